Context: an optimization exercise on an open-source flow, tuned for small area, a short achievable clock period and few clock cycles per item. The choices shown serve that exercise and are no tape-out recipe. The RTL was checked by simulation tests, not by an equivalence proof against the original design. Order is by start time. A run may have started before the one above it ended, and the first run may already hold edits. Some runs may be left out. An edit can pass the tests and still lose a function that they never use. No activity file was given, so power comes from the tool's default toggle rates.

==> design.v <==
module rs_line_decoder (
    input  wire         clk,
    input  wire         rst,
    input  wire         in_valid,
    output wire         in_ready,
    input  wire [639:0] in_line,
    input  wire [36:0]  in_addr,
    output wire         out_valid,
    output wire [575:0] out_words,
    output wire         out_poison,
    output wire [2:0]   out_nerr
);
    function automatic [7:0] gf_mul(input [7:0] a, input [7:0] b);
        integer i;
        reg [7:0] p;
        reg [7:0] aa;
        begin
            p  = 8'h00;
            aa = a;
            for (i = 0; i < 8; i = i + 1) begin
                if (b[i]) p = p ^ aa;
                aa = {aa[6:0], 1'b0} ^ (aa[7] ? 8'h1d : 8'h00);
            end
            gf_mul = p;
        end
    endfunction
    function automatic [7:0] gf_inv(input [7:0] a);
        begin
            case (a)
      8'h00: gf_inv = 8'h00;
      8'h01: gf_inv = 8'h01;
      8'h02: gf_inv = 8'h8e;
      8'h03: gf_inv = 8'hf4;
      8'h04: gf_inv = 8'h47;
      8'h05: gf_inv = 8'ha7;
      8'h06: gf_inv = 8'h7a;
      8'h07: gf_inv = 8'hba;
      8'h08: gf_inv = 8'had;
      8'h09: gf_inv = 8'h9d;
      8'h0a: gf_inv = 8'hdd;
      8'h0b: gf_inv = 8'h98;
      8'h0c: gf_inv = 8'h3d;
      8'h0d: gf_inv = 8'haa;
      8'h0e: gf_inv = 8'h5d;
      8'h0f: gf_inv = 8'h96;
      8'h10: gf_inv = 8'hd8;
      8'h11: gf_inv = 8'h72;
      8'h12: gf_inv = 8'hc0;
      8'h13: gf_inv = 8'h58;
      8'h14: gf_inv = 8'he0;
      8'h15: gf_inv = 8'h3e;
      8'h16: gf_inv = 8'h4c;
      8'h17: gf_inv = 8'h66;
      8'h18: gf_inv = 8'h90;
      8'h19: gf_inv = 8'hde;
      8'h1a: gf_inv = 8'h55;
      8'h1b: gf_inv = 8'h80;
      8'h1c: gf_inv = 8'ha0;
      8'h1d: gf_inv = 8'h83;
      8'h1e: gf_inv = 8'h4b;
      8'h1f: gf_inv = 8'h2a;
      8'h20: gf_inv = 8'h6c;
      8'h21: gf_inv = 8'hed;
      8'h22: gf_inv = 8'h39;
      8'h23: gf_inv = 8'h51;
      8'h24: gf_inv = 8'h60;
      8'h25: gf_inv = 8'h56;
      8'h26: gf_inv = 8'h2c;
      8'h27: gf_inv = 8'h8a;
      8'h28: gf_inv = 8'h70;
      8'h29: gf_inv = 8'hd0;
      8'h2a: gf_inv = 8'h1f;
      8'h2b: gf_inv = 8'h4a;
      8'h2c: gf_inv = 8'h26;
      8'h2d: gf_inv = 8'h8b;
      8'h2e: gf_inv = 8'h33;
      8'h2f: gf_inv = 8'h6e;
      8'h30: gf_inv = 8'h48;
      8'h31: gf_inv = 8'h89;
      8'h32: gf_inv = 8'h6f;
      8'h33: gf_inv = 8'h2e;
      8'h34: gf_inv = 8'ha4;
      8'h35: gf_inv = 8'hc3;
      8'h36: gf_inv = 8'h40;
      8'h37: gf_inv = 8'h5e;
      8'h38: gf_inv = 8'h50;
      8'h39: gf_inv = 8'h22;
      8'h3a: gf_inv = 8'hcf;
      8'h3b: gf_inv = 8'ha9;
      8'h3c: gf_inv = 8'hab;
      8'h3d: gf_inv = 8'h0c;
      8'h3e: gf_inv = 8'h15;
      8'h3f: gf_inv = 8'he1;
      8'h40: gf_inv = 8'h36;
      8'h41: gf_inv = 8'h5f;
      8'h42: gf_inv = 8'hf8;
      8'h43: gf_inv = 8'hd5;
      8'h44: gf_inv = 8'h92;
      8'h45: gf_inv = 8'h4e;
      8'h46: gf_inv = 8'ha6;
      8'h47: gf_inv = 8'h04;
      8'h48: gf_inv = 8'h30;
      8'h49: gf_inv = 8'h88;
      8'h4a: gf_inv = 8'h2b;
      8'h4b: gf_inv = 8'h1e;
      8'h4c: gf_inv = 8'h16;
      8'h4d: gf_inv = 8'h67;
      8'h4e: gf_inv = 8'h45;
      8'h4f: gf_inv = 8'h93;
      8'h50: gf_inv = 8'h38;
      8'h51: gf_inv = 8'h23;
      8'h52: gf_inv = 8'h68;
      8'h53: gf_inv = 8'h8c;
      8'h54: gf_inv = 8'h81;
      8'h55: gf_inv = 8'h1a;
      8'h56: gf_inv = 8'h25;
      8'h57: gf_inv = 8'h61;
      8'h58: gf_inv = 8'h13;
      8'h59: gf_inv = 8'hc1;
      8'h5a: gf_inv = 8'hcb;
      8'h5b: gf_inv = 8'h63;
      8'h5c: gf_inv = 8'h97;
      8'h5d: gf_inv = 8'h0e;
      8'h5e: gf_inv = 8'h37;
      8'h5f: gf_inv = 8'h41;
      8'h60: gf_inv = 8'h24;
      8'h61: gf_inv = 8'h57;
      8'h62: gf_inv = 8'hca;
      8'h63: gf_inv = 8'h5b;
      8'h64: gf_inv = 8'hb9;
      8'h65: gf_inv = 8'hc4;
      8'h66: gf_inv = 8'h17;
      8'h67: gf_inv = 8'h4d;
      8'h68: gf_inv = 8'h52;
      8'h69: gf_inv = 8'h8d;
      8'h6a: gf_inv = 8'hef;
      8'h6b: gf_inv = 8'hb3;
      8'h6c: gf_inv = 8'h20;
      8'h6d: gf_inv = 8'hec;
      8'h6e: gf_inv = 8'h2f;
      8'h6f: gf_inv = 8'h32;
      8'h70: gf_inv = 8'h28;
      8'h71: gf_inv = 8'hd1;
      8'h72: gf_inv = 8'h11;
      8'h73: gf_inv = 8'hd9;
      8'h74: gf_inv = 8'he9;
      8'h75: gf_inv = 8'hfb;
      8'h76: gf_inv = 8'hda;
      8'h77: gf_inv = 8'h79;
      8'h78: gf_inv = 8'hdb;
      8'h79: gf_inv = 8'h77;
      8'h7a: gf_inv = 8'h06;
      8'h7b: gf_inv = 8'hbb;
      8'h7c: gf_inv = 8'h84;
      8'h7d: gf_inv = 8'hcd;
      8'h7e: gf_inv = 8'hfe;
      8'h7f: gf_inv = 8'hfc;
      8'h80: gf_inv = 8'h1b;
      8'h81: gf_inv = 8'h54;
      8'h82: gf_inv = 8'ha1;
      8'h83: gf_inv = 8'h1d;
      8'h84: gf_inv = 8'h7c;
      8'h85: gf_inv = 8'hcc;
      8'h86: gf_inv = 8'he4;
      8'h87: gf_inv = 8'hb0;
      8'h88: gf_inv = 8'h49;
      8'h89: gf_inv = 8'h31;
      8'h8a: gf_inv = 8'h27;
      8'h8b: gf_inv = 8'h2d;
      8'h8c: gf_inv = 8'h53;
      8'h8d: gf_inv = 8'h69;
      8'h8e: gf_inv = 8'h02;
      8'h8f: gf_inv = 8'hf5;
      8'h90: gf_inv = 8'h18;
      8'h91: gf_inv = 8'hdf;
      8'h92: gf_inv = 8'h44;
      8'h93: gf_inv = 8'h4f;
      8'h94: gf_inv = 8'h9b;
      8'h95: gf_inv = 8'hbc;
      8'h96: gf_inv = 8'h0f;
      8'h97: gf_inv = 8'h5c;
      8'h98: gf_inv = 8'h0b;
      8'h99: gf_inv = 8'hdc;
      8'h9a: gf_inv = 8'hbd;
      8'h9b: gf_inv = 8'h94;
      8'h9c: gf_inv = 8'hac;
      8'h9d: gf_inv = 8'h09;
      8'h9e: gf_inv = 8'hc7;
      8'h9f: gf_inv = 8'ha2;
      8'ha0: gf_inv = 8'h1c;
      8'ha1: gf_inv = 8'h82;
      8'ha2: gf_inv = 8'h9f;
      8'ha3: gf_inv = 8'hc6;
      8'ha4: gf_inv = 8'h34;
      8'ha5: gf_inv = 8'hc2;
      8'ha6: gf_inv = 8'h46;
      8'ha7: gf_inv = 8'h05;
      8'ha8: gf_inv = 8'hce;
      8'ha9: gf_inv = 8'h3b;
      8'haa: gf_inv = 8'h0d;
      8'hab: gf_inv = 8'h3c;
      8'hac: gf_inv = 8'h9c;
      8'had: gf_inv = 8'h08;
      8'hae: gf_inv = 8'hbe;
      8'haf: gf_inv = 8'hb7;
      8'hb0: gf_inv = 8'h87;
      8'hb1: gf_inv = 8'he5;
      8'hb2: gf_inv = 8'hee;
      8'hb3: gf_inv = 8'h6b;
      8'hb4: gf_inv = 8'heb;
      8'hb5: gf_inv = 8'hf2;
      8'hb6: gf_inv = 8'hbf;
      8'hb7: gf_inv = 8'haf;
      8'hb8: gf_inv = 8'hc5;
      8'hb9: gf_inv = 8'h64;
      8'hba: gf_inv = 8'h07;
      8'hbb: gf_inv = 8'h7b;
      8'hbc: gf_inv = 8'h95;
      8'hbd: gf_inv = 8'h9a;
      8'hbe: gf_inv = 8'hae;
      8'hbf: gf_inv = 8'hb6;
      8'hc0: gf_inv = 8'h12;
      8'hc1: gf_inv = 8'h59;
      8'hc2: gf_inv = 8'ha5;
      8'hc3: gf_inv = 8'h35;
      8'hc4: gf_inv = 8'h65;
      8'hc5: gf_inv = 8'hb8;
      8'hc6: gf_inv = 8'ha3;
      8'hc7: gf_inv = 8'h9e;
      8'hc8: gf_inv = 8'hd2;
      8'hc9: gf_inv = 8'hf7;
      8'hca: gf_inv = 8'h62;
      8'hcb: gf_inv = 8'h5a;
      8'hcc: gf_inv = 8'h85;
      8'hcd: gf_inv = 8'h7d;
      8'hce: gf_inv = 8'ha8;
      8'hcf: gf_inv = 8'h3a;
      8'hd0: gf_inv = 8'h29;
      8'hd1: gf_inv = 8'h71;
      8'hd2: gf_inv = 8'hc8;
      8'hd3: gf_inv = 8'hf6;
      8'hd4: gf_inv = 8'hf9;
      8'hd5: gf_inv = 8'h43;
      8'hd6: gf_inv = 8'hd7;
      8'hd7: gf_inv = 8'hd6;
      8'hd8: gf_inv = 8'h10;
      8'hd9: gf_inv = 8'h73;
      8'hda: gf_inv = 8'h76;
      8'hdb: gf_inv = 8'h78;
      8'hdc: gf_inv = 8'h99;
      8'hdd: gf_inv = 8'h0a;
      8'hde: gf_inv = 8'h19;
      8'hdf: gf_inv = 8'h91;
      8'he0: gf_inv = 8'h14;
      8'he1: gf_inv = 8'h3f;
      8'he2: gf_inv = 8'he6;
      8'he3: gf_inv = 8'hf0;
      8'he4: gf_inv = 8'h86;
      8'he5: gf_inv = 8'hb1;
      8'he6: gf_inv = 8'he2;
      8'he7: gf_inv = 8'hf1;
      8'he8: gf_inv = 8'hfa;
      8'he9: gf_inv = 8'h74;
      8'hea: gf_inv = 8'hf3;
      8'heb: gf_inv = 8'hb4;
      8'hec: gf_inv = 8'h6d;
      8'hed: gf_inv = 8'h21;
      8'hee: gf_inv = 8'hb2;
      8'hef: gf_inv = 8'h6a;
      8'hf0: gf_inv = 8'he3;
      8'hf1: gf_inv = 8'he7;
      8'hf2: gf_inv = 8'hb5;
      8'hf3: gf_inv = 8'hea;
      8'hf4: gf_inv = 8'h03;
      8'hf5: gf_inv = 8'h8f;
      8'hf6: gf_inv = 8'hd3;
      8'hf7: gf_inv = 8'hc9;
      8'hf8: gf_inv = 8'h42;
      8'hf9: gf_inv = 8'hd4;
      8'hfa: gf_inv = 8'he8;
      8'hfb: gf_inv = 8'h75;
      8'hfc: gf_inv = 8'h7f;
      8'hfd: gf_inv = 8'hff;
      8'hfe: gf_inv = 8'h7e;
      default: gf_inv = 8'hfd;
            endcase
        end
    endfunction
    function automatic [7:0] alpha_pow(input integer j);
        begin
            case (j)
                0: alpha_pow = 8'h01;
                1: alpha_pow = 8'h02;
                2: alpha_pow = 8'h04;
                3: alpha_pow = 8'h08;
                4: alpha_pow = 8'h10;
                5: alpha_pow = 8'h20;
                6: alpha_pow = 8'h40;
                default: alpha_pow = 8'h80;
            endcase
        end
    endfunction
    function automatic [7:0] alpha_neg(input integer i);
        begin
            case (i)
                0: alpha_neg = 8'h01;
                1: alpha_neg = 8'h8e;
                2: alpha_neg = 8'h47;
                3: alpha_neg = 8'had;
                default: alpha_neg = 8'hd8;
            endcase
        end
    endfunction
    localparam [2:0] S_IDLE  = 3'd0,
                     S_SYN   = 3'd1,
                     S_BM    = 3'd2,
                     S_OMEGA = 3'd3,
                     S_CHIEN = 3'd4,
                     S_DONE  = 3'd5;
    reg [2:0]  state;
    reg [7:0]  sym [0:79];      
    reg [36:0] addr;
    reg [6:0]  cnt;             
    reg [2:0]  step;            
    reg [7:0]  synd [0:7];
    reg [7:0]  lam  [0:4];      
    reg [7:0]  bpol [0:4];      
    reg [7:0]  gam;
    reg [3:0]  len;             
    reg [7:0]  omg  [0:3];      
    reg [7:0]  lam_t [0:4];     
    reg [7:0]  omg_t [0:3];     
    reg [6:0]  nroots;
    integer i, j;
    reg [7:0] delta;
    reg [7:0] lam_next [0:4];
    always @(*) begin
        delta = 8'h00;
        for (i = 0; i < 5; i = i + 1)
            if (i <= step)
                delta = delta ^ gf_mul(lam[i], synd[{29'd0, step} - i]);
        for (i = 0; i < 5; i = i + 1) begin
            lam_next[i] = gf_mul(gam, lam[i]);
            if (i > 0)
                lam_next[i] = lam_next[i] ^ gf_mul(delta, bpol[i-1]);
        end
    end
    always @(*) begin
        for (i = 0; i < 4; i = i + 1) begin
            omg[i] = 8'h00;
            for (j = 0; j <= i; j = j + 1)
                omg[i] = omg[i] ^ gf_mul(synd[j], lam[i - j]);
        end
    end
    reg [7:0] lam_val, lam_odd, omg_val, err_val;
    always @(*) begin
        lam_val = 8'h00;
        for (i = 0; i < 5; i = i + 1) lam_val = lam_val ^ lam_t[i];
        lam_odd = lam_t[1] ^ lam_t[3];
        omg_val = 8'h00;
        for (i = 0; i < 4; i = i + 1) omg_val = omg_val ^ omg_t[i];
        err_val = gf_mul(omg_val, gf_inv(lam_odd));
    end
    always @(posedge clk) begin
        if (rst) begin
            state <= S_IDLE;
        end else begin
            case (state)
                S_IDLE: begin
                    if (in_valid) begin
                        for (i = 0; i < 8; i = i + 1) begin
                            for (j = 0; j < 9; j = j + 1)
                                sym[79 - (9*i + j)] <= in_line[80*i + 8*j +: 8];
                            sym[7 - i] <= in_line[80*i + 72 +: 8];
                        end
                        addr <= in_addr;
                        for (j = 0; j < 8; j = j + 1) synd[j] <= 8'h00;
                        cnt   <= 7'd79;
                        state <= S_SYN;
                    end
                end
                S_SYN: begin
                    for (j = 0; j < 8; j = j + 1)
                        synd[j] <= gf_mul(synd[j], alpha_pow(j)) ^ sym[cnt];
                    if (cnt == 7'd0) begin
                        for (i = 0; i < 5; i = i + 1) begin
                            lam[i]  <= (i == 0) ? 8'h01 : 8'h00;
                            bpol[i] <= (i == 0) ? 8'h01 : 8'h00;
                        end
                        gam   <= 8'h01;
                        len   <= 4'd0;
                        step  <= 3'd0;
                        state <= S_BM;
                    end else begin
                        cnt <= cnt - 7'd1;
                    end
                end
                S_BM: begin
                    for (i = 0; i < 5; i = i + 1) lam[i] <= lam_next[i];
                    if (delta != 8'h00 && {len, 1'b0} <= {2'b00, step}) begin
                        for (i = 0; i < 5; i = i + 1) bpol[i] <= lam[i];
                        gam <= delta;
                        len <= {1'b0, step} + 4'd1 - len;
                    end else begin
                        bpol[0] <= 8'h00;
                        for (i = 1; i < 5; i = i + 1) bpol[i] <= bpol[i-1];
                    end
                    if (step == 3'd7)
                        state <= S_OMEGA;
                    step <= step + 3'd1;
                end
                S_OMEGA: begin
                    for (i = 0; i < 4; i = i + 1) omg_t[i] <= omg[i];
                    for (i = 0; i < 5; i = i + 1) lam_t[i] <= lam[i];
                    nroots <= 7'd0;
                    cnt    <= 7'd0;
                    state  <= S_CHIEN;
                end
                S_CHIEN: begin
                    if (lam_val == 8'h00) begin
                        sym[cnt] <= sym[cnt] ^ err_val;
                        nroots   <= nroots + 7'd1;
                    end
                    for (i = 0; i < 5; i = i + 1) lam_t[i] <= gf_mul(lam_t[i], alpha_neg(i));
                    for (i = 0; i < 4; i = i + 1) omg_t[i] <= gf_mul(omg_t[i], alpha_neg(i));
                    if (cnt == 7'd79)
                        state <= S_DONE;
                    cnt <= cnt + 7'd1;
                end
                S_DONE: begin
                    state <= S_IDLE;
                end
                default: state <= S_IDLE;
            endcase
        end
    end
    wire poison = (len > 4'd4) || ({3'b000, len} != nroots);
    assign in_ready   = (state == S_IDLE);
    assign out_valid  = (state == S_DONE);
    assign out_poison = poison;
    assign out_nerr   = poison ? 3'd0 : len[2:0];
    genvar gw, gb;
    generate
        for (gw = 0; gw < 8; gw = gw + 1) begin : g_word
            wire [71:0] data;
            for (gb = 0; gb < 9; gb = gb + 1) begin : g_byte
                assign data[8*gb +: 8] = sym[79 - (9*gw + gb)];
            end
            assign out_words[72*gw +: 72] = poison
                ? {8'hff, 20'h00000, 4'h0, addr, gw[2:0]}
                : data;
        end
    endgenerate
endmodule
==> run.sh <==
#!/bin/bash
# synth_recipe.tcl (not shown) runs the flow's synth.tcl, then flattens the netlist and writes it again
# the make line also repeats each setting of config.mk as NAME=value (left out here)
make -C /OpenROAD-flow-scripts/flow DESIGN_CONFIG=/design/flow/config.mk WORK_HOME=/design/flow/orfs CLKGATE_MAP_FILE= SYNTH_SCRIPT=/design/flow/synth_recipe.tcl finish
==> config.mk <==
export PLATFORM = sky130hd
export DESIGN_NAME = rs_line_decoder
export DESIGN_NICKNAME = rs_line_decoder
export VERILOG_FILES = /design/flow/design.v
export SDC_FILE = /design/flow/constraint.sdc
export NUM_CORES = 4
export LEC_CHECK = 0
export CAP_MARGIN = 20
export CORE_MARGIN = 2
export CORE_UTILIZATION = 35
export PLACE_DENSITY = 0.45
export SLEW_MARGIN = 20
==> constraint.sdc <==
create_clock -name core_clock -period 9.0 [get_ports {clk}]
set_input_delay 1.8000 -clock core_clock [delete_from_list [all_inputs] [get_ports {clk}]]
set_output_delay 1.8000 -clock core_clock [all_outputs]
set_load 0.01 [all_outputs]
==> results of run 1 <==
per-stage QoR:
step | total power [W] | worst slack (ns) | util (%) | area [sq um] | std cells
after floorplan | 0.0160 | 2.51 | - | 96800 | 10300
after global placement | 0.0205 | 1.42 | 41.2 | 114000 | 14700
after detailed placement | 0.0205 | 1.34 | 41.2 | 114000 | 14700
after CTS | 0.0275 | 0.752 | 43.3 | 119000 | 15000
after global routing | 0.0285 | 0.503 | 43.3 | 119000 | 15000
final | 0.0278 | 0.486 | 43.4 | 120000 | 15100
power groups by stage:
stage	logic (W)	clock network [W]	registers, W
6_report	0.0131	0.00702	0.00770
2_1_floorplan	0.00854	0	0.00744
3_3_place_gp	0.0127	0	0.00777
3_5_place_dp	0.0127	0	0.00777
5_1_grt	0.0136	0.00724	0.00766
4_1_cts	0.0128	0.00702	0.00765
sequential cells by signal (all words and copies together) (netlist names), named ones only:
name    flops
gam         8
nroots      7
state       3
cnt         7
len         4
bpol       32
lam        40
addr       37
omg_t      32
sym      1024
step        3
synd       64
lam_t      40
path summary, 6_finish.rpt:
path                     from             end  depth (start not counted)
hold reg to reg   lam_t[1][1]     lam_t[1][0]                          2
hold / removal    lam_t[1][1]     lam_t[1][0]                          2
setup / recovery    nroots[5]  out_words[310]                          9
setup reg to reg      step[0]       lam[2][5]                         19
worst max-delay path: stages (launching register included):
cell	delay, ns
edfxtp_1	0.42
nor3_1	0.92
nand3_4	0.84
nor2_4	0.35
buf_4	0.68
buf_4	0.75
buf_4	0.76
nand2_1	0.11
nand2_1	0.19
clkdlybuf4s50_1	0.61
per-layer routing:
layer / global-route usage [%] / routed length [um] / vias up
li1: - / - / 37500
met5: 0 / 389 / -
met4: 34.6 / 58800 / 58
met3: 15.2 / 81100 / 1461
met1: 54.9 / 236000 / 47400
met2: 66.4 / 278000 / 7126
cells in the final DEF (no fill, tap or decap), drive strengths merged, types with 88 or more instances in the layout:
master         Yosys  layout
nand2           2501    2501
xnor2           1337    1337
edfxtp          1298    1298
clkdlybuf4s50      0    1261
nor2             806     806
o21ai            639     639
a21oi            485     485
xor2             377     377
mux4             340     340
buf              231     328
and2             242     242
clkbuf           645     181
diode              0     143
a22oi            116     116
nand3            108     108
clkinv             8      89
or3               88      88
cell families (layout without fill, tap and decap cells):
| kind of cell | count (synthesis) | count (layout) | share of synthesized area, % |
|---|---|---|---|
| AND/OR/NAND/NOR | 3992 | 3992 | 17.2 |
| AO/OA/AOI/OAI | 1721 | 1721 | 10.9 |
| XOR/XNOR | 1803 | 1803 | 17.8 |
| multiplexers | 453 | 453 | 9.16 |
| buffers and inverters | 954 | 1965 | 3.98 |
| other | 0 | 143 | 0 |
| flip-flops | 1308 | 1308 | 40.5 |
| adder cells (fa/ha/maj) | 36 | 36 | 0.481 |
cell type report:
class / count / area [sq um]
fillers: 27000 / 156000
clock buffers: 181 / 4100
repair buffers: 1589 / 15400
clock inverters: 117 / 1460
diodes: 143 / 358
multi-input cells: 8005 / 54300
well taps: 3705 / 4640
flip-flops and latches: 1308 / 39200
inverters: 78 / 293
==> results.py, run 1 <==
metrics = {
    "outcome": {
        "status": "complete, no violations",
    },
    "synth": {
        "synth-main-ff-cell": "edfxtp_1",
        "ys_warn_count": 8,
        "synth_edf_count": 1298,
        "ys_ff_latch": 1308,
        "synthesis.area_sq_mm": 0.0968,
        "ys_async_sr_fraction_pct": 0,
        "synth_cell_types": 117,
        "avgSynthCellArea_sq_um": 9.42,
        "yosys-top-cells-area": "edfxtp_1 40%, xnor2_1 12%, nand2_1 9.7%",
        "yosysSeqAreaShare_pct": 40.5,
        "synth_area_leader_cell": "edfxtp_1",
        "synth_common_cells": "2,499 x nand2_1, 1,331 x xnor2_1, 1,298 x edfxtp_1, 801 x nor2_1, 644 x clkbuf_1",
        "synth_nets": 11000,
        "synth_top_area_share_pct": 40.3,
        "synthCells": 10300,
        "post-synth-top-count-cell": "nand2_1",
    },
    "sta": {
        "tightest_slew_ns": 1.26,
        "finalSetupViolCount": 0,
        "slew_headroom_pct": 15.5,
        "rsz0062_at_grt": "false",
        "drv_slew": 0,
        "period_minus_slack_ns": 8.51,
        "fin_setup_tns_ns": 0,
        "finalHoldViolCount": 0,
        "period_share_pct": 94.6,
        "fmax_mhz": 117,
        "finalClockSkew_ns": 0.0896,
        "whs_ns": 0.561,
    },
    "pwr": {
        "seqPwrFrac_pct": 27.7,
        "p_leak_nw": 42.4,
        "p_clk_share_pct": 25.2,
        "internal-power_w": 0.0165,
        "power.share.combinational_pct": 47.1,
        "power.switching_w": 0.0113,
        "power_density_mw_per_mm2": 233,
        "p_sw_share_pct": 40.6,
        "ir_worst_vdd_mv": 0.317,
    },
    "detailed_routing": {
        "drc": 0,
        "routed_wl_mm": 655,
        "final_antenna_net_count": 0,
        "routed_via_density": 6.19,
        "firstDrtPassIters": 11,
        "first_iter_violations": 15200,
        "vias": 93600,
        "wl_per_cell_um": 43.3,
    },
    "worst_setup_path": {
        "cp-end-kind": "output port",
        "worstPathMaxFanout": 81,
        "startpoint_type": "flop",
        "crit_required_ns": 7.20,
        "crit_arrival_ns": 6.71,
        "path_class": "reg -> out",
        "r2r_slack_ns": 1.30,
    },
    "clock_tree": {
        "cts_tree": "built",
        "cts_made_buffers": 160,
        "cts_max_path_buffers": 3,
        "cts_hold_buf": 0,
        "cts_root_buf": "clkbuf_16",
        "htree_levels": 4,
        "clock-sinks": 1308,
        "cts_resized": 0,
        "worstSkewPairLatency_ns": 0.90,
        "postCtsSetupBuffers": 0,
        "path_clk_slew_ns": 0.06,
    },
    "flow_run": {
        "cap_violations": 0,
    },
    "placed_design": {
        "gp_congestion": 1.10,
        "dpl.hpwl_mm": 511,
        "portBuffers": 1261,
    },
    "grt": {
        "first_global_vias": 85600,
        "grt_pass1_wl_mm": 842,
        "track_usage_pct": 45.3,
        "grt-ovfl-total": 0,
        "antenna_found_initial": 247,
        "grt_max_degree": 191,
    },
    "floorplan": {
        "io_pins": 1262,
        "rows": 193,
        "start_util_pct": 35.1,
        "die-height_um": 530,
        "fp.dieW_um": 530,
        "dieArea_sq_mm": 0.281,
        "core_area_sq_mm": 0.276,
    },
    "finish": {
        "synthToLayoutAreaGrowth_pct": 23.7,
        "drive_above_1_share_pct": 10.0,
        "layout.nets": 11900,
    },
    "hold_path": {
        "hold_path_class": "reg -> reg",
    },
}
Testbench counts, summed over its fixed seeds: cycles 328,320, lines 1,920.
==> run 2: changes to the inputs <==
--- a/design.v
+++ b/design.v
@@ -12,2 +12,5 @@
 );
+    function automatic [7:0] xt(input [7:0] a);
+        xt = {a[6:0], 1'b0} ^ (a[7] ? 8'h1d : 8'h00);
+    endfunction
     function automatic [7:0] gf_mul(input [7:0] a, input [7:0] b);
@@ -21,3 +24,3 @@
                 if (b[i]) p = p ^ aa;
-                aa = {aa[6:0], 1'b0} ^ (aa[7] ? 8'h1d : 8'h00);
+                aa = xt(aa);
             end
@@ -26,2 +29,14 @@
     endfunction
+    function automatic [7:0] apow(input integer e);
+        integer i, ee;
+        reg [7:0] p;
+        begin
+            ee = e % 255;
+            if (ee < 0) ee = ee + 255;
+            p = 8'h01;
+            for (i = 0; i < 255; i = i + 1)
+                if (i < ee) p = xt(p);
+            apow = p;
+        end
+    endfunction
     function automatic [7:0] gf_inv(input [7:0] a);
@@ -288,167 +303,447 @@
     endfunction
-    function automatic [7:0] alpha_pow(input integer j);
+    function automatic integer bytepos(input integer p);
+        integer m;
         begin
-            case (j)
-                0: alpha_pow = 8'h01;
-                1: alpha_pow = 8'h02;
-                2: alpha_pow = 8'h04;
-                3: alpha_pow = 8'h08;
-                4: alpha_pow = 8'h10;
-                5: alpha_pow = 8'h20;
-                6: alpha_pow = 8'h40;
-                default: alpha_pow = 8'h80;
-            endcase
-        end
-    endfunction
-    function automatic [7:0] alpha_neg(input integer i);
-        begin
-            case (i)
-                0: alpha_neg = 8'h01;
-                1: alpha_neg = 8'h8e;
-                2: alpha_neg = 8'h47;
-                3: alpha_neg = 8'had;
-                default: alpha_neg = 8'hd8;
-            endcase
+            if (p >= 8) begin
+                m = 79 - p;
+                bytepos = 80 * (m / 9) + 8 * (m % 9);
+            end else begin
+                bytepos = 80 * (7 - p) + 72;
+            end
         end
     endfunction
-    localparam [2:0] S_IDLE  = 3'd0,
-                     S_SYN   = 3'd1,
-                     S_BM    = 3'd2,
-                     S_OMEGA = 3'd3,
-                     S_CHIEN = 3'd4,
-                     S_DONE  = 3'd5;
-    reg [2:0]  state;
-    reg [7:0]  sym [0:79];      
-    reg [36:0] addr;
-    reg [6:0]  cnt;             
-    reg [2:0]  step;            
-    reg [7:0]  synd [0:7];
-    reg [7:0]  lam  [0:4];      
-    reg [7:0]  bpol [0:4];      
-    reg [7:0]  gam;
-    reg [3:0]  len;             
-    reg [7:0]  omg  [0:3];      
-    reg [7:0]  lam_t [0:4];     
-    reg [7:0]  omg_t [0:3];     
-    reg [6:0]  nroots;
+    genvar gi, gj, gt;
     integer i, j;
-    reg [7:0] delta;
-    reg [7:0] lam_next [0:4];
-    always @(*) begin
-        delta = 8'h00;
-        for (i = 0; i < 5; i = i + 1)
-            if (i <= step)
-                delta = delta ^ gf_mul(lam[i], synd[{29'd0, step} - i]);
-        for (i = 0; i < 5; i = i + 1) begin
-            lam_next[i] = gf_mul(gam, lam[i]);
-            if (i > 0)
-                lam_next[i] = lam_next[i] ^ gf_mul(delta, bpol[i-1]);
+    reg  [3:0]  rd_cnt;          
+    reg  [63:0] mreg;            
+    reg         m_v, m_first, m_last;
+    reg  [7:0]  S [0:7];
+    reg         s_full;          
+    wire [63:0] chunk;
+    generate
+        for (gi = 0; gi < 8; gi = gi + 1) begin : g_rd
+            wire [7:0] cand [0:15];
+            for (gt = 0; gt < 16; gt = gt + 1) begin : g_c
+                if (gt < 10) begin : g_v
+                    localparam integer BP = bytepos(79 - 8 * gt - gi);
+                    assign cand[gt] = in_line[BP +: 8];
+                end else begin : g_z
+                    assign cand[gt] = 8'h00;
+                end
+            end
+            assign chunk[8*gi +: 8] = cand[rd_cnt];
         end
-    end
-    always @(*) begin
-        for (i = 0; i < 4; i = i + 1) begin
-            omg[i] = 8'h00;
-            for (j = 0; j <= i; j = j + 1)
-                omg[i] = omg[i] ^ gf_mul(synd[j], lam[i - j]);
+    endgenerate
+    wire [7:0] S_nx [0:7];
+    generate
+        for (gj = 0; gj < 8; gj = gj + 1) begin : g_syn
+            localparam [7:0] CS = apow(8 * gj);
+            wire [7:0] t [0:8];
+            assign t[0] = m_first ? 8'h00 : gf_mul(S[gj], CS);
+            for (gi = 0; gi < 8; gi = gi + 1) begin : g_l
+                localparam [7:0] CL = apow(gj * (7 - gi));
+                assign t[gi+1] = t[gi] ^ gf_mul(mreg[8*gi +: 8], CL);
+            end
+            assign S_nx[gj] = t[8];
         end
+    endgenerate
+    wire ring_free;
+    wire accept;
+    wire kill;
+    wire bm_idle;
+    wire bm_take_d;              
+    wire bm_take_s;              
+    wire bm_take = bm_take_d | bm_take_s;
+    wire fin_horner = m_v && m_last;
+    wire rd_en0 = (!s_full || bm_take_s) && !(fin_horner && !bm_idle);
+    wire rd_en  = in_valid && (rd_cnt < 4'd10) && ((rd_cnt != 4'd0) || rd_en0);
+    assign kill      = !in_valid && (rd_cnt != 4'd0);
+    assign in_ready  = ((rd_cnt == 4'd9) || (rd_cnt == 4'd10)) && ring_free;
+    assign accept    = in_valid && in_ready;
+    assign bm_take_d = fin_horner && bm_idle && !kill;
+    assign bm_take_s = s_full && bm_idle;
+    always @(posedge clk) begin
+        if (rst) begin
+            rd_cnt <= 4'd0;
+            m_v    <= 1'b0;
+            s_full <= 1'b0;
+        end else begin
+            if (kill) begin
+                rd_cnt <= 4'd0;
+                m_v    <= 1'b0;
+                if (rd_cnt == 4'd10) s_full <= 1'b0;
+            end else begin
+                if (accept)
+                    rd_cnt <= 4'd0;
+                else if (rd_en)
+                    rd_cnt <= rd_cnt + 4'd1;
+                m_v <= rd_en;
+                if (fin_horner && !bm_take_d)
+                    s_full <= 1'b1;
+                else if (bm_take_s)
+                    s_full <= 1'b0;
+            end
+        end
+        mreg    <= chunk;
+        m_first <= (rd_cnt == 4'd0);
+        m_last  <= (rd_cnt == 4'd9);
+        if (m_v)
+            for (j = 0; j < 8; j = j + 1) S[j] <= S_nx[j];
     end
-    reg [7:0] lam_val, lam_odd, omg_val, err_val;
+    localparam [1:0] B_IDLE = 2'd0, B_IT = 2'd1, B_OM = 2'd2, B_DONE = 2'd3;
+    reg  [1:0] bst;
+    reg  [2:0] bstep;
+    reg        bom2;             
+    reg        bm_pre;           
+    reg  [7:0] SR  [0:7];        
+    reg  [7:0] H   [0:3];        
+    reg  [7:0] lam [0:4];
+    reg  [7:0] bp  [0:4];
+    reg  [7:0] gam;
+    reg  [3:0] blen;
+    reg  [7:0] omg [0:3];
+    wire       c_take;
+    wire [7:0] dprod [0:4];
+    assign dprod[0] = gf_mul(lam[0], SR[0]);
+    generate
+        for (gi = 1; gi < 5; gi = gi + 1) begin : g_dp
+            assign dprod[gi] = gf_mul(lam[gi], H[gi-1]);
+        end
+    endgenerate
+    wire [7:0] delta = dprod[0] ^ dprod[1] ^ dprod[2] ^ dprod[3] ^ dprod[4];
+    reg  [7:0] gop [0:4];
     always @(*) begin
-        lam_val = 8'h00;
-        for (i = 0; i < 5; i = i + 1) lam_val = lam_val ^ lam_t[i];
-        lam_odd = lam_t[1] ^ lam_t[3];
-        omg_val = 8'h00;
-        for (i = 0; i < 4; i = i + 1) omg_val = omg_val ^ omg_t[i];
-        err_val = gf_mul(omg_val, gf_inv(lam_odd));
+        for (i = 0; i < 5; i = i + 1) gop[i] = gam;
+        if (bst == B_OM) begin
+            if (!bom2) begin
+                gop[0] = SR[7]; gop[1] = SR[6]; gop[2] = SR[5]; gop[3] = 8'h00; gop[4] = 8'h00;
+            end else begin
+                gop[0] = SR[7]; gop[1] = 8'h00; gop[2] = 8'h00; gop[3] = 8'h00; gop[4] = 8'h00;
+            end
+        end
     end
+    wire [7:0] gprod [0:4];
+    wire [7:0] lam_nx [0:4];
+    generate
+        for (gi = 0; gi < 5; gi = gi + 1) begin : g_gp
+            assign gprod[gi] = gf_mul(gop[gi], lam[gi]);
+            if (gi == 0) begin : g_l0
+                assign lam_nx[gi] = gprod[gi];
+            end else begin : g_ln
+                assign lam_nx[gi] = gprod[gi] ^ gf_mul(delta, bp[gi-1]);
+            end
+        end
+    endgenerate
+    wire [7:0] gsum = gprod[0] ^ gprod[1] ^ gprod[2];
+    wire s_zero_src;
+    wire [7:0] Ssrc [0:7];
+    generate
+        for (gj = 0; gj < 8; gj = gj + 1) begin : g_ss
+            assign Ssrc[gj] = bm_take_d ? S_nx[gj] : S[gj];
+        end
+    endgenerate
+    wire syn_zero = ((SR[0] | SR[1] | SR[2] | SR[3] | SR[4] | SR[5] | SR[6] | SR[7]) == 8'h00);
+    assign bm_idle = (bst == B_IDLE) || ((bst == B_DONE) && c_take);
     always @(posedge clk) begin
         if (rst) begin
-            state <= S_IDLE;
+            bst <= B_IDLE;
+        end else if (kill && bm_pre && (bst != B_IDLE)) begin
+            bst <= B_IDLE;
         end else begin
-            case (state)
-                S_IDLE: begin
-                    if (in_valid) begin
-                        for (i = 0; i < 8; i = i + 1) begin
-                            for (j = 0; j < 9; j = j + 1)
-                                sym[79 - (9*i + j)] <= in_line[80*i + 8*j +: 8];
-                            sym[7 - i] <= in_line[80*i + 72 +: 8];
-                        end
-                        addr <= in_addr;
-                        for (j = 0; j < 8; j = j + 1) synd[j] <= 8'h00;
-                        cnt   <= 7'd79;
-                        state <= S_SYN;
+            case (bst)
+                B_IDLE, B_DONE: begin
+                    if (bm_take) begin
+                        bst <= B_IT;
+                    end else if (bst == B_DONE && c_take) begin
+                        bst <= B_IDLE;
                     end
                 end
-                S_SYN: begin
-                    for (j = 0; j < 8; j = j + 1)
-                        synd[j] <= gf_mul(synd[j], alpha_pow(j)) ^ sym[cnt];
-                    if (cnt == 7'd0) begin
-                        for (i = 0; i < 5; i = i + 1) begin
-                            lam[i]  <= (i == 0) ? 8'h01 : 8'h00;
-                            bpol[i] <= (i == 0) ? 8'h01 : 8'h00;
-                        end
-                        gam   <= 8'h01;
-                        len   <= 4'd0;
-                        step  <= 3'd0;
-                        state <= S_BM;
-                    end else begin
-                        cnt <= cnt - 7'd1;
-                    end
+                B_IT: begin
+                    if (bstep == 3'd0 && syn_zero)
+                        bst <= B_DONE;
+                    else if (bstep == 3'd7)
+                        bst <= B_OM;
+                end
+                B_OM: begin
+                    if (bom2) bst <= B_DONE;
                 end
-                S_BM: begin
-                    for (i = 0; i < 5; i = i + 1) lam[i] <= lam_next[i];
-                    if (delta != 8'h00 && {len, 1'b0} <= {2'b00, step}) begin
-                        for (i = 0; i < 5; i = i + 1) bpol[i] <= lam[i];
-                        gam <= delta;
-                        len <= {1'b0, step} + 4'd1 - len;
+                default: bst <= B_IDLE;
+            endcase
+        end
+        if (accept) bm_pre <= 1'b0;
+        if (bm_take) begin
+            bm_pre <= (rd_cnt == 4'd10) && !accept;
+            for (j = 0; j < 8; j = j + 1) SR[j] <= Ssrc[j];
+            for (j = 0; j < 4; j = j + 1) H[j] <= 8'h00;
+            for (j = 0; j < 5; j = j + 1) begin
+                lam[j] <= (j == 0) ? 8'h01 : 8'h00;
+                bp[j]  <= (j == 0) ? 8'h01 : 8'h00;
+            end
+            gam   <= 8'h01;
+            blen  <= 4'd0;
+            bstep <= 3'd0;
+            bom2  <= 1'b0;
+        end else if (bst == B_IT) begin
+            for (j = 0; j < 5; j = j + 1) lam[j] <= lam_nx[j];
+            if (delta != 8'h00 && {blen, 1'b0} <= {2'b00, bstep}) begin
+                for (j = 0; j < 5; j = j + 1) bp[j] <= lam[j];
+                gam  <= delta;
+                blen <= {1'b0, bstep} + 4'd1 - blen;
+            end else begin
+                bp[0] <= 8'h00;
+                for (j = 1; j < 5; j = j + 1) bp[j] <= bp[j-1];
+            end
+            bstep <= bstep + 3'd1;
+            if (bstep == 3'd7) begin
+                for (j = 0; j < 8; j = j + 1) SR[j] <= SR[(j + 4) % 8];
+                H[0] <= SR[3]; H[1] <= SR[2]; H[2] <= SR[1]; H[3] <= 8'h00;
+            end else begin
+                for (j = 0; j < 8; j = j + 1) SR[j] <= SR[(j + 1) % 8];
+                H[0] <= SR[0]; H[1] <= H[0]; H[2] <= H[1]; H[3] <= H[2];
+            end
+            if (bstep == 3'd0 && syn_zero) begin
+                for (j = 0; j < 4; j = j + 1) omg[j] <= 8'h00;
+            end
+        end else if (bst == B_OM) begin
+            if (!bom2) begin
+                omg[3] <= delta;
+                omg[2] <= gsum;
+                for (j = 0; j < 8; j = j + 1) SR[j] <= SR[(j + 6) % 8];
+                H[0] <= SR[5]; H[1] <= 8'h00; H[2] <= 8'h00; H[3] <= 8'h00;
+                bom2 <= 1'b1;
+            end else begin
+                omg[1] <= delta;
+                omg[0] <= gsum;
+            end
+        end
+    end
+    reg        c_busy, c_run;
+    reg  [3:0] cw;               
+    reg  [8:0] cex;              
+    reg  [2:0] ccnt;             
+    reg  [3:0] clen;
+    reg  [7:0] R [0:4];
+    reg  [7:0] W [0:3];
+    assign c_take = (bst == B_DONE) && (!c_busy || out_valid) && !(kill && bm_pre);
+    wire [8:0] lroot;
+    wire [7:0] l_odd [0:8];
+    wire [7:0] l_om  [0:8];
+    generate
+        for (gi = 0; gi < 9; gi = gi + 1) begin : g_ch
+            localparam [7:0] A1 = apow(gi);
+            localparam [7:0] A2 = apow(2 * gi);
+            localparam [7:0] A3 = apow(3 * gi);
+            localparam [7:0] A4 = apow(4 * gi);
+            wire [7:0] lt1 = gf_mul(R[1], A1);
+            wire [7:0] lt2 = gf_mul(R[2], A2);
+            wire [7:0] lt3 = gf_mul(R[3], A3);
+            wire [7:0] lt4 = gf_mul(R[4], A4);
+            wire [7:0] lv  = R[0] ^ lt1 ^ lt2 ^ lt3 ^ lt4;
+            assign l_odd[gi] = lt1 ^ lt3;
+            assign l_om[gi]  = W[0] ^ gf_mul(W[1], A1) ^ gf_mul(W[2], A2) ^ gf_mul(W[3], A3);
+            if (gi == 8) begin : g_last
+                assign lroot[gi] = (lv == 8'h00) && (cw != 4'd8) && !cex[gi];
+            end else begin : g_n
+                assign lroot[gi] = (lv == 8'h00) && !cex[gi];
+            end
+        end
+    endgenerate
+    reg  [3:0] pick;
+    reg        any_root;
+    reg  [8:0] pick_oh;
+    always @(*) begin
+        pick = 4'd0;
+        any_root = 1'b0;
+        for (i = 8; i >= 0; i = i - 1)
+            if (lroot[i]) begin
+                pick = i[3:0];
+                any_root = 1'b1;
+            end
+        pick_oh = 9'd0;
+        pick_oh[pick] = any_root;
+    end
+    reg  [7:0] pk_odd, pk_om;
+    always @(*) begin
+        pk_odd = 8'h00;
+        pk_om  = 8'h00;
+        for (i = 0; i < 9; i = i + 1)
+            if (pick_oh[i]) begin
+                pk_odd = pk_odd | l_odd[i];
+                pk_om  = pk_om | l_om[i];
+            end
+    end
+    wire more_roots = |(lroot & ~pick_oh);
+    wire last_root  = any_root && ({1'b0, ccnt} + 4'd1 == clen);
+    wire advance    = c_run && !(any_root && more_roots && !last_root);
+    wire c_end      = c_run && (last_root || (advance && cw == 4'd8));
+    reg        x_v;
+    reg  [3:0] x_w, x_b;
+    reg  [7:0] x_odd, x_om;
+    reg  [3:0] x_fw;             
+    reg        x_fin, x_poi;
+    reg        f_v;
+    reg  [3:0] f_w, f_b;
+    reg  [7:0] f_inv, f_om;
+    reg  [3:0] f_fw;
+    reg        f_fin, f_poi;
+    reg  [3:0] e_w [0:3];
+    reg  [3:0] e_b [0:3];
+    reg  [7:0] e_v [0:3];
+    reg  [3:0] e_ok;             
+    reg  [2:0] e_n;
+    reg  [3:0] fw;               
+    reg        cfin, cpoi;
+    always @(posedge clk) begin
+        if (rst) begin
+            c_busy <= 1'b0;
+            c_run  <= 1'b0;
+            x_v    <= 1'b0;
+            x_fin  <= 1'b0;
+            f_v    <= 1'b0;
+            f_fin  <= 1'b0;
+            e_ok   <= 4'd0;
+            e_n    <= 3'd0;
+            fw     <= 4'd0;
+            cfin   <= 1'b0;
+        end else begin
+            if (c_take) begin
+                c_busy <= 1'b1;
+                clen   <= blen;
+                ccnt   <= 3'd0;
+                cw     <= 4'd0;
+                cex    <= 9'd0;
+                c_run  <= (blen != 4'd0) && (blen <= 4'd4);
+                x_v    <= 1'b0;
+                x_fw   <= 4'd0;
+                x_fin  <= (blen == 4'd0) || (blen > 4'd4);
+                x_poi  <= (blen > 4'd4);
+                f_v    <= 1'b0;
+                f_fin  <= 1'b0;
+                f_fw   <= 4'd0;
+                e_ok   <= 4'd0;
+                e_n    <= 3'd0;
+                fw     <= 4'd0;
+                cfin   <= 1'b0;
+                cpoi   <= 1'b0;
+            end else begin
+                if (out_valid) c_busy <= 1'b0;
+                if (c_run) begin
+                    if (c_end) c_run <= 1'b0;
+                    if (any_root) ccnt <= ccnt + 3'd1;
+                    if (advance) begin
+                        cw  <= cw + 4'd1;
+                        cex <= 9'd0;
                     end else begin
-                        bpol[0] <= 8'h00;
-                        for (i = 1; i < 5; i = i + 1) bpol[i] <= bpol[i-1];
+                        cex <= cex | pick_oh;
                     end
-                    if (step == 3'd7)
-                        state <= S_OMEGA;
-                    step <= step + 3'd1;
                 end
-                S_OMEGA: begin
-                    for (i = 0; i < 4; i = i + 1) omg_t[i] <= omg[i];
-                    for (i = 0; i < 5; i = i + 1) lam_t[i] <= lam[i];
-                    nroots <= 7'd0;
-                    cnt    <= 7'd0;
-                    state  <= S_CHIEN;
+                x_v   <= c_run && any_root;
+                x_w   <= cw;
+                x_b   <= pick;
+                x_odd <= pk_odd;
+                x_om  <= pk_om;
+                if (c_run) begin
+                    x_fw  <= advance ? cw + 4'd1 : cw;
+                    x_fin <= c_end;
+                    x_poi <= c_end && !last_root;
                 end
-                S_CHIEN: begin
-                    if (lam_val == 8'h00) begin
-                        sym[cnt] <= sym[cnt] ^ err_val;
-                        nroots   <= nroots + 7'd1;
-                    end
-                    for (i = 0; i < 5; i = i + 1) lam_t[i] <= gf_mul(lam_t[i], alpha_neg(i));
-                    for (i = 0; i < 4; i = i + 1) omg_t[i] <= gf_mul(omg_t[i], alpha_neg(i));
-                    if (cnt == 7'd79)
-                        state <= S_DONE;
-                    cnt <= cnt + 7'd1;
+                f_v   <= x_v;
+                f_w   <= x_w;
+                f_b   <= x_b;
+                f_inv <= gf_inv(x_odd);
+                f_om  <= x_om;
+                f_fw  <= x_fw;
+                f_fin <= x_fin;
+                f_poi <= x_poi;
+                if (f_v) begin
+                    e_w[e_n[1:0]] <= f_w;
+                    e_b[e_n[1:0]] <= f_b;
+                    e_v[e_n[1:0]] <= gf_mul(f_om, f_inv);
+                    e_ok[e_n[1:0]] <= 1'b1;
+                    e_n <= e_n + 3'd1;
                 end
-                S_DONE: begin
-                    state <= S_IDLE;
+                fw   <= f_fw;
+                if (f_fin && !cfin) begin
+                    cfin <= 1'b1;
+                    cpoi <= f_poi;
                 end
-                default: state <= S_IDLE;
-            endcase
+            end
         end
     end
-    wire poison = (len > 4'd4) || ({3'b000, len} != nroots);
-    assign in_ready   = (state == S_IDLE);
-    assign out_valid  = (state == S_DONE);
-    assign out_poison = poison;
-    assign out_nerr   = poison ? 3'd0 : len[2:0];
-    genvar gw, gb;
+    always @(posedge clk) begin
+        if (c_take) R[0] <= lam[0];
+        if (c_take) W[0] <= omg[0];
+    end
     generate
-        for (gw = 0; gw < 8; gw = gw + 1) begin : g_word
-            wire [71:0] data;
-            for (gb = 0; gb < 9; gb = gb + 1) begin : g_byte
-                assign data[8*gb +: 8] = sym[79 - (9*gw + gb)];
-            end
-            assign out_words[72*gw +: 72] = poison
-                ? {8'hff, 20'h00000, 4'h0, addr, gw[2:0]}
-                : data;
+        for (gi = 1; gi < 5; gi = gi + 1) begin : g_rr
+            localparam [7:0] CI = apow(-79 * gi);
+            localparam [7:0] CU = apow(9 * gi);
+            always @(posedge clk) begin
+                if (c_take) R[gi] <= gf_mul(lam[gi], CI);
+                else if (c_run && advance) R[gi] <= gf_mul(R[gi], CU);
+            end
+            if (gi < 4) begin : g_w
+                always @(posedge clk) begin
+                    if (c_take) W[gi] <= gf_mul(omg[gi], CI);
+                    else if (c_run && advance) W[gi] <= gf_mul(W[gi], CU);
+                end
+            end
         end
     endgenerate
+    localparam [2:0] PH0 = 3'd3;     
+    reg  [71:0] RW [0:7];
+    reg  [2:0]  ph;                  
+    reg         r_busy;
+    reg  [7:0]  wdone;
+    reg         pmode;
+    reg  [36:0] r_addr;
+    reg  [71:0] corr;
+    reg  [7:0]  need;
+    always @(*) begin
+        corr = 72'd0;
+        need = 8'd0;
+        for (i = 0; i < 4; i = i + 1) begin
+            if (e_ok[i] && e_w[i] < 4'd8) need[e_w[i][2:0]] = 1'b1;
+            for (j = 0; j < 9; j = j + 1)
+                if (e_ok[i] && e_w[i] == {1'b0, ph} && e_b[i] == j)
+                    corr[8*j +: 8] = corr[8*j +: 8] | e_v[i];
+        end
+    end
+    wire        resolved = cfin || ({1'b0, ph} < fw);
+    wire        apply    = r_busy && c_busy && !pmode && !wdone[ph] && resolved;
+    wire [71:0] pw       = {8'hff, 20'h00000, 4'h0, r_addr, ph};
+    wire [71:0] head_new = pmode ? pw : (apply ? (RW[0] ^ corr) : RW[0]);
+    assign out_valid = r_busy && c_busy && (ph == 3'd0) && cfin &&
+                       (cpoi ? (pmode && (&wdone)) : (&(wdone | ~need)));
+    assign ring_free = !r_busy || out_valid;
+    always @(posedge clk) begin
+        if (rst) begin
+            r_busy <= 1'b0;
+        end else if (accept) begin
+            r_busy <= 1'b1;
+        end else if (out_valid) begin
+            r_busy <= 1'b0;
+        end
+        if (accept) begin
+            for (j = 0; j < 8; j = j + 1)
+                RW[j] <= in_line[80 * ((j + PH0) % 8) +: 72];
+            ph     <= PH0;
+            wdone  <= 8'd0;
+            pmode  <= 1'b0;
+            r_addr <= in_addr;
+        end else begin
+            for (j = 0; j < 7; j = j + 1) RW[j] <= RW[j+1];
+            RW[7] <= head_new;
+            ph    <= ph + 3'd1;
+            if (r_busy && c_busy && cfin && cpoi && !pmode) begin
+                pmode <= 1'b1;
+                wdone <= 8'd0;
+            end else if (pmode || apply) begin
+                wdone[ph] <= 1'b1;
+            end
+        end
+    end
+    assign out_words  = {RW[7], RW[6], RW[5], RW[4], RW[3], RW[2], RW[1], RW[0]};
+    assign out_poison = cpoi;
+    assign out_nerr   = cpoi ? 3'd0 : clen[2:0];
 endmodule
==> results.py, run 2 <==
metrics = {
    "outcome": {
        "status": "failed layout checks",
        "check-failures": "max-capacitance violations, max-slew violations",
    },
    "worst_setup_path": {
        "r2r_slack_ns": 1.99,
        "worstReg2RegEnd": "lam[3][7]",
        "worstPathMaxFanout": 17,
        "cp-startpoint": "lam[1][5]",
        "rr_worst_depth": 16,
        "cp-end-kind": "flop",
        "crit_arrival_ns": 7.73,
        "timing.rr.start": "lam[1][5]",
        "crit_required_ns": 9.71,
        "path_class": "reg -> reg",
        "startpoint_type": "flop",
    },
    "synth": {
        "synth_common_cells": "2,658 x nand2_1, 2,123 x xnor2_1, 800 x dfxtp_1, 637 x xor2_1, 625 x clkbuf_1",
        "yosysSeqAreaShare_pct": 31.5,
        "synthCells": 10700,
        "synth_cell_types": 90,
        "ys_async_sr_fraction_pct": 0,
        "synth-main-ff-cell": "dfxtp_1",
        "synth_edf_count": 409,
        "yosys-top-cells-area": "xnor2_1 21%, dfxtp_1 18%, edfxtp_1 14%",
        "avgSynthCellArea_sq_um": 8.40,
        "synthesis.area_sq_mm": 0.0899,
        "synth_top_area_share_pct": 20.7,
        "synth_area_leader_cell": "xnor2_1",
        "ys_warn_count": 11,
        "synth_nets": 11400,
        "ys_ff_latch": 1209,
        "post-synth-top-count-cell": "nand2_1",
    },
    "sta": {
        "drv_slew": 4,
        "period_minus_slack_ns": 7.01,
        "finalHoldViolCount": 0,
        "rsz0062_at_grt": "false",
        "finalClockSkew_ns": 0.0692,
        "tightest_slew_ns": 1.53,
        "finalSetupViolCount": 0,
        "slew_headroom_pct": -2.08,
        "period_share_pct": 77.9,
        "fmax_mhz": 143,
        "fin_setup_tns_ns": 0,
    },
    "clock_tree": {
        "path_clk_slew_ns": 0.07,
        "cts_hold_buf": 0,
        "cts_resized": 0,
        "cts_root_buf": "clkbuf_16",
        "cts_tree": "built",
        "worstSkewPairLatency_ns": 0.92,
        "postCtsSetupBuffers": 0,
        "cts_made_buffers": 150,
        "htree_levels": 4,
        "cts_max_path_buffers": 3,
        "clock-sinks": 1209,
    },
    "grt": {
        "grt_pass1_wl_mm": 950,
        "first_global_vias": 87500,
        "track_usage_pct": 56.1,
        "grt-ovfl-total": 0,
        "antenna_found_initial": 294,
        "grt_max_degree": 176,
    },
    "finish": {
        "layout.nets": 12400,
        "drive_above_1_share_pct": 6.89,
        "seq_area_sq_mm": 0.0283,
        "final_cell_mix": "2,636 x nand2_1, 2,102 x xnor2_1, 1,253 x clkdlybuf4s50_1, 772 x dfxtp_1, 632 x xor2_1",
        "synthToLayoutAreaGrowth_pct": 25.5,
        "fillerInstances": 25100,
        "multi_input_area_sq_mm": 0.0586,
        "design_area_sq_mm": 0.113,
        "largest_register": "RW",
        "largest_reg_flops": 576,
        "layout_commonest_cell": "nand2_1",
    },
    "detailed_routing": {
        "vias": 98500,
        "drc": 0,
        "firstDrtPassIters": 13,
        "final_antenna_net_count": 0,
        "wl_per_cell_um": 48.2,
        "routed_via_density": 6.40,
        "first_iter_violations": 19100,
        "routed_wl_mm": 742,
    },
    "placed_design": {
        "placed_cell_area_sq_mm": 0.106,
        "dpl.hpwl_mm": 593,
        "gp_congestion": 1.16,
        "portBuffers": 1261,
    },
    "flow_run": {
        "cap_violations": 1,
    },
    "floorplan": {
        "core_area_sq_mm": 0.256,
        "start_util_pct": 35.1,
        "die-height_um": 511,
        "dieArea_sq_mm": 0.261,
        "io_pins": 1262,
        "rows": 186,
        "fp.dieW_um": 511,
    },
    "hold_path": {
        "hold_depth": 0,
        "holdPathEnd": "W[0][0]",
        "hold_start": "omg[0][0]",
        "hold_path_class": "reg -> reg",
    },
}
==> run 2: final cells by class <==
class / count / area share [%]
timing repair buffer: 1571 / 13.5
clock buffer: 201 / 3.89
inverter: 75 / 0.257
clock inverter: 80 / 0.839
multi-input combinational: 8604 / 52.0
sequential: 1209 / 25.1
tap: 3384 / 3.76
antenna: 279 / 0.619
==> run 2: cells by family (layout without fill, tap and decap cells) <==
logic type | after synthesis | after routing | share of synthesized area (%)
compound gates | 1606 | 1606 | 11.7
xor+xnor | 2974 | 2974 | 32.1
fa+ha+maj | 59 | 59 | 0.830
buf+inv | 892 | 1927 | 3.92
flops | 1209 | 1209 | 31.5
mux | 274 | 274 | 3.26
other cells | 0 | 279 | 0
simple gates | 3691 | 3691 | 16.7
==> run 2: critical path: stages, from the launching register on <==
cell and delay [ns]:
dfxtp_1 0.75, buf_4 0.43, xnor2_1 0.23, xor2_1 0.70, nand2_1 0.18, xnor2_1 0.25, xnor2_1 0.15, xnor3_1 0.60
xor3_1 0.44, buf_4 0.24, xnor3_1 0.89, nand2_1 0.60, o21ai_0 0.32, a22oi_1 0.15, xnor2_1 0.36, mux2i_1 0.13
nor2_1 0.34
==> run 2: how the worst max path moves through the flow <==
stage | slack [ns] | cells past startpoint | endpoint
2_1_floorplan | 2.84 | 20 | R[1][0]
3_3_place_gp | 2.14 | 18 | x_fin
3_5_place_dp | 2.20 | 18 | x_fin
4_1_cts | 2.19 | 18 | x_fin
5_1_grt | 1.97 | 18 | x_fin
6_report | 1.99 | 16 | lam[3][7]
==> run 2: stage by stage <==
stage	hold WS, ns	utilization (%)	worst slack, ns	cells
2_1_floorplan	0.400	-	2.84	10700
3_3_place_gp	0.402	41.4	2.14	14800
3_5_place_dp	0.405	41.4	2.20	14800
4_1_cts	0.419	43.5	2.19	15100
5_1_grt	0.423	43.8	1.97	15200
6_report	0.420	44.0	1.99	15400
==> run 2: layer usage <==
layer	wire [um]	global-route usage [%]
met1	245000	58.1
met2	300000	76.5
met3	103000	33.0
met4	91800	56.2
met5	1850	4.31
Testbench counts for the RTL of run 2, summed over its fixed seeds: cycles 33,424, lines 1,920.
Power of run 2 is left out: the tool's default activity adds up to more than one toggle a clock period on the data nets, which glitch-free logic cannot reach.
==> run 3: changes to the inputs <==
--- a/design.v
+++ b/design.v
@@ -362,3 +362,3 @@
     assign accept    = in_valid && in_ready;
-    assign bm_take_d = fin_horner && bm_idle && !kill;
+    assign bm_take_d = fin_horner && bm_idle;
     assign bm_take_s = s_full && bm_idle;
@@ -445,3 +445,5 @@
     wire syn_zero = ((SR[0] | SR[1] | SR[2] | SR[3] | SR[4] | SR[5] | SR[6] | SR[7]) == 8'h00);
-    assign bm_idle = (bst == B_IDLE) || ((bst == B_DONE) && c_take);
+    wire bm_fin_now = ((bst == B_OM) && bom2) || ((bst == B_IT) && (bstep == 3'd0) && syn_zero);
+    wire bm_has     = bm_fin_now || (bst == B_DONE);
+    assign bm_idle = (bst == B_IDLE) || (bm_has && c_take);
     always @(posedge clk) begin
@@ -449,3 +451,3 @@
             bst <= B_IDLE;
-        end else if (kill && bm_pre && (bst != B_IDLE)) begin
+        end else if (kill && ((bm_pre && (bst != B_IDLE)) || (bm_take && (rd_cnt == 4'd10)))) begin
             bst <= B_IDLE;
@@ -462,3 +464,3 @@
                     if (bstep == 3'd0 && syn_zero)
-                        bst <= B_DONE;
+                        bst <= bm_take ? B_IT : (c_take ? B_IDLE : B_DONE);
                     else if (bstep == 3'd7)
@@ -467,3 +469,3 @@
                 B_OM: begin
-                    if (bom2) bst <= B_DONE;
+                    if (bom2) bst <= bm_take ? B_IT : (c_take ? B_IDLE : B_DONE);
                 end
@@ -516,2 +518,3 @@
                 omg[0] <= gsum;
+                bom2 <= 1'b0;
             end
@@ -526,3 +529,8 @@
     reg  [7:0] W [0:3];
-    assign c_take = (bst == B_DONE) && (!c_busy || out_valid) && !(kill && bm_pre);
+    assign c_take = bm_has && (!c_busy || out_valid) && !(kill && bm_pre);
+    wire [7:0] om_h [0:3];
+    assign om_h[0] = (bst == B_OM) ? gsum  : omg[0];
+    assign om_h[1] = (bst == B_OM) ? delta : omg[1];
+    assign om_h[2] = omg[2];
+    assign om_h[3] = omg[3];
     wire [8:0] lroot;
@@ -544,3 +552,3 @@
             if (gi == 8) begin : g_last
-                assign lroot[gi] = (lv == 8'h00) && (cw != 4'd8) && !cex[gi];
+                assign lroot[gi] = (lv == 8'h00) && !cw8 && !cex[gi];
             end else begin : g_n
@@ -551,15 +559,13 @@
     reg  [3:0] pick;
-    reg        any_root;
     reg  [8:0] pick_oh;
+    reg  [8:0] below;            
     always @(*) begin
+        below[0] = 1'b0;
+        for (i = 1; i < 9; i = i + 1) below[i] = below[i-1] | lroot[i-1];
+        pick_oh = lroot & ~below;
         pick = 4'd0;
-        any_root = 1'b0;
-        for (i = 8; i >= 0; i = i - 1)
-            if (lroot[i]) begin
-                pick = i[3:0];
-                any_root = 1'b1;
-            end
-        pick_oh = 9'd0;
-        pick_oh[pick] = any_root;
+        for (i = 0; i < 9; i = i + 1)
+            if (pick_oh[i]) pick = pick | i[3:0];
     end
+    wire any_root = |lroot;
     reg  [7:0] pk_odd, pk_om;
@@ -574,6 +580,8 @@
     end
-    wire more_roots = |(lroot & ~pick_oh);
-    wire last_root  = any_root && ({1'b0, ccnt} + 4'd1 == clen);
-    wire advance    = c_run && !(any_root && more_roots && !last_root);
-    wire c_end      = c_run && (last_root || (advance && cw == 4'd8));
+    wire more_roots = |(lroot & below);
+    reg  last_cnt;               
+    wire last_root  = any_root && last_cnt;
+    wire advance    = !(any_root && more_roots);
+    reg  cw8;                    
+    wire c_end      = c_run && (last_root || (advance && cw8));
     reg        x_v;
@@ -581,4 +589,2 @@
     reg  [7:0] x_odd, x_om;
-    reg  [3:0] x_fw;             
-    reg        x_fin, x_poi;
     reg        f_v;
@@ -586,4 +592,2 @@
     reg  [7:0] f_inv, f_om;
-    reg  [3:0] f_fw;
-    reg        f_fin, f_poi;
     reg  [3:0] e_w [0:3];
@@ -592,5 +596,4 @@
     reg  [3:0] e_ok;             
-    reg  [2:0] e_n;
-    reg  [3:0] fw;               
-    reg        cfin, cpoi;
+    reg  [1:0] e_n;
+    reg        cpoi;             
     always @(posedge clk) begin
@@ -600,29 +603,19 @@
             x_v    <= 1'b0;
-            x_fin  <= 1'b0;
             f_v    <= 1'b0;
-            f_fin  <= 1'b0;
             e_ok   <= 4'd0;
-            e_n    <= 3'd0;
-            fw     <= 4'd0;
-            cfin   <= 1'b0;
         end else begin
             if (c_take) begin
-                c_busy <= 1'b1;
-                clen   <= blen;
-                ccnt   <= 3'd0;
-                cw     <= 4'd0;
-                cex    <= 9'd0;
-                c_run  <= (blen != 4'd0) && (blen <= 4'd4);
-                x_v    <= 1'b0;
-                x_fw   <= 4'd0;
-                x_fin  <= (blen == 4'd0) || (blen > 4'd4);
-                x_poi  <= (blen > 4'd4);
-                f_v    <= 1'b0;
-                f_fin  <= 1'b0;
-                f_fw   <= 4'd0;
-                e_ok   <= 4'd0;
-                e_n    <= 3'd0;
-                fw     <= 4'd0;
-                cfin   <= 1'b0;
-                cpoi   <= 1'b0;
+                c_busy   <= 1'b1;
+                clen     <= blen;
+                ccnt     <= 3'd0;
+                last_cnt <= (blen == 4'd1);
+                cw       <= 4'd0;
+                cw8      <= 1'b0;
+                cex      <= 9'd0;
+                c_run    <= (blen != 4'd0) && (blen <= 4'd4);
+                cpoi     <= (blen > 4'd4);
+                x_v      <= 1'b0;
+                f_v      <= 1'b0;
+                e_ok     <= 4'd0;
+                e_n      <= 2'd0;
             end else begin
@@ -630,6 +623,13 @@
                 if (c_run) begin
-                    if (c_end) c_run <= 1'b0;
-                    if (any_root) ccnt <= ccnt + 3'd1;
+                    if (c_end) begin
+                        c_run <= 1'b0;
+                        cpoi  <= !last_root;
+                    end
+                    if (any_root) begin
+                        ccnt     <= ccnt + 3'd1;
+                        last_cnt <= ({1'b0, ccnt} + 4'd2 == clen);
+                    end
                     if (advance) begin
                         cw  <= cw + 4'd1;
+                        cw8 <= (cw == 4'd7);
                         cex <= 9'd0;
@@ -639,31 +639,7 @@
                 end
-                x_v   <= c_run && any_root;
-                x_w   <= cw;
-                x_b   <= pick;
-                x_odd <= pk_odd;
-                x_om  <= pk_om;
-                if (c_run) begin
-                    x_fw  <= advance ? cw + 4'd1 : cw;
-                    x_fin <= c_end;
-                    x_poi <= c_end && !last_root;
-                end
-                f_v   <= x_v;
-                f_w   <= x_w;
-                f_b   <= x_b;
-                f_inv <= gf_inv(x_odd);
-                f_om  <= x_om;
-                f_fw  <= x_fw;
-                f_fin <= x_fin;
-                f_poi <= x_poi;
+                x_v <= c_run && any_root;
+                f_v <= x_v;
                 if (f_v) begin
-                    e_w[e_n[1:0]] <= f_w;
-                    e_b[e_n[1:0]] <= f_b;
-                    e_v[e_n[1:0]] <= gf_mul(f_om, f_inv);
-                    e_ok[e_n[1:0]] <= 1'b1;
-                    e_n <= e_n + 3'd1;
-                end
-                fw   <= f_fw;
-                if (f_fin && !cfin) begin
-                    cfin <= 1'b1;
-                    cpoi <= f_poi;
+                    e_ok[e_n] <= 1'b1;
+                    e_n <= e_n + 2'd1;
                 end
@@ -671,6 +647,21 @@
         end
+        x_w   <= cw;
+        x_b   <= pick;
+        x_odd <= pk_odd;
+        x_om  <= pk_om;
+        f_w   <= x_w;
+        f_b   <= x_b;
+        f_inv <= gf_inv(x_odd);
+        f_om  <= x_om;
+        if (f_v) begin
+            e_w[e_n] <= f_w;
+            e_b[e_n] <= f_b;
+            e_v[e_n] <= gf_mul(f_om, f_inv);
+        end
     end
+    wire c_stop = c_busy && !c_run;
+    wire cfin   = c_stop && !x_v && !f_v;
     always @(posedge clk) begin
         if (c_take) R[0] <= lam[0];
-        if (c_take) W[0] <= omg[0];
+        if (c_take) W[0] <= om_h[0];
     end
@@ -682,3 +673,3 @@
                 if (c_take) R[gi] <= gf_mul(lam[gi], CI);
-                else if (c_run && advance) R[gi] <= gf_mul(R[gi], CU);
+                else if (advance) R[gi] <= gf_mul(R[gi], CU);
             end
@@ -686,4 +677,4 @@
                 always @(posedge clk) begin
-                    if (c_take) W[gi] <= gf_mul(omg[gi], CI);
-                    else if (c_run && advance) W[gi] <= gf_mul(W[gi], CU);
+                    if (c_take) W[gi] <= gf_mul(om_h[gi], CI);
+                    else if (advance) W[gi] <= gf_mul(W[gi], CU);
                 end
@@ -692,3 +683,3 @@
     endgenerate
-    localparam [2:0] PH0 = 3'd3;     
+    localparam [2:0] PH0 = 3'd2;     
     reg  [71:0] RW [0:7];
@@ -711,3 +702,4 @@
     end
-    wire        resolved = cfin || ({1'b0, ph} < fw);
+    wire        resolved = (c_stop || ({1'b0, ph} < cw)) &&
+                           !(x_v && x_w == {1'b0, ph}) && !(f_v && f_w == {1'b0, ph});
     wire        apply    = r_busy && c_busy && !pmode && !wdone[ph] && resolved;
--- a/config.mk
+++ b/config.mk
@@ -7,3 +7,3 @@
 export LEC_CHECK = 0
-export CAP_MARGIN = 20
+export CAP_MARGIN = 40
 export CORE_MARGIN = 2
@@ -11,2 +11,2 @@
 export PLACE_DENSITY = 0.45
-export SLEW_MARGIN = 20
+export SLEW_MARGIN = 40
==> results.py, run 3 <==
metrics = {
    "placed_design": {
        "dp_slack_ns": 2.96,
        "gp_congestion": 1.18,
        "placed_cell_area_sq_mm": 0.104,
        "dpl.hpwl_mm": 574,
        "dp.cells": 14800,
        "portBuffers": 1261,
    },
    "floorplan": {
        "core_area_sq_mm": 0.251,
        "start_util_pct": 35.1,
        "die-height_um": 505,
        "rows": 184,
        "fp.dieW_um": 505,
        "io_pins": 1262,
        "dieArea_sq_mm": 0.255,
    },
    "pwr": {
        "power_density_mw_per_mm2": 284,
        "internal-power_w": 0.0170,
        "power.share.combinational_pct": 56.3,
        "p_clk_share_pct": 21.3,
        "ir_worst_vdd_mv": 0.441,
        "p_sw_share_pct": 45.7,
        "power.switching_w": 0.0144,
        "seqPwrFrac_pct": 22.4,
        "p_leak_nw": 39.3,
    },
    "synth": {
        "yosysSeqAreaShare_pct": 31.4,
        "synth_area_leader_cell": "xnor2_1",
        "post-synth-top-count-cell": "nand2_1",
        "ys_ff_latch": 1198,
        "avgSynthCellArea_sq_um": 8.18,
        "synth_top_area_share_pct": 22.6,
        "yosys-top-cells-area": "xnor2_1 23%, dfxtp_1 19%, edfxtp_1 12%",
        "synth_cell_types": 84,
        "synthCells": 10700,
        "synth_nets": 11500,
        "synth_common_cells": "2,703 x nand2_1, 2,274 x xnor2_1, 839 x dfxtp_1, 701 x xor2_1, 618 x clkbuf_1",
        "ys_warn_count": 11,
        "synth_edf_count": 359,
        "synthesis.area_sq_mm": 0.0879,
        "synth-main-ff-cell": "dfxtp_1",
        "ys_async_sr_fraction_pct": 0,
    },
    "detailed_routing": {
        "vias": 95700,
        "routed_wl_mm": 716,
        "first_iter_violations": 17800,
        "firstDrtPassIters": 13,
        "final_antenna_net_count": 0,
        "drc": 0,
        "wl_per_cell_um": 46.8,
        "routed_via_density": 6.26,
    },
    "clock_tree": {
        "worstSkewPairLatency_ns": 0.89,
        "cts_tree": "built",
        "postCtsSetupBuffers": 0,
        "path_clk_slew_ns": 0.06,
        "cts_max_path_buffers": 3,
        "htree_levels": 4,
        "clock-sinks": 1198,
        "cts_resized": 0,
        "cts_hold_buf": 0,
        "cts_root_buf": "clkbuf_16",
        "cts_made_buffers": 149,
    },
    "flow_run": {
        "cap_violations": 1,
    },
    "worst_setup_path": {
        "crit_required_ns": 9.73,
        "startpoint_type": "flop",
        "cp-end-kind": "flop",
        "path_class": "reg -> reg",
        "worstPathMaxFanout": 27,
        "crit_arrival_ns": 7.20,
    },
    "grt": {
        "antenna_found_initial": 304,
        "grt-ovfl-total": 0,
        "grt_pass1_wl_mm": 915,
        "use_met2_pct": 72.5,
        "track_usage_pct": 54.8,
        "grt_max_degree": 157,
        "grt.met1_usage_pct": 59.0,
        "first_global_vias": 86000,
        "top_usage_layer": "met2",
        "grt_use_met3_pct": 32.5,
    },
    "finish": {
        "layout.nets": 12300,
        "drive_above_1_share_pct": 7.40,
        "multi_input_area_sq_mm": 0.0580,
        "largest_register": "RW",
        "largest_reg_flops": 576,
        "synthToLayoutAreaGrowth_pct": 25.8,
        "seq_area_sq_mm": 0.0276,
        "layout_commonest_cell": "nand2_1",
        "fillerInstances": 24700,
        "final_cell_mix": "2,683 x nand2_1, 2,223 x xnor2_1, 1,238 x clkdlybuf4s50_1, 787 x dfxtp_1, 684 x xor2_1",
        "design_area_sq_mm": 0.111,
        "layout.cells.non_filler": 15300,
    },
    "sta": {
        "slew_headroom_pct": -23.6,
        "period_share_pct": 71.9,
        "finalClockSkew_ns": 0.100,
        "period_minus_slack_ns": 6.47,
        "drv_slew": 3,
        "tightest_slew_ns": 1.85,
        "finalHoldViolCount": 0,
        "whs_ns": 0.335,
        "rsz0062_at_grt": "false",
        "layout_setup_ws_ns": 2.53,
        "fin_setup_tns_ns": 0,
        "finalSetupViolCount": 0,
        "fmax_mhz": 155,
    },
    "outcome": {
        "check-failures": "max-capacitance violations, max-slew violations",
        "status": "failed layout checks",
    },
    "hold_path": {
        "hold_path_class": "reg -> reg",
    },
}
-- run 3: cell count changes after synthesis, sizes merged, moves of 24 or more --
cell	before	now
mux2i	226	158
nand3	87	112
o22ai	26	59
xor2	641	717
xnor3	156	73
nand2	2658	2703
edfxtp	409	359
xnor2	2146	2284
dfxtp	800	839
o21ai	310	286
-- run 3: area by class of cell --
class                   instances  share of cell area [%]
clock inverters                74                   0.899
flip-flops and latches       1198                    25.0
diodes                        220                   0.497
multi-input cells            8641                    52.4
clock buffers                 200                    3.89
repair buffers               1524                    13.3
well taps                    3348                    3.78
inverters                      76                   0.265
-- run 3: worst paths after layout --
path | startpoint | slack (ns) | cells past startpoint | endpoint
max | lam[3][5] | 2.53 | 14 | lam[4][4]
min | x_b[2] | 0.33 | 0 | f_b[2]
max reg2reg | lam[3][5] | 2.53 | 14 | lam[4][4]
min reg2reg | x_b[2] | 0.33 | 0 | f_b[2]
-- run 3: layer usage --
layer | up-vias | part of all wire [%]
met2 | 8801 | 39
met1 | 46700 | 34
met4 | 119 | 12
li1 | 37400 | -
met3 | 2553 | 15
met5 | - | 0.50
-- run 3: power groups by stage --
stage | Sequential [W] | Combinational, W | Clock [W]
6_report | 0.00704 | 0.0177 | 0.00668
3_3_place_gp | 0.00711 | 0.0162 | 0
5_1_grt | 0.00704 | 0.0177 | 0.00682
3_5_place_dp | 0.00713 | 0.0164 | 0
4_1_cts | 0.00701 | 0.0164 | 0.00663
2_1_floorplan | 0.00685 | 0.0106 | 0
-- run 3: cell families after synthesis --
logic type	share of synthesized area, %
AO/OA/AOI/OAI	11.7
AND/OR/NAND/NOR	17.0
multiplexers	2.48
XOR/XNOR	32.5
flip-flops	31.4
adder cells (fa/ha/maj)	0.888
buffers and inverters	4.06
-- run 3: stage by stage --
step                total power, W  util (%)
CTS                         0.0300      43.7
floorplan                   0.0174         -
finish                      0.0314      44.1
global route                0.0316      44.0
detailed placement          0.0235      41.5
global placement            0.0233      41.3
-- run 3: critical path: stages, from the launching register on --
cell      delay (ns)
dfxtp_1         0.87
buf_4           0.42
xnor2_1         0.13
xnor2_1         0.78
nand2_1         0.13
xnor3_1         0.24
xnor3_1         0.39
xnor3_1         0.36
xor3_2          1.03
xnor3_1         0.88
nand2_1         0.17
xnor3_1         0.39
xnor2_1         0.20
xnor2_1         0.09
a211oi_1        0.24
Testbench counts for the RTL of run 3, summed over its fixed seeds: cycles 31,546, lines 1,920.
==> run 4: changes to the inputs <==
--- a/config.mk
+++ b/config.mk
@@ -11,2 +11,3 @@
 export PLACE_DENSITY = 0.45
+export SETUP_SLACK_MARGIN = 4.5
 export SLEW_MARGIN = 40
==> results.py, run 4 <==
metrics = {
    "outcome": {
        "status": "failed layout checks",
        "check-failures": "max-capacitance violations, max-slew violations",
    },
    "floorplan": {
        "fp.dieW_um": 505,
        "core_area_sq_mm": 0.251,
        "dieArea_sq_mm": 0.255,
        "rows": 184,
        "io_pins": 1262,
        "start_util_pct": 35.1,
        "die-height_um": 505,
    },
    "finish": {
        "layout.nets": 12800,
        "synthToLayoutAreaGrowth_pct": 34.8,
        "largest_register": "RW",
        "drive_above_1_share_pct": 13.7,
        "final_cell_mix": "2,657 x nand2_1, 2,074 x xnor2_1, 1,234 x clkdlybuf4s50_1, 750 x dfxtp_1, 628 x xor2_1",
        "layout_commonest_cell": "nand2_1",
        "finish.utilization_pct": 47.3,
        "largest_reg_flops": 576,
        "fillerInstances": 23600,
        "seq_area_sq_mm": 0.0278,
        "multi_input_area_sq_mm": 0.0614,
    },
    "synth": {
        "synth-main-ff-cell": "dfxtp_1",
        "ys_ff_latch": 1198,
        "ys_async_sr_fraction_pct": 0,
        "post-synth-top-count-cell": "nand2_1",
        "avgSynthCellArea_sq_um": 8.18,
        "synth_common_cells": "2,703 x nand2_1, 2,274 x xnor2_1, 839 x dfxtp_1, 701 x xor2_1, 618 x clkbuf_1",
        "synthesis.area_sq_mm": 0.0879,
        "ys_warn_count": 11,
        "yosys-top-cells-area": "xnor2_1 23%, dfxtp_1 19%, edfxtp_1 12%",
        "synth_area_leader_cell": "xnor2_1",
        "synth_cell_types": 84,
        "synth_top_area_share_pct": 22.6,
        "synth_nets": 11500,
        "yosysSeqAreaShare_pct": 31.4,
        "synthCells": 10700,
        "synth_edf_count": 359,
    },
    "worst_setup_path": {
        "rr_worst_depth": 18,
        "worstReg2RegEnd": "lam[1][3]",
        "crit_arrival_ns": 6.23,
        "r2r_slack_ns": 3.53,
        "cp-end-kind": "flop",
        "worstPathMaxFanout": 7,
        "crit_required_ns": 9.77,
        "startpoint_type": "flop",
        "timing.rr.start": "lam[4][6]",
        "path_class": "reg -> reg",
    },
    "sta": {
        "period_share_pct": 60.7,
        "fin_setup_tns_ns": 0,
        "rsz0062_at_grt": "true",
        "drv_slew": 9,
        "finalHoldViolCount": 0,
        "slew_headroom_pct": -21.7,
        "fmax_mhz": 183,
        "tightest_slew_ns": 1.83,
        "whs_ns": 0.354,
        "finalClockSkew_ns": 0.0526,
        "finalSetupViolCount": 0,
        "period_minus_slack_ns": 5.47,
    },
    "pwr": {
        "power_w": 0.0310,
        "internal-power_w": 0.0169,
        "p_sw_share_pct": 45.6,
        "p_clk_share_pct": 21.0,
        "power.share.combinational_pct": 56.3,
        "power_density_mw_per_mm2": 262,
        "ir_worst_vdd_mv": 0.428,
        "seqPwrFrac_pct": 22.7,
        "power.switching_w": 0.0142,
        "p_leak_nw": 43.1,
    },
    "clock_tree": {
        "clock-sinks": 1198,
        "cts_made_buffers": 148,
        "htree_levels": 4,
        "cts_root_buf": "clkbuf_16",
        "worstSkewPairLatency_ns": 0.94,
        "path_clk_slew_ns": 0.07,
        "cts_tree": "built",
        "cts_max_path_buffers": 3,
    },
    "hold_path": {
        "hold_start": "x_w[3]",
        "holdPathEnd": "f_w[3]",
        "hold_path_class": "reg -> reg",
        "hold_depth": 0,
    },
    "grt": {
        "track_usage_pct": 55.8,
        "grt_pass1_wl_mm": 937,
        "first_global_vias": 89500,
        "grt-ovfl-total": 0,
        "antenna_found_initial": 283,
        "grt_max_degree": 129,
    },
    "placed_design": {
        "portBuffers": 1261,
        "gp_congestion": 1.14,
        "dpl.hpwl_mm": 574,
    },
    "detailed_routing": {
        "first_iter_violations": 20200,
        "firstDrtPassIters": 14,
        "routed_wl_mm": 748,
        "drc": 0,
        "vias": 102000,
        "wl_per_cell_um": 47.6,
        "routed_via_density": 6.46,
        "final_antenna_net_count": 0,
    },
    "flow_run": {
        "cap_violations": 2,
    },
}
run 4: cells by family (layout without fill, tap and decap cells):
group / Yosys count / in the layout / share of synthesized area, %
simple gates: 3720 / 3725 / 17.0
buf+inv: 907 / 2299 / 4.06
flops: 1198 / 1198 / 31.4
mux: 200 / 200 / 2.48
other cells: 0 / 214 / 0
xor+xnor: 3089 / 3095 / 32.5
compound gates: 1570 / 1570 / 11.7
fa+ha+maj: 62 / 62 / 0.888
run 4: metal layers:
layer | GRT usage [%] | vias to the layer above | share of wire (%)
met5 | 2.80 | - | 0.26
met1 | 60.7 | 49500 | 34
li1 | - | 38300 | -
met3 | 31.1 | 3348 | 15
met2 | 75.4 | 10200 | 39
met4 | 52.8 | 96 | 12
run 4: worst max path at each step:
stage / start / to / cells past startpoint
6_report: lam[4][6] / lam[1][3] / 18
5_1_grt: lam[4][6] / lam[1][3] / 20
4_1_cts: e_w[0][0] / in_ready / 12
3_5_place_dp: in_valid / cex[7] / 10
3_3_place_gp: lam[1][5] / gam[0] / 15
2_1_floorplan: R[1][1] / R[1][0] / 16
run 4: critical path, stage by stage, from the launching register on:
cell,delay (ns)
dfxtp_4,0.46
buf_12,0.16
buf_12,0.14
xor3_2,0.47
buf_6,0.16
buf_4,0.14
nand2_2,0.08
xnor2_2,0.13
xnor2_1,0.15
xnor3_2,0.45
xnor3_4,0.66
buf_4,0.27
xnor2_4,0.33
xor2_4,0.26
nand2_1,0.20
xnor2_4,0.52
xnor2_2,0.20
xnor2_1,0.17
a211oi_1,0.34
run 4: metrics by stage:
stage	std cells	worst slack (ns)	instance area [sq um]
after floorplan	10700	4.51	88000
after global placement	14800	2.76	104000
after detailed placement	14800	2.85	104000
after CTS	15300	3.80	114000
after global routing	15600	3.54	118000
final	15700	3.53	119000
run 4: cell type report:
cell class | count | area share (%)
clock inverter | 65 | 0.730
tap | 3348 | 3.53
timing repair buffer | 1945 | 16.2
clock buffer | 210 | 3.55
sequential | 1198 | 23.4
timing repair inverter | 3 | 0.0401
antenna | 214 | 0.452
inverter | 76 | 0.289
multi-input combinational | 8652 | 51.8
run 4: repair_timing:
| item | 4_1_cts | 5_1_grt |
|---|---|---|
| endpoints found under the setup margin | 973 | 426 |
| hold endpoints to repair | 0 | 0 |
| setup buffers | 264 | 159 |
| gates resized for setup | 461 | 317 |
| pin swaps | 122 | 158 |
| hold buffers | 0 | 0 |
| gates cloned | 19 | 10 |
run 4: power groups by stage:
stage	logic (W)	registers (W)	clock network, W
5_1_grt	0.0176	0.00705	0.00662
2_1_floorplan	0.0106	0.00685	0
6_report	0.0175	0.00705	0.00652
4_1_cts	0.0164	0.00702	0.00641
3_3_place_gp	0.0161	0.00713	0
3_5_place_dp	0.0163	0.00714	0
==> run 5: changes to the inputs <==
--- a/design.v
+++ b/design.v
@@ -316,4 +316,8 @@
     integer i, j;
+    localparam integer K   = 16;         
+    localparam integer NCH = 80 / K;     
+    localparam [3:0] C_LAST = NCH - 1;
+    localparam [3:0] C_DONE = NCH;
     reg  [3:0]  rd_cnt;          
-    reg  [63:0] mreg;            
+    reg  [8*K-1:0] mreg;         
     reg         m_v, m_first, m_last;
@@ -321,9 +325,9 @@
     reg         s_full;          
-    wire [63:0] chunk;
+    wire [8*K-1:0] chunk;
     generate
-        for (gi = 0; gi < 8; gi = gi + 1) begin : g_rd
+        for (gi = 0; gi < K; gi = gi + 1) begin : g_rd
             wire [7:0] cand [0:15];
             for (gt = 0; gt < 16; gt = gt + 1) begin : g_c
-                if (gt < 10) begin : g_v
-                    localparam integer BP = bytepos(79 - 8 * gt - gi);
+                if (gt < NCH) begin : g_v
+                    localparam integer BP = bytepos(79 - K * gt - gi);
                     assign cand[gt] = in_line[BP +: 8];
@@ -339,10 +343,10 @@
         for (gj = 0; gj < 8; gj = gj + 1) begin : g_syn
-            localparam [7:0] CS = apow(8 * gj);
-            wire [7:0] t [0:8];
+            localparam [7:0] CS = apow(K * gj);
+            wire [7:0] t [0:K];
             assign t[0] = m_first ? 8'h00 : gf_mul(S[gj], CS);
-            for (gi = 0; gi < 8; gi = gi + 1) begin : g_l
-                localparam [7:0] CL = apow(gj * (7 - gi));
+            for (gi = 0; gi < K; gi = gi + 1) begin : g_l
+                localparam [7:0] CL = apow(gj * (K - 1 - gi));
                 assign t[gi+1] = t[gi] ^ gf_mul(mreg[8*gi +: 8], CL);
             end
-            assign S_nx[gj] = t[8];
+            assign S_nx[gj] = t[K];
         end
@@ -358,5 +362,5 @@
     wire rd_en0 = (!s_full || bm_take_s) && !(fin_horner && !bm_idle);
-    wire rd_en  = in_valid && (rd_cnt < 4'd10) && ((rd_cnt != 4'd0) || rd_en0);
+    wire rd_en  = in_valid && (rd_cnt < C_DONE) && ((rd_cnt != 4'd0) || rd_en0);
     assign kill      = !in_valid && (rd_cnt != 4'd0);
-    assign in_ready  = ((rd_cnt == 4'd9) || (rd_cnt == 4'd10)) && ring_free;
+    assign in_ready  = ((rd_cnt == C_LAST) || (rd_cnt == C_DONE)) && ring_free;
     assign accept    = in_valid && in_ready;
@@ -373,3 +377,3 @@
                 m_v    <= 1'b0;
-                if (rd_cnt == 4'd10) s_full <= 1'b0;
+                if (rd_cnt == C_DONE) s_full <= 1'b0;
             end else begin
@@ -388,3 +392,3 @@
         m_first <= (rd_cnt == 4'd0);
-        m_last  <= (rd_cnt == 4'd9);
+        m_last  <= (rd_cnt == C_LAST);
         if (m_v)
@@ -444,4 +448,6 @@
     endgenerate
-    wire syn_zero = ((SR[0] | SR[1] | SR[2] | SR[3] | SR[4] | SR[5] | SR[6] | SR[7]) == 8'h00);
-    wire bm_fin_now = ((bst == B_OM) && bom2) || ((bst == B_IT) && (bstep == 3'd0) && syn_zero);
+    reg  syn_zero;               
+    wire src_zero = ((Ssrc[0] | Ssrc[1] | Ssrc[2] | Ssrc[3] | Ssrc[4] | Ssrc[5] | Ssrc[6] | Ssrc[7]) == 8'h00);
+    wire s0_nz = (Ssrc[0] != 8'h00);
+    wire bm_fin_now = ((bst == B_OM) && bom2) || ((bst == B_IT) && syn_zero);
     wire bm_has     = bm_fin_now || (bst == B_DONE);
@@ -451,3 +457,3 @@
             bst <= B_IDLE;
-        end else if (kill && ((bm_pre && (bst != B_IDLE)) || (bm_take && (rd_cnt == 4'd10)))) begin
+        end else if (kill && ((bm_pre && (bst != B_IDLE)) || (bm_take && (rd_cnt == C_DONE)))) begin
             bst <= B_IDLE;
@@ -463,3 +469,3 @@
                 B_IT: begin
-                    if (bstep == 3'd0 && syn_zero)
+                    if (syn_zero)
                         bst <= bm_take ? B_IT : (c_take ? B_IDLE : B_DONE);
@@ -476,13 +482,17 @@
         if (bm_take) begin
-            bm_pre <= (rd_cnt == 4'd10) && !accept;
-            for (j = 0; j < 8; j = j + 1) SR[j] <= Ssrc[j];
-            for (j = 0; j < 4; j = j + 1) H[j] <= 8'h00;
-            for (j = 0; j < 5; j = j + 1) begin
-                lam[j] <= (j == 0) ? 8'h01 : 8'h00;
-                bp[j]  <= (j == 0) ? 8'h01 : 8'h00;
-            end
-            gam   <= 8'h01;
-            blen  <= 4'd0;
-            bstep <= 3'd0;
+            bm_pre <= (rd_cnt == C_DONE) && !accept;
+            for (j = 0; j < 8; j = j + 1) SR[j] <= Ssrc[(j + 1) % 8];
+            H[0] <= Ssrc[0];
+            for (j = 1; j < 4; j = j + 1) H[j] <= 8'h00;
+            lam[0] <= 8'h01;
+            lam[1] <= Ssrc[0];
+            for (j = 2; j < 5; j = j + 1) lam[j] <= 8'h00;
+            bp[0] <= s0_nz ? 8'h01 : 8'h00;
+            bp[1] <= s0_nz ? 8'h00 : 8'h01;
+            for (j = 2; j < 5; j = j + 1) bp[j] <= 8'h00;
+            gam   <= s0_nz ? Ssrc[0] : 8'h01;
+            blen  <= {3'd0, s0_nz};
+            bstep <= 3'd1;
             bom2  <= 1'b0;
+            syn_zero <= src_zero;
         end else if (bst == B_IT) begin
@@ -505,5 +515,2 @@
             end
-            if (bstep == 3'd0 && syn_zero) begin
-                for (j = 0; j < 4; j = j + 1) omg[j] <= 8'h00;
-            end
         end else if (bst == B_OM) begin
@@ -683,3 +690,3 @@
     endgenerate
-    localparam [2:0] PH0 = 3'd2;     
+    localparam [2:0] PH0 = 3'd3;     
     reg  [71:0] RW [0:7];
@@ -690,2 +697,4 @@
     reg  [36:0] r_addr;
+    reg  [3:0]  em;
+    reg  [8:0]  e_boh [0:3];
     reg  [71:0] corr;
@@ -698,3 +707,3 @@
             for (j = 0; j < 9; j = j + 1)
-                if (e_ok[i] && e_w[i] == {1'b0, ph} && e_b[i] == j)
+                if (em[i] && e_boh[i][j])
                     corr[8*j +: 8] = corr[8*j +: 8] | e_v[i];
@@ -702,2 +711,15 @@
     end
+    wire [2:0]  ph_nx    = accept ? PH0 : ph + 3'd1;
+    always @(posedge clk) begin
+        for (i = 0; i < 4; i = i + 1) begin
+            if (c_take)
+                em[i] <= 1'b0;
+            else if (f_v && e_n == i)
+                em[i] <= (f_w == {1'b0, ph_nx});
+            else
+                em[i] <= e_ok[i] && (e_w[i] == {1'b0, ph_nx});
+            if (f_v && e_n == i)
+                for (j = 0; j < 9; j = j + 1) e_boh[i][j] <= (f_b == j);
+        end
+    end
     wire        resolved = (c_stop || ({1'b0, ph} < cw)) &&
@@ -707,4 +729,14 @@
     wire [71:0] head_new = pmode ? pw : (apply ? (RW[0] ^ corr) : RW[0]);
-    assign out_valid = r_busy && c_busy && (ph == 3'd0) && cfin &&
-                       (cpoi ? (pmode && (&wdone)) : (&(wdone | ~need)));
+    wire ready7 = r_busy && c_busy && cfin && (ph == 3'd7) &&
+                  (cpoi ? (pmode && (&(wdone | 8'h80)))
+                        : (&(wdone | {apply, 7'd0} | ~need)));
+    reg  ov_r, op_r;
+    reg  [2:0] on_r;
+    always @(posedge clk) begin
+        if (rst) ov_r <= 1'b0;
+        else     ov_r <= ready7;
+        op_r <= cpoi;
+        on_r <= cpoi ? 3'd0 : clen[2:0];
+    end
+    assign out_valid = ov_r;
     assign ring_free = !r_busy || out_valid;
@@ -721,3 +753,2 @@
                 RW[j] <= in_line[80 * ((j + PH0) % 8) +: 72];
-            ph     <= PH0;
             wdone  <= 8'd0;
@@ -728,3 +759,2 @@
             RW[7] <= head_new;
-            ph    <= ph + 3'd1;
             if (r_busy && c_busy && cfin && cpoi && !pmode) begin
@@ -736,6 +766,7 @@
         end
+        ph <= ph_nx;
     end
     assign out_words  = {RW[7], RW[6], RW[5], RW[4], RW[3], RW[2], RW[1], RW[0]};
-    assign out_poison = cpoi;
-    assign out_nerr   = cpoi ? 3'd0 : clen[2:0];
+    assign out_poison = op_r;
+    assign out_nerr   = on_r;
 endmodule
--- a/config.mk
+++ b/config.mk
@@ -9,4 +9,4 @@
 export CORE_MARGIN = 2
-export CORE_UTILIZATION = 35
-export PLACE_DENSITY = 0.45
+export CORE_UTILIZATION = 45
+export PLACE_DENSITY = 0.6
 export SETUP_SLACK_MARGIN = 4.5
==> results.py, run 5 <==
metrics = {
    "outcome": {
        "status": "did not finish",
        "stop_stage": "global routing",
        "tool.error": "[ERROR GRT-0116] Global routing finished with congestion. Check the congestion regions in the DRC Viewer.",
    },
    "synth": {
        "synth_cell_types": 87,
        "synth_edf_count": 413,
        "ys_async_sr_fraction_pct": 0,
        "yosys-top-cells-area": "xnor2_1 27%, dfxtp_1 18%, edfxtp_1 13%",
        "synth_top_area_share_pct": 27.4,
        "ys_warn_count": 12,
        "avgSynthCellArea_sq_um": 8.34,
        "synth_common_cells": "3,106 x xnor2_1, 2,699 x nand2_1, 890 x xor2_1, 871 x dfxtp_1, 655 x clkbuf_1",
        "synth_area_leader_cell": "xnor2_1",
        "yosysSeqAreaShare_pct": 30.1,
        "post-synth-top-count-cell": "xnor2_1",
        "ys_ff_latch": 1284,
        "synth-main-ff-cell": "dfxtp_1",
        "synth_nets": 12600,
        "synthCells": 11900,
        "synthesis.area_sq_mm": 0.0992,
    },
    "clock_tree": {
        "cts_made_buffers": 146,
        "clock-sinks": 1284,
        "cts_root_buf": "clkbuf_16",
        "htree_levels": 4,
        "cts_hold_buf": 0,
        "cts_max_path_buffers": 3,
    },
    "floorplan": {
        "rows": 172,
        "start_util_pct": 45.2,
        "die-height_um": 473,
        "io_pins": 1262,
        "fp.dieW_um": 473,
    },
    "placed_design": {
        "portBuffers": 1261,
        "gp_congestion": 1.27,
        "dpl.hpwl_mm": 593,
    },
    "grt": {
        "grt_max_degree": 174,
        "first_global_vias": 108000,
        "grt-ovfl-total": 292,
        "track_usage_pct": 73.0,
        "grt_pass1_wl_mm": 1100,
    },
}
## run 5: changes by cell type after synthesis, sizes merged, moves of 37 or more
cell / previous run / this run
a22oi: 383 / 448
a31oi: 60 / 157
a21oi: 387 / 320
edfxtp: 359 / 413
nand3: 112 / 64
o22ai: 59 / 22
xor2: 717 / 901
xnor2: 2284 / 3113
clkbuf: 618 / 656
a222oi: 66 / 1
## run 5: worst min path at each step
stage	cells after the start	slack (ns)	end	startpoint
floorplan	0	0.31	f_b[0]	x_b[0]
global placement	0	0.32	f_om[4]	x_om[4]
detailed placement	0	0.31	f_om[2]	x_om[2]
CTS	0	0.33	f_om[2]	x_om[2]
## run 5: per-layer routing
metal  track usage, %  overflow
met1             75.0         1
met2             88.4       180
met3             59.7         1
met4             65.7       110
met5             31.2         0
## run 5: repair_timing
item | in CTS
gates cloned | 10
pin swaps | 57
setup endpoints to repair | 247
gates resized for setup | 387
setup buffers | 215
## run 5: cell families after synthesis
kind of cell / synth area share [%]
xor+xnor: 37.9
simple gates: 14.7
compound gates: 10.2
flops: 30.1
buf+inv: 3.91
mux: 2.41
fa+ha+maj: 0.797
## run 5: per-stage QoR
step	hold slack (ns)	setup slack, ns	area [sq um]	instances	utilization (%)
after floorplan	0.310	4.51	99200	11900	-
after detailed placement	0.314	3.06	116000	15400	52.7
after CTS	0.328	4.37	125000	15900	56.9
after global placement	0.315	2.87	115000	15400	52.2
Testbench counts for the RTL of run 5, summed over its fixed seeds: cycles 24,840, lines 1,920.
==> run 6: changes to the inputs <==
--- a/design.v
+++ b/design.v
@@ -451,5 +451,7 @@
     wire s0_nz = (Ssrc[0] != 8'h00);
-    wire bm_fin_now = ((bst == B_OM) && bom2) || ((bst == B_IT) && syn_zero);
-    wire bm_has     = bm_fin_now || (bst == B_DONE);
-    assign bm_idle = (bst == B_IDLE) || (bm_has && c_take);
+    reg  bhand;                  
+    wire bm_has  = ((bst == B_OM) && !bhand) || ((bst == B_IT) && syn_zero) || (bst == B_DONE);
+    assign bm_idle = (bst == B_IDLE) ||
+                     ((bst == B_OM) && bom2 && (bhand || c_take)) ||
+                     (((bst == B_DONE) || ((bst == B_IT) && syn_zero)) && c_take);
     always @(posedge clk) begin
@@ -475,3 +477,3 @@
                 B_OM: begin
-                    if (bom2) bst <= bm_take ? B_IT : (c_take ? B_IDLE : B_DONE);
+                    if (bom2) bst <= bm_take ? B_IT : ((bhand || c_take) ? B_IDLE : B_DONE);
                 end
@@ -517,4 +519,2 @@
             if (!bom2) begin
-                omg[3] <= delta;
-                omg[2] <= gsum;
                 for (j = 0; j < 8; j = j + 1) SR[j] <= SR[(j + 6) % 8];
@@ -523,7 +523,18 @@
             end else begin
+                bom2 <= 1'b0;
+            end
+        end
+        if (bst == B_OM) begin
+            if (!bom2) begin
+                omg[3] <= delta;
+                omg[2] <= gsum;
+            end else begin
                 omg[1] <= delta;
                 omg[0] <= gsum;
-                bom2 <= 1'b0;
             end
         end
+        if (bm_take)
+            bhand <= 1'b0;
+        else if ((bst == B_OM) && !bom2 && c_take)
+            bhand <= 1'b1;
     end
@@ -537,7 +548,13 @@
     assign c_take = bm_has && (!c_busy || out_valid) && !(kill && bm_pre);
+    reg  wpend, adv_d;
     wire [7:0] om_h [0:3];
-    assign om_h[0] = (bst == B_OM) ? gsum  : omg[0];
-    assign om_h[1] = (bst == B_OM) ? delta : omg[1];
+    assign om_h[0] = ((bst == B_OM) && bom2) ? gsum  : omg[0];
+    assign om_h[1] = ((bst == B_OM) && bom2) ? delta : omg[1];
     assign om_h[2] = omg[2];
     assign om_h[3] = omg[3];
+    always @(posedge clk) begin
+        if (rst) wpend <= 1'b0;
+        else     wpend <= c_take;
+        adv_d <= advance;
+    end
     wire [8:0] lroot;
@@ -578,2 +595,3 @@
     reg  [7:0] pk_odd, pk_om;
+    reg  [8:0] x_poh;            
     always @(*) begin
@@ -581,7 +599,6 @@
         pk_om  = 8'h00;
-        for (i = 0; i < 9; i = i + 1)
-            if (pick_oh[i]) begin
-                pk_odd = pk_odd | l_odd[i];
-                pk_om  = pk_om | l_om[i];
-            end
+        for (i = 0; i < 9; i = i + 1) begin
+            if (pick_oh[i]) pk_odd = pk_odd | l_odd[i];
+            if (x_poh[i])   pk_om  = pk_om | l_om[i];
+        end
     end
@@ -592,6 +609,6 @@
     reg  cw8;                    
-    wire c_end      = c_run && (last_root || (advance && cw8));
+    wire c_end      = c_run && (last_root || (advance && !cw8 && (cw == 4'd7)));
     reg        x_v;
     reg  [3:0] x_w, x_b;
-    reg  [7:0] x_odd, x_om;
+    reg  [7:0] x_odd;
     reg        f_v;
@@ -618,4 +635,4 @@
                 last_cnt <= (blen == 4'd1);
-                cw       <= 4'd0;
-                cw8      <= 1'b0;
+                cw       <= 4'd8;
+                cw8      <= 1'b1;
                 cex      <= 9'd0;
@@ -639,4 +656,4 @@
                     if (advance) begin
-                        cw  <= cw + 4'd1;
-                        cw8 <= (cw == 4'd7);
+                        cw  <= cw8 ? 4'd0 : cw + 4'd1;
+                        cw8 <= 1'b0;
                         cex <= 9'd0;
@@ -657,3 +674,3 @@
         x_odd <= pk_odd;
-        x_om  <= pk_om;
+        x_poh <= pick_oh;
         f_w   <= x_w;
@@ -661,3 +678,3 @@
         f_inv <= gf_inv(x_odd);
-        f_om  <= x_om;
+        f_om  <= pk_om;
         if (f_v) begin
@@ -672,3 +689,3 @@
         if (c_take) R[0] <= lam[0];
-        if (c_take) W[0] <= om_h[0];
+        if (wpend) W[0] <= om_h[0];
     end
@@ -676,7 +693,8 @@
         for (gi = 1; gi < 5; gi = gi + 1) begin : g_rr
-            localparam [7:0] CI = apow(-79 * gi);
-            localparam [7:0] CU = apow(9 * gi);
+            localparam [7:0] CI = apow(-7 * gi);     
+            localparam [7:0] C8 = apow(-72 * gi);    
+            localparam [7:0] CU = apow(9 * gi);      
             always @(posedge clk) begin
                 if (c_take) R[gi] <= gf_mul(lam[gi], CI);
-                else if (advance) R[gi] <= gf_mul(R[gi], CU);
+                else if (advance) R[gi] <= cw8 ? gf_mul(R[gi], C8) : gf_mul(R[gi], CU);
             end
@@ -684,4 +702,4 @@
                 always @(posedge clk) begin
-                    if (c_take) W[gi] <= gf_mul(om_h[gi], CI);
-                    else if (advance) W[gi] <= gf_mul(W[gi], CU);
+                    if (wpend) W[gi] <= gf_mul(om_h[gi], CI);
+                    else if (adv_d) W[gi] <= (x_w == 4'd8) ? gf_mul(W[gi], C8) : gf_mul(W[gi], CU);
                 end
@@ -724,3 +742,3 @@
     end
-    wire        resolved = (c_stop || ({1'b0, ph} < cw)) &&
+    wire        resolved = (c_stop || (!cw8 && ({1'b0, ph} < cw))) &&
                            !(x_v && x_w == {1'b0, ph}) && !(f_v && f_w == {1'b0, ph});
--- a/config.mk
+++ b/config.mk
@@ -7,7 +7,7 @@
 export LEC_CHECK = 0
-export CAP_MARGIN = 40
+export CAP_MARGIN = 60
 export CORE_MARGIN = 2
-export CORE_UTILIZATION = 45
-export PLACE_DENSITY = 0.6
-export SETUP_SLACK_MARGIN = 4.5
-export SLEW_MARGIN = 40
+export CORE_UTILIZATION = 35
+export PLACE_DENSITY = 0.45
+export SETUP_SLACK_MARGIN = 4
+export SLEW_MARGIN = 60
==> results.py, run 6 <==
metrics = {
    "sta": {
        "period_share_pct": 70.9,
        "rsz0062_at_grt": "true",
        "finalHoldViolCount": 0,
        "slew_headroom_pct": -31.8,
        "fmax_mhz": 157,
        "drv_slew": 4,
        "finalSetupViolCount": 0,
        "tightest_slew_ns": 1.96,
        "period_minus_slack_ns": 6.38,
        "finalClockSkew_ns": 0.0762,
        "fin_setup_tns_ns": 0,
    },
    "detailed_routing": {
        "drc": 0,
        "routed_via_density": 6.50,
        "vias": 114000,
        "wl_per_cell_um": 51.1,
        "final_antenna_net_count": 0,
        "first_iter_violations": 22700,
        "routed_wl_mm": 899,
        "firstDrtPassIters": 17,
    },
    "finish": {
        "multi_input_area_sq_mm": 0.0743,
        "largest_register": "RW",
        "synthToLayoutAreaGrowth_pct": 35.6,
        "fillerInstances": 26700,
        "seq_area_sq_mm": 0.0305,
        "layout_commonest_cell": "xnor2_1",
        "drive_above_1_share_pct": 17.8,
        "final_cell_mix": "2,681 x xnor2_1, 2,654 x nand2_1, 1,162 x clkdlybuf4s50_1, 734 x xor2_1, 607 x nor2_1",
        "layout.nets": 14100,
        "largest_reg_flops": 576,
        "reg_top3": "RW (576), mreg (128), S (64)",
    },
    "hold_path": {
        "hold_path_class": "reg -> reg",
        "hold_depth": 0,
        "holdPathEnd": "f_w[3]",
        "hold_start": "x_w[3]",
    },
    "floorplan": {
        "die-height_um": 538,
        "start_util_pct": 35.1,
        "core_area_sq_mm": 0.285,
        "rows": 196,
        "dieArea_sq_mm": 0.290,
        "fp.dieW_um": 538,
        "io_pins": 1262,
    },
    "worst_setup_path": {
        "timing.rr.start": "lam[4][4]",
        "worstReg2RegEnd": "lam[1][2]",
        "crit_arrival_ns": 7.03,
        "path_class": "reg -> reg",
        "cp-end-kind": "flop",
        "crit_required_ns": 9.65,
        "worstPathMaxFanout": 11,
        "rr_worst_depth": 16,
        "r2r_slack_ns": 2.62,
        "startpoint_type": "flop",
    },
    "grt": {
        "antenna_found_initial": 263,
        "first_global_vias": 101000,
        "grt_pass1_wl_mm": 1140,
        "grt_max_degree": 118,
        "grt-ovfl-total": 0,
        "track_usage_pct": 60.8,
    },
    "synth": {
        "synth-main-ff-cell": "dfxtp_1",
        "avgSynthCellArea_sq_um": 8.24,
        "synth_nets": 12900,
        "synth_cell_types": 79,
        "ys_ff_latch": 1288,
        "ys_warn_count": 12,
        "ys_async_sr_fraction_pct": 0,
        "synth_area_leader_cell": "xnor2_1",
        "synthesis.area_sq_mm": 0.100,
        "synth_top_area_share_pct": 28.2,
        "yosys-top-cells-area": "xnor2_1 28%, dfxtp_1 18%, edfxtp_1 12%",
        "yosysSeqAreaShare_pct": 29.9,
        "synth_edf_count": 413,
        "post-synth-top-count-cell": "xnor2_1",
        "synthCells": 12100,
        "synth_common_cells": "3,221 x xnor2_1, 2,721 x nand2_1, 891 x xor2_1, 875 x dfxtp_1, 702 x clkbuf_1",
    },
    "clock_tree": {
        "path_clk_slew_ns": 0.06,
        "cts_max_path_buffers": 4,
        "worstSkewPairLatency_ns": 1.02,
        "htree_levels": 4,
        "cts_tree": "built",
        "cts_made_buffers": 160,
        "clock-sinks": 1288,
        "cts_root_buf": "clkbuf_16",
        "cts_hold_buf": 0,
    },
    "outcome": {
        "check-failures": "max-capacitance violations, max-slew violations",
        "status": "failed layout checks",
    },
    "placed_design": {
        "portBuffers": 1261,
        "gp_congestion": 1.21,
        "dpl.hpwl_mm": 694,
    },
    "flow_run": {
        "cap_violations": 2,
    },
}
[run 6: changes by cell type after synthesis, moves of 17 or more]
cell | previous run | this run
nor2_1 | 579 | 628
o211ai_1 | 109 | 89
xnor3_1 | 72 | 53
mux2i_1 | 194 | 159
xnor2_1 | 3106 | 3221
nand2_1 | 2699 | 2721
clkbuf_1 | 655 | 702
inv_1 | 80 | 97
o21ai_0 | 285 | 266
a21oi_1 | 319 | 403
[run 6: cells by family (layout without fill, tap and decap cells)]
group           count (synthesis)  in the layout  share of synthesized area, %
other cells                     0            311                             0
compound gates               1618           1618                          10.4
buf+inv                      1037           2424                          4.00
simple gates                 3740           3742                          14.9
mux                           194            194                          2.14
flops                        1288           1288                          29.9
xor+xnor                     4194           4195                          37.8
fa+ha+maj                      60             60                         0.759
[run 6: critical path: stages, from the launching register on]
cell     delay (ns)
dfxtp_1        0.41
buf_4          0.35
xnor2_2        0.23
xnor2_1        0.33
nand2_1        0.13
xnor3_1        0.37
xnor3_1        0.38
xnor3_1        0.23
xnor3_4        0.56
xnor3_2        0.46
buf_4          0.17
buf_4          0.13
nand2_1        0.06
xnor2_1        0.30
xor2_1         0.16
xnor2_1        1.49
a21oi_1        0.23
[run 6: timing repair]
action	CTS	global route
cloned	1	7
setup buffers	33	111
resized for setup	112	180
pin swaps	21	68
endpoints found under the setup margin	128	118
[run 6: worst max path at each step]
stage	start	end	slack, ns	depth (start not counted)
4_1_cts	lam[1][6]	lam[4][2]	3.93	18
5_1_grt	lam[4][4]	lam[1][2]	2.59	16
2_1_floorplan	in_valid	H[0][0]	4.06	10
6_report	lam[4][4]	lam[1][2]	2.62	16
3_5_place_dp	in_valid	syn_zero	2.62	16
3_3_place_gp	in_valid	lam[4][6]	2.46	13
[run 6: per-layer routing]
layer | routed length (um) | track usage, % | vias to the layer above
met5 | 5420 | 14.2 | -
met4 | 128000 | 67.0 | 144
met3 | 141000 | 41.2 | 4710
met2 | 349000 | 80.7 | 12300
met1 | 276000 | 58.2 | 55000
li1 | - | - | 42300
[run 6: layout make-up]
type | instances | area share, %
diodes | 311 | 0.574
multi-input cells | 9809 | 54.8
flip-flops and latches | 1288 | 22.5
well taps | 3762 | 3.47
clock buffers | 210 | 3.30
clock inverters | 82 | 0.824
inverters | 110 | 0.348
repair buffers | 2022 | 14.2
[run 6: through the flow]
step                      setup WS, ns  utilization, %  instance area [sq um]  hold WS (ns)  std cells
after floorplan                   4.06               -                 100000         0.310      12100
after global placement            2.46            41.2                 117000         0.364      16600
after detailed placement          2.62            43.3                 123000         0.372      16700
after CTS                         3.93            45.6                 130000         0.387      17100
after global routing              2.59            47.4                 135000         0.392      17400
final                             2.62            47.6                 136000         0.396      17600
Testbench counts for the RTL of run 6, summed over its fixed seeds: cycles 24,488, lines 1,920.
Power of run 6 is not shown: default switching activity piles up to over one toggle a cycle in this logic, so the estimate is an artifact.
==> run 7: changes to the inputs <==
--- a/config.mk
+++ b/config.mk
@@ -9,5 +9,6 @@
 export CORE_MARGIN = 2
-export CORE_UTILIZATION = 35
-export PLACE_DENSITY = 0.45
-export SETUP_SLACK_MARGIN = 4
+export CORE_UTILIZATION = 30
+export GPL_TIMING_DRIVEN = 1
+export PLACE_DENSITY = 0.4
+export SETUP_SLACK_MARGIN = 3
 export SLEW_MARGIN = 60
==> results.py, run 7 <==
metrics = {
    "synth": {
        "ys_warn_count": 12,
        "synth_cell_types": 79,
        "yosysSeqAreaShare_pct": 29.9,
        "synthCells": 12100,
        "synth_edf_count": 413,
        "synth_common_cells": "3,221 x xnor2_1, 2,721 x nand2_1, 891 x xor2_1, 875 x dfxtp_1, 702 x clkbuf_1",
        "synthesis.area_sq_mm": 0.100,
        "yosys-top-cells-area": "xnor2_1 28%, dfxtp_1 18%, edfxtp_1 12%",
        "synth-main-ff-cell": "dfxtp_1",
        "ys_ff_latch": 1288,
        "synth_area_leader_cell": "xnor2_1",
        "post-synth-top-count-cell": "xnor2_1",
        "synth_nets": 12900,
        "ys_async_sr_fraction_pct": 0,
        "synth_top_area_share_pct": 28.2,
        "avgSynthCellArea_sq_um": 8.24,
    },
    "sta": {
        "rsz0062_at_grt": "false",
        "fmax_mhz": 169,
        "period_share_pct": 65.9,
        "drv_slew": 0,
        "finalSetupViolCount": 0,
        "finalClockSkew_ns": 0.0930,
        "period_minus_slack_ns": 5.93,
        "finalHoldViolCount": 0,
        "fin_setup_tns_ns": 0,
        "tightest_slew_ns": 0.860,
        "slew_headroom_pct": 42.7,
    },
    "finish": {
        "largest_register": "RW",
        "synthToLayoutAreaGrowth_pct": 33.0,
        "final_cell_mix": "2,760 x xnor2_1, 2,679 x nand2_1, 1,141 x clkdlybuf4s50_1, 751 x xor2_1, 612 x nor2_1",
        "largest_reg_flops": 576,
        "layout_commonest_cell": "xnor2_1",
        "layout.nets": 14000,
        "seq_area_sq_mm": 0.0304,
        "fillerInstances": 33600,
        "drive_above_1_share_pct": 15.9,
        "reg_top3": "RW (576), mreg (128), S (64)",
        "multi_input_area_sq_mm": 0.0727,
    },
    "floorplan": {
        "dieArea_sq_mm": 0.338,
        "io_pins": 1262,
        "fp.dieW_um": 581,
        "rows": 211,
        "core_area_sq_mm": 0.331,
        "die-height_um": 581,
        "start_util_pct": 30.2,
    },
    "flow_run": {
        "cap_violations": 0,
    },
    "grt": {
        "grt-ovfl-total": 0,
        "first_global_vias": 97600,
        "grt_max_degree": 108,
        "track_usage_pct": 52.6,
        "antenna_found_initial": 270,
        "grt_pass1_wl_mm": 1140,
    },
    "worst_setup_path": {
        "crit_required_ns": 9.66,
        "startpoint_type": "flop",
        "cp-end-kind": "flop",
        "path_class": "reg -> reg",
        "worstPathMaxFanout": 17,
        "timing.rr.start": "lam[1][6]",
        "r2r_slack_ns": 3.07,
        "worstReg2RegEnd": "lam[1][3]",
        "crit_arrival_ns": 6.59,
        "rr_worst_depth": 17,
    },
    "detailed_routing": {
        "routed_wl_mm": 898,
        "drc": 0,
        "final_antenna_net_count": 0,
        "vias": 107000,
        "wl_per_cell_um": 49.7,
        "firstDrtPassIters": 10,
        "first_iter_violations": 16600,
        "routed_via_density": 5.94,
    },
    "hold_path": {
        "holdPathEnd": "f_b[3]",
        "hold_path_class": "reg -> reg",
        "hold_depth": 0,
        "hold_start": "x_b[3]",
    },
    "outcome": {
        "status": "complete, no violations",
    },
    "placed_design": {
        "portBuffers": 1261,
        "dpl.hpwl_mm": 717,
        "gp_congestion": 1.21,
    },
    "clock_tree": {
        "path_clk_slew_ns": 0.07,
        "cts_hold_buf": 0,
        "htree_levels": 4,
        "cts_root_buf": "clkbuf_16",
        "clock-sinks": 1288,
        "cts_tree": "built",
        "cts_made_buffers": 167,
        "worstSkewPairLatency_ns": 1.00,
        "cts_max_path_buffers": 4,
    },
}
==> run 7: cell counts after synthesis <==
No cell type changed its count.
==> run 7: stage by stage <==
stage	setup WS [ns]	util [%]	instance area (sq um)	hold slack (ns)	std cells
final	3.07	40.2	133000	0.365	18100
after global routing	3.01	40.0	132000	0.383	17900
after CTS	3.00	39.2	130000	0.370	17700
after detailed placement	2.55	37.5	124000	0.348	17400
after global placement	2.23	35.6	118000	0.368	17200
after floorplan	3.45	-	100000	0.310	12100
==> run 7: kinds of logic after synthesis <==
| logic type | after synthesis | share of synthesized area [%] |
|---|---|---|
| buffers and inverters | 1037 | 4.00 |
| flip-flops | 1288 | 29.9 |
| AND/OR/NAND/NOR | 3740 | 14.9 |
| multiplexers | 194 | 2.14 |
| adder cells (fa/ha/maj) | 60 | 0.759 |
| XOR/XNOR | 4194 | 37.8 |
| AO/OA/AOI/OAI | 1618 | 10.4 |
==> run 7: routing by layer <==
| layer | wire length, um | vias up | track usage (%) | share of wire, % |
|---|---|---|---|---|
| met2 | 370000 | 9056 | 72.6 | 41 |
| met4 | 113000 | 122 | 56.4 | 13 |
| li1 | - | 42000 | - | - |
| met3 | 118000 | 3084 | 29.6 | 13 |
| met5 | 1710 | - | 2.66 | 0.19 |
| met1 | 295000 | 53100 | 53.3 | 33 |
==> run 7: repair_timing <==
action / CTS / global route
gates cloned: 1 / 0
resized for setup: 4 / 4
pin swaps: 1 / 2
setup buffers: 1 / 5
setup endpoints to repair: 43 / 35
==> run 7: cell type report <==
| class | instances | share of cell area, % |
|---|---|---|
| Sequential cell | 1288 | 22.9 |
| Antenna cell | 303 | 0.570 |
| Clock inverter | 71 | 0.642 |
| Inverter | 110 | 0.332 |
| Tap cell | 4366 | 4.11 |
| Multi-Input combinational cell | 9807 | 54.7 |
| Timing Repair Buffer | 1899 | 13.2 |
| Clock buffer | 234 | 3.58 |
==> run 7: worst max path at each step <==
stage	startpoint	endpoint	cells after the start
CTS	R[2][1]	R[4][1]	15
global route	lam[1][6]	lam[4][3]	16
detailed placement	R[2][1]	R[4][1]	15
global placement	R[2][6]	R[4][6]	15
finish	lam[1][6]	lam[1][3]	17
floorplan	in_valid	H[0][0]	10
==> run 7: critical path: stages, from the launching register on <==
cell and delay, ns:
edfxtp_1 0.55, buf_4 0.28, xor3_1 0.40, nand2_1 0.10, xnor2_1 0.37, xnor3_1 0.47, xnor3_1 0.42, xnor3_1 0.27
xnor3_1 0.35, buf_4 0.42, xnor3_1 0.53, xor2_1 0.30, nand2_1 0.11, xor2_1 0.19, xnor2_1 0.23, xnor2_1 0.12
xnor2_1 0.37, mux2i_1 0.14
Power of run 7 is left out for the same reason.
==> run 8: changes to the inputs <==
--- a/design.v
+++ b/design.v
@@ -609,3 +609,3 @@
     reg  cw8;                    
-    wire c_end      = c_run && (last_root || (advance && !cw8 && (cw == 4'd7)));
+    wire c_end      = c_run && (last_root || (advance && cw8));
     reg        x_v;
@@ -635,4 +635,4 @@
                 last_cnt <= (blen == 4'd1);
-                cw       <= 4'd8;
-                cw8      <= 1'b1;
+                cw       <= 4'd0;
+                cw8      <= 1'b0;
                 cex      <= 9'd0;
@@ -656,4 +656,4 @@
                     if (advance) begin
-                        cw  <= cw8 ? 4'd0 : cw + 4'd1;
-                        cw8 <= 1'b0;
+                        cw  <= cw + 4'd1;
+                        cw8 <= (cw == 4'd7);
                         cex <= 9'd0;
@@ -682,7 +682,8 @@
             e_b[e_n] <= f_b;
-            e_v[e_n] <= gf_mul(f_om, f_inv);
+            e_v[e_n] <= f_val;
         end
     end
+    wire [7:0] f_val = gf_mul(f_om, f_inv);      
     wire c_stop = c_busy && !c_run;
-    wire cfin   = c_stop && !x_v && !f_v;
+    wire cfin   = c_stop && !(x_v && !x_w[3]) && !(f_v && !f_w[3]);
     always @(posedge clk) begin
@@ -693,4 +694,3 @@
         for (gi = 1; gi < 5; gi = gi + 1) begin : g_rr
-            localparam [7:0] CI = apow(-7 * gi);     
-            localparam [7:0] C8 = apow(-72 * gi);    
+            localparam [7:0] CI = apow(-79 * gi);    
             localparam [7:0] CU = apow(9 * gi);      
@@ -698,3 +698,3 @@
                 if (c_take) R[gi] <= gf_mul(lam[gi], CI);
-                else if (advance) R[gi] <= cw8 ? gf_mul(R[gi], C8) : gf_mul(R[gi], CU);
+                else if (advance) R[gi] <= gf_mul(R[gi], CU);
             end
@@ -703,3 +703,3 @@
                     if (wpend) W[gi] <= gf_mul(om_h[gi], CI);
-                    else if (adv_d) W[gi] <= (x_w == 4'd8) ? gf_mul(W[gi], C8) : gf_mul(W[gi], CU);
+                    else if (adv_d) W[gi] <= gf_mul(W[gi], CU);
                 end
@@ -708,3 +708,3 @@
     endgenerate
-    localparam [2:0] PH0 = 3'd3;     
+    localparam [2:0] PH0 = 3'd4;     
     reg  [71:0] RW [0:7];
@@ -728,2 +728,5 @@
         end
+        for (j = 0; j < 9; j = j + 1)
+            if (f_v && (f_w == {1'b0, ph}) && (f_b == j))
+                corr[8*j +: 8] = corr[8*j +: 8] | f_val;
     end
@@ -742,4 +745,4 @@
     end
-    wire        resolved = (c_stop || (!cw8 && ({1'b0, ph} < cw))) &&
-                           !(x_v && x_w == {1'b0, ph}) && !(f_v && f_w == {1'b0, ph});
+    wire        resolved = (c_stop || ({1'b0, ph} < cw)) &&
+                           !(x_v && x_w == {1'b0, ph});
     wire        apply    = r_busy && c_busy && !pmode && !wdone[ph] && resolved;
==> results.py, run 8 <==
metrics = {
    "detailed_routing": {
        "first_iter_violations": 17300,
        "routed_wl_mm": 900,
        "drc": 0,
        "routed_via_density": 5.96,
        "final_antenna_net_count": 0,
        "wl_per_cell_um": 50.1,
        "firstDrtPassIters": 10,
        "vias": 107000,
    },
    "floorplan": {
        "die-height_um": 582,
        "dieArea_sq_mm": 0.339,
        "rows": 212,
        "fp.dieW_um": 582,
        "io_pins": 1262,
        "start_util_pct": 30.1,
        "core_area_sq_mm": 0.333,
    },
    "clock_tree": {
        "cts_root_buf": "clkbuf_16",
        "cts_made_buffers": 167,
        "cts_tree": "built",
        "cts_max_path_buffers": 4,
        "htree_levels": 4,
        "path_clk_slew_ns": 0.06,
        "clock-sinks": 1288,
        "worstSkewPairLatency_ns": 0.98,
    },
    "sta": {
        "period_minus_slack_ns": 5.84,
        "rsz0062_at_grt": "false",
        "fmax_mhz": 171,
        "slew_headroom_pct": 44.2,
        "finalSetupViolCount": 0,
        "fin_setup_tns_ns": 0,
        "drv_slew": 0,
        "finalHoldViolCount": 0,
        "period_share_pct": 64.8,
        "tightest_slew_ns": 0.837,
        "finalClockSkew_ns": 0.121,
    },
    "synth": {
        "synth_area_leader_cell": "xnor2_1",
        "synthesis.area_sq_mm": 0.100,
        "synthXorXnorAreaFrac_pct": 37.9,
        "ys_warn_count": 12,
        "synth_cell_types": 84,
        "yosysSeqAreaShare_pct": 29.9,
        "yosys-top-cells-area": "xnor2_1 27%, dfxtp_1 17%, edfxtp_1 12%",
        "synth_compound_area_share_pct": 10.2,
        "synth_top_area_share_pct": 26.8,
        "synth_nets": 12700,
        "synth-simple-area-share_pct": 14.9,
        "synth_adder_area_share_pct": 0.779,
        "ys_async_sr_fraction_pct": 0,
        "avgSynthCellArea_sq_um": 8.36,
        "synth_common_cells": "3,060 x xnor2_1, 2,732 x nand2_1, 888 x xor2_1, 875 x dfxtp_1, 708 x clkbuf_1",
        "synth.area.mux_share_pct": 2.53,
        "post-synth-top-count-cell": "xnor2_1",
        "synth-main-ff-cell": "dfxtp_1",
        "ys_ff_latch": 1288,
        "synth_edf_count": 413,
        "synth_comb_area_leader": "XOR/XNOR gates",
        "synthCells": 12000,
    },
    "grt": {
        "track_usage_pct": 52.5,
        "antenna_found_initial": 270,
        "grt_pass1_wl_mm": 1130,
        "first_global_vias": 97900,
        "grt_max_degree": 115,
        "grt-ovfl-total": 0,
    },
    "finish": {
        "seq_area_sq_mm": 0.0304,
        "synthToLayoutAreaGrowth_pct": 33.2,
        "drive_above_1_share_pct": 16.0,
        "largest_reg_flops": 576,
        "multi_input_area_sq_mm": 0.0728,
        "layout.nets": 13900,
        "finish.utilization_pct": 40.1,
        "layout_commonest_cell": "nand2_1",
        "final_cell_mix": "2,654 x nand2_1, 2,623 x xnor2_1, 1,201 x clkdlybuf4s50_1, 777 x xor2_1, 599 x dfxtp_1",
        "largest_register": "RW",
        "reg_top3": "RW (576), mreg (128), S (64)",
        "fillerInstances": 33300,
    },
    "worst_setup_path": {
        "crit_path_top_delay_cell": "xnor3_2",
        "cp_cell_sequence": "buf_4, xor3_1, nand2_1, xnor2_1, xnor2_1, xnor3_1, xnor3_2, xnor3_2, xor3_4, xor3_1, nand2_1, xor2_1, xnor2_1, xnor2_1, a21oi_1",
        "path_class": "reg -> reg",
        "worstPathMaxFanout": 23,
        "crit_required_ns": 9.62,
        "cp-end-kind": "flop",
        "cp_common_cell": "xnor2_1",
        "startpoint_type": "flop",
        "critPathMaxStageDelay_ns": 0.74,
        "rr_worst_depth": 15,
        "crit_arrival_ns": 6.46,
    },
    "outcome": {
        "status": "complete, no violations",
    },
    "placed_design": {
        "dpl.hpwl_mm": 730,
        "portBuffers": 1261,
        "gp_congestion": 1.12,
    },
    "hold_path": {
        "hold_path_class": "reg -> reg",
        "hold_depth": 0,
    },
    "flow_run": {
        "cap_violations": 0,
    },
}
run 8: worst paths after layout:
path               end      start  slack (ns)
max          lam[1][3]  lam[2][6]        3.16
min             f_b[2]     x_b[2]        0.33
max reg2reg  lam[1][3]  lam[2][6]        3.16
min reg2reg     f_b[2]     x_b[2]        0.33
run 8: routing by layer:
metal	part of all wire, %	vias to the layer above	track usage, %	routed length, um
li1	-	41800	-	-
met3	11	3116	23.7	99900
met5	0.13	-	1.64	1140
met4	13	95	56.1	116000
met1	33	53100	54.0	298000
met2	43	9149	76.2	384000
run 8: critical path, delay by kind of cell (launching register included):
family                    cells  cell delay [ns]
AOI/OAI and AO/OA             1             0.09
xor gates and xnor gates     11             4.34
buffers and inverters         1             0.35
DFF                           1             0.52
and+or+nand+nor               2             0.25
run 8: cells by family after synthesis:
family | after synthesis
AO/OA/AOI/OAI | 1574
XOR/XNOR | 4097
adder cells (fa/ha/maj) | 62
AND/OR/NAND/NOR | 3728
multiplexers | 233
flip-flops | 1288
buffers and inverters | 1005
run 8: stage by stage:
step	worst slack (ns)	hold WS, ns	cell area [sq um]	cells
CTS	3.09	0.333	131000	17600
detailed placement	2.93	0.318	125000	17300
global route	3.00	0.333	133000	17800
floorplan	3.39	0.310	100000	12000
global placement	2.76	0.314	118000	17100
finish	3.16	0.326	133000	18000
run 8: what timing repair did:
item / 4_1_cts / 5_1_grt
hold buffers: 0 / 0
gates resized for setup: 0 / 1
endpoints found under the setup margin: 0 / 5
setup buffers: 0 / 5
run 8: cell type report:
type	instances	area share, %
diodes	288	0.540
clock buffers	221	3.57
clock inverters	86	0.720
inverters	89	0.265
multi-input cells	9695	54.6
flip-flops and latches	1288	22.8
well taps	4387	4.12
repair buffers	1918	13.5
Testbench counts for the RTL of run 8, summed over its fixed seeds: cycles 22,984, lines 1,920.
Power of run 8 is left out for the same reason.
==> run 9: changes to the inputs <==
--- a/config.mk
+++ b/config.mk
@@ -7,8 +7,9 @@
 export LEC_CHECK = 0
-export CAP_MARGIN = 60
+export CAP_MARGIN = 70
 export CORE_MARGIN = 2
-export CORE_UTILIZATION = 30
+export CORE_UTILIZATION = 28
+export GPL_ROUTABILITY_DRIVEN = 1
 export GPL_TIMING_DRIVEN = 1
-export PLACE_DENSITY = 0.4
+export PLACE_DENSITY = 0.38
 export SETUP_SLACK_MARGIN = 3
-export SLEW_MARGIN = 60
+export SLEW_MARGIN = 70
==> results.py, run 9 <==
metrics = {
    "worst_setup_path": {
        "path_delay_family": "XOR/XNOR gates",
        "cp-end-kind": "flop",
        "crit_buf_inv": 3,
        "crit_required_ns": 9.64,
        "worstPathMaxFanout": 22,
        "critPathMaxStageDelay_ns": 0.61,
        "startpoint_type": "flop",
        "cp_cell_sequence": "buf_4, xnor2_2, xor2_4, nand2_1, xnor3_1, xnor3_1, xnor3_1, xnor2_2, buf_8, xor3_4, buf_16, xor3_2, xor2_2, nand2_1, xor2_1, xnor2_1, a21oi_1",
        "crit_arrival_ns": 6.58,
        "path_class": "reg -> reg",
        "cp_common_cell": "xnor3_1",
        "crit_path_top_delay_cell": "xor3_4",
    },
    "sta": {
        "finalSetupViolCount": 0,
        "period_share_pct": 66.0,
        "period_minus_slack_ns": 5.94,
        "fin_setup_tns_ns": 0,
        "drv_slew": 0,
        "finalClockSkew_ns": 0.127,
        "rsz0062_at_grt": "false",
        "finalHoldViolCount": 0,
        "slew_headroom_pct": 50.5,
        "fmax_mhz": 168,
        "tightest_slew_ns": 0.742,
    },
    "outcome": {
        "status": "complete, no violations",
    },
    "hold_path": {
        "hold_path_class": "reg -> reg",
    },
    "detailed_routing": {
        "vias": 105000,
        "routed_wl_mm": 888,
        "firstDrtPassIters": 7,
        "routed_via_density": 5.57,
        "wl_per_cell_um": 47.0,
        "first_iter_violations": 15100,
        "drc": 0,
        "final_antenna_net_count": 0,
    },
    "clock_tree": {
        "path_clk_slew_ns": 0.07,
        "cts_max_path_buffers": 4,
        "worstSkewPairLatency_ns": 1.00,
        "clock-sinks": 1288,
        "htree_levels": 4,
        "cts_tree": "built",
        "cts_made_buffers": 169,
        "cts_root_buf": "clkbuf_16",
    },
    "placed_design": {
        "gp_congestion": 1.14,
        "placed_cell_area_sq_mm": 0.134,
        "dpl.hpwl_mm": 732,
        "portBuffers": 1261,
    },
    "synth": {
        "yosys-top-cells-area": "xnor2_1 27%, dfxtp_1 17%, edfxtp_1 12%",
        "synth_top_area_share_pct": 26.8,
        "synth_edf_count": 413,
        "avgSynthCellArea_sq_um": 8.36,
        "synth_cell_types": 84,
        "ys_async_sr_fraction_pct": 0,
        "ys_warn_count": 12,
        "post-synth-top-count-cell": "xnor2_1",
        "synthesis.area_sq_mm": 0.100,
        "ys_ff_latch": 1288,
        "synth_area_leader_cell": "xnor2_1",
        "yosysSeqAreaShare_pct": 29.9,
        "synthCells": 12000,
        "synth_nets": 12700,
        "synth-main-ff-cell": "dfxtp_1",
        "synth_common_cells": "3,060 x xnor2_1, 2,732 x nand2_1, 888 x xor2_1, 875 x dfxtp_1, 708 x clkbuf_1",
    },
    "grt": {
        "grt_max_degree": 73,
        "track_usage_pct": 48.0,
        "grt_pass1_wl_mm": 1120,
        "antenna_found_initial": 275,
        "grt-ovfl-total": 0,
        "first_global_vias": 98700,
    },
    "finish": {
        "drive_above_1_share_pct": 23.4,
        "largest_register": "RW",
        "largest_reg_flops": 576,
        "synthToLayoutAreaGrowth_pct": 42.4,
        "reg_top3": "RW (576), mreg (128), S (64)",
        "final_cell_mix": "2,651 x nand2_1, 2,289 x xnor2_1, 1,188 x clkdlybuf4s50_1, 722 x xnor2_2, 688 x xor2_1",
        "layout_commonest_cell": "nand2_1",
        "design_area_sq_mm": 0.143,
        "layout.nets": 14300,
    },
    "floorplan": {
        "rows": 219,
        "die-height_um": 602,
        "fp.dieW_um": 602,
        "io_pins": 1262,
        "core_area_sq_mm": 0.356,
        "start_util_pct": 28.1,
        "dieArea_sq_mm": 0.363,
    },
    "flow_run": {
        "cap_violations": 0,
    },
}
run 9: metrics by stage:
step	setup WS [ns]	util [%]	hold WS, ns	std cells
after floorplan	3.39	-	0.310	12000
after global placement	1.71	33.4	0.317	17500
after detailed placement	2.82	37.6	0.312	18100
after CTS	3.03	39.2	0.328	18400
after global routing	2.99	39.9	0.333	18700
final	3.06	40.1	0.326	18900
run 9: layout make-up:
cell class	count	area [sq um]
Antenna cell	421	1050
Clock buffer	239	4850
Clock inverter	72	865
Fill cell	35700	213000
Inverter	89	378
Multi-Input combinational cell	9694	77600
Sequential cell	1288	30700
Tap cell	4751	5940
Timing Repair Buffer	2348	21300
run 9: cell families (layout without fill, tap and decap cells):
kind of cell,Yosys count,count (layout),share of synthesized area (%)
adders and majority gates,62,62,0.779
AOI/OAI and AO/OA,1574,1574,10.2
and+or+nand+nor,3728,3728,14.9
buffers and inverters,1005,2748,3.86
muxes,233,233,2.53
DFF,1288,1288,29.9
xor gates and xnor gates,4097,4097,37.9
other,0,421,0
run 9: what timing repair did:
action	CTS	global route
setup endpoints to repair	0	1
gates resized for setup	0	2
hold endpoints to repair	0	0
hold buffers	0	0
setup buffers	0	3
run 9: path summary, 6_finish.rpt:
check	from	to	depth (start not counted)	slack (ns)
worst min-delay path	x_b[2]	f_b[2]	0	0.33
worst max-delay path	lam[1][7]	lam[1][4]	17	3.06
worst max register to register	lam[1][7]	lam[1][4]	17	3.06
worst min register to register	x_b[2]	f_b[2]	0	0.33
run 9: metal layers:
layer | global-route usage (%) | wire (um)
met1 | 49.4 | 299000
met2 | 71.4 | 387000
met3 | 18.5 | 87300
met4 | 52.6 | 114000
met5 | 0.211 | 840
run 9: worst reg2reg max path: stages (launching register included):
cell and delay, ns:
edfxtp_1 0.53, buf_4 0.29, xnor2_2 0.29, xor2_4 0.33, nand2_1 0.16, xnor3_1 0.35
xnor3_1 0.40, xnor3_1 0.54, xnor2_2 0.21, buf_8 0.30, xor3_4 0.61, buf_16 0.19
xor3_2 0.45, xor2_2 0.28, nand2_1 0.11, xor2_1 0.20, xnor2_1 0.31, a21oi_1 0.11
Power of run 9 is left out for the same reason.
==> run 10: changes to the inputs <==
--- a/design.v
+++ b/design.v
@@ -451,2 +451,3 @@
     wire s0_nz = (Ssrc[0] != 8'h00);
+    wire s1_nz = (Ssrc[1] != 8'h00);
     reg  bhand;                  
@@ -485,14 +486,20 @@
             bm_pre <= (rd_cnt == C_DONE) && !accept;
-            for (j = 0; j < 8; j = j + 1) SR[j] <= Ssrc[(j + 1) % 8];
-            H[0] <= Ssrc[0];
-            for (j = 1; j < 4; j = j + 1) H[j] <= 8'h00;
-            lam[0] <= 8'h01;
-            lam[1] <= Ssrc[0];
-            for (j = 2; j < 5; j = j + 1) lam[j] <= 8'h00;
-            bp[0] <= s0_nz ? 8'h01 : 8'h00;
-            bp[1] <= s0_nz ? 8'h00 : 8'h01;
-            for (j = 2; j < 5; j = j + 1) bp[j] <= 8'h00;
-            gam   <= s0_nz ? Ssrc[0] : 8'h01;
-            blen  <= {3'd0, s0_nz};
-            bstep <= 3'd1;
+            for (j = 0; j < 8; j = j + 1) SR[j] <= Ssrc[(j + 2) % 8];
+            H[0] <= Ssrc[1];
+            H[1] <= Ssrc[0];
+            H[2] <= 8'h00;
+            H[3] <= 8'h00;
+            lam[0] <= s0_nz ? Ssrc[0] : 8'h01;
+            lam[1] <= s0_nz ? Ssrc[1] : 8'h00;
+            lam[2] <= s0_nz ? 8'h00 : Ssrc[1];
+            lam[3] <= 8'h00;
+            lam[4] <= 8'h00;
+            bp[0] <= (!s0_nz && s1_nz) ? 8'h01 : 8'h00;
+            bp[1] <= s0_nz ? 8'h01 : 8'h00;
+            bp[2] <= (!s0_nz && !s1_nz) ? 8'h01 : 8'h00;
+            bp[3] <= 8'h00;
+            bp[4] <= 8'h00;
+            gam   <= s0_nz ? Ssrc[0] : (s1_nz ? Ssrc[1] : 8'h01);
+            blen  <= s0_nz ? 4'd1 : (s1_nz ? 4'd2 : 4'd0);
+            bstep <= 3'd2;
             bom2  <= 1'b0;
--- a/config.mk
+++ b/config.mk
@@ -7,9 +7,8 @@
 export LEC_CHECK = 0
-export CAP_MARGIN = 70
+export CAP_MARGIN = 60
 export CORE_MARGIN = 2
-export CORE_UTILIZATION = 28
-export GPL_ROUTABILITY_DRIVEN = 1
+export CORE_UTILIZATION = 30
 export GPL_TIMING_DRIVEN = 1
-export PLACE_DENSITY = 0.38
+export PLACE_DENSITY = 0.4
 export SETUP_SLACK_MARGIN = 3
-export SLEW_MARGIN = 70
+export SLEW_MARGIN = 60
==> results.py, run 10 <==
metrics = {
    "clock_tree": {
        "clock-sinks": 1288,
        "cts_hold_buf": 0,
        "cts_resized": 0,
        "cts_max_path_buffers": 4,
        "postCtsSetupBuffers": 0,
        "cts_tree": "built",
        "htree_levels": 4,
        "cts_root_buf": "clkbuf_16",
        "worstSkewPairLatency_ns": 1.02,
        "cts_made_buffers": 167,
        "path_clk_slew_ns": 0.06,
    },
    "floorplan": {
        "die-height_um": 581,
        "rows": 211,
        "core_area_sq_mm": 0.331,
        "fp.dieW_um": 581,
        "start_util_pct": 30.2,
        "io_pins": 1262,
        "dieArea_sq_mm": 0.337,
    },
    "synth": {
        "synth_cell_types": 85,
        "synth_adder_area_share_pct": 0.792,
        "synth_nets": 12700,
        "synth_top_area_share_pct": 27.3,
        "synth-simple-area-share_pct": 15.0,
        "ys_async_sr_fraction_pct": 0,
        "synthesis.area_sq_mm": 0.0998,
        "yosysSeqAreaShare_pct": 30.3,
        "synthXorXnorAreaFrac_pct": 37.8,
        "ys_warn_count": 12,
        "post-synth-top-count-cell": "xnor2_1",
        "ys_ff_latch": 1288,
        "synth_compound_area_share_pct": 10.0,
        "synth_common_cells": "3,109 x xnor2_1, 2,767 x nand2_1, 943 x xor2_1, 840 x dfxtp_1, 692 x clkbuf_1",
        "avgSynthCellArea_sq_um": 8.33,
        "synth_comb_area_leader": "XOR/XNOR gates",
        "synthCells": 12000,
        "synth-main-ff-cell": "dfxtp_1",
        "synth.area.mux_share_pct": 2.13,
        "synth_edf_count": 448,
        "yosys-top-cells-area": "xnor2_1 27%, dfxtp_1 17%, edfxtp_1 13%",
        "synth_area_leader_cell": "xnor2_1",
    },
    "grt": {
        "grt_max_degree": 94,
        "track_usage_pct": 54.4,
        "grt_pass1_wl_mm": 1170,
        "first_global_vias": 98900,
        "grt-ovfl-total": 0,
        "antenna_found_initial": 375,
    },
    "worst_setup_path": {
        "path_delay_family": "XOR/XNOR gates",
        "crit_arrival_ns": 6.59,
        "startpoint_type": "flop",
        "crit_buf_inv": 2,
        "cp_common_cell": "xnor2_1",
        "crit_path_top_delay_cell": "xor3_2",
        "cp-end-kind": "flop",
        "critPathMaxStageDelay_ns": 0.74,
        "worstReg2RegEnd": "lam[1][6]",
        "timing.rr.start": "lam[4][6]",
        "cp.depth": 16,
        "rr_worst_depth": 16,
        "cp_cell_sequence": "buf_4, xor3_2, nand2_2, xor2_1, xor3_1, xnor3_1, xnor3_1, xor3_2, xnor3_2, xor2_4, buf_6, nand2_1, xnor2_1, xnor2_1, xnor2_1, o22ai_1",
        "worstPathMaxFanout": 21,
        "crit_required_ns": 9.66,
        "crit_path_end": "lam[1][6]",
        "cp-startpoint": "lam[4][6]",
        "path_class": "reg -> reg",
        "r2r_slack_ns": 3.07,
    },
    "detailed_routing": {
        "vias": 110000,
        "wl_per_cell_um": 51.6,
        "routed_wl_mm": 927,
        "drc": 0,
        "final_antenna_net_count": 0,
        "routed_via_density": 6.11,
        "first_iter_violations": 19000,
        "firstDrtPassIters": 9,
    },
    "sta": {
        "drv_slew": 0,
        "rsz0062_at_grt": "false",
        "period_minus_slack_ns": 5.93,
        "slew_headroom_pct": 24.5,
        "finalSetupViolCount": 0,
        "finalClockSkew_ns": 0.101,
        "period_share_pct": 65.9,
        "tightest_slew_ns": 1.13,
        "fmax_mhz": 169,
        "fin_setup_tns_ns": 0,
        "finalHoldViolCount": 0,
    },
    "finish": {
        "layout.nets": 13900,
        "reg_top3": "RW (576), mreg (128), S (64)",
        "fillerInstances": 33300,
        "seq_area_sq_mm": 0.0308,
        "synthToLayoutAreaGrowth_pct": 34.5,
        "drive_above_1_share_pct": 16.8,
        "final_cell_mix": "2,710 x nand2_1, 2,616 x xnor2_1, 1,179 x clkdlybuf4s50_1, 806 x xor2_1, 561 x dfxtp_1",
        "largest_register": "RW",
        "largest_reg_flops": 576,
        "finish.utilization_pct": 40.6,
        "layout.cells.non_filler": 18000,
        "layout_commonest_cell": "nand2_1",
        "multi_input_area_sq_mm": 0.0732,
    },
    "placed_design": {
        "portBuffers": 1261,
        "dp.cells": 17300,
        "dpl.hpwl_mm": 733,
        "gp_congestion": 1.17,
    },
    "hold_path": {
        "hold_path_class": "reg -> reg",
    },
    "outcome": {
        "status": "complete, no violations",
    },
    "flow_run": {
        "cap_violations": 0,
    },
}
run 10: cell types whose count changed after synthesis, moves of 17 or more:
cell,delta
xnor3_1,-25
xnor2_1,+49
a21oi_1,-32
buf_1,+22
a22oi_1,-17
dfxtp_1,-35
nand2_1,+35
nor2_1,-45
mux2i_1,-43
xor2_1,+55
xor3_1,-17
inv_1,+23
edfxtp_1,+35
run 10: per-layer routing:
metal  global-route usage, %  up-vias  part of all wire (%)
met3                    35.2     3565                    15
li1                        -    41700                     -
met4                    55.0      121                    12
met5                    3.54        -                  0.21
met2                    74.8    10100                    41
met1                    53.6    54500                    32
run 10: worst min path at each step:
stage                start     end  slack, ns  cells past startpoint
finish              x_b[2]  f_b[2]       0.36                      0
global route        x_b[2]  f_b[2]       0.35                      0
CTS                 x_b[2]  f_b[2]       0.35                      0
detailed placement  x_b[2]  f_b[2]       0.32                      0
global placement    x_b[0]  f_b[0]       0.32                      0
floorplan           x_b[0]  f_b[0]       0.31                      0
run 10: cell type report:
type	instances	share of cell area, %
Sequential cell	1288	22.9
Multi-Input combinational cell	9678	54.5
Timing Repair Buffer	1913	13.3
Clock buffer	234	3.61
Antenna cell	319	0.594
Tap cell	4366	4.07
Clock inverter	73	0.669
Inverter	110	0.321
run 10: metrics by stage:
step                hold slack, ns  area (sq um)  setup slack [ns]
floorplan                    0.310         99800              3.85
global placement             0.320        118000              2.10
detailed placement           0.316        125000              2.92
CTS                          0.347        130000              3.11
global route                 0.354        134000              3.00
finish                       0.357        134000              3.07
run 10: cells by family after synthesis:
group | count (synthesis)
XOR/XNOR | 4154
flip-flops | 1288
AO/OA/AOI/OAI | 1529
buffers and inverters | 1019
AND/OR/NAND/NOR | 3738
adder cells (fa/ha/maj) | 63
multiplexers | 194
Testbench counts for the RTL of run 10, summed over its fixed seeds: cycles 22,584, lines 1,920.
Power of run 10 is left out for the same reason.
==> run 11: changes to the inputs <==
--- a/config.mk
+++ b/config.mk
@@ -12,3 +12,3 @@
 export PLACE_DENSITY = 0.4
-export SETUP_SLACK_MARGIN = 3
+export SETUP_SLACK_MARGIN = 4.5
 export SLEW_MARGIN = 60
==> results.py, run 11 <==
metrics = {
    "outcome": {
        "status": "complete, no violations",
    },
    "clock_tree": {
        "path_clk_slew_ns": 0.06,
        "clock-sinks": 1288,
        "cts_root_buf": "clkbuf_16",
        "cts_max_path_buffers": 4,
        "htree_levels": 4,
        "cts_tree": "built",
        "cts_made_buffers": 169,
        "worstSkewPairLatency_ns": 0.96,
    },
    "worst_setup_path": {
        "r2r_slack_ns": 4.10,
        "crit_path_end": "lam[2][2]",
        "path_class": "reg -> reg",
        "startpoint_type": "flop",
        "rr_worst_depth": 17,
        "cp-end-kind": "flop",
        "cp_cell_sequence": "buf_6, buf_12, xor3_2, nand2_2, xor2_1, xnor3_1, xnor3_1, xnor3_1, xor3_4, xnor3_2, buf_12, xor2_4, nand2_1, xnor2_2, xnor2_1, xnor2_2, o21ai_0",
        "cp-startpoint": "lam[1][6]",
        "crit_path_top_delay_cell": "xor3_4",
        "crit_arrival_ns": 5.51,
        "cp_common_cell": "xnor3_1",
        "critPathMaxStageDelay_ns": 0.49,
        "worstPathMaxFanout": 8,
        "worstReg2RegEnd": "lam[2][2]",
        "crit_required_ns": 9.61,
        "timing.rr.start": "lam[1][6]",
    },
    "sta": {
        "fmax_mhz": 204,
        "whs_ns": 0.328,
        "fin_setup_tns_ns": 0,
        "finalHoldViolCount": 0,
        "period_minus_slack_ns": 4.90,
        "tightest_slew_ns": 1.10,
        "finalClockSkew_ns": 0.0969,
        "slew_headroom_pct": 26.9,
        "drv_slew": 0,
        "rsz0062_at_grt": "true",
        "period_share_pct": 54.4,
        "finalSetupViolCount": 0,
    },
    "finish": {
        "final_cell_mix": "2,661 x nand2_1, 2,454 x xnor2_1, 1,184 x clkdlybuf4s50_1, 721 x xor2_1, 661 x buf_4",
        "layout_commonest_cell": "nand2_1",
        "fillerInstances": 32600,
        "reg_top3": "RW (576), mreg (128), S (64)",
        "design_area_sq_mm": 0.142,
        "layout.nets": 14200,
        "synthToLayoutAreaGrowth_pct": 42.1,
        "finish.utilization_pct": 42.9,
        "drive_above_1_share_pct": 21.5,
        "largest_reg_flops": 576,
        "largest_register": "RW",
    },
    "synth": {
        "avgSynthCellArea_sq_um": 8.33,
        "post-synth-top-count-cell": "xnor2_1",
        "ys_ff_latch": 1288,
        "synth_edf_count": 448,
        "synth_top_area_share_pct": 27.3,
        "synthCells": 12000,
        "ys_async_sr_fraction_pct": 0,
        "synthesis.area_sq_mm": 0.0998,
        "synth-main-ff-cell": "dfxtp_1",
        "yosysSeqAreaShare_pct": 30.3,
        "synth_nets": 12700,
        "synth_cell_types": 85,
        "synth_common_cells": "3,109 x xnor2_1, 2,767 x nand2_1, 943 x xor2_1, 840 x dfxtp_1, 692 x clkbuf_1",
        "synth_area_leader_cell": "xnor2_1",
        "ys_warn_count": 12,
        "yosys-top-cells-area": "xnor2_1 27%, dfxtp_1 17%, edfxtp_1 13%",
    },
    "floorplan": {
        "io_pins": 1262,
        "die-height_um": 581,
        "core_area_sq_mm": 0.331,
        "dieArea_sq_mm": 0.337,
        "start_util_pct": 30.2,
        "rows": 211,
        "fp.dieW_um": 581,
    },
    "grt": {
        "grt_pass1_wl_mm": 1180,
        "antenna_found_initial": 344,
        "grt_max_degree": 112,
        "track_usage_pct": 54.9,
        "first_global_vias": 99700,
        "grt-ovfl-total": 0,
    },
    "detailed_routing": {
        "firstDrtPassIters": 20,
        "final_antenna_net_count": 0,
        "vias": 111000,
        "wl_per_cell_um": 50.9,
        "routed_via_density": 6.06,
        "drc": 0,
        "routed_wl_mm": 936,
        "first_iter_violations": 18400,
    },
    "placed_design": {
        "placed_cell_area_sq_mm": 0.124,
        "gp_congestion": 1.16,
        "dpl.hpwl_mm": 743,
        "portBuffers": 1261,
    },
    "hold_path": {
        "hold_path_class": "reg -> reg",
    },
    "flow_run": {
        "cap_violations": 0,
    },
}
-- run 11: cell counts after synthesis --
No cell type changed its count.
-- run 11: logic make-up after synthesis --
kind of cell	after synthesis	synth area share (%)
flip-flops	1288	30.3
buffers and inverters	1019	3.92
AND/OR/NAND/NOR	3738	15.0
adder cells (fa/ha/maj)	63	0.792
AO/OA/AOI/OAI	1529	10.0
XOR/XNOR	4154	37.8
multiplexers	194	2.13
-- run 11: critical path, delay by kind of cell, from the launching register on --
kind,cells,cell delay (ns)
buffers and inverters,3,0.49
flip-flops,1,0.48
AO/OA/AOI/OAI,1,0.12
XOR/XNOR,11,3.28
AND/OR/NAND/NOR,2,0.23
-- run 11: per-stage QoR --
| step | cells | setup slack (ns) |
|---|---|---|
| global route | 18200 | 4.01 |
| CTS | 17800 | 4.22 |
| floorplan | 12000 | 4.50 |
| finish | 18400 | 4.10 |
| global placement | 17100 | 2.44 |
| detailed placement | 17300 | 2.87 |
-- run 11: worst min-delay path by stage --
stage / start / endpoint / slack [ns] / depth (start not counted)
finish: x_b[3] / f_b[3] / 0.33 / 0
global route: x_b[3] / f_b[3] / 0.34 / 0
CTS: x_b[3] / f_b[3] / 0.33 / 0
detailed placement: x_b[2] / f_b[2] / 0.31 / 0
global placement: x_b[2] / f_b[2] / 0.32 / 0
floorplan: x_b[0] / f_b[0] / 0.31 / 0
-- run 11: final cells by class --
type	instances	area, sq um	area share (%)
inverter	110	454	0.320
antenna	390	976	0.688
tap	4366	5460	3.85
multi-input combinational	9682	76700	54.1
sequential	1288	30800	21.7
clock inverter	71	778	0.548
clock buffer	234	4940	3.48
timing repair buffer	2224	21700	15.3
timing repair inverter	1	16.3	0.0115
-- run 11: layer usage --
metal | up-vias | global-route usage, % | share of wire [%]
li1 | 42400 | - | -
met4 | 124 | 55.2 | 12
met3 | 3456 | 33.2 | 14
met2 | 10200 | 75.0 | 41
met5 | - | 2.48 | 0.13
met1 | 55100 | 56.2 | 33
-- run 11: what timing repair did --
item | 4_1_cts | 5_1_grt
pin swaps | 165 | 152
setup endpoints to repair | 320 | 199
gates cloned | 17 | 4
hold buffers | 0 | 0
setup buffers | 207 | 125
resized for setup | 541 | 304
Power of run 11 is left out for the same reason.
==> run 12: changes to the inputs <==
--- a/config.mk
+++ b/config.mk
@@ -12,3 +12,3 @@
 export PLACE_DENSITY = 0.4
-export SETUP_SLACK_MARGIN = 4.5
+export SETUP_SLACK_MARGIN = 4
 export SLEW_MARGIN = 60
==> results.py, run 12 <==
metrics = {
    "clock_tree": {
        "cts_tree": "built",
        "cts_root_buf": "clkbuf_16",
        "path_clk_slew_ns": 0.06,
        "clock-sinks": 1288,
        "cts_max_path_buffers": 4,
        "cts_made_buffers": 166,
        "worstSkewPairLatency_ns": 0.95,
        "htree_levels": 4,
    },
    "detailed_routing": {
        "firstDrtPassIters": 8,
        "final_antenna_net_count": 0,
        "drc": 0,
        "routed_wl_mm": 940,
        "wl_per_cell_um": 52.0,
        "routed_via_density": 6.10,
        "vias": 110000,
        "first_iter_violations": 20400,
    },
    "sta": {
        "slew_headroom_pct": 32.0,
        "finalClockSkew_ns": 0.0909,
        "period_share_pct": 57.1,
        "fin_setup_tns_ns": 0,
        "fmax_mhz": 194,
        "finalHoldViolCount": 0,
        "period_minus_slack_ns": 5.14,
        "drv_slew": 0,
        "rsz0062_at_grt": "true",
        "tightest_slew_ns": 1.02,
        "finalSetupViolCount": 0,
    },
    "floorplan": {
        "core_area_sq_mm": 0.331,
        "io_pins": 1262,
        "start_util_pct": 30.2,
        "fp.dieW_um": 581,
        "dieArea_sq_mm": 0.337,
        "rows": 211,
        "die-height_um": 581,
    },
    "worst_setup_path": {
        "worstPathMaxFanout": 7,
        "startpoint_type": "flop",
        "crit_path_top_delay_cell": "xnor2_2",
        "cp_cell_sequence": "buf_4, xnor2_2, xor2_4, xor2_2, buf_4, xnor2_4, xor2_2, xnor2_1, xnor3_1, xnor2_1, inv_1, o41ai_1, o21ai_0, nor4_4, nand2b_1, o21ai_0",
        "crit_arrival_ns": 5.85,
        "cp-end-kind": "flop",
        "rr_worst_depth": 16,
        "timing.rr.start": "mreg[95]",
        "path_class": "reg -> reg",
        "r2r_slack_ns": 3.86,
        "worstReg2RegEnd": "bp[2][0]",
        "critPathMaxStageDelay_ns": 0.48,
        "crit_required_ns": 9.71,
        "cp-startpoint": "mreg[95]",
    },
    "grt": {
        "grt-ovfl-total": 0,
        "grt_pass1_wl_mm": 1180,
        "antenna_found_initial": 346,
        "grt_max_degree": 107,
        "track_usage_pct": 54.7,
        "first_global_vias": 98800,
    },
    "finish": {
        "largest_reg_flops": 576,
        "largest_register": "RW",
        "fillerInstances": 33100,
        "synthToLayoutAreaGrowth_pct": 36.5,
        "seq_area_sq_mm": 0.0308,
        "final_cell_mix": "2,709 x nand2_1, 2,575 x xnor2_1, 1,181 x clkdlybuf4s50_1, 780 x xor2_1, 570 x buf_4",
        "drive_above_1_share_pct": 18.2,
        "layout.nets": 14000,
        "layout_commonest_cell": "nand2_1",
        "multi_input_area_sq_mm": 0.0739,
        "reg_top3": "RW (576), mreg (128), S (64)",
    },
    "synth": {
        "synth_common_cells": "3,109 x xnor2_1, 2,767 x nand2_1, 943 x xor2_1, 840 x dfxtp_1, 692 x clkbuf_1",
        "post-synth-top-count-cell": "xnor2_1",
        "yosysSeqAreaShare_pct": 30.3,
        "ys_ff_latch": 1288,
        "synth_cell_types": 85,
        "synth_area_leader_cell": "xnor2_1",
        "ys_warn_count": 12,
        "synth_nets": 12700,
        "synthCells": 12000,
        "synthesis.area_sq_mm": 0.0998,
        "avgSynthCellArea_sq_um": 8.33,
        "synth_edf_count": 448,
        "synth-main-ff-cell": "dfxtp_1",
        "synth_top_area_share_pct": 27.3,
        "yosys-top-cells-area": "xnor2_1 27%, dfxtp_1 17%, edfxtp_1 13%",
        "ys_async_sr_fraction_pct": 0,
    },
    "outcome": {
        "status": "complete, no violations",
    },
    "flow_run": {
        "cap_violations": 0,
    },
    "hold_path": {
        "hold_path_class": "reg -> reg",
        "hold_depth": 0,
        "hold_start": "x_b[0]",
        "holdPathEnd": "f_b[0]",
    },
    "placed_design": {
        "portBuffers": 1261,
        "dpl.hpwl_mm": 742,
        "gp_congestion": 1.17,
    },
}
-- run 12: cell counts after synthesis --
Identical to the previous run, type by type.
-- run 12: worst max-delay path by stage --
stage               slack [ns]   endpoint  depth (start not counted)
finish                    3.86   bp[2][0]                         16
global placement          2.18    R[4][6]                         16
CTS                       4.00   syn_zero                         16
global route              3.88  lam[2][1]                         20
detailed placement        2.85  lam[2][4]                         15
floorplan                 4.08   syn_zero                         13
-- run 12: kinds of logic after synthesis --
kind of cell	share of synthesized area [%]
AOI/OAI and AO/OA	10.0
xor gates and xnor gates	37.8
adders and majority gates	0.792
buffers and inverters	3.92
DFF	30.3
muxes	2.13
and+or+nand+nor	15.0
-- run 12: metrics by stage --
step                setup WS [ns]  std cells  hold WS, ns  cell area [sq um]  util (%)
global placement             2.18      17100        0.322             118000      35.7
finish                       3.86      18100        0.341             136000      41.2
floorplan                    4.08      12000        0.310              99800         -
CTS                          4.00      17600        0.339             131000      39.7
global route                 3.88      17900        0.345             136000      41.0
detailed placement           2.85      17300        0.312             124000      37.6
-- run 12: critical path: cells and delay by family (launching register included) --
| kind | cells | cell delay, ns |
|---|---|---|
| AOI/OAI and AO/OA | 3 | 0.75 |
| xor gates and xnor gates | 8 | 2.64 |
| buffers and inverters | 3 | 0.58 |
| DFF | 1 | 0.30 |
| and+or+nand+nor | 2 | 0.60 |
-- run 12: area by class of cell --
cell class / count / share of cell area (%)
Clock buffer: 210 / 3.37
Sequential cell: 1288 / 22.6
Tap cell: 4366 / 4.01
Timing Repair inverter: 1 / 0.00643
Multi-Input combinational cell: 9680 / 54.2
Clock inverter: 92 / 0.845
Timing Repair Buffer: 2018 / 14.1
Inverter: 110 / 0.332
Antenna cell: 302 / 0.555
-- run 12: repair_timing --
item	4_1_cts	5_1_grt
gates cloned	4	5
hold buffers	0	0
resized for setup	130	164
setup endpoints to repair	122	152
pin swaps	33	44
setup buffers	42	62
-- run 12: layer usage --
metal / share of wire (%) / routed length, um / up-vias / global-route usage, %
li1: - / - / 41900 / -
met1: 32 / 304000 / 54500 / 54.6
met2: 41 / 385000 / 10100 / 75.9
met3: 14 / 132000 / 3574 / 32.6
met4: 12 / 117000 / 128 / 57.1
met5: 0.14 / 1360 / - / 2.69
Power of run 12 is left out for the same reason.
==> run 13: changes to the inputs <==
--- a/config.mk
+++ b/config.mk
@@ -12,3 +12,3 @@
 export PLACE_DENSITY = 0.4
-export SETUP_SLACK_MARGIN = 4
+export SETUP_SLACK_MARGIN = 5
 export SLEW_MARGIN = 60
==> results.py, run 13 <==
metrics = {
    "outcome": {
        "status": "complete, no violations",
    },
    "clock_tree": {
        "cts_made_buffers": 172,
        "htree_levels": 4,
        "path_clk_slew_ns": 0.07,
        "worstSkewPairLatency_ns": 0.97,
        "clock-sinks": 1288,
        "cts_hold_buf": 0,
        "cts_max_path_buffers": 4,
        "cts_root_buf": "clkbuf_16",
        "cts_tree": "built",
    },
    "worst_setup_path": {
        "worstPathMaxFanout": 7,
        "critPathMaxStageDelay_ns": 0.53,
        "crit_path_top_delay_cell": "xnor3_4",
        "path_class": "reg -> reg",
        "rr_worst_depth": 17,
        "cp_cell_sequence": "buf_12, buf_12, xor2_4, xor2_4, buf_6, nand2_2, xnor3_1, xnor2_2, xnor3_2, xnor3_4, xnor3_1, xnor2_2, nand2_1, xnor3_1, xnor3_1, mux2i_1, nor2_1",
        "crit_arrival_ns": 5.62,
        "startpoint_type": "flop",
        "timing.rr.start": "lam[1][5]",
        "r2r_slack_ns": 4.18,
        "worstReg2RegEnd": "lam[4][3]",
        "crit_required_ns": 9.80,
        "cp_common_cell": "xnor3_1",
        "cp-end-kind": "flop",
    },
    "sta": {
        "period_minus_slack_ns": 4.82,
        "period_share_pct": 53.5,
        "slew_headroom_pct": 32.8,
        "fin_setup_tns_ns": 0,
        "finalHoldViolCount": 0,
        "drv_slew": 0,
        "tightest_slew_ns": 1.01,
        "fmax_mhz": 207,
        "finalSetupViolCount": 0,
        "rsz0062_at_grt": "true",
        "finalClockSkew_ns": 0.0864,
    },
    "finish": {
        "synthToLayoutAreaGrowth_pct": 52.9,
        "layout_commonest_cell": "nand2_1",
        "multi_input_area_sq_mm": 0.0816,
        "reg_top3": "RW (576), mreg (128), S (64)",
        "fillerInstances": 31600,
        "final_cell_mix": "2,670 x nand2_1, 2,196 x xnor2_1, 1,138 x clkdlybuf4s50_1, 994 x buf_4, 673 x xnor2_2",
        "drive_above_1_share_pct": 27.7,
        "layout.nets": 14700,
        "largest_register": "RW",
        "seq_area_sq_mm": 0.0312,
        "largest_reg_flops": 576,
    },
    "synth": {
        "synthCells": 12000,
        "synth_top_area_share_pct": 27.3,
        "synth_nets": 12700,
        "synth_edf_count": 448,
        "synth_common_cells": "3,109 x xnor2_1, 2,767 x nand2_1, 943 x xor2_1, 840 x dfxtp_1, 692 x clkbuf_1",
        "synth-main-ff-cell": "dfxtp_1",
        "post-synth-top-count-cell": "xnor2_1",
        "avgSynthCellArea_sq_um": 8.33,
        "ys_async_sr_fraction_pct": 0,
        "yosys-top-cells-area": "xnor2_1 27%, dfxtp_1 17%, edfxtp_1 13%",
        "ys_ff_latch": 1288,
        "synth_cell_types": 85,
        "ys_warn_count": 12,
        "synthesis.area_sq_mm": 0.0998,
        "synth_area_leader_cell": "xnor2_1",
        "yosysSeqAreaShare_pct": 30.3,
    },
    "detailed_routing": {
        "wl_per_cell_um": 51.3,
        "final_antenna_net_count": 0,
        "drc": 0,
        "vias": 116000,
        "firstDrtPassIters": 10,
        "first_iter_violations": 20600,
        "routed_wl_mm": 967,
        "routed_via_density": 6.17,
    },
    "floorplan": {
        "dieArea_sq_mm": 0.337,
        "start_util_pct": 30.2,
        "core_area_sq_mm": 0.331,
        "die-height_um": 581,
        "rows": 211,
        "io_pins": 1262,
        "fp.dieW_um": 581,
    },
    "hold_path": {
        "hold_depth": 0,
        "holdPathEnd": "f_b[3]",
        "hold_start": "x_b[3]",
        "hold_path_class": "reg -> reg",
    },
    "grt": {
        "grt-ovfl-total": 0,
        "track_usage_pct": 56.2,
        "antenna_found_initial": 395,
        "first_global_vias": 102000,
        "grt_pass1_wl_mm": 1210,
        "grt_max_degree": 117,
    },
    "flow_run": {
        "cap_violations": 0,
    },
    "placed_design": {
        "gp_congestion": 1.19,
        "dpl.hpwl_mm": 738,
        "portBuffers": 1261,
    },
}
-- run 13: area by class of cell --
class | count | area share (%)
diodes | 334 | 0.548
clock buffers | 228 | 3.09
clock inverters | 85 | 0.565
inverters | 110 | 0.306
multi-input cells | 9686 | 53.5
flip-flops and latches | 1288 | 20.4
well taps | 4366 | 3.58
repair buffers | 2738 | 18.0
repair inverters | 1 | 0.00574
-- run 13: cells by family (layout without fill, tap and decap cells) --
group / count (synthesis) / count (layout) / share of synthesized area [%]
DFF: 1288 / 1288 / 30.3
xor gates and xnor gates: 4154 / 4158 / 37.8
muxes: 194 / 194 / 2.13
AOI/OAI and AO/OA: 1529 / 1529 / 10.0
adders and majority gates: 63 / 63 / 0.792
and+or+nand+nor: 3738 / 3742 / 15.0
buffers and inverters: 1019 / 3162 / 3.92
other: 0 / 334 / 0
-- run 13: metal layers --
metal	global-route usage, %	part of all wire (%)	vias to the layer above
met3	38.8	16	4156
met4	57.7	13	150
met2	75.3	40	11100
met1	55.2	32	57300
li1	-	-	43400
met5	4.15	0.23	-
-- run 13: worst max path at each step --
stage	from	end	slack [ns]	cells after the start
6_report	lam[1][5]	lam[4][3]	4.18	17
4_1_cts	lam[1][5]	lam[4][4]	4.11	17
3_3_place_gp	in_valid	bp[1][3]	2.05	9
3_5_place_dp	in_valid	syn_zero	3.06	12
2_1_floorplan	lam[3][7]	lam[1][5]	4.90	17
5_1_grt	lam[1][5]	lam[1][3]	4.04	18
-- run 13: per-stage QoR --
| step | cells | utilization, % | instance area, sq um | setup WS [ns] | hold WS, ns |
|---|---|---|---|---|---|
| 2_1_floorplan | 12000 | - | 101000 | 4.90 | 0.310 |
| 3_3_place_gp | 17000 | 35.8 | 118000 | 2.05 | 0.321 |
| 3_5_place_dp | 17300 | 37.8 | 125000 | 3.06 | 0.318 |
| 4_1_cts | 18100 | 43.0 | 142000 | 4.11 | 0.327 |
| 5_1_grt | 18600 | 46.0 | 152000 | 4.04 | 0.328 |
| 6_report | 18800 | 46.1 | 153000 | 4.18 | 0.325 |
-- run 13: worst max-delay path, delay by kind of cell (launching register included) --
kind          cells  cell delay (ns)
xor+xnor         10             3.35
buf+inv           3             0.45
flops             1             0.46
mux               1             0.15
simple gates      3             0.21
-- run 13: what timing repair did --
action,CTS,global route
endpoints found under the setup margin,531,342
gates cloned,10,13
setup buffers,499,323
resized for setup,1182,692
pin swaps,306,331
Power of run 13 is left out for the same reason.

==> what the ideal ports hide <==
How much do the figures lean on ideal ports? The routed layouts below were timed once more, with nothing changed but the port constraints. Step 1 assumes that a clkbuf_16 drives the clock port and a buf_2 every other input. Step 2 adds t to the input delays and takes it off the output delays; t is the mean of the earliest and latest rising clock arrival at the registers after step 1. Input paths then give back, and output paths get back, about the clock's delay inside the block. a / b / c = ideal / step 1 / step 2; a / b = the first two.
run | t, ns | setup WS [ns] | worst setup path at the end | worst register clock-pin slew, ns | pins driven straight from the clock port
run 1 | 0.975 | 0.486 / 0.364 / 1.301 | register to register | 0.07 / 0.07 | 1
run 2 | 1.004 | 1.985 / 1.896 / 1.985 | register to register | 0.07 / 0.07 | 1
run 3 | 0.960 | 2.531 / 2.484 / 2.531 | register to register | 0.08 / 0.08 | 1
run 4 | 1.005 | 3.533 / 3.533 / 3.533 | register to register | 0.08 / 0.08 | 1
run 6 | 1.115 | 2.617 / 2.617 / 2.617 | register to register | 0.08 / 0.08 | 1
run 7 | 1.084 | 3.071 / 3.071 / 2.568 | input to register | 0.09 / 0.09 | 1
run 8 | 1.038 | 3.164 / 3.164 / 3.089 | input to register | 0.08 / 0.08 | 1
run 9 | 1.066 | 3.056 / 3.056 / 2.689 | input to register | 0.07 / 0.07 | 1
run 10 | 1.106 | 3.071 / 3.071 / 2.714 | input to register | 0.07 / 0.07 | 1
run 11 | 1.054 | 4.101 / 4.101 / 3.922 | input to register | 0.08 / 0.08 | 1
run 12 | 1.051 | 3.857 / 3.857 / 3.278 | input to register | 0.09 / 0.09 | 1
run 13 | 1.065 | 4.181 / 4.181 / 3.979 | input to register | 0.07 / 0.07 | 1
For run 12, which loses most, drivers alone change the setup slack by 0.000 ns; drivers and shift together by -0.579 ns.
